This is an optimization exercise on Yosys and OpenROAD, whose aim is small area, a short achievable clock period and few clock cycles per item, not a production implementation. At most, simulation tests tie the RTL to the original design; equivalence was not proved. Order is by start time. A run may have started before the one above it ended, and the first run may already hold edits. Some runs may be left out. An edit can pass the tests and still lose a function that they never use. Only the layout flow was run in runs 2 to 4 and 8; the RTL was not checked for function there.

===== flow/config.mk =====
export PLATFORM = sky130hd
export DESIGN_NAME = air_cmac
export DESIGN_NICKNAME = air_cmac
export VERILOG_FILES = /design/flow/design.v
export SDC_FILE = /design/flow/constraint.sdc
export NUM_CORES = 4
export LEC_CHECK = 0
export CAP_MARGIN = 20
export CORE_MARGIN = 2
export CORE_UTILIZATION = 25
export PLACE_DENSITY = 0.45
export SLEW_MARGIN = 20

===== flow/constraint.sdc =====
create_clock -name core_clock -period 10.0 [get_ports {clk}]
set_input_delay 2.0000 -clock core_clock [delete_from_list [all_inputs] [get_ports {clk}]]
set_output_delay 2.0000 -clock core_clock [all_outputs]
set_load 0.01 [all_outputs]

===== flow/design.v =====
module aes_sbox (
    input  wire [7:0] a,
    output reg  [7:0] y
);
    always @(*) begin
        case (a)
            8'h00: y = 8'h63;
            8'h01: y = 8'h7c;
            8'h02: y = 8'h77;
            8'h03: y = 8'h7b;
            8'h04: y = 8'hf2;
            8'h05: y = 8'h6b;
            8'h06: y = 8'h6f;
            8'h07: y = 8'hc5;
            8'h08: y = 8'h30;
            8'h09: y = 8'h01;
            8'h0a: y = 8'h67;
            8'h0b: y = 8'h2b;
            8'h0c: y = 8'hfe;
            8'h0d: y = 8'hd7;
            8'h0e: y = 8'hab;
            8'h0f: y = 8'h76;
            8'h10: y = 8'hca;
            8'h11: y = 8'h82;
            8'h12: y = 8'hc9;
            8'h13: y = 8'h7d;
            8'h14: y = 8'hfa;
            8'h15: y = 8'h59;
            8'h16: y = 8'h47;
            8'h17: y = 8'hf0;
            8'h18: y = 8'had;
            8'h19: y = 8'hd4;
            8'h1a: y = 8'ha2;
            8'h1b: y = 8'haf;
            8'h1c: y = 8'h9c;
            8'h1d: y = 8'ha4;
            8'h1e: y = 8'h72;
            8'h1f: y = 8'hc0;
            8'h20: y = 8'hb7;
            8'h21: y = 8'hfd;
            8'h22: y = 8'h93;
            8'h23: y = 8'h26;
            8'h24: y = 8'h36;
            8'h25: y = 8'h3f;
            8'h26: y = 8'hf7;
            8'h27: y = 8'hcc;
            8'h28: y = 8'h34;
            8'h29: y = 8'ha5;
            8'h2a: y = 8'he5;
            8'h2b: y = 8'hf1;
            8'h2c: y = 8'h71;
            8'h2d: y = 8'hd8;
            8'h2e: y = 8'h31;
            8'h2f: y = 8'h15;
            8'h30: y = 8'h04;
            8'h31: y = 8'hc7;
            8'h32: y = 8'h23;
            8'h33: y = 8'hc3;
            8'h34: y = 8'h18;
            8'h35: y = 8'h96;
            8'h36: y = 8'h05;
            8'h37: y = 8'h9a;
            8'h38: y = 8'h07;
            8'h39: y = 8'h12;
            8'h3a: y = 8'h80;
            8'h3b: y = 8'he2;
            8'h3c: y = 8'heb;
            8'h3d: y = 8'h27;
            8'h3e: y = 8'hb2;
            8'h3f: y = 8'h75;
            8'h40: y = 8'h09;
            8'h41: y = 8'h83;
            8'h42: y = 8'h2c;
            8'h43: y = 8'h1a;
            8'h44: y = 8'h1b;
            8'h45: y = 8'h6e;
            8'h46: y = 8'h5a;
            8'h47: y = 8'ha0;
            8'h48: y = 8'h52;
            8'h49: y = 8'h3b;
            8'h4a: y = 8'hd6;
            8'h4b: y = 8'hb3;
            8'h4c: y = 8'h29;
            8'h4d: y = 8'he3;
            8'h4e: y = 8'h2f;
            8'h4f: y = 8'h84;
            8'h50: y = 8'h53;
            8'h51: y = 8'hd1;
            8'h52: y = 8'h00;
            8'h53: y = 8'hed;
            8'h54: y = 8'h20;
            8'h55: y = 8'hfc;
            8'h56: y = 8'hb1;
            8'h57: y = 8'h5b;
            8'h58: y = 8'h6a;
            8'h59: y = 8'hcb;
            8'h5a: y = 8'hbe;
            8'h5b: y = 8'h39;
            8'h5c: y = 8'h4a;
            8'h5d: y = 8'h4c;
            8'h5e: y = 8'h58;
            8'h5f: y = 8'hcf;
            8'h60: y = 8'hd0;
            8'h61: y = 8'hef;
            8'h62: y = 8'haa;
            8'h63: y = 8'hfb;
            8'h64: y = 8'h43;
            8'h65: y = 8'h4d;
            8'h66: y = 8'h33;
            8'h67: y = 8'h85;
            8'h68: y = 8'h45;
            8'h69: y = 8'hf9;
            8'h6a: y = 8'h02;
            8'h6b: y = 8'h7f;
            8'h6c: y = 8'h50;
            8'h6d: y = 8'h3c;
            8'h6e: y = 8'h9f;
            8'h6f: y = 8'ha8;
            8'h70: y = 8'h51;
            8'h71: y = 8'ha3;
            8'h72: y = 8'h40;
            8'h73: y = 8'h8f;
            8'h74: y = 8'h92;
            8'h75: y = 8'h9d;
            8'h76: y = 8'h38;
            8'h77: y = 8'hf5;
            8'h78: y = 8'hbc;
            8'h79: y = 8'hb6;
            8'h7a: y = 8'hda;
            8'h7b: y = 8'h21;
            8'h7c: y = 8'h10;
            8'h7d: y = 8'hff;
            8'h7e: y = 8'hf3;
            8'h7f: y = 8'hd2;
            8'h80: y = 8'hcd;
            8'h81: y = 8'h0c;
            8'h82: y = 8'h13;
            8'h83: y = 8'hec;
            8'h84: y = 8'h5f;
            8'h85: y = 8'h97;
            8'h86: y = 8'h44;
            8'h87: y = 8'h17;
            8'h88: y = 8'hc4;
            8'h89: y = 8'ha7;
            8'h8a: y = 8'h7e;
            8'h8b: y = 8'h3d;
            8'h8c: y = 8'h64;
            8'h8d: y = 8'h5d;
            8'h8e: y = 8'h19;
            8'h8f: y = 8'h73;
            8'h90: y = 8'h60;
            8'h91: y = 8'h81;
            8'h92: y = 8'h4f;
            8'h93: y = 8'hdc;
            8'h94: y = 8'h22;
            8'h95: y = 8'h2a;
            8'h96: y = 8'h90;
            8'h97: y = 8'h88;
            8'h98: y = 8'h46;
            8'h99: y = 8'hee;
            8'h9a: y = 8'hb8;
            8'h9b: y = 8'h14;
            8'h9c: y = 8'hde;
            8'h9d: y = 8'h5e;
            8'h9e: y = 8'h0b;
            8'h9f: y = 8'hdb;
            8'ha0: y = 8'he0;
            8'ha1: y = 8'h32;
            8'ha2: y = 8'h3a;
            8'ha3: y = 8'h0a;
            8'ha4: y = 8'h49;
            8'ha5: y = 8'h06;
            8'ha6: y = 8'h24;
            8'ha7: y = 8'h5c;
            8'ha8: y = 8'hc2;
            8'ha9: y = 8'hd3;
            8'haa: y = 8'hac;
            8'hab: y = 8'h62;
            8'hac: y = 8'h91;
            8'had: y = 8'h95;
            8'hae: y = 8'he4;
            8'haf: y = 8'h79;
            8'hb0: y = 8'he7;
            8'hb1: y = 8'hc8;
            8'hb2: y = 8'h37;
            8'hb3: y = 8'h6d;
            8'hb4: y = 8'h8d;
            8'hb5: y = 8'hd5;
            8'hb6: y = 8'h4e;
            8'hb7: y = 8'ha9;
            8'hb8: y = 8'h6c;
            8'hb9: y = 8'h56;
            8'hba: y = 8'hf4;
            8'hbb: y = 8'hea;
            8'hbc: y = 8'h65;
            8'hbd: y = 8'h7a;
            8'hbe: y = 8'hae;
            8'hbf: y = 8'h08;
            8'hc0: y = 8'hba;
            8'hc1: y = 8'h78;
            8'hc2: y = 8'h25;
            8'hc3: y = 8'h2e;
            8'hc4: y = 8'h1c;
            8'hc5: y = 8'ha6;
            8'hc6: y = 8'hb4;
            8'hc7: y = 8'hc6;
            8'hc8: y = 8'he8;
            8'hc9: y = 8'hdd;
            8'hca: y = 8'h74;
            8'hcb: y = 8'h1f;
            8'hcc: y = 8'h4b;
            8'hcd: y = 8'hbd;
            8'hce: y = 8'h8b;
            8'hcf: y = 8'h8a;
            8'hd0: y = 8'h70;
            8'hd1: y = 8'h3e;
            8'hd2: y = 8'hb5;
            8'hd3: y = 8'h66;
            8'hd4: y = 8'h48;
            8'hd5: y = 8'h03;
            8'hd6: y = 8'hf6;
            8'hd7: y = 8'h0e;
            8'hd8: y = 8'h61;
            8'hd9: y = 8'h35;
            8'hda: y = 8'h57;
            8'hdb: y = 8'hb9;
            8'hdc: y = 8'h86;
            8'hdd: y = 8'hc1;
            8'hde: y = 8'h1d;
            8'hdf: y = 8'h9e;
            8'he0: y = 8'he1;
            8'he1: y = 8'hf8;
            8'he2: y = 8'h98;
            8'he3: y = 8'h11;
            8'he4: y = 8'h69;
            8'he5: y = 8'hd9;
            8'he6: y = 8'h8e;
            8'he7: y = 8'h94;
            8'he8: y = 8'h9b;
            8'he9: y = 8'h1e;
            8'hea: y = 8'h87;
            8'heb: y = 8'he9;
            8'hec: y = 8'hce;
            8'hed: y = 8'h55;
            8'hee: y = 8'h28;
            8'hef: y = 8'hdf;
            8'hf0: y = 8'h8c;
            8'hf1: y = 8'ha1;
            8'hf2: y = 8'h89;
            8'hf3: y = 8'h0d;
            8'hf4: y = 8'hbf;
            8'hf5: y = 8'he6;
            8'hf6: y = 8'h42;
            8'hf7: y = 8'h68;
            8'hf8: y = 8'h41;
            8'hf9: y = 8'h99;
            8'hfa: y = 8'h2d;
            8'hfb: y = 8'h0f;
            8'hfc: y = 8'hb0;
            8'hfd: y = 8'h54;
            8'hfe: y = 8'hbb;
            8'hff: y = 8'h16;
            default: y = 8'h00;
        endcase
    end
endmodule
module aes_key_step (
    input  wire [127:0] rk,
    input  wire [7:0]   rcon,
    output wire [127:0] next
);
    wire [31:0] w0 = rk[127:96];
    wire [31:0] w1 = rk[95:64];
    wire [31:0] w2 = rk[63:32];
    wire [31:0] w3 = rk[31:0];
    wire [31:0] sw;
    aes_sbox u_s0 (.a(w3[23:16]), .y(sw[31:24]));
    aes_sbox u_s1 (.a(w3[15:8]),  .y(sw[23:16]));
    aes_sbox u_s2 (.a(w3[7:0]),   .y(sw[15:8]));
    aes_sbox u_s3 (.a(w3[31:24]), .y(sw[7:0]));
    wire [31:0] n0 = w0 ^ sw ^ {rcon, 24'h0};
    wire [31:0] n1 = w1 ^ n0;
    wire [31:0] n2 = w2 ^ n1;
    wire [31:0] n3 = w3 ^ n2;
    assign next = {n0, n1, n2, n3};
endmodule
module aes_round (
    input  wire [127:0] state,
    input  wire [127:0] rk,
    input  wire         final_round,
    output wire [127:0] out
);
    function automatic [7:0] xt(input [7:0] b);
        xt = {b[6:0], 1'b0} ^ (b[7] ? 8'h1b : 8'h00);
    endfunction
    wire [127:0] sb;
    genvar i;
    generate
        for (i = 0; i < 16; i = i + 1) begin : g_sub
            aes_sbox u_sbox (.a(state[127-8*i -: 8]), .y(sb[127-8*i -: 8]));
        end
    endgenerate
    wire [127:0] sr;
    genvar c, r;
    generate
        for (c = 0; c < 4; c = c + 1) begin : g_col
            for (r = 0; r < 4; r = r + 1) begin : g_row
                assign sr[127-8*(4*c+r) -: 8] = sb[127-8*(4*((c+r)%4)+r) -: 8];
            end
        end
    endgenerate
    wire [127:0] mc;
    generate
        for (c = 0; c < 4; c = c + 1) begin : g_mix
            wire [7:0] a0 = sr[127-32*c -: 8];
            wire [7:0] a1 = sr[119-32*c -: 8];
            wire [7:0] a2 = sr[111-32*c -: 8];
            wire [7:0] a3 = sr[103-32*c -: 8];
            assign mc[127-32*c -: 8] = xt(a0) ^ xt(a1) ^ a1 ^ a2 ^ a3;
            assign mc[119-32*c -: 8] = a0 ^ xt(a1) ^ xt(a2) ^ a2 ^ a3;
            assign mc[111-32*c -: 8] = a0 ^ a1 ^ xt(a2) ^ xt(a3) ^ a3;
            assign mc[103-32*c -: 8] = xt(a0) ^ a0 ^ a1 ^ a2 ^ xt(a3);
        end
    endgenerate
    assign out = (final_round ? sr : mc) ^ rk;
endmodule
module air_cmac (
    input  wire         clk,
    input  wire         rst,
    input  wire         in_valid,
    output wire         in_ready,
    input  wire         in_first,
    input  wire         in_last,
    input  wire [4:0]   in_nbytes,
    input  wire [127:0] in_key,
    input  wire [127:0] in_data,
    output reg          out_valid,
    input  wire         out_ready,
    output reg  [63:0]  out_tag
);
    localparam [1:0] S_WAIT   = 2'd0,    
                     S_SUBKEY = 2'd1,    
                     S_START  = 2'd2,    
                     S_BLOCK  = 2'd3;    
    reg [1:0]   st;
    reg [3:0]   round;
    reg [127:0] key_r;     
    reg [127:0] l_r;       
    reg [127:0] x_r;       
    reg [127:0] blk;       
    reg         last_r;
    reg [4:0]   nb_r;
    reg [127:0] state;     
    reg [127:0] rk;        
    function automatic [127:0] dbl(input [127:0] v);
        dbl = {v[126:0], 1'b0} ^ (v[127] ? 128'h87 : 128'h0);
    endfunction
    wire [127:0] k1 = dbl(l_r);
    wire [127:0] k2 = dbl(k1);
    reg  [127:0] padded;
    integer b;
    always @(*) begin
        for (b = 0; b < 16; b = b + 1) begin
            if (b < nb_r)
                padded[127-8*b -: 8] = blk[127-8*b -: 8];
            else if (b == nb_r)
                padded[127-8*b -: 8] = 8'h80;
            else
                padded[127-8*b -: 8] = 8'h00;
        end
    end
    wire [127:0] m_in = !last_r        ? blk :
                        (nb_r >= 5'd16) ? (blk ^ k1) : (padded ^ k2);
    reg [7:0] rcon;
    always @(*) begin
        case (round)
            4'd1:    rcon = 8'h01;
            4'd2:    rcon = 8'h02;
            4'd3:    rcon = 8'h04;
            4'd4:    rcon = 8'h08;
            4'd5:    rcon = 8'h10;
            4'd6:    rcon = 8'h20;
            4'd7:    rcon = 8'h40;
            4'd8:    rcon = 8'h80;
            4'd9:    rcon = 8'h1b;
            4'd10:   rcon = 8'h36;
            default: rcon = 8'h00;
        endcase
    end
    wire [127:0] rk_next;
    wire [127:0] round_out;
    aes_key_step u_key (.rk(rk), .rcon(rcon), .next(rk_next));
    aes_round    u_rnd (.state(state), .rk(rk_next), .final_round(round == 4'd10),
                        .out(round_out));
    assign in_ready = (st == S_WAIT) && !out_valid;
    always @(posedge clk) begin
        if (rst) begin
            st        <= S_WAIT;
            out_valid <= 1'b0;
        end else begin
            if (out_valid && out_ready)
                out_valid <= 1'b0;
            case (st)
                S_WAIT: begin
                    if (in_valid && in_ready) begin
                        blk    <= in_data;
                        last_r <= in_last;
                        nb_r   <= in_nbytes;
                        if (in_first) begin
                            key_r <= in_key;
                            x_r   <= 128'h0;
                            state <= in_key;           
                            rk    <= in_key;
                            round <= 4'd1;
                            st    <= S_SUBKEY;
                        end else begin
                            st    <= S_START;
                        end
                    end
                end
                S_SUBKEY: begin
                    state <= round_out;
                    rk    <= rk_next;
                    round <= round + 4'd1;
                    if (round == 4'd10) begin
                        l_r <= round_out;
                        st  <= S_START;
                    end
                end
                S_START: begin
                    state <= x_r ^ m_in ^ key_r;
                    rk    <= key_r;
                    round <= 4'd1;
                    st    <= S_BLOCK;
                end
                S_BLOCK: begin
                    state <= round_out;
                    rk    <= rk_next;
                    round <= round + 4'd1;
                    if (round == 4'd10) begin
                        x_r <= round_out;
                        st  <= S_WAIT;
                        if (last_r) begin
                            out_tag   <= round_out[127:64];
                            out_valid <= 1'b1;
                        end
                    end
                end
            endcase
        end
    end
endmodule

===== flow/run.sh =====
#!/bin/bash
# synth_recipe.tcl (not shown) runs the flow's synth.tcl, then flattens the netlist and writes it again
# the make line also repeats each setting of config.mk as NAME=value (left out here)
make -C /OpenROAD-flow-scripts/flow DESIGN_CONFIG=/design/flow/config.mk WORK_HOME=/design/flow/orfs CLKGATE_MAP_FILE= SYNTH_SCRIPT=/design/flow/synth_recipe.tcl finish

==> results of run 1 <==
==> routing by layer <==
metal	vias up	share of wire	GRT usage
li1	59700	-	-
met4	42	0.076	0.193
met5	-	0.00036	0
met2	11100	0.42	0.462
met1	70600	0.39	0.400
met3	2155	0.11	0.0746
==> worst max-delay path: stages <==
cell and delay [ns]:
clkdlybuf4s50_1 0.75, and4bb_2 0.51, nor2_4 0.10, inv_8 0.36, buf_4 0.57, a32o_1 0.97, inv_1 0.66, ha_1 0.64
nor2_1 0.37, o221ai_1 0.18, a32oi_1 0.32, o311ai_0 0.18, o21ai_0 0.21, nor2_1 0.07, nor3_1 0.32
==> cells in the mapped netlist, types with 341 or more instances <==
| cell | count |
|---|---|
| xnor2_1 | 409 |
| nor3_1 | 545 |
| o211ai_1 | 341 |
| clkbuf_1 | 793 |
| o21ai_0 | 1465 |
| nand3_1 | 534 |
| a211oi_1 | 364 |
| edfxtp_1 | 842 |
| buf_2 | 603 |
| a31oi_1 | 417 |
| nor2_1 | 1500 |
| a21oi_1 | 1481 |
| nand2_1 | 1726 |
==> cell type report <==
type | instances | area (sq um) | share of cell area
Antenna cell | 79 | 198 | 0.00148
Clock buffer | 198 | 4170 | 0.0313
Clock inverter | 78 | 664 | 0.00498
Inverter | 203 | 777 | 0.00583
Multi-Input combinational cell | 13100 | 83400 | 0.626
Sequential cell | 1013 | 28700 | 0.215
Tap cell | 6247 | 7820 | 0.0586
Timing Repair Buffer | 863 | 7520 | 0.0564
==> flip-flops by register name (all words and copies together) (netlist names) <==
signal,count
out_valid,1
u_rnd.g_mix.a0,32
state,128
st,2
out_tag,64
u_key.u_s0.y,8
key_r,128
nb_r,5
rk,128
u_key.u_s2.y,8
u_key.u_s1.y,8
round,4
u_key.u_s3.y,8
blk,128
u_rnd.g_mix.a1,32
u_rnd.g_mix.a2,32
u_key.rcon,8
l_r,128
x_r,128
u_rnd.g_mix.a3,32
last_r,1
==> metrics by stage <==
step                      worst slack [ns]   util  cell area (sq um)  hold WS, ns
after CTS                             2.74  0.280             133000        0.582
after global routing                  2.32  0.280             133000        0.607
after detailed placement              1.76  0.270             128000        0.574
after global placement                1.68  0.270             128000        0.567
after floorplan                      0.443      -             119000        0.501
final                                 2.38  0.281             133000        0.583
==> worst paths after layout <==
path                       startpoint                            to  slack (ns)  cells past startpoint
setup / recovery                  rst       u_key.u_s3.y[0]$_DFF_P_        2.38                     15
hold / removal    key_r[61]$_DFFE_PP_              rk[61]$_DFFE_PP_        0.58                      2
setup reg to reg   st[0]$_SDFFE_PP0P_  u_rnd.g_mix[2].a1[5]$_DFF_P_        3.03                     15
hold reg to reg   key_r[61]$_DFFE_PP_              rk[61]$_DFFE_PP_        0.58                      2
==> cell families (layout without fill, tap and decap cells) <==
family                     count (synthesis)  count (layout)  synth area share
and+or+nand+nor                         5560            5560             0.217
DFF                                     1013            1013             0.241
adders and majority gates                209             209            0.0219
muxes                                    226             226            0.0195
buffers and inverters                   1855            1342            0.0684
AOI/OAI and AO/OA                       6262            6262             0.347
xor gates and xnor gates                 843             843            0.0849
other                                      0              79                 0
==> impl_metrics.env, run 1 <==
export IMPL_status="timing/DRC/antenna clean"
export IMPL_gp_congestion=1.01
export IMPL_hp_class="register to register"
export IMPL_syn_to_final_growth_pct=11.8
export IMPL_cts_setup_buffers=0
export IMPL_final_period_utilization=0.762
export IMPL_cts_resized=0
export IMPL_dr_first_iter_drc_count=25300
export IMPL_grt_total_usage=0.310
export IMPL_gr_total_overflow=0
export IMPL_start_util=0.251
export IMPL_yosysWarningCount=3
export IMPL_cap_violations=0
export IMPL_setup_viol_count_final=0
export IMPL_slew_headroom=0.0734
export IMPL_yosysTopAreaCell="edfxtp_1"
export IMPL_tritoncts="built"
export IMPL_cp_start_kind="input pin"
export IMPL_cp_required_ns=10.79
export IMPL_report_final_hold_viol_count=0
export IMPL_mostFrequentLayoutCell="nand2_1"
export IMPL_critPathKind="input pin to register"
export IMPL_tns_ns=0
export IMPL_h_tree_depth=4
export IMPL_path_max_fanout=68
export IMPL_core_area_sq_um=475000
export IMPL_place_inst=21400
export IMPL_synth_avg_cell_area_sq_um=7.46
export IMPL_fmax_mhz=131
export IMPL_maxSlewViolCount=0
export IMPL_die_area_sq_um=482000
export IMPL_die_w_um=694
export IMPL_stdcell_count=21800
export IMPL_worstPathArrival_ns=8.41
export IMPL_final_antenna_net_count=0
export IMPL_antenna_found_initial=113
export IMPL_grt_pass1_wl_um=1080000
export IMPL_route_final_wire_length_um=792000
export IMPL_fill_cells=51800
export IMPL_drc=0
export IMPL_dieHeight_um=694
export IMPL_synth_cells=16000
export IMPL_final_net_count=15800
export IMPL_cts_buffer_depth=4
export IMPL_ys_top_cells_by_area="edfxtp_1, a21oi_1, o21ai_0, nand2_1, nor2_1"
export IMPL_drive_gt1_frac=0.0764
export IMPL_clk_latency_ns=0.93
export IMPL_final_cell_mix="nand2_1, nor2_1, a21oi_1, o21ai_0, edfxtp_1"
export IMPL_grt_pass1_vias=130000
export IMPL_skew_ns=0.0544
export IMPL_num_vias=144000
export IMPL_wire_per_inst_um=36.3
export IMPL_period_needed_ns=7.62
export IMPL_synth_edff_count=842
export IMPL_tightest_slew_ns=1.38
export IMPL_synthArstFlopShare=0
export IMPL_detailed_place_hpwl_um=568000
export IMPL_cts_hold_fix_buffers=0
export IMPL_synth_top_area_frac=0.212
export IMPL_io_pins=333
export IMPL_io_buffer_count=332
export IMPL_grt_setup_unrepaired="false"
export IMPL_worst_setup_path_end_kind="register"
export IMPL_first_pass_iters=9
export IMPL_ys_types=133
export IMPL_ys_ff_latch=1013
export IMPL_cts_made_buffers=152
export IMPL_grt_max_degree=100
export IMPL_synth_ff_type="edfxtp_1"
export IMPL_viasPerCell=6.59
export IMPL_root_buffer="clkbuf_16"
export IMPL_clkSinkCount=1013
export IMPL_seq_area_frac_synth=0.241
export IMPL_rows=253
export IMPL_clk_pin_slew_ns=0.06
export IMPL_netlist_area_sq_um=119000
export IMPL_synth_nets=16400
Testbench counts, summed over its fixed seeds: cycles 35,844, blocks 2,635.
Power of run 1 is left out: the tool's default activity adds up to more than one toggle a clock period on the data nets, which glitch-free logic cannot reach.
==> inputs of run 2 (changes only) <==
==> flow/design.v (replaced) <==
module aes_sbox (input wire [7:0] a, output wire [7:0] y);
    wire U0 = a[7], U1 = a[6], U2 = a[5], U3 = a[4], U4 = a[3], U5 = a[2], U6 = a[1], U7 = a[0];
    wire T1, T2, T3, T4, T5, T6, T7, T8, T9, T10, T11, T12, T13, T14, T15, T16, T17, T18, T19, T20, T21, T22, T23, T24, T25, T26, T27, M1, M2, M3, M4, M5, M6, M7, M8, M9, M10, M11, M12, M13, M14, M15, M16, M17, M18, M19, M20, M21, M22, M23, M24, M25, M26, M27, M28, M29, M30, M31, M32, M33, M34, M35, M36, M37, M38, M39, M40, M41, M42, M43, M44, M45, M46, M47, M48, M49, M50, M51, M52, M53, M54, M55, M56, M57, M58, M59, M60, M61, M62, M63, L0, L1, L2, L3, L4, L5, L6, L7, L8, L9, L10, L11, L12, L13, L14, L15, L16, L17, L18, L19, L20, L21, L22, L23, L24, L25, L26, L27, L28, L29;
    wire S0, S1, S2, S3, S4, S5, S6, S7;
    assign T1 = U0 ^ U3;
    assign T2 = U0 ^ U5;
    assign T3 = U0 ^ U6;
    assign T4 = U3 ^ U5;
    assign T5 = U4 ^ U6;
    assign T6 = T1 ^ T5;
    assign T7 = U1 ^ U2;
    assign T8 = U7 ^ T6;
    assign T9 = U7 ^ T7;
    assign T10 = T6 ^ T7;
    assign T11 = U1 ^ U5;
    assign T12 = U2 ^ U5;
    assign T13 = T3 ^ T4;
    assign T14 = T6 ^ T11;
    assign T15 = T5 ^ T11;
    assign T16 = T5 ^ T12;
    assign T17 = T9 ^ T16;
    assign T18 = U3 ^ U7;
    assign T19 = T7 ^ T18;
    assign T20 = T1 ^ T19;
    assign T21 = U6 ^ U7;
    assign T22 = T7 ^ T21;
    assign T23 = T2 ^ T22;
    assign T24 = T2 ^ T10;
    assign T25 = T20 ^ T17;
    assign T26 = T3 ^ T16;
    assign T27 = T1 ^ T12;
    assign M1 = T13 & T6;
    assign M2 = T23 & T8;
    assign M3 = T14 ^ M1;
    assign M4 = T19 & U7;
    assign M5 = M4 ^ M1;
    assign M6 = T3 & T16;
    assign M7 = T22 & T9;
    assign M8 = T26 ^ M6;
    assign M9 = T20 & T17;
    assign M10 = M9 ^ M6;
    assign M11 = T1 & T15;
    assign M12 = T4 & T27;
    assign M13 = M12 ^ M11;
    assign M14 = T2 & T10;
    assign M15 = M14 ^ M11;
    assign M16 = M3 ^ M2;
    assign M17 = M5 ^ T24;
    assign M18 = M8 ^ M7;
    assign M19 = M10 ^ M15;
    assign M20 = M16 ^ M13;
    assign M21 = M17 ^ M15;
    assign M22 = M18 ^ M13;
    assign M23 = M19 ^ T25;
    assign M24 = M22 ^ M23;
    assign M25 = M22 & M20;
    assign M26 = M21 ^ M25;
    assign M27 = M20 ^ M21;
    assign M28 = M23 ^ M25;
    assign M29 = M28 & M27;
    assign M30 = M26 & M24;
    assign M31 = M20 & M23;
    assign M32 = M27 & M31;
    assign M33 = M27 ^ M25;
    assign M34 = M21 & M22;
    assign M35 = M24 & M34;
    assign M36 = M24 ^ M25;
    assign M37 = M21 ^ M29;
    assign M38 = M32 ^ M33;
    assign M39 = M23 ^ M30;
    assign M40 = M35 ^ M36;
    assign M41 = M38 ^ M40;
    assign M42 = M37 ^ M39;
    assign M43 = M37 ^ M38;
    assign M44 = M39 ^ M40;
    assign M45 = M42 ^ M41;
    assign M46 = M44 & T6;
    assign M47 = M40 & T8;
    assign M48 = M39 & U7;
    assign M49 = M43 & T16;
    assign M50 = M38 & T9;
    assign M51 = M37 & T17;
    assign M52 = M42 & T15;
    assign M53 = M45 & T27;
    assign M54 = M41 & T10;
    assign M55 = M44 & T13;
    assign M56 = M40 & T23;
    assign M57 = M39 & T19;
    assign M58 = M43 & T3;
    assign M59 = M38 & T22;
    assign M60 = M37 & T20;
    assign M61 = M42 & T1;
    assign M62 = M45 & T4;
    assign M63 = M41 & T2;
    assign L0 = M61 ^ M62;
    assign L1 = M50 ^ M56;
    assign L2 = M46 ^ M48;
    assign L3 = M47 ^ M55;
    assign L4 = M54 ^ M58;
    assign L5 = M49 ^ M61;
    assign L6 = M62 ^ L5;
    assign L7 = M46 ^ L3;
    assign L8 = M51 ^ M59;
    assign L9 = M52 ^ M53;
    assign L10 = M53 ^ L4;
    assign L11 = M60 ^ L2;
    assign L12 = M48 ^ M51;
    assign L13 = M50 ^ L0;
    assign L14 = M52 ^ M61;
    assign L15 = M55 ^ L1;
    assign L16 = M56 ^ L0;
    assign L17 = M57 ^ L1;
    assign L18 = M58 ^ L8;
    assign L19 = M63 ^ L4;
    assign L20 = L0 ^ L1;
    assign L21 = L1 ^ L7;
    assign L22 = L3 ^ L12;
    assign L23 = L18 ^ L2;
    assign L24 = L15 ^ L9;
    assign L25 = L6 ^ L10;
    assign L26 = L7 ^ L9;
    assign L27 = L8 ^ L10;
    assign L28 = L11 ^ L14;
    assign L29 = L11 ^ L17;
    assign S0 = L6 ^ L24;
    assign S1 = ~(L16 ^ L26);
    assign S2 = ~(L19 ^ L28);
    assign S3 = L6 ^ L21;
    assign S4 = L20 ^ L22;
    assign S5 = L25 ^ L29;
    assign S6 = ~(L13 ^ L27);
    assign S7 = ~(L6 ^ L23);
    assign y = {S0, S1, S2, S3, S4, S5, S6, S7};
endmodule
module aes_key_step (
    input  wire [127:0] rk,
    input  wire [7:0]   rcon,
    output wire [127:0] next
);
    wire [31:0] w0 = rk[127:96];
    wire [31:0] w1 = rk[95:64];
    wire [31:0] w2 = rk[63:32];
    wire [31:0] w3 = rk[31:0];
    wire [31:0] sw;
    aes_sbox u_s0 (.a(w3[23:16]), .y(sw[31:24]));
    aes_sbox u_s1 (.a(w3[15:8]),  .y(sw[23:16]));
    aes_sbox u_s2 (.a(w3[7:0]),   .y(sw[15:8]));
    aes_sbox u_s3 (.a(w3[31:24]), .y(sw[7:0]));
    wire [31:0] n0 = w0 ^ sw ^ {rcon, 24'h0};
    wire [31:0] n1 = w1 ^ n0;
    wire [31:0] n2 = w2 ^ n1;
    wire [31:0] n3 = w3 ^ n2;
    assign next = {n0, n1, n2, n3};
endmodule
module aes_round (
    input  wire [127:0] state,
    output wire [127:0] sr,
    output wire [127:0] mc
);
    function automatic [7:0] xt(input [7:0] b);
        xt = {b[6:0], 1'b0} ^ (b[7] ? 8'h1b : 8'h00);
    endfunction
    wire [127:0] sb;
    genvar i;
    generate
        for (i = 0; i < 16; i = i + 1) begin : g_sub
            aes_sbox u_sbox (.a(state[127-8*i -: 8]), .y(sb[127-8*i -: 8]));
        end
    endgenerate
    genvar c, r;
    generate
        for (c = 0; c < 4; c = c + 1) begin : g_col
            for (r = 0; r < 4; r = r + 1) begin : g_row
                assign sr[127-8*(4*c+r) -: 8] = sb[127-8*(4*((c+r)%4)+r) -: 8];
            end
        end
    endgenerate
    generate
        for (c = 0; c < 4; c = c + 1) begin : g_mix
            wire [7:0] a0 = sr[127-32*c -: 8];
            wire [7:0] a1 = sr[119-32*c -: 8];
            wire [7:0] a2 = sr[111-32*c -: 8];
            wire [7:0] a3 = sr[103-32*c -: 8];
            wire [7:0] t  = a0 ^ a1 ^ a2 ^ a3;
            assign mc[127-32*c -: 8] = a0 ^ t ^ xt(a0 ^ a1);
            assign mc[119-32*c -: 8] = a1 ^ t ^ xt(a1 ^ a2);
            assign mc[111-32*c -: 8] = a2 ^ t ^ xt(a2 ^ a3);
            assign mc[103-32*c -: 8] = a3 ^ t ^ xt(a3 ^ a0);
        end
    endgenerate
endmodule
module air_cmac (
    input  wire         clk,
    input  wire         rst,
    input  wire         in_valid,
    output wire         in_ready,
    input  wire         in_first,
    input  wire         in_last,
    input  wire [4:0]   in_nbytes,
    input  wire [127:0] in_key,
    input  wire [127:0] in_data,
    output reg          out_valid,
    input  wire         out_ready,
    output wire [63:0]  out_tag
);
    reg         bfull;
    reg [127:0] blk;
    reg         bfirst, blast, bhit;
    reg [4:0]   bnb;
    reg [127:0] key_r;     
    reg [127:0] l_r;       
    reg         l_valid;
    reg [127:0] state;     
    reg [127:0] rk;        
    reg         run;       
    reg [3:0]   rnd;       
    reg         job_l;     
    reg         job_last;  
    assign in_ready = !bfull;
    assign out_tag  = state[127:64];
    function automatic [127:0] dbl(input [127:0] v);
        dbl = {v[126:0], 1'b0} ^ (v[127] ? 128'h87 : 128'h0);
    endfunction
    wire [127:0] k1 = dbl(l_r);
    wire [127:0] k2 = dbl(k1);
    reg  [127:0] padded;
    integer b;
    always @(*) begin
        for (b = 0; b < 16; b = b + 1) begin
            if (b < bnb)
                padded[127-8*b -: 8] = blk[127-8*b -: 8];
            else if (b == bnb)
                padded[127-8*b -: 8] = 8'h80;
            else
                padded[127-8*b -: 8] = 8'h00;
        end
    end
    wire         need_l = bfirst && !bhit;           
    wire [127:0] m_in   = !blast         ? blk :
                          (bnb >= 5'd16) ? (blk ^ k1) : (padded ^ k2);
    wire [127:0] feed   = (need_l ? 128'h0 : m_in) ^ key_r;
    reg [7:0] rcon;
    always @(*) begin
        case (rnd)
            4'd1:    rcon = 8'h01;
            4'd2:    rcon = 8'h02;
            4'd3:    rcon = 8'h04;
            4'd4:    rcon = 8'h08;
            4'd5:    rcon = 8'h10;
            4'd6:    rcon = 8'h20;
            4'd7:    rcon = 8'h40;
            4'd8:    rcon = 8'h80;
            4'd9:    rcon = 8'h1b;
            4'd10:   rcon = 8'h36;
            default: rcon = 8'h00;
        endcase
    end
    wire         fin_rnd = (rnd == 4'd10);
    wire         fold    = bfull && !job_l && !job_last;
    wire [127:0] rk_next;
    wire [127:0] sr, mc;
    aes_key_step u_key (.rk(rk), .rcon(rcon), .next(rk_next));
    aes_round    u_rnd (.state(state), .sr(sr), .mc(mc));
    wire [127:0] fin = sr ^ rk_next ^ (fold ? feed : 128'h0);
    wire         go = !run && bfull && (!out_valid || out_ready);
    always @(posedge clk) begin
        if (!bfull) begin
            blk    <= in_data;
            bnb    <= in_nbytes;
            bfirst <= in_first;
            blast  <= in_last;
            bhit   <= l_valid && (in_key == key_r);
            if (in_valid && in_first) begin
                key_r <= in_key;
                if (in_key != key_r)
                    l_valid <= 1'b0;
            end
        end
        if (run) begin
            if (!fin_rnd) begin
                state <= mc ^ rk_next;
                rk    <= rk_next;
                rnd   <= rnd + 4'd1;
            end else if (job_l) begin
                l_r     <= fin;
                l_valid <= 1'b1;
                bhit    <= 1'b1;
                run     <= 1'b0;
            end else if (job_last) begin
                state     <= fin;               
                out_valid <= 1'b1;
                run       <= 1'b0;
            end else begin
                state <= fin;
                if (fold) begin
                    rk       <= key_r;
                    rnd      <= 4'd1;
                    job_last <= blast;
                end else begin
                    run <= 1'b0;
                end
            end
        end else if (go) begin
            rk  <= key_r;
            rnd <= 4'd1;
            run <= 1'b1;
            if (need_l) begin
                state <= key_r;                 
                job_l <= 1'b1;
            end else begin
                state    <= (bfirst ? 128'h0 : state) ^ feed;
                job_l    <= 1'b0;
                job_last <= blast;
            end
        end
        if (out_valid && out_ready)
            out_valid <= 1'b0;
        if (!bfull)
            bfull <= in_valid;
        else if ((run && fin_rnd && fold) || (go && !need_l))
            bfull <= 1'b0;
        if (rst) begin
            bfull     <= 1'b0;
            run       <= 1'b0;
            out_valid <= 1'b0;
            l_valid   <= 1'b0;
        end
    end
endmodule
==> impl_metrics.env, run 2 <==
export IMPL_tns_ns=0
export IMPL_root_buffer="clkbuf_16"
export IMPL_final_antenna_net_count=0
export IMPL_tightest_slew_ns=1.26
export IMPL_skew_ns=0.124
export IMPL_cts_made_buffers=98
export IMPL_antenna_found_initial=25
export IMPL_wire_per_inst_um=30.0
export IMPL_core_area_sq_um=331000
export IMPL_netlist_area_sq_um=83300
export IMPL_gp_congestion=0.970
export IMPL_hp_class="register to register"
export IMPL_detailed_place_hpwl_um=337000
export IMPL_ys_ff_latch=666
export IMPL_route_final_wire_length_um=430000
export IMPL_synth_top_area_frac=0.235
export IMPL_viasPerCell=5.54
export IMPL_synthArstFlopShare=0
export IMPL_synth_nets=10100
export IMPL_stdcell_count=14300
export IMPL_synth_cells=9836
export IMPL_status="timing/DRC/antenna clean"
export IMPL_finish_instance_area_sq_um=94900
export IMPL_timing_hold_ws_ns=0.479
export IMPL_fill_cells=35200
export IMPL_dr_first_iter_drc_count=9759
export IMPL_fmax_mhz=114
export IMPL_cts_resized=0
export IMPL_io_buffer_count=332
export IMPL_yosysWarningCount=2
export IMPL_place_inst=14100
export IMPL_first_pass_iters=6
export IMPL_setup_viol_count_final=0
export IMPL_grt_max_degree=189
export IMPL_cts_buffer_depth=4
export IMPL_gr_total_overflow=0
export IMPL_cp_start_kind="register"
export IMPL_mostFrequentLayoutCell="xnor2_1"
export IMPL_synth_ff_type="edfxtp_1"
export IMPL_start_util=0.252
export IMPL_die_w_um=581
export IMPL_io_pins=333
export IMPL_yosysTopAreaCell="edfxtp_1"
export IMPL_postPlaceCellArea_sq_um=91700
export IMPL_dieHeight_um=581
export IMPL_h_tree_depth=3
export IMPL_ys_types=107
export IMPL_seq_area_frac_synth=0.239
export IMPL_yosysMostFrequentCell="xnor2_1"
export IMPL_drc=0
export IMPL_clk_pin_slew_ns=0.06
export IMPL_synth_edff_count=653
export IMPL_cap_violations=0
export IMPL_final_period_utilization=0.875
export IMPL_cts_hold_fix_buffers=0
export IMPL_period_needed_ns=8.75
export IMPL_cp_required_ns=10.51
export IMPL_final_net_count=10200
export IMPL_cpMostUsedCell="xor2_1"
export IMPL_num_vias=79400
export IMPL_critPathSlowestCell="edfxtp_1"
export IMPL_final_cell_mix="xnor2_1, nand2_1, o21ai_0, nor2_1, xor2_1"
export IMPL_grt_pass1_wl_um=593000
export IMPL_grt_pass1_vias=73500
export IMPL_maxSlewViolCount=0
export IMPL_drive_gt1_frac=0.0681
export IMPL_ys_top_cells_by_area="edfxtp_1, xnor2_1, xor2_1, xnor3_1, o21ai_0"
export IMPL_clk_latency_ns=0.90
export IMPL_synth_common_cells="xnor2_1, nand2_1, o21ai_0"
export IMPL_worst_setup_path_end_kind="register"
export IMPL_clkSinkCount=666
export IMPL_grt_setup_unrepaired="false"
export IMPL_report_final_hold_viol_count=0
export IMPL_grt_total_usage=0.244
export IMPL_synth_avg_cell_area_sq_um=8.47
export IMPL_die_area_sq_um=338000
export IMPL_crit_path_cell_trace="xor2_1, xnor2_1, xnor2_1, ha_1, or3_1, and3b_1, o211ai_1, nand3_1, a41oi_1, nor2_1, nor3b_1, xor2_1, xnor3_1, xnor2_2, xor2_2, xor2_1, xor2_1, xor2_1, a21oi_1"
export IMPL_rows=211
export IMPL_critPathMaxStageDelay_ns=1.06
export IMPL_slew_headroom=0.156
export IMPL_critPathKind="register to register"
export IMPL_cts_setup_buffers=0
export IMPL_worstPathArrival_ns=9.26
export IMPL_path_max_fanout=17
export IMPL_syn_to_final_growth_pct=14.0
export IMPL_tritoncts="built"
-- run 2: worst max-delay path: cells and delay by family (launching register included) --
kind,cells,cell delay (ns)
simple gates,5,1.51
xor+xnor,10,4.65
compound gates,3,0.83
fa+ha+maj,1,0.35
flops,1,1.06
-- run 2: layer usage --
metal  share of wire  track usage  up-vias
met4           0.074        0.154       12
li1                -            -    35400
met1            0.42        0.321    39400
met2            0.44        0.376     3933
met3           0.072       0.0323      709
met5         0.00022            0        -
-- run 2: stage by stage --
stage               worst slack [ns]  utilization
CTS                             1.38        0.287
global placement               0.899        0.277
floorplan                      0.496            -
global route                    1.11        0.287
finish                          1.25        0.287
detailed placement              1.54        0.277
-- run 2: path summary, 6_finish.rpt --
check | startpoint | endpoint | slack (ns) | cells past startpoint
worst max-delay path | rk[9]$_DFFE_PP_ | state[18]$_DFFE_PP_ | 1.25 | 19
worst min-delay path | l_valid$_SDFF_PP0_ | l_valid$_SDFF_PP0_ | 0.48 | 2
worst max register to register | rk[9]$_DFFE_PP_ | state[18]$_DFFE_PP_ | 1.25 | 19
worst min register to register | l_valid$_SDFF_PP0_ | l_valid$_SDFF_PP0_ | 0.48 | 2
-- run 2: area by class of cell --
| cell class | instances | area (sq um) | share of cell area |
|---|---|---|---|
| diodes | 9 | 22.5 | 0.000237 |
| clock buffers | 109 | 2580 | 0.0271 |
| clock inverters | 59 | 599 | 0.00631 |
| inverters | 110 | 428 | 0.00451 |
| multi-input cells | 8369 | 60400 | 0.636 |
| flip-flops and latches | 666 | 19900 | 0.209 |
| well taps | 4366 | 5460 | 0.0575 |
| repair buffers | 630 | 5610 | 0.0591 |
-- run 2: cells by family after synthesis --
logic type | after synthesis | synth area share
adder cells (fa/ha/maj) | 59 | 0.00847
XOR/XNOR | 2694 | 0.338
flip-flops | 666 | 0.239
AO/OA/AOI/OAI | 2636 | 0.200
multiplexers | 153 | 0.0193
buffers and inverters | 801 | 0.0413
AND/OR/NAND/NOR | 2827 | 0.154
Power of run 2 is left out for the same reason.
==> inputs of run 3 (changes only) <==
--- a/flow/design.v
+++ b/flow/design.v
@@ -147,9 +147,9 @@
     aes_sbox u_s2 (.a(w3[7:0]),   .y(sw[15:8]));
     aes_sbox u_s3 (.a(w3[31:24]), .y(sw[7:0]));
-    wire [31:0] n0 = w0 ^ sw ^ {rcon, 24'h0};
-    wire [31:0] n1 = w1 ^ n0;
-    wire [31:0] n2 = w2 ^ n1;
-    wire [31:0] n3 = w3 ^ n2;
-    assign next = {n0, n1, n2, n3};
+    wire [31:0] t = sw ^ {rcon, 24'h0};
+    wire [31:0] p1 = w0 ^ w1;
+    wire [31:0] p2 = p1 ^ w2;
+    wire [31:0] p3 = p2 ^ w3;
+    assign next = {w0 ^ t, p1 ^ t, p2 ^ t, p3 ^ t};
 endmodule
 module aes_round (
@@ -213,6 +213,8 @@
     reg [127:0] state;     
     reg [127:0] rk;        
-    reg         run;       
     reg [3:0]   rnd;       
+    reg         fin_rnd;   
+    reg         sel_w3;    
+    reg         pend;      
     reg         job_l;     
     reg         job_last;  
@@ -236,5 +238,5 @@
         end
     end
-    wire         need_l = bfirst && !bhit;           
+    wire         need_l = bfirst && !bhit;
     wire [127:0] m_in   = !blast         ? blk :
                           (bnb >= 5'd16) ? (blk ^ k1) : (padded ^ k2);
@@ -243,25 +245,30 @@
     always @(*) begin
         case (rnd)
-            4'd1:    rcon = 8'h01;
-            4'd2:    rcon = 8'h02;
-            4'd3:    rcon = 8'h04;
-            4'd4:    rcon = 8'h08;
-            4'd5:    rcon = 8'h10;
-            4'd6:    rcon = 8'h20;
-            4'd7:    rcon = 8'h40;
-            4'd8:    rcon = 8'h80;
-            4'd9:    rcon = 8'h1b;
-            4'd10:   rcon = 8'h36;
-            default: rcon = 8'h00;
+            4'd1:    rcon = 8'h02;
+            4'd2:    rcon = 8'h04;
+            4'd3:    rcon = 8'h08;
+            4'd4:    rcon = 8'h10;
+            4'd5:    rcon = 8'h20;
+            4'd6:    rcon = 8'h40;
+            4'd7:    rcon = 8'h80;
+            4'd8:    rcon = 8'h1b;
+            4'd9:    rcon = 8'h36;
+            default: rcon = 8'h01;
         endcase
     end
-    wire         fin_rnd = (rnd == 4'd10);
-    wire         fold    = bfull && !job_l && !job_last;
     wire [127:0] rk_next;
     wire [127:0] sr, mc;
-    aes_key_step u_key (.rk(rk), .rcon(rcon), .next(rk_next));
+    aes_key_step u_key (.rk({fin_rnd ? key_r[127:32] : rk[127:32],
+                              sel_w3  ? key_r[31:0]   : rk[31:0]}),
+                        .rcon(rcon), .next(rk_next));
     aes_round    u_rnd (.state(state), .sr(sr), .mc(mc));
-    wire [127:0] fin = sr ^ rk_next ^ (fold ? feed : 128'h0);
-    wire         go = !run && bfull && (!out_valid || out_ready);
+    wire wr_l    = fin_rnd && pend && job_l;                 
+    wire wr_tag  = fin_rnd && pend && !job_l && job_last;      
+    wire start   = fin_rnd && bfull && !(pend && (job_l || job_last)) &&
+                   !(out_valid && !out_ready);
+    wire keep_x  = pend;
+    wire add_f   = !(pend && (job_l || job_last));
+    wire [127:0] keep_m = {128{keep_x}};
+    wire [127:0] fin    = (sr & keep_m) ^ ((rk & keep_m) ^ (add_f ? feed : 128'h0));
     always @(posedge clk) begin
         if (!bfull) begin
@@ -277,50 +284,45 @@
             end
         end
-        if (run) begin
-            if (!fin_rnd) begin
-                state <= mc ^ rk_next;
-                rk    <= rk_next;
-                rnd   <= rnd + 4'd1;
-            end else if (job_l) begin
+        if (out_valid && out_ready)
+            out_valid <= 1'b0;
+        if (!fin_rnd) begin
+            state <= mc ^ rk;
+            rk    <= rk_next;
+            rnd   <= rnd + 4'd1;
+            fin_rnd <= (rnd == 4'd9);
+            sel_w3  <= rnd[3] && rnd[0];    
+        end else begin
+            if (wr_l) begin
                 l_r     <= fin;
                 l_valid <= 1'b1;
                 bhit    <= 1'b1;
-                run     <= 1'b0;
-            end else if (job_last) begin
+                pend    <= 1'b0;
+            end
+            if (wr_tag) begin
                 state     <= fin;               
                 out_valid <= 1'b1;
-                run       <= 1'b0;
-            end else begin
-                state <= fin;
-                if (fold) begin
-                    rk       <= key_r;
-                    rnd      <= 4'd1;
-                    job_last <= blast;
-                end else begin
-                    run <= 1'b0;
-                end
+                pend      <= 1'b0;
             end
-        end else if (go) begin
-            rk  <= key_r;
-            rnd <= 4'd1;
-            run <= 1'b1;
-            if (need_l) begin
-                state <= key_r;                 
-                job_l <= 1'b1;
-            end else begin
-                state    <= (bfirst ? 128'h0 : state) ^ feed;
-                job_l    <= 1'b0;
+            if (start) begin
+                state    <= fin;
+                rk       <= rk_next;
+                rnd      <= 4'd1;
+                fin_rnd  <= 1'b0;
+                sel_w3   <= 1'b0;
+                pend     <= 1'b1;
+                job_l    <= need_l;
                 job_last <= blast;
             end
         end
-        if (out_valid && out_ready)
-            out_valid <= 1'b0;
         if (!bfull)
             bfull <= in_valid;
-        else if ((run && fin_rnd && fold) || (go && !need_l))
+        else if (start && !need_l)
             bfull <= 1'b0;
         if (rst) begin
             bfull     <= 1'b0;
-            run       <= 1'b0;
+            rnd       <= 4'd10;
+            fin_rnd   <= 1'b1;
+            sel_w3    <= 1'b1;
+            pend      <= 1'b0;
             out_valid <= 1'b0;
             l_valid   <= 1'b0;
==> flow/flow/run.sh (new file) <==
#!/bin/bash
# Layout flow: the standard flow (standard.sh) with two changes.
#  1. Synthesis: ABC maps the logic with flow/abc_map.script (an area-
#     oriented &nf mapping) in place of ORFS's abc_speed/abc_area script.
#     Everything else in synthesis, registers included, is the standard
#     synthesis.
#  2. Placement: the port buffers that buffer_ports puts on every input and
#     output are sky130_fd_sc_hd__buf_1 cells.
# Each tool's output goes to the ORFS logs under orfs/logs; make's own
# output goes to flow_make.log.
set -euo pipefail
HERE=$(pwd)

# ORFS's synth.tcl, with abc_args pointed at our ABC script right after the
# preamble has set them up.
sed "/source \$::env(SCRIPTS_DIR)\/synth_preamble.tcl/a set abc_args [lreplace \$abc_args 1 1 $HERE/flow/abc_map.script]" \
    "$FLOW_HOME/scripts/synth.tcl" > "$HERE/synth_core.tcl"
grep -q "abc_map.script" "$HERE/synth_core.tcl"
# The standard flow's synthesis wrapper, sourcing that copy instead of ORFS's.
sed "s#source \$::env(SCRIPTS_DIR)/synth.tcl#source $HERE/synth_core.tcl#" \
    "$HERE/synth_recipe.tcl" > "$HERE/synth_top.tcl"
grep -q "synth_core.tcl" "$HERE/synth_top.tcl"

bash "$HERE/standard.sh" SYNTH_SCRIPT="$HERE/synth_top.tcl" \
    BUFFER_PORTS_ARGS="-buffer_cell sky130_fd_sc_hd__buf_1" \
    finish > "$HERE/flow_make.log" 2>&1
==> flow/flow/abc_map.script (new file) <==
strash
&get -n
&dch -f
&nf -R 1000
&put
buffer -c
topo
stime -c
upsize -c
dnsize -c
==> flow/standard.sh (new file) <==
#!/bin/bash
# synth_recipe.tcl (not shown) runs the flow's synth.tcl, then flattens the netlist and writes it again
# the make line also repeats each setting of config.mk as NAME=value (left out here)
make -C /OpenROAD-flow-scripts/flow DESIGN_CONFIG=/design/flow/config.mk WORK_HOME=/design/flow/orfs CLKGATE_MAP_FILE= SYNTH_SCRIPT=/design/flow/synth_recipe.tcl "${@:-finish}"
--- a/flow/config.mk
+++ b/flow/config.mk
@@ -8,5 +8,7 @@
 export CAP_MARGIN = 20
 export CORE_MARGIN = 2
-export CORE_UTILIZATION = 25
-export PLACE_DENSITY = 0.45
+export CORE_UTILIZATION = 55
+export CTS_BUF_LIST = sky130_fd_sc_hd__clkbuf_4 sky130_fd_sc_hd__clkbuf_8
+export PLACE_DENSITY = 0.75
+export SETUP_SLACK_MARGIN = 3.8
 export SLEW_MARGIN = 20
removed: flow/run.sh
==> impl_metrics.env, run 3 <==
export IMPL_status="timing/DRC/antenna clean"
export IMPL_yosysWarningCount=2
export IMPL_worst_setup_path_end_kind="register"
export IMPL_final_cell_mix="xnor2_1, nand2_1, xor2_1, edfxtp_1, o21ai_0"
export IMPL_cts_made_buffers=130
export IMPL_wire_per_inst_um=25.6
export IMPL_grt_pass1_vias=44900
export IMPL_grt_pass1_wl_um=299000
export IMPL_final_antenna_net_count=0
export IMPL_root_buffer="clkbuf_8"
export IMPL_whs_endpoint="l_valid$_SDFF_PP0_"
export IMPL_start_util=0.554
export IMPL_route_final_wire_length_um=211000
export IMPL_setup_viol_count_final=0
export IMPL_cp_required_ns=10.57
export IMPL_viasPerCell=5.81
export IMPL_drc=0
export IMPL_detailed_place_hpwl_um=162000
export IMPL_synth_avg_cell_area_sq_um=9.56
export IMPL_rows=121
export IMPL_die_area_sq_um=112000
export IMPL_rr_worst_depth=23
export IMPL_dieHeight_um=335
export IMPL_gr_total_overflow=0
export IMPL_final_period_utilization=0.603
export IMPL_tns_ns=0
export IMPL_fmax_mhz=166
export IMPL_clk_latency_ns=0.86
export IMPL_rrSetupSlack_ns=3.97
export IMPL_netlist_area_sq_um=60200
export IMPL_ys_top_cells_by_area="edfxtp_1, xnor2_1, xor2_1, nand2_1, o21ai_0"
export IMPL_ys_types=70
export IMPL_fill_cells=8832
export IMPL_yosysMostFrequentCell="xnor2_1"
export IMPL_tritoncts="built"
export IMPL_min_from="l_valid$_SDFF_PP0_"
export IMPL_skew_ns=0.0519
export IMPL_hold_depth=2
export IMPL_worstPathArrival_ns=6.60
export IMPL_syn_to_final_growth_pct=15.8
export IMPL_critPathKind="register to register"
export IMPL_core_area_sq_um=109000
export IMPL_io_pins=333
export IMPL_synth_edff_count=649
export IMPL_drive_gt1_frac=0.134
export IMPL_cp_start_kind="register"
export IMPL_die_w_um=335
export IMPL_hp_class="register to register"
export IMPL_synth_ff_type="edfxtp_1"
export IMPL_synth_common_cells="xnor2_1, nand2_1, xor2_1"
export IMPL_yosysTopAreaCell="edfxtp_1"
export IMPL_num_vias=47900
export IMPL_final_net_count=7027
export IMPL_grt_setup_unrepaired="true"
export IMPL_mostFrequentLayoutCell="xnor2_1"
export IMPL_tightest_slew_ns=1.12
export IMPL_multi_input_area_sq_um=42200
export IMPL_h_tree_depth=4
export IMPL_antenna_found_initial=7
export IMPL_slew_headroom=0.250
export IMPL_ys_ff_latch=668
export IMPL_cts_hold_fix_buffers=0
export IMPL_r2r_end="rk[26]$_DFFE_PN_"
export IMPL_gp_congestion=1.01
export IMPL_seq_area_frac_synth=0.330
export IMPL_path_max_fanout=12
export IMPL_rr_startpoint="sel_w3$_SDFFE_PP1N_"
export IMPL_synthArstFlopShare=0
export IMPL_place_inst=7869
export IMPL_period_needed_ns=6.03
export IMPL_cap_violations=0
export IMPL_synth_top_area_frac=0.324
export IMPL_io_buffer_count=332
export IMPL_grt_max_degree=168
export IMPL_stdcell_count=8238
export IMPL_synth_nets=6606
export IMPL_grt_total_usage=0.363
export IMPL_maxSlewViolCount=0
export IMPL_synth_cells=6297
export IMPL_dr_first_iter_drc_count=5765
export IMPL_first_pass_iters=6
export IMPL_clkSinkCount=668
export IMPL_report_final_hold_viol_count=0
export IMPL_seq_area_sq_um=19900
export IMPL_cts_buffer_depth=3
export IMPL_clk_pin_slew_ns=0.07
## run 3: cell count changes after synthesis, sizes merged, moves of 163 or more
cell / change
nor3: -172
xnor3: -242
nand3: -357
clkbuf: -303
a21oi: -284
buf: -163
xnor2: +358
nor2: -521
o21ai: -280
## run 3: final cells by class
type	instances	share of cell area
antenna	1	0.0000359
clock buffer	167	0.0297
clock inverter	70	0.00820
inverter	100	0.00553
multi-input combinational	5302	0.605
sequential	668	0.285
tap	1414	0.0254
timing repair buffer	516	0.0407
## run 3: layer usage
layer	vias to the layer above	wire length, um	track usage
li1	21700	-	-
met1	23000	85300	0.496
met2	2627	92600	0.555
met3	527	20700	0.0662
met4	6	12200	0.177
met5	-	39	0
## run 3: kinds of logic after synthesis
family / synth area share
compound gates: 0.0883
xor+xnor: 0.429
fa+ha+maj: 0.00872
buf+inv: 0.0257
flops: 0.330
mux: 0.0270
simple gates: 0.0913
## run 3: timing repair
| item | 4_1_cts | 5_1_grt |
|---|---|---|
| pin swaps | 10 | 64 |
| endpoints found under the setup margin | 185 | 197 |
| setup buffers | 17 | 113 |
| gates resized for setup | 164 | 263 |
## run 3: critical path, cell delays in order, from the launching register on
cell,delay (ns)
dfxtp_4,0.39
buf_12,0.20
mux2i_4,0.33
xor2_2,0.32
xor2_4,0.29
xor2_1,0.28
ha_1,0.29
xnor2_1,0.14
xnor2_1,0.26
xnor2_2,0.19
inv_1,0.12
a21oi_1,0.17
xor2_1,0.33
xor2_1,0.30
xor2_1,0.26
nand2_2,0.12
xor2_4,0.33
xnor2_4,0.18
xor2_1,0.20
xnor2_1,0.13
xnor2_2,0.32
xnor2_4,0.16
xnor2_4,0.33
xnor2_1,0.12
## run 3: how the worst max path moves through the flow
stage | startpoint | endpoint | slack (ns) | cells after the start
6_report | sel_w3$_SDFFE_PP1N_ | rk[26]$_DFFE_PN_ | 3.97 | 23
2_1_floorplan | out_ready | u_key.rcon[3]$_DFF_P_ | 3.99 | 10
3_3_place_gp | sel_w3$_SDFFE_PP1N_ | rk[22]$_DFFE_PN_ | 2.64 | 21
3_5_place_dp | sel_w3$_SDFFE_PP1N_ | rk[22]$_DFFE_PN_ | 2.75 | 22
5_1_grt | sel_w3$_SDFFE_PP1N_ | rk[26]$_DFFE_PN_ | 3.66 | 23
4_1_cts | state[81]$_DFFE_PP_ | state[97]$_DFFE_PP_ | 3.75 | 20
## run 3: through the flow
step | utilization | hold WS (ns) | cell area (sq um) | worst slack (ns)
5_1_grt | 0.642 | 0.500 | 69700 | 3.66
6_report | 0.642 | 0.475 | 69700 | 3.97
4_1_cts | 0.613 | 0.475 | 66600 | 3.75
2_1_floorplan | - | 0.445 | 60200 | 3.99
3_3_place_gp | 0.576 | 0.455 | 62600 | 2.64
3_5_place_dp | 0.576 | 0.467 | 62600 | 2.75
Power of run 3 is left out for the same reason.
==> inputs of run 4 (changes only) <==
--- a/flow/config.mk
+++ b/flow/config.mk
@@ -11,4 +11,4 @@
 export CTS_BUF_LIST = sky130_fd_sc_hd__clkbuf_4 sky130_fd_sc_hd__clkbuf_8
 export PLACE_DENSITY = 0.75
-export SETUP_SLACK_MARGIN = 3.8
+export SETUP_SLACK_MARGIN = 4.4
 export SLEW_MARGIN = 20
==> impl_metrics.env, run 4 <==
export IMPL_status="timing/DRC/antenna clean"
export IMPL_die_w_um=335
export IMPL_tns_ns=0
export IMPL_netlist_area_sq_um=60200
export IMPL_mostFrequentLayoutCell="xnor2_1"
export IMPL_gr_total_overflow=0
export IMPL_path_max_fanout=5
export IMPL_skew_ns=0.0758
export IMPL_io_buffer_count=332
export IMPL_synth_top_area_frac=0.324
export IMPL_synth_avg_cell_area_sq_um=9.56
export IMPL_ys_ff_latch=668
export IMPL_num_vias=52200
export IMPL_viasPerCell=5.93
export IMPL_grt_pass1_vias=47200
export IMPL_final_cell_mix="xnor2_1, nand2_1, buf_4, edfxtp_1, xor2_1"
export IMPL_final_antenna_net_count=0
export IMPL_io_pins=333
export IMPL_synth_nets=6606
export IMPL_stdcell_count=8810
export IMPL_grt_busiest_layer="met2"
export IMPL_synth_cells=6297
export IMPL_wire_per_inst_um=26.0
export IMPL_die_area_sq_um=112000
export IMPL_synth_common_cells="xnor2_1, nand2_1, xor2_1"
export IMPL_cap_violations=0
export IMPL_drive_gt1_frac=0.285
export IMPL_hold_depth=2
export IMPL_drc=0
export IMPL_worstPathArrival_ns=6.53
export IMPL_rr_worst_depth=24
export IMPL_antenna_found_initial=8
export IMPL_grt_max_degree=169
export IMPL_maxSlewViolCount=0
export IMPL_yosysMostFrequentCell="xnor2_1"
export IMPL_period_needed_ns=5.92
export IMPL_fmax_mhz=169
export IMPL_rrSetupSlack_ns=4.08
export IMPL_cts_hold_fix_buffers=0
export IMPL_slew_headroom=0.254
export IMPL_critPathKind="register to register"
export IMPL_rows=121
export IMPL_cts_made_buffers=117
export IMPL_h_tree_depth=3
export IMPL_cp_required_ns=10.61
export IMPL_start_util=0.554
export IMPL_final_period_utilization=0.592
export IMPL_route_final_wire_length_um=229000
export IMPL_grt_use_met2=0.575
export IMPL_syn_to_final_growth_pct=34.2
export IMPL_synth_ff_type="edfxtp_1"
export IMPL_grt_pass1_wl_um=306000
export IMPL_hp_class="register to register"
export IMPL_detailed_place_hpwl_um=159000
export IMPL_yosysWarningCount=2
export IMPL_grt_total_usage=0.369
export IMPL_dieHeight_um=335
export IMPL_clk_latency_ns=0.86
export IMPL_ys_top_cells_by_area="edfxtp_1, xnor2_1, xor2_1, nand2_1, o21ai_0"
export IMPL_root_buffer="clkbuf_8"
export IMPL_cts_buffer_depth=3
export IMPL_final_net_count=7606
export IMPL_worst_setup_path_end_kind="register"
export IMPL_dr_first_iter_drc_count=6045
export IMPL_use_met3=0.0748
export IMPL_gp_congestion=1.01
export IMPL_cp_start_kind="register"
export IMPL_met1_usage=0.484
export IMPL_core_area_sq_um=109000
export IMPL_grt_setup_unrepaired="true"
export IMPL_seq_area_frac_synth=0.330
export IMPL_setup_viol_count_final=0
export IMPL_first_pass_iters=6
export IMPL_yosysTopAreaCell="edfxtp_1"
export IMPL_ys_types=70
export IMPL_tightest_slew_ns=1.11
export IMPL_synthArstFlopShare=0
export IMPL_clk_pin_slew_ns=0.07
export IMPL_synth_edff_count=649
export IMPL_clkSinkCount=668
export IMPL_place_inst=7863
export IMPL_report_final_hold_viol_count=0
export IMPL_tritoncts="built"
run 4: worst max-delay path, cell delays in order, from the launching register on:
cell     delay (ns)
dfxtp_4        0.37
buf_12         0.11
buf_12         0.13
mux2i_4        0.33
buf_4          0.20
xor2_2         0.32
xor2_2         0.29
nor2b_1        0.12
xnor2_2        0.24
xnor2_2        0.12
xnor2_2        0.30
and2b_2        0.30
xnor2_2        0.17
nor2_1         0.07
a21o_1         0.23
xnor2_2        0.30
xnor2_2        0.17
nand2_2        0.12
xor2_4         0.37
xor2_2         0.27
xnor2_4        0.16
xnor2_4        0.37
xnor2_4        0.17
xnor2_4        0.34
xnor2_2        0.10
run 4: cell families after synthesis:
family	share of synthesized area
simple gates	0.0913
flops	0.330
buf+inv	0.0257
fa+ha+maj	0.00872
xor+xnor	0.429
mux	0.0270
compound gates	0.0883
run 4: per-stage QoR:
step	util	instance area, sq um	hold slack, ns	setup slack (ns)
after global routing	0.744	80800	0.513	3.88
final	0.744	80800	0.488	4.08
after global placement	0.575	62600	0.457	2.87
after detailed placement	0.575	62600	0.476	2.83
after CTS	0.661	71800	0.484	4.28
after floorplan	-	60200	0.446	4.54
run 4: cell type report:
type | instances | area [sq um]
clock buffers | 146 | 1870
multi-input cells | 5302 | 48200
diodes | 6 | 15.0
well taps | 1414 | 1770
fillers | 6980 | 27900
inverters | 100 | 388
clock inverters | 66 | 687
repair buffers | 1108 | 8000
flip-flops and latches | 668 | 19900
run 4: worst paths after layout:
kind,start,endpoint
worst max-delay path,sel_w3$_SDFFE_PP1N_,rk[9]$_DFFE_PN_
worst min-delay path,l_valid$_SDFF_PP0_,l_valid$_SDFF_PP0_
worst max register to register,sel_w3$_SDFFE_PP1N_,rk[9]$_DFFE_PN_
worst min register to register,l_valid$_SDFF_PP0_,l_valid$_SDFF_PP0_
run 4: timing repair:
| item | in CTS | in global routing |
|---|---|---|
| endpoints found under the setup margin | 302 | 227 |
| endpoints found under the hold margin | 0 | 0 |
| gates cloned | 2 | 0 |
| resized for setup | 562 | 709 |
| setup buffers | 259 | 468 |
| pin swaps | 189 | 419 |
run 4: routing by layer:
layer,vias up,share of wire
met5,-,0.00017
met4,6,0.075
met3,912,0.11
met2,3340,0.45
met1,25300,0.36
li1,22700,-
Power of run 4 is left out for the same reason.
==> inputs of run 5 (changes only) <==
--- a/flow/design.v
+++ b/flow/design.v
@@ -216,4 +216,5 @@
     reg         fin_rnd;   
     reg         sel_w3;    
+    reg  [7:0]  rcon;      
     reg         pend;      
     reg         job_l;     
@@ -242,19 +243,4 @@
                           (bnb >= 5'd16) ? (blk ^ k1) : (padded ^ k2);
     wire [127:0] feed   = (need_l ? 128'h0 : m_in) ^ key_r;
-    reg [7:0] rcon;
-    always @(*) begin
-        case (rnd)
-            4'd1:    rcon = 8'h02;
-            4'd2:    rcon = 8'h04;
-            4'd3:    rcon = 8'h08;
-            4'd4:    rcon = 8'h10;
-            4'd5:    rcon = 8'h20;
-            4'd6:    rcon = 8'h40;
-            4'd7:    rcon = 8'h80;
-            4'd8:    rcon = 8'h1b;
-            4'd9:    rcon = 8'h36;
-            default: rcon = 8'h01;
-        endcase
-    end
     wire [127:0] rk_next;
     wire [127:0] sr, mc;
@@ -292,4 +278,5 @@
             fin_rnd <= (rnd == 4'd9);
             sel_w3  <= rnd[3] && rnd[0];    
+            rcon    <= (rnd == 4'd9) ? 8'h01 : {rcon[6:0], 1'b0} ^ (rcon[7] ? 8'h1b : 8'h00);
         end else begin
             if (wr_l) begin
@@ -310,4 +297,5 @@
                 fin_rnd  <= 1'b0;
                 sel_w3   <= 1'b0;
+                rcon     <= 8'h02;
                 pend     <= 1'b1;
                 job_l    <= need_l;
@@ -324,4 +312,5 @@
             fin_rnd   <= 1'b1;
             sel_w3    <= 1'b1;
+            rcon      <= 8'h01;
             pend      <= 1'b0;
             out_valid <= 1'b0;
--- a/flow/config.mk
+++ b/flow/config.mk
@@ -11,4 +11,4 @@
 export CTS_BUF_LIST = sky130_fd_sc_hd__clkbuf_4 sky130_fd_sc_hd__clkbuf_8
 export PLACE_DENSITY = 0.75
-export SETUP_SLACK_MARGIN = 4.4
+export SETUP_SLACK_MARGIN = 3.8
 export SLEW_MARGIN = 20
==> impl_metrics.env, run 5 <==
export IMPL_grt_max_degree=167
export IMPL_drive_gt1_frac=0.120
export IMPL_core_area_sq_um=109000
export IMPL_dr_first_iter_drc_count=5628
export IMPL_rr_worst_depth=19
export IMPL_ys_top_cells_by_area="edfxtp_1, xnor2_1, xor2_1, nand2_1, o21ai_0"
export IMPL_die_w_um=335
export IMPL_netlist_area_sq_um=60300
export IMPL_synth_edff_count=649
export IMPL_ys_ff_latch=668
export IMPL_synth_nets=6648
export IMPL_cts_made_buffers=116
export IMPL_dieHeight_um=335
export IMPL_final_antenna_net_count=0
export IMPL_period_needed_ns=6.03
export IMPL_endpoint="state[106]$_DFFE_PP_"
export IMPL_worstPathArrival_ns=6.54
export IMPL_cts_hold_fix_buffers=0
export IMPL_synth_cells=6339
export IMPL_final_cell_mix="xnor2_1, nand2_1, xor2_1, edfxtp_1, o21ai_0"
export IMPL_synth_common_cells="xnor2_1, nand2_1, xor2_1"
export IMPL_hp_class="register to register"
export IMPL_fmax_mhz=166
export IMPL_yosysMostFrequentCell="xnor2_1"
export IMPL_gp_congestion=1.03
export IMPL_finish_instance_area_sq_um=69000
export IMPL_tritoncts="built"
export IMPL_tns_ns=0
export IMPL_synth_avg_cell_area_sq_um=9.51
export IMPL_path_max_fanout=7
export IMPL_ys_types=69
export IMPL_postPlaceCellArea_sq_um=62600
export IMPL_gr_total_overflow=0
export IMPL_synthArstFlopShare=0
export IMPL_syn_to_final_growth_pct=14.6
export IMPL_grt_pass1_vias=45300
export IMPL_tightest_slew_ns=1.11
export IMPL_num_vias=47700
export IMPL_rrSetupSlack_ns=3.97
export IMPL_io_pins=333
export IMPL_clk_pin_slew_ns=0.06
export IMPL_rr_startpoint="state[1]$_DFFE_PP_"
export IMPL_wire_per_inst_um=24.9
export IMPL_grt_pass1_wl_um=294000
export IMPL_die_area_sq_um=112000
export IMPL_viasPerCell=5.80
export IMPL_detailed_place_hpwl_um=158000
export IMPL_start_util=0.554
export IMPL_yosysWarningCount=2
export IMPL_worstSetupStartpoint="state[1]$_DFFE_PP_"
export IMPL_setup_viol_count_final=0
export IMPL_root_buffer="clkbuf_8"
export IMPL_seq_area_frac_synth=0.330
export IMPL_cap_violations=0
export IMPL_critPathKind="register to register"
export IMPL_cp_start_kind="register"
export IMPL_yosysTopAreaCell="edfxtp_1"
export IMPL_synth_ff_type="edfxtp_1"
export IMPL_worst_setup_path_end_kind="register"
export IMPL_r2r_end="state[106]$_DFFE_PP_"
export IMPL_rows=121
export IMPL_first_pass_iters=6
export IMPL_h_tree_depth=3
export IMPL_cp_required_ns=10.50
export IMPL_route_final_wire_length_um=204000
export IMPL_io_buffer_count=332
export IMPL_timing_hold_ws_ns=0.487
export IMPL_clk_latency_ns=0.86
export IMPL_maxSlewViolCount=0
export IMPL_report_final_hold_viol_count=0
export IMPL_slew_headroom=0.254
export IMPL_final_period_utilization=0.603
export IMPL_clkSinkCount=668
export IMPL_cts_buffer_depth=3
export IMPL_status="timing/DRC/antenna clean"
export IMPL_grt_setup_unrepaired="true"
export IMPL_antenna_found_initial=8
export IMPL_mostFrequentLayoutCell="xnor2_1"
export IMPL_final_net_count=7009
export IMPL_synth_top_area_frac=0.323
export IMPL_grt_total_usage=0.352
export IMPL_drc=0
export IMPL_skew_ns=0.0834
-- run 5: cell types whose count changed after synthesis, sizes merged, moves of 8 or more --
cell    before   now
xnor2     2016  1974
o21ai      539   567
nor2       267   250
a21o        16    24
clkbuf     138   149
xor2       789   823
nand3       17    26
nand2b      54    62
a21oi      356   377
-- run 5: worst min path at each step --
stage                       startpoint            endpoint  slack, ns  cells past startpoint
floorplan                 bhit$_DFF_P_        bhit$_DFF_P_       0.45                      2
global placement    l_valid$_SDFF_PP0_  l_valid$_SDFF_PP0_       0.46                      2
detailed placement  l_valid$_SDFF_PP0_  l_valid$_SDFF_PP0_       0.48                      2
CTS                 l_valid$_SDFF_PP0_  l_valid$_SDFF_PP0_       0.48                      2
global route        l_valid$_SDFF_PP0_  l_valid$_SDFF_PP0_       0.52                      2
finish              l_valid$_SDFF_PP0_  l_valid$_SDFF_PP0_       0.49                      2
-- run 5: metrics by stage --
| step | util | instances | worst slack [ns] |
|---|---|---|---|
| CTS | 0.610 | 8130 | 3.67 |
| global route | 0.635 | 8216 | 3.65 |
| global placement | 0.576 | 7904 | 3.06 |
| detailed placement | 0.576 | 7904 | 2.95 |
| floorplan | - | 6339 | 3.96 |
| finish | 0.635 | 8216 | 3.97 |
-- run 5: cell type report --
cell class / count / area (sq um)
sequential: 668 / 19900
clock buffer: 143 / 1810
multi-input combinational: 5337 / 41700
clock inverter: 76 / 973
antenna: 1 / 2.50
inverter: 101 / 389
tap: 1414 / 1770
fill: 8881 / 39700
timing repair buffer: 476 / 2500
-- run 5: layer usage --
| layer | wire [um] | global-route usage |
|---|---|---|
| met1 | 82400 | 0.477 |
| met2 | 89500 | 0.541 |
| met3 | 20400 | 0.0667 |
| met5 | 72 | 0 |
| met4 | 11900 | 0.172 |
-- run 5: critical path, stage by stage, from the launching register on --
cell and delay, ns:
edfxtp_1 0.54, xnor2_2 0.39, xnor2_2 0.23, xnor2_1 0.16, ha_1 0.25, xnor2_1 0.36
xnor2_1 0.19, xnor2_2 0.32, o21ai_0 0.17, xor2_1 0.34, nor2b_1 0.31, xor2_1 0.44
xor2_1 0.23, xnor2_1 0.16, xnor2_1 0.15, xnor2_2 0.52, xnor2_1 0.17, xnor2_1 0.17
xnor2_1 0.15, o21ai_1 0.47
-- run 5: logic make-up after synthesis --
logic type | after synthesis | synth area share
xor gates and xnor gates | 2797 | 0.427
and+or+nand+nor | 1311 | 0.0911
AOI/OAI and AO/OA | 1052 | 0.0932
DFF | 668 | 0.330
buffers and inverters | 334 | 0.0256
muxes | 135 | 0.0251
adders and majority gates | 42 | 0.00872
-- run 5: timing repair --
| item | in CTS | in global routing |
|---|---|---|
| resized for setup | 118 | 248 |
| setup buffers | 7 | 85 |
| endpoints found under the setup margin | 170 | 192 |
| pin swaps | 6 | 42 |
Testbench counts for the RTL of run 5, summed over its fixed seeds: cycles 28,895, blocks 2,635.
Power of run 5 is left out for the same reason.
==> inputs of run 6 (changes only) <==
--- a/flow/design.v
+++ b/flow/design.v
@@ -138,5 +138,5 @@
     output wire [127:0] next
 );
-    wire [31:0] w0 = rk[127:96];
+    wire [31:0] w0 = rk[127:96] ^ {rcon, 24'h0};
     wire [31:0] w1 = rk[95:64];
     wire [31:0] w2 = rk[63:32];
@@ -147,18 +147,15 @@
     aes_sbox u_s2 (.a(w3[7:0]),   .y(sw[15:8]));
     aes_sbox u_s3 (.a(w3[31:24]), .y(sw[7:0]));
-    wire [31:0] t = sw ^ {rcon, 24'h0};
     wire [31:0] p1 = w0 ^ w1;
     wire [31:0] p2 = p1 ^ w2;
     wire [31:0] p3 = p2 ^ w3;
-    assign next = {w0 ^ t, p1 ^ t, p2 ^ t, p3 ^ t};
+    assign next = {w0 ^ sw, p1 ^ sw, p2 ^ sw, p3 ^ sw};
 endmodule
 module aes_round (
     input  wire [127:0] state,
+    input  wire [127:0] rk,
     output wire [127:0] sr,
-    output wire [127:0] mc
+    output wire [127:0] mcx
 );
-    function automatic [7:0] xt(input [7:0] b);
-        xt = {b[6:0], 1'b0} ^ (b[7] ? 8'h1b : 8'h00);
-    endfunction
     wire [127:0] sb;
     genvar i;
@@ -168,5 +165,5 @@
         end
     endgenerate
-    genvar c, r;
+    genvar c, r, j;
     generate
         for (c = 0; c < 4; c = c + 1) begin : g_col
@@ -178,13 +175,19 @@
     generate
         for (c = 0; c < 4; c = c + 1) begin : g_mix
-            wire [7:0] a0 = sr[127-32*c -: 8];
-            wire [7:0] a1 = sr[119-32*c -: 8];
-            wire [7:0] a2 = sr[111-32*c -: 8];
-            wire [7:0] a3 = sr[103-32*c -: 8];
-            wire [7:0] t  = a0 ^ a1 ^ a2 ^ a3;
-            assign mc[127-32*c -: 8] = a0 ^ t ^ xt(a0 ^ a1);
-            assign mc[119-32*c -: 8] = a1 ^ t ^ xt(a1 ^ a2);
-            assign mc[111-32*c -: 8] = a2 ^ t ^ xt(a2 ^ a3);
-            assign mc[103-32*c -: 8] = a3 ^ t ^ xt(a3 ^ a0);
+            wire [7:0] a [0:3];
+            wire [7:0] p [0:3];
+            for (r = 0; r < 4; r = r + 1) begin : g_a
+                assign a[r] = sr[127-32*c-8*r -: 8];
+            end
+            for (r = 0; r < 4; r = r + 1) begin : g_p
+                assign p[r] = a[r] ^ a[(r+1)%4];
+            end
+            for (r = 0; r < 4; r = r + 1) begin : g_out
+                wire [7:0] k  = rk[127-32*c-8*r -: 8];
+                wire [7:0] x  = (a[(r+1)%4] ^ k) ^ p[(r+2)%4];
+                wire [7:0] y  = {p[r][6:4], p[r][3] ^ p[r][7], p[r][2] ^ p[r][7],
+                                 p[r][1], p[r][0] ^ p[r][7], p[r][7]};
+                assign mcx[127-32*c-8*r -: 8] = x ^ y;
+            end
         end
     endgenerate
@@ -244,9 +247,9 @@
     wire [127:0] feed   = (need_l ? 128'h0 : m_in) ^ key_r;
     wire [127:0] rk_next;
-    wire [127:0] sr, mc;
+    wire [127:0] sr, mcx;
     aes_key_step u_key (.rk({fin_rnd ? key_r[127:32] : rk[127:32],
                               sel_w3  ? key_r[31:0]   : rk[31:0]}),
                         .rcon(rcon), .next(rk_next));
-    aes_round    u_rnd (.state(state), .sr(sr), .mc(mc));
+    aes_round    u_rnd (.state(state), .rk(rk), .sr(sr), .mcx(mcx));
     wire wr_l    = fin_rnd && pend && job_l;                 
     wire wr_tag  = fin_rnd && pend && !job_l && job_last;      
@@ -273,5 +276,5 @@
             out_valid <= 1'b0;
         if (!fin_rnd) begin
-            state <= mc ^ rk;
+            state <= mcx;
             rk    <= rk_next;
             rnd   <= rnd + 4'd1;
--- a/flow/config.mk
+++ b/flow/config.mk
@@ -8,7 +8,7 @@
 export CAP_MARGIN = 20
 export CORE_MARGIN = 2
-export CORE_UTILIZATION = 55
+export CORE_UTILIZATION = 65
 export CTS_BUF_LIST = sky130_fd_sc_hd__clkbuf_4 sky130_fd_sc_hd__clkbuf_8
-export PLACE_DENSITY = 0.75
+export PLACE_DENSITY = 0.85
 export SETUP_SLACK_MARGIN = 3.8
 export SLEW_MARGIN = 20
==> impl_metrics.env, run 6 <==
export IMPL_core_area_sq_um=92900
export IMPL_worst_setup_path_end_kind="register"
export IMPL_final_cell_mix="xnor2_1, nand2_1, xor2_1, edfxtp_1, o21ai_0"
export IMPL_synth_edff_count=649
export IMPL_cpMostUsedCell="xnor2_1"
export IMPL_yosysWarningCount=2
export IMPL_slew_headroom=0.109
export IMPL_maxSlewViolCount=0
export IMPL_first_pass_iters=9
export IMPL_gp_congestion=1.07
export IMPL_cts_made_buffers=117
export IMPL_seq_area_sq_um=19900
export IMPL_yosysTopAreaCell="edfxtp_1"
export IMPL_tightest_slew_ns=1.33
export IMPL_synth_cells=6360
export IMPL_mostFrequentLayoutCell="xnor2_1"
export IMPL_cp_required_ns=10.55
export IMPL_worstPathArrival_ns=6.71
export IMPL_drc=0
export IMPL_antenna_found_initial=7
export IMPL_final_period_utilization=0.616
export IMPL_rows=112
export IMPL_die_area_sq_um=95700
export IMPL_path_max_fanout=6
export IMPL_final_net_count=6963
export IMPL_synth_nets=6669
export IMPL_fill_cells=6631
export IMPL_h_tree_depth=3
export IMPL_status="timing/DRC/antenna clean"
export IMPL_clk_pin_slew_ns=0.06
export IMPL_io_buffer_count=332
export IMPL_tns_ns=0
export IMPL_cts_buffer_depth=3
export IMPL_synth_common_cells="xnor2_1, nand2_1, xor2_1"
export IMPL_synth_top_area_frac=0.321
export IMPL_ys_types=64
export IMPL_skew_ns=0.0756
export IMPL_critPathSlowestCell="xnor2_1"
export IMPL_root_buffer="clkbuf_8"
export IMPL_cts_hold_fix_buffers=0
export IMPL_critPathKind="register to register"
export IMPL_hp_class="register to register"
export IMPL_grt_pass1_vias=46700
export IMPL_synth_ff_type="edfxtp_1"
export IMPL_dieHeight_um=309
export IMPL_seq_area_frac_synth=0.328
export IMPL_clkSinkCount=668
export IMPL_final_antenna_net_count=0
export IMPL_multi_input_area_sq_um=41500
export IMPL_syn_to_final_growth_pct=12.1
export IMPL_period_needed_ns=6.16
export IMPL_crit_path_cell_trace="xor2_1, xnor2_2, xnor2_1, ha_1, xor2_1, xnor2_2, a21oi_1, nor2_1, a31oi_1, xor2_1, nand2_1, xor2_1, xnor2_1, xnor2_1, xnor2_1, xnor2_1, xnor2_1, xnor2_1, o21ai_1"
export IMPL_grt_total_usage=0.413
export IMPL_report_final_hold_viol_count=0
export IMPL_cp_start_kind="register"
export IMPL_wire_per_inst_um=25.6
export IMPL_gr_total_overflow=0
export IMPL_num_vias=49000
export IMPL_detailed_place_hpwl_um=157000
export IMPL_start_util=0.653
export IMPL_ys_top_cells_by_area="edfxtp_1, xnor2_1, xor2_1, nand2_1, o21ai_0"
export IMPL_dr_first_iter_drc_count=7123
export IMPL_critPathMaxStageDelay_ns=0.73
export IMPL_clk_latency_ns=0.85
export IMPL_setup_viol_count_final=0
export IMPL_die_w_um=309
export IMPL_cap_violations=0
export IMPL_yosysMostFrequentCell="xnor2_1"
export IMPL_drive_gt1_frac=0.110
export IMPL_route_final_wire_length_um=205000
export IMPL_synthArstFlopShare=0
export IMPL_ys_ff_latch=668
export IMPL_synth_avg_cell_area_sq_um=9.53
export IMPL_grt_pass1_wl_um=293000
export IMPL_tritoncts="built"
export IMPL_viasPerCell=6.12
export IMPL_grt_setup_unrepaired="true"
export IMPL_fmax_mhz=162
export IMPL_cp_top_family="XOR/XNOR gates"
export IMPL_cp_buffers_inverters=0
export IMPL_io_pins=333
export IMPL_netlist_area_sq_um=60600
export IMPL_grt_max_degree=145
[run 6: area by class of cell]
class / count / share of cell area
Antenna cell: 3 / 0.000110
Clock buffer: 148 / 0.0274
Clock inverter: 67 / 0.00983
Inverter: 105 / 0.00595
Multi-Input combinational cell: 5337 / 0.611
Sequential cell: 668 / 0.293
Tap cell: 1254 / 0.0231
Timing Repair Buffer: 425 / 0.0303
[run 6: tightest hold or removal path, stage by stage (launching register included)]
cell,delay (ns)
dfxtp_1,0.31
o31ai_1,0.06
a21oi_1,0.06
[run 6: path summary, 6_finish.rpt]
check | startpoint | endpoint | slack (ns) | cells after the start
worst min-delay path | l_valid$_SDFF_PP0_ | l_valid$_SDFF_PP0_ | 0.47 | 2
worst max register to register | state[95]$_DFFE_PP_ | state[77]$_DFFE_PP_ | 3.84 | 19
worst max-delay path | state[95]$_DFFE_PP_ | state[77]$_DFFE_PP_ | 3.84 | 19
worst min register to register | l_valid$_SDFF_PP0_ | l_valid$_SDFF_PP0_ | 0.47 | 2
[run 6: cells by family after synthesis]
family | share of synthesized area
flops | 0.328
buf+inv | 0.0268
simple gates | 0.0875
fa+ha+maj | 0.00867
xor+xnor | 0.426
mux | 0.0279
compound gates | 0.0953
[run 6: layer usage]
layer | track usage | wire length, um | vias up
li1 | - | - | 21600
met1 | 0.535 | 75300 | 23100
met2 | 0.628 | 88900 | 3439
met3 | 0.0965 | 25400 | 824
met4 | 0.256 | 15700 | 8
met5 | 0 | 50 | -
[run 6: repair_timing]
| item | in CTS | in global routing |
|---|---|---|
| pin swaps | 0 | 35 |
| endpoints found under the setup margin | 110 | 194 |
| resized for setup | 46 | 249 |
| setup buffers | 3 | 47 |
[run 6: through the flow]
step / cells / instance area, sq um / setup WS [ns] / utilization / hold slack (ns)
after detailed placement: 7737 / 62600 / 3.32 / 0.674 / 0.468
after global routing: 8005 / 67900 / 3.62 / 0.731 / 0.510
final: 8007 / 68000 / 3.84 / 0.731 / 0.474
after CTS: 7955 / 65500 / 3.69 / 0.705 / 0.478
after floorplan: 6360 / 60600 / 4.16 / - / 0.445
after global placement: 7737 / 62600 / 3.28 / 0.674 / 0.457
Testbench counts for the RTL of run 6, summed over its fixed seeds: cycles 28,895, blocks 2,635.
Power of run 6 is left out for the same reason.
==> inputs of run 7 (changes only) <==
--- a/flow/config.mk
+++ b/flow/config.mk
@@ -8,7 +8,7 @@
 export CAP_MARGIN = 20
 export CORE_MARGIN = 2
-export CORE_UTILIZATION = 65
+export CORE_UTILIZATION = 55
 export CTS_BUF_LIST = sky130_fd_sc_hd__clkbuf_4 sky130_fd_sc_hd__clkbuf_8
-export PLACE_DENSITY = 0.85
+export PLACE_DENSITY = 0.75
 export SETUP_SLACK_MARGIN = 3.8
 export SLEW_MARGIN = 20
==> impl_metrics.env, run 7 <==
export IMPL_ys_top_cells_by_area="edfxtp_1, xnor2_1, xor2_1, nand2_1, o21ai_0"
export IMPL_critPathSlowestCell="xnor2_1"
export IMPL_report_final_hold_viol_count=0
export IMPL_final_period_utilization=0.617
export IMPL_yosysTopAreaCell="edfxtp_1"
export IMPL_synth_cells=6360
export IMPL_use_met3=0.0556
export IMPL_clk_latency_ns=0.89
export IMPL_synth_nets=6669
export IMPL_cts_hold_fix_buffers=0
export IMPL_die_area_sq_um=113000
export IMPL_slew_headroom=0.163
export IMPL_fmax_mhz=162
export IMPL_first_pass_iters=9
export IMPL_cp_start_kind="register"
export IMPL_netlist_area_sq_um=60600
export IMPL_viasPerCell=5.79
export IMPL_critPathMaxStageDelay_ns=0.63
export IMPL_grt_use_met2=0.561
export IMPL_synth_ff_type="edfxtp_1"
export IMPL_dr_first_iter_drc_count=5593
export IMPL_skew_ns=0.0511
export IMPL_io_pins=333
export IMPL_io_buffer_count=332
export IMPL_cp_buffers_inverters=2
export IMPL_crit_path_cell_trace="xnor2_4, xnor2_2, xor2_1, inv_1, ha_1, xnor2_1, xnor2_1, xnor2_1, inv_1, o21ai_1, xor2_1, nand2_1, xnor2_1, xor2_1, xnor2_1, xnor2_4, xnor2_2, xnor2_1, xnor2_1, mux2_2"
export IMPL_finish_instance_area_sq_um=68600
export IMPL_grt_max_degree=183
export IMPL_route_final_wire_length_um=209000
export IMPL_clk_pin_slew_ns=0.06
export IMPL_synth_top_area_frac=0.321
export IMPL_antenna_found_initial=8
export IMPL_num_vias=47900
export IMPL_timing_hold_ws_ns=0.489
export IMPL_fill_cells=8989
export IMPL_met1_usage=0.493
export IMPL_detailed_place_hpwl_um=163000
export IMPL_syn_to_final_growth_pct=13.1
export IMPL_postPlaceCellArea_sq_um=63000
export IMPL_yosysMostFrequentCell="xnor2_1"
export IMPL_gr_total_overflow=0
export IMPL_grt_setup_unrepaired="true"
export IMPL_cts_buffer_depth=3
export IMPL_final_antenna_net_count=0
export IMPL_grt_pass1_vias=45400
export IMPL_path_max_fanout=5
export IMPL_synthArstFlopShare=0
export IMPL_cap_violations=0
export IMPL_worst_setup_path_end_kind="register"
export IMPL_ys_ff_latch=668
export IMPL_clkSinkCount=668
export IMPL_yosysWarningCount=2
export IMPL_critPathKind="register to register"
export IMPL_dieHeight_um=336
export IMPL_start_util=0.555
export IMPL_drc=0
export IMPL_cp_required_ns=10.61
export IMPL_synth_edff_count=649
export IMPL_cp_top_family="XOR/XNOR gates"
export IMPL_drive_gt1_frac=0.111
export IMPL_die_w_um=336
export IMPL_final_cell_mix="xnor2_1, nand2_1, xor2_1, edfxtp_1, o21ai_0"
export IMPL_core_area_sq_um=109000
export IMPL_tightest_slew_ns=1.25
export IMPL_grt_pass1_wl_um=298000
export IMPL_rows=121
export IMPL_maxSlewViolCount=0
export IMPL_ys_types=64
export IMPL_period_needed_ns=6.17
export IMPL_cpMostUsedCell="xnor2_1"
export IMPL_grt_busiest_layer="met2"
export IMPL_mostFrequentLayoutCell="xnor2_1"
export IMPL_setup_viol_count_final=0
export IMPL_root_buffer="clkbuf_8"
export IMPL_fin_ws_ns=3.83
export IMPL_gp_congestion=1.02
export IMPL_seq_area_frac_synth=0.328
export IMPL_final_net_count=6993
export IMPL_wire_per_inst_um=25.3
export IMPL_h_tree_depth=3
export IMPL_synth_avg_cell_area_sq_um=9.53
export IMPL_hp_class="register to register"
export IMPL_grt_total_usage=0.360
export IMPL_cts_made_buffers=119
export IMPL_post_place_ws_ns=3.19
export IMPL_tns_ns=0
export IMPL_synth_common_cells="xnor2_1, nand2_1, xor2_1"
export IMPL_worstPathArrival_ns=6.79
export IMPL_tritoncts="built"
export IMPL_status="timing/DRC/antenna clean"
==> run 7: cell counts after synthesis <==
Identical to the previous run, type by type.
==> run 7: area by class of cell <==
class / count / area [sq um] / area share
Sequential cell: 668 / 19900 / 0.290
Inverter: 105 / 404 / 0.00589
Tap cell: 1476 / 1850 / 0.0269
Antenna cell: 4 / 10.0 / 0.000146
Clock inverter: 79 / 882 / 0.0129
Clock buffer: 145 / 1850 / 0.0269
Multi-Input combinational cell: 5337 / 41400 / 0.604
Timing Repair Buffer: 453 / 2300 / 0.0336
==> run 7: worst paths after layout <==
path | start | to | slack [ns] | cells past startpoint
max | state[113]$_DFFE_PP_ | state[27]$_DFFE_PP_ | 3.83 | 20
min | l_valid$_SDFF_PP0_ | l_valid$_SDFF_PP0_ | 0.49 | 2
max reg2reg | state[113]$_DFFE_PP_ | state[27]$_DFFE_PP_ | 3.83 | 20
min reg2reg | l_valid$_SDFF_PP0_ | l_valid$_SDFF_PP0_ | 0.49 | 2
==> run 7: worst register-to-register path: cells and delay by family, from the launching register on <==
family / cells / cell delay (ns)
adders and majority gates: 1 / 0.19
muxes: 1 / 0.28
AOI/OAI and AO/OA: 1 / 0.19
and+or+nand+nor: 1 / 0.21
xor gates and xnor gates: 14 / 4.29
DFF: 1 / 0.55
buffers and inverters: 2 / 0.22
==> run 7: routing by layer <==
metal / routed length, um / part of all wire / up-vias
li1: - / - / 21700
met1: 84600 / 0.40 / 23000
met2: 93000 / 0.44 / 2627
met3: 20100 / 0.096 / 500
met4: 11500 / 0.055 / 2
met5: 13 / 0.000062 / -
==> run 7: timing repair <==
item                                    in CTS  in global routing
pin swaps                                    1                 37
endpoints found under the setup margin     125                203
setup buffers                               12                 62
gates resized for setup                     45                235
==> run 7: per-stage QoR <==
stage	utilization	cells
after floorplan	-	6360
after global placement	0.577	7964
after detailed placement	0.577	7965
after CTS	0.606	8201
after global routing	0.628	8266
final	0.628	8267
==> run 7: cell families after synthesis <==
group | Yosys count | share of synthesized area
buffers and inverters | 355 | 0.0268
AOI/OAI and AO/OA | 1077 | 0.0953
DFF | 668 | 0.328
adders and majority gates | 42 | 0.00867
xor gates and xnor gates | 2809 | 0.426
and+or+nand+nor | 1270 | 0.0875
muxes | 139 | 0.0279
Power of run 7 is left out for the same reason.
==> inputs of run 8 (changes only) <==
--- a/flow/design.v
+++ b/flow/design.v
@@ -218,5 +218,5 @@
     reg [3:0]   rnd;       
     reg         fin_rnd;   
-    reg         sel_w3;    
+    reg  [31:0] kw3;       
     reg  [7:0]  rcon;      
     reg         pend;      
@@ -248,6 +248,5 @@
     wire [127:0] rk_next;
     wire [127:0] sr, mcx;
-    aes_key_step u_key (.rk({fin_rnd ? key_r[127:32] : rk[127:32],
-                              sel_w3  ? key_r[31:0]   : rk[31:0]}),
+    aes_key_step u_key (.rk({fin_rnd ? key_r[127:32] : rk[127:32], kw3}),
                         .rcon(rcon), .next(rk_next));
     aes_round    u_rnd (.state(state), .rk(rk), .sr(sr), .mcx(mcx));
@@ -269,4 +268,6 @@
             if (in_valid && in_first) begin
                 key_r <= in_key;
+                if (fin_rnd)
+                    kw3 <= in_key[31:0];
                 if (in_key != key_r)
                     l_valid <= 1'b0;
@@ -278,7 +279,12 @@
             state <= mcx;
             rk    <= rk_next;
+            if (rnd != 4'd9)
+                kw3 <= rk_next[31:0];
+            else if (!bfull && in_valid && in_first)
+                kw3 <= in_key[31:0];
+            else
+                kw3 <= key_r[31:0];
             rnd   <= rnd + 4'd1;
             fin_rnd <= (rnd == 4'd9);
-            sel_w3  <= rnd[3] && rnd[0];    
             rcon    <= (rnd == 4'd9) ? 8'h01 : {rcon[6:0], 1'b0} ^ (rcon[7] ? 8'h1b : 8'h00);
         end else begin
@@ -297,7 +303,7 @@
                 state    <= fin;
                 rk       <= rk_next;
+                kw3      <= rk_next[31:0];
                 rnd      <= 4'd1;
                 fin_rnd  <= 1'b0;
-                sel_w3   <= 1'b0;
                 rcon     <= 8'h02;
                 pend     <= 1'b1;
@@ -314,5 +320,4 @@
             rnd       <= 4'd10;
             fin_rnd   <= 1'b1;
-            sel_w3    <= 1'b1;
             rcon      <= 8'h01;
             pend      <= 1'b0;
--- a/flow/config.mk
+++ b/flow/config.mk
@@ -8,7 +8,7 @@
 export CAP_MARGIN = 20
 export CORE_MARGIN = 2
-export CORE_UTILIZATION = 55
+export CORE_UTILIZATION = 65
 export CTS_BUF_LIST = sky130_fd_sc_hd__clkbuf_4 sky130_fd_sc_hd__clkbuf_8
-export PLACE_DENSITY = 0.75
+export PLACE_DENSITY = 0.85
 export SETUP_SLACK_MARGIN = 3.8
 export SLEW_MARGIN = 20
==> impl_metrics.env, run 8 <==
export IMPL_syn_to_final_growth_pct=10.4
export IMPL_synth_area_mux_share=0.0182
export IMPL_critPathKind="register to register"
export IMPL_cp_buffers_inverters=2
export IMPL_worstPathArrival_ns=6.60
export IMPL_seq_area_sq_um=20800
export IMPL_die_area_sq_um=99500
export IMPL_grt_pass1_vias=48000
export IMPL_synthSimpleGateAreaFrac=0.0915
export IMPL_final_net_count=7163
export IMPL_grt_pass1_wl_um=301000
export IMPL_synth_ff_type="edfxtp_1"
export IMPL_h_tree_depth=3
export IMPL_period_needed_ns=6.08
export IMPL_mostFrequentLayoutCell="xnor2_1"
export IMPL_synthArstFlopShare=0
export IMPL_viasPerCell=6.15
export IMPL_tightest_slew_ns=1.16
export IMPL_io_pins=333
export IMPL_fmax_mhz=164
export IMPL_synth_comb_area_leader="XOR/XNOR gates"
export IMPL_antenna_found_initial=7
export IMPL_cts_buffer_depth=3
export IMPL_synth_fa_ha_area_frac=0.00833
export IMPL_first_pass_iters=9
export IMPL_multi_input_area_sq_um=42100
export IMPL_tritoncts="built"
export IMPL_grt_total_usage=0.406
export IMPL_seq_area_frac_synth=0.330
export IMPL_hp_class="register to register"
export IMPL_yosysTopAreaCell="edfxtp_1"
export IMPL_synth_compound_area_frac=0.0969
export IMPL_synth_edff_count=681
export IMPL_root_buffer="clkbuf_8"
export IMPL_critPathSlowestCell="edfxtp_1"
export IMPL_synth_common_cells="xnor2_1, nand2_1, xor2_1"
export IMPL_io_buffer_count=332
export IMPL_path_max_fanout=6
export IMPL_tns_ns=0
export IMPL_ys_ff_latch=699
export IMPL_clkSinkCount=699
export IMPL_synth_top_area_frac=0.324
export IMPL_cts_made_buffers=118
export IMPL_grt_max_degree=175
export IMPL_detailed_place_hpwl_um=161000
export IMPL_final_period_utilization=0.608
export IMPL_synth_avg_cell_area_sq_um=9.57
export IMPL_yosysWarningCount=2
export IMPL_ys_top_cells_by_area="edfxtp_1, xnor2_1, xor2_1, nand2_1, o21ai_0"
export IMPL_cp_top_family="XOR/XNOR gates"
export IMPL_drc=0
export IMPL_cap_violations=0
export IMPL_start_util=0.654
export IMPL_synth_cells=6589
export IMPL_netlist_area_sq_um=63100
export IMPL_cp_required_ns=10.52
export IMPL_grt_setup_unrepaired="true"
export IMPL_cp_start_kind="register"
export IMPL_num_vias=50600
export IMPL_gp_congestion=1.06
export IMPL_final_antenna_net_count=0
export IMPL_core_area_sq_um=96400
export IMPL_report_final_hold_viol_count=0
export IMPL_critPathMaxStageDelay_ns=0.51
export IMPL_status="timing/DRC/antenna clean"
export IMPL_setup_viol_count_final=0
export IMPL_synth_nets=6898
export IMPL_clk_latency_ns=0.87
export IMPL_crit_path_cell_trace="xor2_2, xnor2_4, xnor2_1, ha_1, xnor2_1, xnor2_1, xnor2_1, xor2_1, mux2i_4, xor2_2, xnor2_1, nand2_2, xor2_4, xnor2_2, xnor2_2, buf_4, xnor2_2, xnor2_2, xnor2_2, inv_2, nand2_1, a21oi_1, a221o_1"
export IMPL_drive_gt1_frac=0.103
export IMPL_yosysMostFrequentCell="xnor2_1"
export IMPL_skew_ns=0.0808
export IMPL_route_final_wire_length_um=210000
export IMPL_fill_cells=6881
export IMPL_worst_setup_path_end_kind="register"
export IMPL_slew_headroom=0.224
export IMPL_gr_total_overflow=0
export IMPL_dieHeight_um=316
export IMPL_final_cell_mix="xnor2_1, nand2_1, xor2_1, edfxtp_1, o21ai_0"
export IMPL_rows=114
export IMPL_synth_xor_area_share=0.427
export IMPL_maxSlewViolCount=0
export IMPL_die_w_um=316
export IMPL_dr_first_iter_drc_count=7231
export IMPL_clk_pin_slew_ns=0.07
export IMPL_ys_types=69
export IMPL_wire_per_inst_um=25.5
-- run 8: cell count changes in the layout (fill, tap and decap cells not counted), sizes merged, moves of 17 or more --
cell    change
nand2      +80
buf        -27
xor2       +17
mux2i      -26
edfxtp     +32
a21oi      +54
-- run 8: worst paths after layout --
| check | endpoint | slack, ns | startpoint | depth (start not counted) |
|---|---|---|---|---|
| min reg2reg | bhit$_DFF_P_ | 0.47 | l_valid$_SDFF_PP0_ | 2 |
| max | kw3[12]$_DFFE_PP_ | 3.92 | kw3[5]$_DFFE_PP_ | 23 |
| max reg2reg | kw3[12]$_DFFE_PP_ | 3.92 | kw3[5]$_DFFE_PP_ | 23 |
| min | bhit$_DFF_P_ | 0.47 | l_valid$_SDFF_PP0_ | 2 |
-- run 8: cell type report --
type / instances / share of cell area
Antenna cell: 5 / 0.000180
Clock buffer: 141 / 0.0258
Clock inverter: 80 / 0.0113
Inverter: 110 / 0.00616
Multi-Input combinational cell: 5499 / 0.605
Sequential cell: 699 / 0.299
Tap cell: 1276 / 0.0229
Timing Repair Buffer: 426 / 0.0299
-- run 8: per-stage QoR --
step	cell area [sq um]	setup slack (ns)	util	hold slack (ns)	std cells
after floorplan	63100	4.27	-	0.445	6589
after detailed placement	65000	3.28	0.674	0.477	7957
after CTS	67800	3.71	0.703	0.467	8178
after global routing	69600	3.70	0.722	0.498	8233
after global placement	65000	2.72	0.674	0.462	7956
final	69600	3.92	0.722	0.468	8236
-- run 8: tightest hold or removal path, delay by kind of cell (launching register included) --
| family | cells | cell delay [ns] |
|---|---|---|
| flops | 1 | 0.31 |
| compound gates | 1 | 0.08 |
| simple gates | 1 | 0.06 |
-- run 8: timing repair --
action / in CTS / in global routing
resized for setup: 28 / 172
setup endpoints to repair: 26 / 158
pin swaps: 0 / 30
hold buffers: 0 / 0
setup buffers: 0 / 53
-- run 8: per-layer routing --
metal,part of all wire,vias to the layer above,track usage
met3,0.13,754,0.102
met1,0.36,23900,0.524
li1,-,22300,-
met5,0.000048,-,0
met2,0.43,3580,0.614
met4,0.078,2,0.253
-- run 8: cells by family after synthesis --
kind of cell               Yosys count
xor gates and xnor gates          2836
and+or+nand+nor                   1372
DFF                                699
adders and majority gates           42
buffers and inverters              391
muxes                              111
AOI/OAI and AO/OA                 1138
Power of run 8 is left out for the same reason.
==> inputs of run 9 (changes only) <==
==> flow/design.v: back to that of run 5 <==
--- a/flow/config.mk
+++ b/flow/config.mk
@@ -11,4 +11,4 @@
 export CTS_BUF_LIST = sky130_fd_sc_hd__clkbuf_4 sky130_fd_sc_hd__clkbuf_8
 export PLACE_DENSITY = 0.85
-export SETUP_SLACK_MARGIN = 3.8
+export SETUP_SLACK_MARGIN = 4.0
 export SLEW_MARGIN = 20
==> impl_metrics.env, run 9 <==
export IMPL_worst_setup_path_end_kind="register"
export IMPL_synth_nets=6648
export IMPL_clk_latency_ns=0.84
export IMPL_place_inst=7735
export IMPL_clk_pin_slew_ns=0.08
export IMPL_synth_top_area_frac=0.323
export IMPL_rows=111
export IMPL_seq_area_frac_synth=0.330
export IMPL_wire_per_inst_um=25.5
export IMPL_period_needed_ns=6.10
export IMPL_yosysWarningCount=2
export IMPL_critPathMaxStageDelay_ns=0.64
export IMPL_die_w_um=308
export IMPL_skew_ns=0.0605
export IMPL_dieHeight_um=308
export IMPL_maxSlewViolCount=0
export IMPL_cts_hold_fix_buffers=0
export IMPL_synth_avg_cell_area_sq_um=9.51
export IMPL_cp_buffers_inverters=3
export IMPL_viasPerCell=6.13
export IMPL_stdcell_count=8186
export IMPL_gr_total_overflow=0
export IMPL_setup_viol_count_final=0
export IMPL_ys_top_cells_by_area="edfxtp_1, xnor2_1, xor2_1, nand2_1, o21ai_0"
export IMPL_tns_ns=0
export IMPL_rrSetupSlack_ns=3.90
export IMPL_grt_max_degree=191
export IMPL_r2r_end="state[104]$_DFFE_PP_"
export IMPL_path_max_fanout=5
export IMPL_die_area_sq_um=95200
export IMPL_mostFrequentLayoutCell="xnor2_1"
export IMPL_tightest_slew_ns=1.17
export IMPL_final_period_utilization=0.610
export IMPL_final_net_count=7149
export IMPL_final_antenna_net_count=0
export IMPL_detailed_place_hpwl_um=152000
export IMPL_cts_made_buffers=117
export IMPL_rr_worst_depth=23
export IMPL_grt_total_usage=0.409
export IMPL_synth_common_cells="xnor2_1, nand2_1, xor2_1"
export IMPL_hp_class="register to register"
export IMPL_synthArstFlopShare=0
export IMPL_hold_depth=2
export IMPL_ys_ff_latch=668
export IMPL_status="timing/DRC/antenna clean"
export IMPL_grt_setup_unrepaired="true"
export IMPL_gp_congestion=1.01
export IMPL_yosysMostFrequentCell="xnor2_1"
export IMPL_synth_cells=6339
export IMPL_syn_to_final_growth_pct=17.9
export IMPL_core_area_sq_um=91800
export IMPL_critPathKind="register to register"
export IMPL_worstPathArrival_ns=6.65
export IMPL_crit_path_cell_trace="buf_4, xor2_1, xor2_1, nand2_1, xnor2_1, xnor2_1, xnor2_1, or2_1, nand2_1, xor2_2, xor2_1, xor2_1, nor2_1, xnor2_2, buf_4, xor2_4, buf_4, xnor2_4, xnor2_2, xor2_1, xor2_1, xnor2_1, o21ai_1"
export IMPL_yosysTopAreaCell="edfxtp_1"
export IMPL_post_place_ws_ns=2.88
export IMPL_antenna_found_initial=6
export IMPL_rr_startpoint="state[127]$_DFFE_PP_"
export IMPL_grt_pass1_wl_um=289000
export IMPL_cts_buffer_depth=3
export IMPL_synth_edff_count=649
export IMPL_fmax_mhz=164
export IMPL_grt_pass1_vias=46200
export IMPL_synth_ff_type="edfxtp_1"
export IMPL_drive_gt1_frac=0.154
export IMPL_cp_top_family="XOR/XNOR gates"
export IMPL_start_util=0.656
export IMPL_io_buffer_count=332
export IMPL_clkSinkCount=668
export IMPL_endpoint="state[104]$_DFFE_PP_"
export IMPL_dr_first_iter_drc_count=7116
export IMPL_netlist_area_sq_um=60300
export IMPL_report_final_hold_viol_count=0
export IMPL_final_cell_mix="xnor2_1, nand2_1, xor2_1, edfxtp_1, o21ai_0"
export IMPL_timing_hold_ws_ns=0.496
export IMPL_path_depth=23
export IMPL_fin_ws_ns=3.90
export IMPL_route_final_wire_length_um=209000
export IMPL_fill_cells=5902
export IMPL_ys_types=69
export IMPL_io_pins=333
export IMPL_root_buffer="clkbuf_8"
export IMPL_critPathSlowestCell="edfxtp_1"
export IMPL_h_tree_depth=3
export IMPL_num_vias=50200
export IMPL_tritoncts="built"
export IMPL_worstSetupStartpoint="state[127]$_DFFE_PP_"
export IMPL_drc=0
export IMPL_cp_required_ns=10.55
export IMPL_cap_violations=0
export IMPL_first_pass_iters=7
export IMPL_cp_start_kind="register"
export IMPL_cpMostUsedCell="xor2_1"
export IMPL_slew_headroom=0.219
run 9: logic make-up after synthesis:
group | Yosys count | share of synthesized area
xor gates and xnor gates | 2797 | 0.427
and+or+nand+nor | 1311 | 0.0911
AOI/OAI and AO/OA | 1052 | 0.0932
DFF | 668 | 0.330
buffers and inverters | 334 | 0.0256
muxes | 135 | 0.0251
adders and majority gates | 42 | 0.00872
run 9: per-layer routing:
metal | part of all wire | track usage | vias to the layer above
met1 | 0.36 | 0.542 | 23600
met5 | 0.00022 | 0 | -
met3 | 0.13 | 0.0913 | 867
met2 | 0.43 | 0.616 | 3696
li1 | - | - | 22000
met4 | 0.077 | 0.243 | 6
run 9: how the worst min path moves through the flow:
stage / slack (ns) / endpoint / start
after CTS: 0.49 / l_valid$_SDFF_PP0_ / l_valid$_SDFF_PP0_
final: 0.50 / l_valid$_SDFF_PP0_ / l_valid$_SDFF_PP0_
after detailed placement: 0.48 / l_valid$_SDFF_PP0_ / l_valid$_SDFF_PP0_
after floorplan: 0.45 / bhit$_DFF_P_ / bhit$_DFF_P_
after global routing: 0.50 / l_valid$_SDFF_PP0_ / l_valid$_SDFF_PP0_
after global placement: 0.46 / l_valid$_SDFF_PP0_ / l_valid$_SDFF_PP0_
run 9: worst register-to-register path: cells and delay by family (launching register included):
kind | cells | cell delay (ns)
AO/OA/AOI/OAI | 1 | 0.38
XOR/XNOR | 15 | 3.72
AND/OR/NAND/NOR | 4 | 0.51
flip-flops | 1 | 0.64
buffers and inverters | 3 | 0.55
run 9: timing repair:
item                                    CTS  global route
setup buffers                            42           186
endpoints found under the setup margin  225           206
cloned                                    1             0
pin swaps                                25           108
gates resized for setup                 215           329
run 9: layout make-up:
| class | count | area, sq um | share of cell area |
|---|---|---|---|
| Antenna cell | 3 | 7.51 | 0.000106 |
| Clock buffer | 149 | 1870 | 0.0263 |
| Clock inverter | 70 | 653 | 0.00919 |
| Inverter | 101 | 392 | 0.00551 |
| Multi-Input combinational cell | 5337 | 43100 | 0.606 |
| Sequential cell | 668 | 19900 | 0.280 |
| Tap cell | 1243 | 1560 | 0.0219 |
| Timing Repair Buffer | 615 | 3620 | 0.0510 |
run 9: per-stage QoR:
stage	util	instance area, sq um
finish	0.774	71000
global route	0.774	71000
CTS	0.729	66900
detailed placement	0.680	62400
global placement	0.680	62400
floorplan	-	60300
Testbench counts for the RTL of run 9, summed over its fixed seeds: cycles 28,895, blocks 2,635.
Power of run 9 is left out for the same reason.
==> inputs of run 10 (changes only) <==
--- a/flow/config.mk
+++ b/flow/config.mk
@@ -11,4 +11,4 @@
 export CTS_BUF_LIST = sky130_fd_sc_hd__clkbuf_4 sky130_fd_sc_hd__clkbuf_8
 export PLACE_DENSITY = 0.85
-export SETUP_SLACK_MARGIN = 4.0
+export SETUP_SLACK_MARGIN = 3.5
 export SLEW_MARGIN = 20
==> impl_metrics.env, run 10 <==
export IMPL_synth_ff_type="edfxtp_1"
export IMPL_grt_pass1_wl_um=288000
export IMPL_whs_endpoint="l_valid$_SDFF_PP0_"
export IMPL_viasPerCell=6.07
export IMPL_netlist_area_sq_um=60300
export IMPL_cts_made_buffers=115
export IMPL_drc=0
export IMPL_setup_viol_count_final=0
export IMPL_clk_latency_ns=0.83
export IMPL_tritoncts="built"
export IMPL_stdcell_count=7960
export IMPL_dr_first_iter_drc_count=6991
export IMPL_gp_congestion=1.08
export IMPL_core_area_sq_um=91800
export IMPL_synth_edff_count=649
export IMPL_cp_start_kind="register"
export IMPL_worst_setup_path_end_kind="register"
export IMPL_synthArstFlopShare=0
export IMPL_clk_pin_slew_ns=0.07
export IMPL_ys_ff_latch=668
export IMPL_detailed_place_hpwl_um=153000
export IMPL_tightest_slew_ns=1.15
export IMPL_path_max_fanout=5
export IMPL_num_vias=48300
export IMPL_ys_types=69
export IMPL_grt_total_usage=0.407
export IMPL_mostFrequentLayoutCell="xnor2_1"
export IMPL_critPathKind="register to register"
export IMPL_die_w_um=308
export IMPL_gr_total_overflow=0
export IMPL_dieHeight_um=308
export IMPL_syn_to_final_growth_pct=9.95
export IMPL_maxSlewViolCount=0
export IMPL_start_util=0.656
export IMPL_h_tree_depth=3
export IMPL_rows=111
export IMPL_grt_max_degree=166
export IMPL_slew_headroom=0.228
export IMPL_met1_usage=0.529
export IMPL_final_antenna_net_count=0
export IMPL_tns_ns=0
export IMPL_fill_cells=6588
export IMPL_grt_busiest_layer="met2"
export IMPL_r2r_end="state[6]$_DFFE_PP_"
export IMPL_grt_pass1_vias=46100
export IMPL_synth_cells=6339
export IMPL_synth_nets=6648
export IMPL_wire_per_inst_um=25.0
export IMPL_fmax_mhz=149
export IMPL_rr_startpoint="state[33]$_DFFE_PP_"
export IMPL_drive_gt1_frac=0.0882
export IMPL_ys_top_cells_by_area="edfxtp_1, xnor2_1, xor2_1, nand2_1, o21ai_0"
export IMPL_io_buffer_count=332
export IMPL_place_inst=7728
export IMPL_clkSinkCount=668
export IMPL_synth_common_cells="xnor2_1, nand2_1, xor2_1"
export IMPL_io_pins=333
export IMPL_grt_use_met2=0.615
export IMPL_final_period_utilization=0.669
export IMPL_min_from="l_valid$_SDFF_PP0_"
export IMPL_first_pass_iters=9
export IMPL_route_final_wire_length_um=199000
export IMPL_cp_required_ns=10.56
export IMPL_status="timing/DRC/antenna clean"
export IMPL_synth_top_area_frac=0.323
export IMPL_yosysMostFrequentCell="xnor2_1"
export IMPL_final_cell_mix="xnor2_1, nand2_1, xor2_1, edfxtp_1, o21ai_0"
export IMPL_cap_violations=0
export IMPL_hold_depth=2
export IMPL_root_buffer="clkbuf_8"
export IMPL_period_needed_ns=6.69
export IMPL_die_area_sq_um=95200
export IMPL_synth_avg_cell_area_sq_um=9.51
export IMPL_rrSetupSlack_ns=3.31
export IMPL_yosysWarningCount=2
export IMPL_final_net_count=6929
export IMPL_seq_area_frac_synth=0.330
export IMPL_worstPathArrival_ns=7.25
export IMPL_yosysTopAreaCell="edfxtp_1"
export IMPL_hp_class="register to register"
export IMPL_rr_worst_depth=21
export IMPL_cts_hold_fix_buffers=0
export IMPL_timing_hold_ws_ns=0.480
export IMPL_grt_setup_unrepaired="true"
export IMPL_use_met3=0.0993
export IMPL_skew_ns=0.0571
export IMPL_cts_buffer_depth=3
export IMPL_antenna_found_initial=5
export IMPL_report_final_hold_viol_count=0
run 10: cell type report:
cell class	count	area [sq um]	share of cell area
multi-input cells	5337	40200	0.606
flip-flops and latches	668	19900	0.300
clock buffers	140	1800	0.0271
repair buffers	397	1780	0.0269
well taps	1243	1560	0.0235
clock inverters	69	673	0.0102
inverters	101	389	0.00587
diodes	5	12.5	0.000189
run 10: worst max path at each step:
| stage | from | to | slack [ns] | depth (start not counted) |
|---|---|---|---|---|
| 2_1_floorplan | fin_rnd$_SDFF_PP1_ | state[0]$_DFFE_PP_ | 3.68 | 10 |
| 3_3_place_gp | sel_w3$_SDFFE_PP1P_ | rk[19]$_DFFE_PP_ | 3.26 | 22 |
| 3_5_place_dp | state[2]$_DFFE_PP_ | state[107]$_DFFE_PP_ | 3.19 | 20 |
| 4_1_cts | state[1]$_DFFE_PP_ | state[105]$_DFFE_PP_ | 3.33 | 19 |
| 5_1_grt | state[42]$_DFFE_PP_ | state[107]$_DFFE_PP_ | 3.25 | 23 |
| 6_report | state[33]$_DFFE_PP_ | state[6]$_DFFE_PP_ | 3.31 | 21 |
run 10: per-stage QoR:
step / utilization / setup slack [ns] / instance area (sq um)
after detailed placement: 0.679 / 3.19 / 62300
final: 0.722 / 3.31 / 66300
after CTS: 0.707 / 3.33 / 64900
after floorplan: - / 3.68 / 60300
after global placement: 0.679 / 3.26 / 62300
after global routing: 0.722 / 3.25 / 66200
run 10: metal layers:
metal	routed length, um	vias to the layer above
met3	24900	732
met2	85600	3253
met5	12	-
li1	-	21600
met4	14900	2
met1	73800	22700
run 10: kinds of logic (layout without fill, tap and decap cells):
family                     count (synthesis)  after routing  synth area share
xor gates and xnor gates                2797           2797             0.427
DFF                                      668            668             0.330
buffers and inverters                    334            707            0.0256
AOI/OAI and AO/OA                       1052           1052            0.0932
and+or+nand+nor                         1311           1311            0.0911
adders and majority gates                 42             42           0.00872
other                                      0              5                 0
muxes                                    135            135            0.0251
run 10: worst max-delay path, cell delays in order, from the launching register on:
cell and delay, ns:
edfxtp_1 0.46, xor2_1 0.25, xnor2_1 0.53, xor2_1 0.27, inv_1 0.07, ha_1 0.28
xor2_1 0.18, xnor2_1 0.35, xnor2_1 0.26, o21ai_0 0.24, xnor2_1 0.32, inv_1 0.14
xnor2_1 0.28, nand2_1 0.17, xor2_1 0.32, xnor2_1 0.23, xnor2_1 0.15, xnor2_1 0.75
xor2_1 0.44, xor2_1 0.26, xnor2_1 0.14, o21ai_0 0.34
run 10: repair_timing:
| item | CTS | global route |
|---|---|---|
| setup buffers | 0 | 18 |
| resized for setup | 12 | 161 |
| endpoints found under the setup margin | 40 | 170 |
| pin swaps | 0 | 7 |
Power of run 10 is left out for the same reason.
==> inputs of run 11 (changes only) <==
--- a/flow/config.mk
+++ b/flow/config.mk
@@ -8,7 +8,7 @@
 export CAP_MARGIN = 20
 export CORE_MARGIN = 2
-export CORE_UTILIZATION = 65
+export CORE_UTILIZATION = 72
 export CTS_BUF_LIST = sky130_fd_sc_hd__clkbuf_4 sky130_fd_sc_hd__clkbuf_8
-export PLACE_DENSITY = 0.85
-export SETUP_SLACK_MARGIN = 3.5
+export PLACE_DENSITY = 0.92
+export SETUP_SLACK_MARGIN = 3.8
 export SLEW_MARGIN = 20
==> impl_metrics.env, run 11 <==
export IMPL_final_cell_mix="xnor2_1, nand2_1, xor2_1, edfxtp_1, o21ai_0"
export IMPL_seq_area_frac_synth=0.330
export IMPL_viasPerCell=6.34
export IMPL_die_area_sq_um=86000
export IMPL_final_antenna_net_count=0
export IMPL_maxSlewViolCount=0
export IMPL_final_period_utilization=0.627
export IMPL_setup_viol_count_final=0
export IMPL_cts_made_buffers=113
export IMPL_ys_top_cells_by_area="edfxtp_1, xnor2_1, xor2_1, nand2_1, o21ai_0"
export IMPL_synth_cells=6339
export IMPL_cap_violations=0
export IMPL_worstPathArrival_ns=6.82
export IMPL_tritoncts="built"
export IMPL_antenna_found_initial=10
export IMPL_period_needed_ns=6.27
export IMPL_critPathSlowestCell="edfxtp_1"
export IMPL_synth_nets=6648
export IMPL_first_pass_iters=10
export IMPL_wire_per_inst_um=26.8
export IMPL_critPathMaxStageDelay_ns=0.59
export IMPL_root_buffer="clkbuf_8"
export IMPL_final_net_count=7028
export IMPL_grt_pass1_wl_um=296000
export IMPL_skew_ns=0.0816
export IMPL_grt_setup_unrepaired="true"
export IMPL_tns_ns=0
export IMPL_drive_gt1_frac=0.121
export IMPL_io_buffer_count=332
export IMPL_synth_common_cells="xnor2_1, nand2_1, xor2_1"
export IMPL_synth_edff_count=649
export IMPL_ys_ff_latch=668
export IMPL_cp_top_family="XOR/XNOR gates"
export IMPL_clk_latency_ns=0.87
export IMPL_gr_total_overflow=0
export IMPL_cp_buffers_inverters=3
export IMPL_detailed_place_hpwl_um=155000
export IMPL_rows=106
export IMPL_h_tree_depth=3
export IMPL_grt_max_degree=194
export IMPL_netlist_area_sq_um=60300
export IMPL_dr_first_iter_drc_count=7030
export IMPL_path_max_fanout=5
export IMPL_ys_types=69
export IMPL_cp_required_ns=10.55
export IMPL_fmax_mhz=160
export IMPL_synth_ff_type="edfxtp_1"
export IMPL_gp_congestion=1.04
export IMPL_drc=0
export IMPL_synthArstFlopShare=0
export IMPL_cp_start_kind="register"
export IMPL_core_area_sq_um=83300
export IMPL_syn_to_final_growth_pct=14.0
export IMPL_grt_pass1_vias=47200
export IMPL_synth_avg_cell_area_sq_um=9.51
export IMPL_yosysWarningCount=2
export IMPL_slew_headroom=0.113
export IMPL_num_vias=50100
export IMPL_mostFrequentLayoutCell="xnor2_1"
export IMPL_route_final_wire_length_um=211000
export IMPL_status="timing/DRC/antenna clean"
export IMPL_critPathKind="register to register"
export IMPL_report_final_hold_viol_count=0
export IMPL_clk_pin_slew_ns=0.06
export IMPL_grt_total_usage=0.464
export IMPL_tightest_slew_ns=1.32
export IMPL_die_w_um=293
export IMPL_clkSinkCount=668
export IMPL_io_pins=333
export IMPL_cts_buffer_depth=3
export IMPL_hp_class="register to register"
export IMPL_start_util=0.724
export IMPL_yosysTopAreaCell="edfxtp_1"
export IMPL_cpMostUsedCell="xnor2_1"
export IMPL_worst_setup_path_end_kind="register"
export IMPL_yosysMostFrequentCell="xnor2_1"
export IMPL_dieHeight_um=293
export IMPL_synth_top_area_frac=0.323
run 11: cell types whose count changed in the layout (fill, tap and decap cells not counted), sizes merged:
cell,before,now
clkinv,45,47
clkbuf,140,137
clkinvlp,9,4
bufinv,13,19
inv,103,106
diode,5,8
buf,397,497
run 11: cell families after synthesis:
kind of cell | after synthesis | synth area share
xor+xnor | 2797 | 0.427
simple gates | 1311 | 0.0911
compound gates | 1052 | 0.0932
flops | 668 | 0.330
buf+inv | 334 | 0.0256
mux | 135 | 0.0251
fa+ha+maj | 42 | 0.00872
run 11: worst register-to-register path, stage by stage, from the launching register on:
cell	delay, ns
edfxtp_1	0.59
xor2_2	0.27
xnor2_2	0.30
xor2_1	0.30
inv_1	0.09
ha_1	0.21
xor2_1	0.28
xnor2_1	0.19
xnor2_1	0.16
inv_1	0.14
a21oi_1	0.18
nor2_1	0.07
a31oi_2	0.31
xor2_1	0.33
nand2_1	0.24
nand2_1	0.17
nand2_1	0.11
xnor2_1	0.24
xnor2_1	0.17
xnor2_1	0.10
buf_4	0.18
xnor2_1	0.46
xor2_1	0.17
xnor2_1	0.28
xnor2_1	0.11
o21ai_0	0.34
run 11: path summary, 6_finish.rpt:
kind	start	endpoint	slack [ns]	cells after the start
worst max-delay path	state[92]$_DFFE_PP_	state[69]$_DFFE_PP_	3.73	25
worst min-delay path	l_valid$_SDFF_PP0_	l_valid$_SDFF_PP0_	0.49	2
worst max register to register	state[92]$_DFFE_PP_	state[69]$_DFFE_PP_	3.73	25
worst min register to register	l_valid$_SDFF_PP0_	l_valid$_SDFF_PP0_	0.49	2
run 11: repair_timing:
action | 4_1_cts | 5_1_grt
cloned | 0 | 1
hold buffers | 0 | 0
endpoints found under the setup margin | 167 | 205
setup buffers | 13 | 98
pin swaps | 6 | 50
gates resized for setup | 124 | 253
run 11: metrics by stage:
| stage | instance area, sq um | hold slack, ns | utilization | setup slack (ns) | cells |
|---|---|---|---|---|---|
| 3_3_place_gp | 62200 | 0.458 | 0.747 | 3.09 | 7572 |
| 5_1_grt | 68700 | 0.493 | 0.825 | 3.60 | 7902 |
| 2_1_floorplan | 60300 | 0.445 | - | 3.96 | 6339 |
| 6_report | 68700 | 0.487 | 0.825 | 3.73 | 7903 |
| 3_5_place_dp | 62200 | 0.461 | 0.747 | 3.08 | 7572 |
| 4_1_cts | 65900 | 0.471 | 0.791 | 3.76 | 7796 |
run 11: layout make-up:
cell class / instances / area (sq um)
antenna: 8 / 20.0
inverter: 101 / 389
clock buffer: 136 / 1730
clock inverter: 75 / 882
timing repair buffer: 498 / 2660
tap: 1080 / 1350
fill: 4827 / 14600
multi-input combinational: 5337 / 41800
sequential: 668 / 19900
run 11: routing by layer:
layer | global-route usage | part of all wire | vias to the layer above
met5 | 0 | 0.00014 | -
met4 | 0.273 | 0.076 | 6
met3 | 0.114 | 0.13 | 885
met2 | 0.711 | 0.44 | 3779
met1 | 0.599 | 0.35 | 23700
li1 | - | - | 21700
Power of run 11 is left out for the same reason.
==> inputs of run 12 (changes only) <==
--- a/flow/config.mk
+++ b/flow/config.mk
@@ -8,7 +8,7 @@
 export CAP_MARGIN = 20
 export CORE_MARGIN = 2
-export CORE_UTILIZATION = 72
+export CORE_UTILIZATION = 65
 export CTS_BUF_LIST = sky130_fd_sc_hd__clkbuf_4 sky130_fd_sc_hd__clkbuf_8
-export PLACE_DENSITY = 0.92
+export PLACE_DENSITY = 0.85
 export SETUP_SLACK_MARGIN = 3.8
 export SLEW_MARGIN = 20
==> impl_metrics.env, run 12 <==
export IMPL_grt_max_degree=191
export IMPL_cts_hold_fix_buffers=0
export IMPL_io_buffer_count=332
export IMPL_die_w_um=308
export IMPL_final_antenna_net_count=0
export IMPL_endpoint="state[111]$_DFFE_PP_"
export IMPL_synth_xor_area_share=0.427
export IMPL_grt_total_usage=0.409
export IMPL_critPathSlowestCell="edfxtp_1"
export IMPL_worstPathArrival_ns=6.65
export IMPL_h_tree_depth=3
export IMPL_synth_edff_count=649
export IMPL_grt_pass1_vias=45700
export IMPL_met2_length_um=88200
export IMPL_grt_pass1_wl_um=287000
export IMPL_core_area_sq_um=91800
export IMPL_slew_headroom=0.165
export IMPL_path_max_fanout=6
export IMPL_dieHeight_um=308
export IMPL_cts_buffer_depth=3
export IMPL_worstSetupStartpoint="state[41]$_DFFE_PP_"
export IMPL_gr_total_overflow=0
export IMPL_start_util=0.656
export IMPL_dr_wl_met3_um=24400
export IMPL_drive_gt1_frac=0.117
export IMPL_ys_ff_latch=668
export IMPL_io_pins=333
export IMPL_cp_required_ns=10.55
export IMPL_report_final_hold_viol_count=0
export IMPL_cts_made_buffers=114
export IMPL_synth_comb_area_leader="XOR/XNOR gates"
export IMPL_fill_cells=6462
export IMPL_final_period_utilization=0.609
export IMPL_clk_pin_slew_ns=0.07
export IMPL_dr_first_iter_drc_count=6716
export IMPL_yosysTopAreaCell="edfxtp_1"
export IMPL_syn_to_final_growth_pct=13.3
export IMPL_cp_start_kind="register"
export IMPL_rr_worst_depth=23
export IMPL_synth_compound_area_frac=0.0932
export IMPL_die_area_sq_um=95200
export IMPL_clkSinkCount=668
export IMPL_num_vias=48900
export IMPL_seq_area_frac_synth=0.330
export IMPL_worst_setup_path_end_kind="register"
export IMPL_first_pass_iters=8
export IMPL_hp_class="register to register"
export IMPL_cp_top_family="XOR/XNOR gates"
export IMPL_final_cell_mix="xnor2_1, nand2_1, xor2_1, edfxtp_1, o21ai_0"
export IMPL_cap_violations=0
export IMPL_grt_setup_unrepaired="true"
export IMPL_synth_fa_ha_area_frac=0.00872
export IMPL_critPathMaxStageDelay_ns=0.55
export IMPL_setup_viol_count_final=0
export IMPL_yosysWarningCount=2
export IMPL_highest_layer="met5"
export IMPL_fmax_mhz=164
export IMPL_final_net_count=7031
export IMPL_ys_top_cells_by_area="edfxtp_1, xnor2_1, xor2_1, nand2_1, o21ai_0"
export IMPL_synth_nets=6648
export IMPL_drc=0
export IMPL_cpMostUsedCell="xnor2_1"
export IMPL_gp_congestion=1.04
export IMPL_wl_met1_um=76700
export IMPL_viasPerCell=6.07
export IMPL_yosysMostFrequentCell="xnor2_1"
export IMPL_skew_ns=0.0728
export IMPL_period_needed_ns=6.09
export IMPL_seq_area_sq_um=19900
export IMPL_synth_cells=6339
export IMPL_ys_types=69
export IMPL_synth_ff_type="edfxtp_1"
export IMPL_multi_input_area_sq_um=41500
export IMPL_detailed_place_hpwl_um=155000
export IMPL_root_buffer="clkbuf_8"
export IMPL_mostFrequentLayoutCell="xnor2_1"
export IMPL_status="timing/DRC/antenna clean"
export IMPL_crit_path_cell_trace="xnor2_4, xor2_2, xnor2_1, ha_1, xnor2_1, xnor2_1, xnor2_2, or2_1, nand2_1, xor2_2, xor2_1, xor2_1, nor2_1, xnor2_2, buf_4, xnor2_4, xor2_2, buf_4, xnor2_1, nand2_1, xnor2_1, nand2_1, o21ai_1"
export IMPL_route_final_wire_length_um=203000
export IMPL_tns_ns=0
export IMPL_tritoncts="built"
export IMPL_rr_startpoint="state[41]$_DFFE_PP_"
export IMPL_synthArstFlopShare=0
export IMPL_rrSetupSlack_ns=3.91
export IMPL_wire_per_inst_um=25.2
export IMPL_tightest_slew_ns=1.24
export IMPL_rows=111
export IMPL_critPathKind="register to register"
export IMPL_synth_avg_cell_area_sq_um=9.51
export IMPL_synthSimpleGateAreaFrac=0.0911
export IMPL_clk_latency_ns=0.85
export IMPL_synth_common_cells="xnor2_1, nand2_1, xor2_1"
export IMPL_maxSlewViolCount=0
export IMPL_synth_top_area_frac=0.323
export IMPL_netlist_area_sq_um=60300
export IMPL_synth_area_mux_share=0.0251
export IMPL_r2r_end="state[111]$_DFFE_PP_"
export IMPL_path_depth=23
export IMPL_cp_buffers_inverters=2
export IMPL_antenna_found_initial=17
[run 12: cell counts after synthesis]
No cell type changed its count.
[run 12: cells by family after synthesis]
family / Yosys count
adders and majority gates: 42
AOI/OAI and AO/OA: 1052
muxes: 135
xor gates and xnor gates: 2797
DFF: 668
and+or+nand+nor: 1311
buffers and inverters: 334
[run 12: final cells by class]
cell class	count	share of cell area
antenna	3	0.000110
clock buffer	136	0.0256
clock inverter	68	0.00779
inverter	101	0.00570
multi-input combinational	5337	0.608
sequential	668	0.291
tap	1243	0.0228
timing repair buffer	500	0.0390
[run 12: worst reg2reg max path, cell delays in order, from the launching register on]
cell	delay [ns]
edfxtp_1	0.55
xnor2_4	0.33
xor2_2	0.30
xnor2_1	0.13
ha_1	0.33
xnor2_1	0.14
xnor2_1	0.31
xnor2_2	0.16
or2_1	0.28
nand2_1	0.11
xor2_2	0.25
xor2_1	0.31
xor2_1	0.22
nor2_1	0.09
xnor2_2	0.18
buf_4	0.17
xnor2_4	0.28
xor2_2	0.37
buf_4	0.25
xnor2_1	0.14
nand2_1	0.10
xnor2_1	0.32
nand2_1	0.10
o21ai_1	0.41
[run 12: metal layers]
layer	global-route usage	vias to the layer above
met4	0.228	14
met1	0.549	23200
met3	0.0854	652
met2	0.619	3334
met5	0	-
li1	-	21700
[run 12: worst min path at each step]
stage | startpoint | end | slack (ns) | depth (start not counted)
detailed placement | l_valid$_SDFF_PP0_ | l_valid$_SDFF_PP0_ | 0.47 | 2
global placement | l_valid$_SDFF_PP0_ | l_valid$_SDFF_PP0_ | 0.46 | 2
floorplan | bhit$_DFF_P_ | bhit$_DFF_P_ | 0.45 | 2
global route | l_valid$_SDFF_PP0_ | bhit$_DFF_P_ | 0.50 | 2
finish | l_valid$_SDFF_PP0_ | l_valid$_SDFF_PP0_ | 0.48 | 2
CTS | l_valid$_SDFF_PP0_ | l_valid$_SDFF_PP0_ | 0.48 | 2
[run 12: timing repair]
action,4_1_cts,5_1_grt
setup buffers,8,102
setup endpoints to repair,162,201
cloned,0,1
gates resized for setup,94,249
pin swaps,5,40
[run 12: per-stage QoR]
step                      hold slack, ns  utilization  setup WS (ns)  cell area (sq um)  instances
after floorplan                    0.445            -           3.96              60300       6339
after global placement             0.455        0.680           3.08              62400       7737
after detailed placement           0.469        0.680           2.95              62400       7737
after CTS                          0.478        0.712           3.74              65400       7949
after global routing               0.500        0.744           3.67              68300       8055
final                              0.482        0.744           3.91              68300       8056
Power of run 12 is left out for the same reason.
==> inputs of run 13 (changes only) <==
--- a/flow/design.v
+++ b/flow/design.v
@@ -227,9 +227,10 @@
     wire [127:0] k1 = dbl(l_r);
     wire [127:0] k2 = dbl(k1);
+    wire         full = !blast || (bnb >= 5'd16);
     reg  [127:0] padded;
     integer b;
     always @(*) begin
         for (b = 0; b < 16; b = b + 1) begin
-            if (b < bnb)
+            if (full || b < bnb)
                 padded[127-8*b -: 8] = blk[127-8*b -: 8];
             else if (b == bnb)
@@ -239,8 +240,7 @@
         end
     end
+    wire [127:0] kx = !blast ? 128'h0 : (full ? k1 : k2);
     wire         need_l = bfirst && !bhit;
-    wire [127:0] m_in   = !blast         ? blk :
-                          (bnb >= 5'd16) ? (blk ^ k1) : (padded ^ k2);
-    wire [127:0] feed   = (need_l ? 128'h0 : m_in) ^ key_r;
+    wire [127:0] feed   = (need_l ? 128'h0 : (padded ^ kx)) ^ key_r;
     wire [127:0] rk_next;
     wire [127:0] sr, mc;
==> impl_metrics.env, run 13 <==
export IMPL_status="timing/DRC/antenna clean"
export IMPL_h_tree_depth=3
export IMPL_ys_types=60
export IMPL_start_util=0.654
export IMPL_wire_per_inst_um=25.8
export IMPL_mostFrequentLayoutCell="xnor2_1"
export IMPL_tightest_slew_ns=1.07
export IMPL_viasPerCell=6.10
export IMPL_yosysTopAreaCell="edfxtp_1"
export IMPL_num_vias=46300
export IMPL_synthSimpleGateAreaFrac=0.0940
export IMPL_seq_area_frac_synth=0.345
export IMPL_first_pass_iters=9
export IMPL_dr_wl_met3_um=23900
export IMPL_cts_hold_fix_buffers=0
export IMPL_core_area_sq_um=88100
export IMPL_synth_comb_area_leader="XOR/XNOR gates"
export IMPL_grt_pass1_wl_um=277000
export IMPL_synth_edff_count=649
export IMPL_final_cell_mix="xnor2_1, nand2_1, xor2_1, edfxtp_1, buf_1"
export IMPL_synth_cells=5914
export IMPL_path_max_fanout=14
export IMPL_tritoncts="built"
export IMPL_ys_top_cells_by_area="edfxtp_1, xnor2_1, xor2_1, nand2_1, o21ai_0"
export IMPL_maxSlewViolCount=0
export IMPL_setup_viol_count_final=0
export IMPL_root_buffer="clkbuf_8"
export IMPL_tns_ns=0
export IMPL_dieHeight_um=302
export IMPL_cp_start_kind="register"
export IMPL_grt_max_degree=130
export IMPL_synth_fa_ha_area_frac=0.00912
export IMPL_netlist_area_sq_um=57600
export IMPL_yosysWarningCount=2
export IMPL_hp_class="register to register"
export IMPL_clk_pin_slew_ns=0.07
export IMPL_cts_made_buffers=115
export IMPL_synth_top_area_frac=0.338
export IMPL_highest_layer="met5"
export IMPL_final_antenna_net_count=0
export IMPL_worst_setup_path_end_kind="register"
export IMPL_finish_instance_area_sq_um=66700
export IMPL_cts_buffer_depth=3
export IMPL_fmax_mhz=160
export IMPL_io_pins=333
export IMPL_yosysMostFrequentCell="xnor2_1"
export IMPL_synth_xor_area_share=0.427
export IMPL_detailed_place_hpwl_um=148000
export IMPL_synth_nets=6223
export IMPL_grt_total_usage=0.411
export IMPL_postPlaceCellArea_sq_um=59800
export IMPL_wl_met1_um=70400
export IMPL_critPathKind="register to register"
export IMPL_cap_violations=0
export IMPL_final_period_utilization=0.626
export IMPL_worstPathArrival_ns=6.83
export IMPL_grt_setup_unrepaired="true"
export IMPL_die_w_um=302
export IMPL_synthArstFlopShare=0
export IMPL_die_area_sq_um=91000
export IMPL_fin_util=0.757
export IMPL_final_net_count=6644
export IMPL_dr_first_iter_drc_count=6444
export IMPL_drc=0
export IMPL_rows=109
export IMPL_clkSinkCount=668
export IMPL_synth_compound_area_frac=0.0708
export IMPL_synth_area_mux_share=0.0292
export IMPL_gp_congestion=1.05
export IMPL_period_needed_ns=6.26
export IMPL_ys_ff_latch=668
export IMPL_clk_latency_ns=0.83
export IMPL_met2_length_um=87400
export IMPL_grt_pass1_vias=43900
export IMPL_report_final_hold_viol_count=0
export IMPL_antenna_found_initial=5
export IMPL_synth_avg_cell_area_sq_um=9.74
export IMPL_io_buffer_count=332
export IMPL_slew_headroom=0.283
export IMPL_synth_common_cells="xnor2_1, nand2_1, xor2_1"
export IMPL_cp_required_ns=10.58
export IMPL_gr_total_overflow=0
export IMPL_syn_to_final_growth_pct=15.7
export IMPL_route_final_wire_length_um=196000
export IMPL_drive_gt1_frac=0.130
export IMPL_skew_ns=0.0546
export IMPL_synth_ff_type="edfxtp_1"
==> run 13: changes by cell type in the layout (fill, tap and decap cells not counted), sizes merged, moves of 9 or more <==
cell,change
a21oi,-157
nor2b,+13
buf,+13
xnor2,-49
nor3,+9
nand2,-27
a22oi,+121
o211ai,-16
mux2,+12
bufinv,+9
a21o,-24
o311ai,-16
nor2,-27
o21ai,-241
==> run 13: final cells by class <==
cell class / instances / area (sq um)
diodes: 9 / 22.5
clock buffers: 136 / 1740
clock inverters: 75 / 781
fillers: 5906 / 21400
inverters: 104 / 400
multi-input cells: 4933 / 39700
flip-flops and latches: 668 / 19900
well taps: 1165 / 1460
repair buffers: 513 / 2720
==> run 13: critical path, cell delays in order (launching register included) <==
cell	delay (ns)
dfxtp_4	0.45
bufbuf_16	0.40
mux2i_4	0.37
buf_4	0.19
xor2_2	0.21
xor2_2	0.29
xnor2_1	0.20
ha_1	0.28
xnor2_1	0.14
xnor2_1	0.17
xnor2_2	0.36
o21ai_0	0.21
xor2_1	0.43
xnor2_2	0.20
xor2_1	0.22
nand2_1	0.16
xor2_4	0.29
buf_4	0.18
xor2_2	0.23
xnor2_2	0.19
xor2_1	0.29
xnor2_2	0.19
xnor2_2	0.21
xnor2_1	0.14
==> run 13: logic make-up (layout without fill, tap and decap cells) <==
family / Yosys count / in the layout
xor+xnor: 2741 / 2741
simple gates: 1282 / 1282
compound gates: 720 / 720
flops: 668 / 668
buf+inv: 313 / 828
mux: 148 / 148
fa+ha+maj: 42 / 42
other cells: 0 / 9
==> run 13: through the flow <==
stage	cells	hold slack [ns]	setup slack, ns
6_report	7603	0.470	3.74
5_1_grt	7599	0.510	3.56
4_1_cts	7483	0.477	3.77
3_5_place_dp	7259	0.469	2.88
3_3_place_gp	7259	0.459	2.88
2_1_floorplan	5914	0.445	3.84
==> run 13: what timing repair did <==
| action | in CTS | in global routing |
|---|---|---|
| hold endpoints to repair | 0 | 0 |
| endpoints found under the setup margin | 201 | 202 |
| pin swaps | 8 | 63 |
| setup buffers | 12 | 110 |
| gates resized for setup | 152 | 279 |
| gates cloned | 1 | 0 |
==> run 13: metal layers <==
layer / track usage / vias up
met3: 0.0967 / 757
met4: 0.238 / 2
met1: 0.525 / 22100
met2: 0.640 / 3185
met5: 0 / -
li1: - / 20300
==> run 13: path summary, 6_finish.rpt <==
path	startpoint	cells after the start	to	slack [ns]
hold / removal	l_valid$_SDFF_PP0_	2	bhit$_DFF_P_	0.47
hold reg to reg	l_valid$_SDFF_PP0_	2	bhit$_DFF_P_	0.47
setup / recovery	sel_w3$_SDFFE_PP1P_	23	rk[6]$_DFFE_PP_	3.74
setup reg to reg	sel_w3$_SDFFE_PP1P_	23	rk[6]$_DFFE_PP_	3.74
Testbench counts for the RTL of run 13, summed over its fixed seeds: cycles 28,895, blocks 2,635.
Power of run 13 is left out for the same reason.
==> inputs of run 14 (changes only) <==
--- a/flow/config.mk
+++ b/flow/config.mk
@@ -8,7 +8,7 @@
 export CAP_MARGIN = 20
 export CORE_MARGIN = 2
-export CORE_UTILIZATION = 65
+export CORE_UTILIZATION = 55
 export CTS_BUF_LIST = sky130_fd_sc_hd__clkbuf_4 sky130_fd_sc_hd__clkbuf_8
-export PLACE_DENSITY = 0.85
+export PLACE_DENSITY = 0.75
 export SETUP_SLACK_MARGIN = 3.8
 export SLEW_MARGIN = 20
==> impl_metrics.env, run 14 <==
export IMPL_syn_to_final_growth_pct=15.4
export IMPL_cap_violations=0
export IMPL_yosysTopAreaCell="edfxtp_1"
export IMPL_status="timing/DRC/antenna clean"
export IMPL_report_final_hold_viol_count=0
export IMPL_critPathSlowestCell="o21ai_0"
export IMPL_timing_hold_ws_ns=0.469
export IMPL_tns_ns=0
export IMPL_worstPathArrival_ns=6.63
export IMPL_route_final_wire_length_um=196000
export IMPL_io_buffer_count=332
export IMPL_critPathMaxStageDelay_ns=0.56
export IMPL_met2_length_um=87100
export IMPL_clk_pin_slew_ns=0.06
export IMPL_dr_wl_met3_um=21100
export IMPL_yosysMostFrequentCell="xnor2_1"
export IMPL_die_w_um=328
export IMPL_setup_viol_count_final=0
export IMPL_cp_required_ns=10.51
export IMPL_final_cell_mix="xnor2_1, nand2_1, xor2_1, edfxtp_1, buf_1"
export IMPL_first_pass_iters=6
export IMPL_maxSlewViolCount=0
export IMPL_tritoncts="built"
export IMPL_highest_layer="met5"
export IMPL_cts_made_buffers=118
export IMPL_drive_gt1_frac=0.126
export IMPL_fill_cells=8461
export IMPL_detailed_place_hpwl_um=152000
export IMPL_seq_area_sq_um=19900
export IMPL_path_max_fanout=6
export IMPL_yosysWarningCount=2
export IMPL_rows=118
export IMPL_cp_start_kind="register"
export IMPL_gp_congestion=1.07
export IMPL_viasPerCell=5.77
export IMPL_dieHeight_um=328
export IMPL_grt_pass1_vias=43700
export IMPL_wire_per_inst_um=25.2
export IMPL_cts_hold_fix_buffers=0
export IMPL_seq_area_frac_synth=0.345
export IMPL_antenna_found_initial=5
export IMPL_synth_edff_count=649
export IMPL_final_net_count=6623
export IMPL_die_area_sq_um=107000
export IMPL_ys_types=60
export IMPL_mostFrequentLayoutCell="xnor2_1"
export IMPL_crit_path_cell_trace="xnor2_4, xor2_2, xnor2_1, ha_1, xor2_1, xnor2_1, xnor2_2, nand2b_1, and3_1, nor2_1, xor2_1, nor2_1, xor2_1, xor2_1, xor2_1, xnor2_1, buf_4, xor2_1, xnor2_1, xnor2_1, o21ai_0"
export IMPL_clk_latency_ns=0.83
export IMPL_gr_total_overflow=0
export IMPL_tightest_slew_ns=1.24
export IMPL_fmax_mhz=163
export IMPL_grt_total_usage=0.353
export IMPL_multi_input_area_sq_um=39400
export IMPL_synth_nets=6223
export IMPL_num_vias=45000
export IMPL_skew_ns=0.0444
export IMPL_period_needed_ns=6.12
export IMPL_synthArstFlopShare=0
export IMPL_synth_cells=5914
export IMPL_dr_first_iter_drc_count=5250
export IMPL_synth_ff_type="edfxtp_1"
export IMPL_hp_class="register to register"
export IMPL_drc=0
export IMPL_final_period_utilization=0.612
export IMPL_synth_common_cells="xnor2_1, nand2_1, xor2_1"
export IMPL_grt_setup_unrepaired="true"
export IMPL_grt_pass1_wl_um=280000
export IMPL_grt_max_degree=130
export IMPL_start_util=0.556
export IMPL_synth_avg_cell_area_sq_um=9.74
export IMPL_cts_buffer_depth=3
export IMPL_core_area_sq_um=104000
export IMPL_netlist_area_sq_um=57600
export IMPL_clkSinkCount=668
export IMPL_ys_ff_latch=668
export IMPL_worst_setup_path_end_kind="register"
export IMPL_io_pins=333
export IMPL_slew_headroom=0.168
export IMPL_critPathKind="register to register"
export IMPL_ys_top_cells_by_area="edfxtp_1, xnor2_1, xor2_1, nand2_1, o21ai_0"
export IMPL_cpMostUsedCell="xor2_1"
export IMPL_h_tree_depth=3
export IMPL_root_buffer="clkbuf_8"
export IMPL_final_antenna_net_count=0
export IMPL_synth_top_area_frac=0.338
export IMPL_wl_met1_um=76000
run 14: metal layers:
layer  vias to the layer above  global-route usage
li1                      20300                   -
met1                     21500               0.463
met2                      2641               0.542
met3                       540              0.0787
met4                         6               0.193
met5                         -                   0
run 14: final cells by class:
| type | instances | share of cell area |
|---|---|---|
| Antenna cell | 2 | 0.0000753 |
| Clock buffer | 152 | 0.0286 |
| Clock inverter | 70 | 0.00969 |
| Inverter | 104 | 0.00602 |
| Multi-Input combinational cell | 4933 | 0.593 |
| Sequential cell | 668 | 0.299 |
| Tap cell | 1380 | 0.0260 |
| Timing Repair Buffer | 489 | 0.0373 |
run 14: cell families (layout without fill, tap and decap cells):
kind of cell / after synthesis / in the layout / synth area share
xor gates and xnor gates: 2741 / 2741 / 0.427
other: 0 / 2 / 0
AOI/OAI and AO/OA: 720 / 720 / 0.0708
muxes: 148 / 148 / 0.0292
adders and majority gates: 42 / 42 / 0.00912
buffers and inverters: 313 / 815 / 0.0254
and+or+nand+nor: 1282 / 1282 / 0.0940
DFF: 668 / 668 / 0.345
run 14: worst paths after layout:
kind	startpoint	endpoint	slack, ns	depth (start not counted)
worst max register to register	state[113]$_DFFE_PP_	state[5]$_DFFE_PP_	3.88	21
worst min-delay path	l_valid$_SDFF_PP0_	l_valid$_SDFF_PP0_	0.47	2
worst max-delay path	state[113]$_DFFE_PP_	state[5]$_DFFE_PP_	3.88	21
worst min register to register	l_valid$_SDFF_PP0_	l_valid$_SDFF_PP0_	0.47	2
run 14: metrics by stage:
step	std cells	utilization	instance area, sq um	worst slack [ns]
after CTS	7707	0.614	63700	3.72
after floorplan	5914	-	57600	3.84
after detailed placement	7467	0.579	60000	2.82
final	7798	0.641	66500	3.88
after global routing	7798	0.641	66500	3.57
after global placement	7467	0.579	60000	2.97
run 14: what timing repair did:
action | 4_1_cts | 5_1_grt
setup endpoints to repair | 220 | 196
setup buffers | 18 | 89
gates resized for setup | 139 | 269
hold endpoints to repair | 0 | 0
pin swaps | 9 | 50
run 14: worst max-delay path, delay by kind of cell, from the launching register on:
family                     cells  cell delay (ns)
xor gates and xnor gates      14             3.34
and+or+nand+nor                4             0.95
AOI/OAI and AO/OA              1             0.56
DFF                            1             0.54
buffers and inverters          1             0.22
adders and majority gates      1             0.21
Power of run 14 is left out for the same reason.

-- afterwards: timing with drivers on the ports --
The flow's constraints put no driver on any port. The routed layouts listed below were extracted and timed again, unchanged, in two steps.
Step 1, drivers: a clkbuf_16 drives clk and a buf_2 each remaining input, both assumed.
Step 2 adds t to the input delays and takes it off the output delays; t is the mean of the earliest and latest rising clock arrival at the registers after step 1. Input paths then give back, and output paths get back, about the clock's delay inside the block.
a / b / c = no drivers / after step 1 / after step 2; a / b = the first two.
run	t (ns)	setup WS [ns]	hold slack, ns
run 1	1.023	2.381 / 2.471 / 1.448	0.583 / 0.583 / 0.583
run 2	0.921	1.247 / 1.247 / 1.247	0.479 / 0.479 / 0.479
run 3	0.902	3.972 / 3.972 / 3.972	0.475 / 0.475 / 0.475
run 4	0.897	4.079 / 4.079 / 4.079	0.488 / 0.488 / 0.488
run 5	0.893	3.967 / 3.967 / 3.967	0.487 / 0.487 / 0.487
run 6	0.875	3.838 / 3.838 / 3.838	0.474 / 0.474 / 0.474
run 7	0.930	3.826 / 3.826 / 3.826	0.489 / 0.489 / 0.489
run 8	0.901	3.919 / 3.919 / 3.919	0.468 / 0.468 / 0.468
run 9	0.873	3.903 / 3.903 / 3.903	0.496 / 0.496 / 0.496
run 10	0.879	3.310 / 3.310 / 3.310	0.480 / 0.480 / 0.480
run 11	0.901	3.733 / 3.733 / 3.733	0.487 / 0.487 / 0.487
run 12	0.879	3.907 / 3.907 / 3.907	0.482 / 0.482 / 0.482
run 13	0.879	3.742 / 3.742 / 3.742	0.470 / 0.470 / 0.470
run 14	0.872	3.877 / 3.877 / 3.877	0.469 / 0.469 / 0.469
After both steps every run listed still meets setup and hold. The setup slack of run 1, which loses most, moves by +0.090 ns with the drivers and by -0.933 ns with both steps.
